This design comes from an exercise in tuning for small area, a short achievable clock period and few clock cycles per item on the open sky130 flow, not from production work. RTL that was checked went through simulation tests only; none was proved equivalent to the original. The runs stand in the order in which they began. Some may have run side by side, so a run need not build on the results above it, and the first need not be the original design. The series may have gaps, and a smaller design here may also do less where the tests do not look. Function not checked in run 1: the RTL went through the layout flow alone.

**flow/run.sh**
```bash
#!/bin/bash
# synth_recipe.tcl (not shown) runs the flow's synth.tcl, then flattens the netlist and writes it again
# the make line also repeats each setting of config.mk as NAME=value (left out here)
make -C /OpenROAD-flow-scripts/flow DESIGN_CONFIG=/design/flow/config.mk WORK_HOME=/design/flow/orfs CLKGATE_MAP_FILE= SYNTH_SCRIPT=/design/flow/synth_recipe.tcl finish
```
**flow/config.mk**
```make
export PLATFORM = sky130hd
export DESIGN_NAME = lpe_update
export DESIGN_NICKNAME = lpe_update
export VERILOG_FILES = /design/flow/design.v
export SDC_FILE = /design/flow/constraint.sdc
export NUM_CORES = 4
export LEC_CHECK = 0
export CAP_MARGIN = 20
export CORE_MARGIN = 2
export CORE_UTILIZATION = 40
export SLEW_MARGIN = 20
```
**flow/constraint.sdc**
```tcl
create_clock -name core_clock -period 42.0 [get_ports {clk}]
set_input_delay 8.4000 -clock core_clock [delete_from_list [all_inputs] [get_ports {clk}]]
set_output_delay 8.4000 -clock core_clock [all_outputs]
set_load 0.01 [all_outputs]
```
**flow/design.v**
```verilog
module lpe_term (
    input  wire signed [31:0] c,
    input  wire signed [31:0] x,
    input  wire        [5:0]  s,
    output reg  signed [31:0] t,
    output reg                ovf
);
    localparam signed [65:0] MAXV = 66'sd2147483647;
    localparam signed [65:0] MINV = -66'sd2147483648;
    wire signed [63:0] prod = c * x;
    wire signed [65:0] rnd  = (s == 6'd0) ? 66'sd0 : (66'sd1 <<< (s - 6'd1));
    wire signed [65:0] sum  = {{2{prod[63]}}, prod} + rnd;
    wire signed [65:0] v    = sum >>> s;
    always @(*) begin
        if (v > MAXV) begin
            t   = 32'sh7fffffff;
            ovf = 1'b1;
        end else if (v < MINV) begin
            t   = 32'sh80000000;
            ovf = 1'b1;
        end else begin
            t   = v[31:0];
            ovf = 1'b0;
        end
    end
endmodule
module lpe_update (
    input  wire        clk,
    input  wire        rst,
    input  wire        in_valid,
    output wire        in_ready,
    input  wire [11:0] in_tag,
    input  wire [1:0]  in_order,
    input  wire        in_cls_f,
    input  wire        in_aid,
    input  wire [5:0]  in_s0,
    input  wire [5:0]  in_s1,
    input  wire [5:0]  in_s2,
    input  wire [5:0]  in_s3,
    input  wire [31:0] in_c0,
    input  wire [31:0] in_c1,
    input  wire [31:0] in_c2,
    input  wire [31:0] in_c3,
    input  wire [31:0] in_out_min,
    input  wire [31:0] in_out_max,
    input  wire [31:0] in_lim_a,
    input  wire [31:0] in_lim_b,
    input  wire [31:0] in_xfer_lim,
    input  wire [31:0] in_x,
    input  wire [31:0] in_sp,
    input  wire [31:0] in_a,
    input  wire [31:0] in_acc1,
    input  wire [31:0] in_acc2,
    output reg         out_valid,
    input  wire        out_ready,
    output reg  [11:0] out_tag,
    output reg  [31:0] out_y,
    output reg  [31:0] out_xfer,
    output reg  [31:0] out_acc1,
    output reg  [31:0] out_acc2,
    output reg         out_sat,
    output reg         out_clamp
);
    localparam signed [33:0] MAX32 = 34'sd2147483647;
    localparam signed [33:0] MIN32 = -34'sd2147483648;
    function automatic [31:0] sat34(input signed [33:0] v);
        if (v > MAX32)      sat34 = 32'h7fffffff;
        else if (v < MIN32) sat34 = 32'h80000000;
        else                sat34 = v[31:0];
    endfunction
    function automatic ovf34(input signed [33:0] v);
        ovf34 = (v > MAX32) || (v < MIN32);
    endfunction
    wire signed [31:0] x    = in_x;
    wire signed [31:0] sp   = in_sp;
    wire signed [31:0] acc1 = in_acc1;
    wire signed [31:0] acc2 = in_acc2;
    wire signed [31:0] omin = in_out_min;
    wire signed [31:0] omax = in_out_max;
    wire signed [31:0] imin = in_lim_a;
    wire signed [31:0] imax = in_lim_b;
    wire signed [31:0] xlim = in_xfer_lim;
    wire signed [33:0] e_raw = {{2{x[31]}}, x} - {{2{sp[31]}}, sp};
    wire signed [31:0] e     = sat34(e_raw);
    wire               e_ovf = ovf34(e_raw);
    wire signed [31:0] t0, t1, t2, t3;
    wire               t0_ovf, t1_ovf, t2_ovf, t3_ovf;
    lpe_term u_t0 (.c(in_c0), .x(e),    .s(in_s0), .t(t0), .ovf(t0_ovf));
    lpe_term u_t1 (.c(in_c1), .x(e),    .s(in_s1), .t(t1), .ovf(t1_ovf));
    lpe_term u_t2 (.c(in_c2), .x(e),    .s(in_s2), .t(t2), .ovf(t2_ovf));
    lpe_term u_t3 (.c(in_c3), .x(in_a), .s(in_s3), .t(t3), .ovf(t3_ovf));
    wire use2 = (in_order >= 2'd2);
    wire use3 = (in_order == 2'd3);
    wire signed [31:0] t3u   = in_aid ? t3 : 32'sd0;
    wire signed [33:0] y_raw = {{2{t0[31]}}, t0} + {{2{acc1[31]}}, acc1}
                             + {{2{t3u[31]}}, t3u};
    wire signed [31:0] y_sat = sat34(y_raw);
    wire               y_ovf = ovf34(y_raw);
    wire               y_lo  = (y_sat < omin);
    wire signed [31:0] y_mx  = y_lo ? omin : y_sat;
    wire               y_hi  = (y_mx > omax);
    wire signed [31:0] y     = y_hi ? omax : y_mx;
    wire               y_clamp = y_lo || y_hi;
    wire signed [33:0] a1_raw = {{2{acc1[31]}}, acc1} + {{2{t1[31]}}, t1}
                              + {{2{acc2[31]}}, acc2};
    wire signed [31:0] a1_upd = use2 ? sat34(a1_raw) : acc1;
    wire               a1_ovf = use2 && (t1_ovf || ovf34(a1_raw));
    wire signed [33:0] a2_raw = {{2{acc2[31]}}, acc2} + {{2{t2[31]}}, t2};
    wire signed [31:0] a2_new = use3 ? sat34(a2_raw) : acc2;
    wire               a2_ovf = use3 && (t2_ovf || ovf34(a2_raw));
    wire               i_lo   = (a1_upd < imin);
    wire signed [31:0] a1_mx  = i_lo ? imin : a1_upd;
    wire               i_hi   = (a1_mx > imax);
    wire signed [31:0] a1_cl  = i_hi ? imax : a1_mx;
    wire signed [31:0] a1_new = in_cls_f ? a1_cl : a1_upd;
    wire               i_clamp = (a1_cl != a1_upd);
    wire any_ovf = e_ovf || t0_ovf || (in_aid && t3_ovf) || y_ovf || a1_ovf || a2_ovf;
    wire sat     = !in_cls_f && (any_ovf || y_clamp);
    wire clamp   = in_cls_f && (y_clamp || i_clamp);
    wire        [32:0] xmag   = xlim[31] ? (33'd0 - {1'b1, xlim}) : {1'b0, xlim};
    wire signed [33:0] y34    = {{2{y[31]}}, y};
    wire signed [33:0] xpos   = {1'b0, xmag};
    wire signed [33:0] xneg   = -xpos;
    wire signed [31:0] xfer   = (xlim == 32'sd0) ? y :
                                (y34 > xpos)     ? xpos[31:0] :
                                (y34 < xneg)     ? xneg[31:0] : y;
    assign in_ready = !out_valid || out_ready;
    always @(posedge clk) begin
        if (rst) begin
            out_valid <= 1'b0;
        end else if (in_ready) begin
            out_valid <= in_valid;
        end
    end
    always @(posedge clk) begin
        if (in_valid && in_ready) begin
            out_tag   <= in_tag;
            out_y     <= y;
            out_xfer  <= xfer;
            out_acc1  <= a1_new;
            out_acc2  <= a2_new;
            out_sat   <= sat;
            out_clamp <= clamp;
        end
    end
endmodule
```
==> results of run 1 <==
-- final cells by class --
class	instances	area [um2]	share of cell area (%)
antenna	73	182.7	0.08243
clock buffer	17	425.4	0.1920
clock inverter	15	168.9	0.07622
inverter	4550	17090	7.710
multi-input combinational	18440	181400	81.87
sequential	143	4284	1.933
tap	6916	8653	3.904
timing repair buffer	1069	9380	4.233
-- Yosys cell counts, drive strengths merged, types with 117 or more instances --
master	number	area share [%]
mux2	135	0.73
nor2b	117	0.35
a21o	403	1.5
o21ai	814	2.0
xnor2	505	2.1
xor2	210	0.89
nor3	364	0.88
mux2i	379	1.8
nand4	183	0.55
a211oi	240	0.88
nand2	1931	3.5
inv	4543	8.2
nand2b	139	0.42
and2	2648	8.0
o211ai	120	0.44
fa	4400	43
nor2	1528	2.8
o21a	163	0.59
clkbuf	1253	2.3
nand3	345	0.83
a31oi	162	0.49
a21oi	977	2.4
ha	1317	8.0
edfxtp	142	2.1
-- routing by layer --
layer  wire length, um  up-vias  track usage (%)
met2            351400     6586            47.25
met5               132        -                0
li1                  -    76700                -
met1            298300    88410            36.00
met3             47610     1503            3.103
met4             39130       20            12.47
-- logic make-up after synthesis --
logic type	Yosys count	synth area share (%)
compound gates	3709	11.62
xor+xnor	717	3.048
fa+ha+maj	5719	50.47
buf+inv	5919	10.74
flops	143	2.068
mux	580	3.282
other cells	2	0.003624
simple gates	7697	18.76
-- worst min-delay path: stages (launching register included) --
cell and delay, ns:
sky130_fd_sc_hd__dfxtp_1 0.31, sky130_fd_sc_hd__nand2b_1 0.18, sky130_fd_sc_hd__a21oi_1 0.09
-- per-stage QoR --
stage                     TNS (ns)  instances  utilization, %  worst slack [ns]
final                            0      31220           42.93             2.116
after global routing      -0.02198      31200           42.92          -0.02198
after CTS                        0      31110           42.77            0.4072
after detailed placement  -0.05301      31080           42.66          -0.05301
after global placement           0      31080           42.66            0.3057
after floorplan                  0      24490               -             4.166
-- placed cells by master, fill, tap and decap left out, types with 117 or more instances in the layout --
master,n
sky130_fd_sc_hd__inv_1,4528
sky130_fd_sc_hd__fa_1,4400
sky130_fd_sc_hd__and2_1,2645
sky130_fd_sc_hd__nand2_1,1929
sky130_fd_sc_hd__nor2_1,1520
sky130_fd_sc_hd__ha_1,1317
sky130_fd_sc_hd__a21oi_1,960
sky130_fd_sc_hd__o21ai_0,779
sky130_fd_sc_hd__clkdlybuf4s50_1,561
sky130_fd_sc_hd__xnor2_1,502
sky130_fd_sc_hd__buf_4,418
sky130_fd_sc_hd__a21o_1,403
sky130_fd_sc_hd__mux2i_1,379
sky130_fd_sc_hd__nor3_1,361
sky130_fd_sc_hd__nand3_1,345
sky130_fd_sc_hd__a211oi_1,236
sky130_fd_sc_hd__xor2_1,209
sky130_fd_sc_hd__nand4_1,183
sky130_fd_sc_hd__o21a_1,163
sky130_fd_sc_hd__a31oi_1,157
sky130_fd_sc_hd__edfxtp_1,142
sky130_fd_sc_hd__nand2b_1,139
sky130_fd_sc_hd__mux2_2,135
sky130_fd_sc_hd__o211ai_1,119
sky130_fd_sc_hd__nor2b_1,117
-- state kept, by name, summed over array words and instances, names as in the netlist --
signal / cells
out_xfer: 32
out_y: 32
out_sat: 1
out_valid: 1
out_acc2: 32
out_tag: 12
out_acc1: 32
out_clamp: 1
-- repair_timing --
item,4_1_cts,5_1_grt
setup buffers,0,27
endpoints found under the setup margin,0,65
gates resized for setup,0,51
-- worst max path at each step --
| stage | from | end | slack, ns | depth (start not counted) |
|---|---|---|---|---|
| after global routing | in_sp[1] | out_xfer[30] | -0.02 | 146 |
| after global placement | in_sp[1] | out_clamp | 0.31 | 114 |
| after CTS | in_sp[1] | out_clamp | 0.41 | 114 |
| after floorplan | in_sp[1] | out_xfer[17] | 4.17 | 142 |
| final | in_sp[1] | out_xfer[30] | 2.12 | 142 |
| after detailed placement | in_sp[1] | out_clamp | -0.05 | 114 |
==> Implementation_results.wiki, run 1 <==
{| class="wikitable"
! Metric !! Value
|-
| Worst-Margin Slew || about 1.4 ns
|-
| Via count of the first global-routing pass || 183500
|-
| 1st-iter DRT viols || 13290
|-
| Gate Count Post-Synth || between 20000 and 25000
|-
| Number of ports placed on the die boundary || 636
|-
| Cell count of the worst reg-to-reg path || 3
|-
| GR Util All Layers || 27.91%
|-
| Average footprint of a synthesized cell || approximately 8.5 um2
|-
| Post-DP Area || 220200 um2
|-
| Inserted Clock Buffers || 17
|-
| Pin count of the biggest net entering global routing || 68
|-
| CP Capture Type || register
|-
| Post-DP HPWL || roughly 590 mm
|-
| Synthesis-stage register bit count || ~140
|-
| Via count of the routed design || 173200
|-
| Number of distinct standard cells referenced by the synthesized netlist || 103
|-
| Design area || 221600 um2
|-
| Arrival @ worst endpoint || 40.10 ns
|-
| Final ANT Viol Nets || 0
|-
| Initial antenna violation count || 94
|-
| Maximum single-stage delay on the critical path || 0.63 ns
|-
| Reg-to-reg startpoint || out_valid
|-
| Number of I/O port buffers || 635
|-
| Die outline area || 523800 um2
|-
| Prevailing post-synth register cell || sky130_fd_sc_hd__edfxtp_1
|-
| Number of filler instances in the final layout || slightly above 50000
|-
| Run status || complete, no violations
|-
| Critical path startpoint category || input pin
|-
| Number of vias per cell || 5.548
|-
| H-tree level count || 4
|-
| Remaining global-route overflow || 0
|-
| Kind of critical path || input pin to register
|-
| Root Driver || sky130_fd_sc_hd__clkbuf_16
|-
| Setup slack of the worst register-to-register path || 39.71 ns
|-
| Clock tree buffer depth || 2
|-
| Worst-case hold path end point || out_valid
|-
| Portion of the clock cycle consumed by the worst path in the final layout || 94.96%
|-
| Core region area || approximately 520000 um2
|-
| Wirelength per Cell || 23.59 um
|-
| Hold wc startpoint || out_valid
|-
| Starting utilization of the core area || 40.13%
|-
| Hold Buf Count CTS || 0
|-
| Critical path required time || around 42 ns
|-
| Layout overhead on the synthesized area || 6.959%
|-
| Master of the slowest instance on the critical path || sky130_fd_sc_hd__buf_4
|-
| Async SR Flop Fraction || 0%
|-
| Clock skew || 0.02021 ns
|-
| Die extent in y || 723.7 um
|-
| Count of cells along the worst hold path || 2
|-
| Max FO, Critical Path || 52
|-
| Final setup violation count || 0
|-
| Total wire length after detailed routing || between 700 and 800 mm
|-
| Final Hold Violating Endpoints || 0
|-
| Number of synthesized flops with an enable pin || about 140
|-
| Remaining max-slew budget at the tightest pin || 4.279%
|-
| Upper clock frequency limit || 0.02507 GHz
|-
| CTS sink cnt || 143
|-
| Post-synthesis cell area || ~210000 um2
|-
| Routability-driven placement congestion ratio || around 0.99
|-
| Final critical delay including setup and external delays || 39.88 ns
|-
| Number of search-and-repair iterations in the first detailed-routing pass || 8
|-
| Top cell family by delay on the critical path || compound AO/OA/AOI/OAI gates
|-
| Max-cap violation count || 0
|-
| Number of nets at the end of the flow || 30430
|-
| Worst hold path type || register to register
|-
| Horizontal die dimension || between 700 and 800 um
|-
| Hold slack final || 0.6346 ns
|-
| Buffers plus inverters on the worst setup path || 16
|-
| Final Slew Violations || 0
|-
| Register area share after synthesis || approximately 2.1%
|-
| Fraction of final layout cells with drive strength greater than 1 || about 4.0%
|-
| Synthesis Warnings || 2
|-
| First-pass GRT wire length || 1123 mm
|-
| Worst R2R End || out_acc2[10]
|-
| Insertion delay to the later sink of the worst-skew pair || 0.52 ns
|-
| Detailed-route DRC error count || 0
|-
| Cell row count || 264
|-
| Clock transition at the registers of the reported paths || 0.07 ns
|-
| Clock tree from TritonCTS || built
|}
Power of run 1 is not shown: default switching activity piles up to over one toggle a cycle in this logic, so the estimate is an artifact.
==> run 2, diff against run 1 <==
==> flow/design.v (replaced) <==
module lpe_mul (
    input  wire [31:0] a,
    input  wire [31:0] b,
    output wire [63:0] p
);
    function [63:0] kc(input dummy);
        integer n;
        begin
            kc = 64'd0;
            for (n = 0; n < 16; n = n + 1) kc = kc - (64'd1 << (32 + 2 * n));
        end
    endfunction
    localparam [63:0] KC = kc(1'b0);
    reg [63:0] acc;
    reg [32:0] q;
    reg [2:0]  w;
    reg        one, two, neg;
    reg [33:0] ax;
    integer i, j;
    always @(*) begin
        ax  = {{2{a[31]}}, a};
        acc = KC;
        for (i = 0; i < 16; i = i + 1) begin
            w   = {b[2*i+1], b[2*i], (i == 0) ? 1'b0 : b[2*i-1]};
            one = w[1] ^ w[0];
            two = (w == 3'b100) || (w == 3'b011);
            neg = w[2];
            for (j = 0; j < 33; j = j + 1)
                q[j] = ((one & ax[j]) | (two & ((j == 0) ? 1'b0 : ax[j-1]))) ^ neg;
            acc = acc + ({31'd0, ~q[32], q[31:0]} << (2 * i)) + ({63'd0, neg} << (2 * i));
        end
    end
    assign p = acc;
endmodule
module lpe_post (
    input  wire [63:0] p,
    input  wire [5:0]  s,
    output reg  [31:0] t,
    output reg         ovf
);
    wire [64:0] q0 = {p, 1'b0};
    wire [64:0] q1 = s[5] ? {{32{p[63]}}, q0[64:32]} : q0;
    wire [48:0] q2 = s[4] ? q1[64:16] : q1[48:0];
    wire [40:0] q3 = s[3] ? q2[48:8]  : q2[40:0];
    wire [36:0] q4 = s[2] ? q3[40:4]  : q3[36:0];
    wire [34:0] q5 = s[1] ? q4[36:2]  : q4[34:0];
    wire [33:0] q6 = s[0] ? q5[34:1]  : q5[33:0];
    reg fits;
    integer k;
    always @(*) begin
        fits = 1'b1;
        for (k = 0; k < 31; k = k + 1)
            if ((k >= s) && (p[k + 32] != p[63])) fits = 1'b0;
    end
    wire [33:0] v = {q6[33], q6[33:1]} + {33'd0, q6[0]};
    always @(*) begin
        if (!fits) begin
            t   = p[63] ? 32'h80000000 : 32'h7fffffff;
            ovf = 1'b1;
        end else if (v[33:31] != 3'b000 && v[33:31] != 3'b111) begin
            t   = v[33] ? 32'h80000000 : 32'h7fffffff;
            ovf = 1'b1;
        end else begin
            t   = v[31:0];
            ovf = 1'b0;
        end
    end
endmodule
module lpe_update (
    input  wire        clk,
    input  wire        rst,
    input  wire        in_valid,
    output wire        in_ready,
    input  wire [11:0] in_tag,
    input  wire [1:0]  in_order,
    input  wire        in_cls_f,
    input  wire        in_aid,
    input  wire [5:0]  in_s0,
    input  wire [5:0]  in_s1,
    input  wire [5:0]  in_s2,
    input  wire [5:0]  in_s3,
    input  wire [31:0] in_c0,
    input  wire [31:0] in_c1,
    input  wire [31:0] in_c2,
    input  wire [31:0] in_c3,
    input  wire [31:0] in_out_min,
    input  wire [31:0] in_out_max,
    input  wire [31:0] in_lim_a,
    input  wire [31:0] in_lim_b,
    input  wire [31:0] in_xfer_lim,
    input  wire [31:0] in_x,
    input  wire [31:0] in_sp,
    input  wire [31:0] in_a,
    input  wire [31:0] in_acc1,
    input  wire [31:0] in_acc2,
    output reg         out_valid,
    input  wire        out_ready,
    output reg  [11:0] out_tag,
    output reg  [31:0] out_y,
    output reg  [31:0] out_xfer,
    output reg  [31:0] out_acc1,
    output reg  [31:0] out_acc2,
    output reg         out_sat,
    output reg         out_clamp
);
    localparam signed [33:0] MAX32 = 34'sd2147483647;
    localparam signed [33:0] MIN32 = -34'sd2147483648;
    function automatic [31:0] sat34(input signed [33:0] v);
        if (v > MAX32)      sat34 = 32'h7fffffff;
        else if (v < MIN32) sat34 = 32'h80000000;
        else                sat34 = v[31:0];
    endfunction
    function automatic ovf34(input signed [33:0] v);
        ovf34 = (v > MAX32) || (v < MIN32);
    endfunction
    reg  v0, v1, sk_valid;
    wire pop     = out_valid && out_ready;
    wire push_ok = !sk_valid || pop;
    wire push    = v1 && push_ok;
    wire en1     = !v1 || push_ok;
    wire en0     = !v0 || en1;
    assign in_ready = !v0 || !v1 || !sk_valid;
    wire signed [31:0] x  = in_x;
    wire signed [31:0] sp = in_sp;
    wire signed [33:0] e_raw = {{2{x[31]}}, x} - {{2{sp[31]}}, sp};
    reg [11:0] r0_tag;
    reg [1:0]  r0_order;
    reg        r0_cls, r0_aid, r0_eovf;
    reg [5:0]  r0_s0, r0_s1, r0_s2, r0_s3;
    reg [31:0] r0_c0, r0_c1, r0_c2, r0_c3;
    reg [31:0] r0_e, r0_a;
    reg [31:0] r0_omin, r0_omax, r0_lima, r0_limb, r0_xlim, r0_acc1, r0_acc2;
    always @(posedge clk) begin
        if (rst) v0 <= 1'b0;
        else if (en0) v0 <= in_valid && in_ready;
    end
    always @(posedge clk) begin
        if (en0) begin
            r0_tag   <= in_tag;
            r0_order <= in_order;
            r0_cls   <= in_cls_f;
            r0_aid   <= in_aid;
            r0_s0    <= in_s0;
            r0_s1    <= in_s1;
            r0_s2    <= in_s2;
            r0_s3    <= in_s3;
            r0_c0    <= in_c0;
            r0_c1    <= in_c1;
            r0_c2    <= in_c2;
            r0_c3    <= in_c3;
            r0_e     <= sat34(e_raw);
            r0_eovf  <= ovf34(e_raw);
            r0_a     <= in_a;
            r0_omin  <= in_out_min;
            r0_omax  <= in_out_max;
            r0_lima  <= in_lim_a;
            r0_limb  <= in_lim_b;
            r0_xlim  <= in_xfer_lim;
            r0_acc1  <= in_acc1;
            r0_acc2  <= in_acc2;
        end
    end
    wire [63:0] p0, p1, p2, p3;
    lpe_mul u_m0 (.a(r0_e), .b(r0_c0), .p(p0));
    lpe_mul u_m1 (.a(r0_e), .b(r0_c1), .p(p1));
    lpe_mul u_m2 (.a(r0_e), .b(r0_c2), .p(p2));
    lpe_mul u_m3 (.a(r0_a), .b(r0_c3), .p(p3));
    wire signed [31:0] a_omin = r0_omin;
    wire signed [31:0] a_omax = r0_omax;
    wire signed [31:0] a_lima = r0_lima;
    wire signed [31:0] a_limb = r0_limb;
    wire signed [31:0] a_xlim = r0_xlim;
    wire        [32:0] a_xmag = a_xlim[31] ? (33'd0 - {1'b1, a_xlim}) : {1'b0, a_xlim};
    wire signed [33:0] a_xpos = {1'b0, a_xmag};
    wire signed [33:0] a_xneg = -a_xpos;
    wire signed [33:0] a_omin34 = {{2{a_omin[31]}}, a_omin};
    wire signed [33:0] a_omax34 = {{2{a_omax[31]}}, a_omax};
    reg [63:0] r1_p0, r1_p1, r1_p2, r1_p3;
    reg [11:0] r1_tag;
    reg        r1_use2, r1_use3, r1_cls, r1_aid, r1_eovf;
    reg [5:0]  r1_s0, r1_s1, r1_s2, r1_s3;
    reg [31:0] r1_omin, r1_omax, r1_lima, r1_limb, r1_acc1, r1_acc2;
    reg        r1_oinv, r1_linv, r1_xz;
    reg [32:0] r1_xpos;
    reg [31:0] r1_xneg;
    reg        r1_omin_gt, r1_omin_lt, r1_omax_gt, r1_omax_lt;
    always @(posedge clk) begin
        if (rst) v1 <= 1'b0;
        else if (en1) v1 <= v0;
    end
    always @(posedge clk) begin
        if (en1) begin
            r1_p0      <= p0;
            r1_p1      <= p1;
            r1_p2      <= p2;
            r1_p3      <= p3;
            r1_tag     <= r0_tag;
            r1_use2    <= (r0_order >= 2'd2);
            r1_use3    <= (r0_order == 2'd3);
            r1_cls     <= r0_cls;
            r1_aid     <= r0_aid;
            r1_eovf    <= r0_eovf;
            r1_s0      <= r0_s0;
            r1_s1      <= r0_s1;
            r1_s2      <= r0_s2;
            r1_s3      <= r0_s3;
            r1_omin    <= r0_omin;
            r1_omax    <= r0_omax;
            r1_lima    <= r0_lima;
            r1_limb    <= r0_limb;
            r1_acc1    <= r0_acc1;
            r1_acc2    <= r0_acc2;
            r1_oinv    <= (a_omin > a_omax);
            r1_linv    <= (a_lima > a_limb);
            r1_xz      <= (a_xlim == 32'sd0);
            r1_xpos    <= a_xmag;
            r1_xneg    <= a_xneg[31:0];
            r1_omin_gt <= (a_omin34 > a_xpos);
            r1_omin_lt <= (a_omin34 < a_xneg);
            r1_omax_gt <= (a_omax34 > a_xpos);
            r1_omax_lt <= (a_omax34 < a_xneg);
        end
    end
    wire [31:0] t0, t1, t2, t3;
    wire        t0_ovf, t1_ovf, t2_ovf, t3_ovf;
    lpe_post u_q0 (.p(r1_p0), .s(r1_s0), .t(t0), .ovf(t0_ovf));
    lpe_post u_q1 (.p(r1_p1), .s(r1_s1), .t(t1), .ovf(t1_ovf));
    lpe_post u_q2 (.p(r1_p2), .s(r1_s2), .t(t2), .ovf(t2_ovf));
    lpe_post u_q3 (.p(r1_p3), .s(r1_s3), .t(t3), .ovf(t3_ovf));
    wire signed [31:0] acc1 = r1_acc1;
    wire signed [31:0] acc2 = r1_acc2;
    wire signed [31:0] omin = r1_omin;
    wire signed [31:0] omax = r1_omax;
    wire signed [31:0] imin = r1_lima;
    wire signed [31:0] imax = r1_limb;
    wire        [31:0] t3u   = r1_aid ? t3 : 32'd0;
    wire signed [33:0] y_raw = {{2{t0[31]}}, t0} + {{2{acc1[31]}}, acc1}
                             + {{2{t3u[31]}}, t3u};
    wire signed [31:0] y_sat = sat34(y_raw);
    wire               y_ovf = ovf34(y_raw);
    wire signed [33:0] y_s34 = {{2{y_sat[31]}}, y_sat};
    wire               y_lo  = (y_sat < omin);
    wire               y_gt  = (y_sat > omax);
    wire               y_hi  = y_lo ? r1_oinv : y_gt;
    wire signed [31:0] y     = y_hi ? omax : (y_lo ? omin : y_sat);
    wire               y_clamp = y_lo || y_gt;
    wire signed [33:0] a1_raw = {{2{acc1[31]}}, acc1} + {{2{t1[31]}}, t1}
                              + {{2{acc2[31]}}, acc2};
    wire signed [31:0] a1_upd = r1_use2 ? sat34(a1_raw) : acc1;
    wire               a1_ovf = r1_use2 && (t1_ovf || ovf34(a1_raw));
    wire signed [33:0] a2_raw = {{2{acc2[31]}}, acc2} + {{2{t2[31]}}, t2};
    wire signed [31:0] a2_new = r1_use3 ? sat34(a2_raw) : acc2;
    wire               a2_ovf = r1_use3 && (t2_ovf || ovf34(a2_raw));
    wire               i_lo   = (a1_upd < imin);
    wire               i_gt   = (a1_upd > imax);
    wire               i_eq   = (a1_upd == imax);
    wire               i_hi   = i_lo ? r1_linv : i_gt;
    wire signed [31:0] a1_cl  = i_hi ? imax : (i_lo ? imin : a1_upd);
    wire signed [31:0] a1_new = r1_cls ? a1_cl : a1_upd;
    wire               i_clamp = i_lo ? (!i_hi || !i_eq) : i_hi;
    wire any_ovf = r1_eovf || t0_ovf || (r1_aid && t3_ovf) || y_ovf || a1_ovf || a2_ovf;
    wire sat     = !r1_cls && (any_ovf || y_clamp);
    wire clamp   = r1_cls && (y_clamp || i_clamp);
    wire signed [33:0] xpos34 = {1'b0, r1_xpos};
    wire signed [31:0] xneg32 = r1_xneg;
    wire ys_gt  = (y_s34 > xpos34);
    wire ys_lt  = (y_sat < xneg32);
    wire yc_gt  = y_hi ? r1_omax_gt : (y_lo ? r1_omin_gt : ys_gt);
    wire yc_lt  = y_hi ? r1_omax_lt : (y_lo ? r1_omin_lt : ys_lt);
    wire [31:0] xfer = r1_xz ? y :
                       yc_gt ? r1_xpos[31:0] :
                       yc_lt ? r1_xneg : y;
    reg [11:0] sk_tag;
    reg [31:0] sk_y, sk_xfer, sk_acc1, sk_acc2;
    reg        sk_sat, sk_clamp;
    wire out_load = pop ? (sk_valid || push) : (!out_valid && push);
    always @(posedge clk) begin
        if (rst) begin
            out_valid <= 1'b0;
            sk_valid  <= 1'b0;
        end else begin
            out_valid <= out_valid ? (!pop || sk_valid || push) : push;
            sk_valid  <= sk_valid ? (!pop || push) : (out_valid && !pop && push);
        end
    end
    always @(posedge clk) begin
        if (push) begin
            sk_tag   <= r1_tag;
            sk_y     <= y;
            sk_xfer  <= xfer;
            sk_acc1  <= a1_new;
            sk_acc2  <= a2_new;
            sk_sat   <= sat;
            sk_clamp <= clamp;
        end
        if (out_load) begin
            out_tag   <= sk_valid ? sk_tag   : r1_tag;
            out_y     <= sk_valid ? sk_y     : y;
            out_xfer  <= sk_valid ? sk_xfer  : xfer;
            out_acc1  <= sk_valid ? sk_acc1  : a1_new;
            out_acc2  <= sk_valid ? sk_acc2  : a2_new;
            out_sat   <= sk_valid ? sk_sat   : sat;
            out_clamp <= sk_valid ? sk_clamp : clamp;
        end
    end
endmodule
==> run 2 against run 1 <==
Compared with the run above:
- critical path type is now register to register
- die area fell by 9.3%
- first-iteration DRC count rose by 52%
- sequential share of layout area rose by 17 points
- critical path depth fell by 97
- critical endpoint is now out_xfer[8]
- final area fell by 7.8%
- worst hold slack got worse by 0.30 ns
- non-clock buffer count fell by 59
- area after synthesis fell by 9.4%
- still clean
- final cell count fell by 20%
- highest routed layer unchanged
- register-to-register slack got worse by 14 ns
- synthesized cell count fell by 22%
==> Implementation_results.wiki, run 2 <==
{| class="wikitable"
! Metric !! Value
|-
| Run status || complete, no violations
|-
| Number of ports placed on the die boundary || 636 (unchanged)
|-
| Final setup violation count || 0 (unchanged)
|-
| Routability-driven placement congestion ratio || 0.9779 (-1.6%)
|-
| First-pass GRT wire length || 1058 mm (-5.8%)
|-
| Die outline area || 475100 um2 (-9.3%)
|-
| Remaining max-slew budget at the tightest pin || 8.378% (+4.1 points)
|-
| Synthesis-stage register bit count || 1305 (+810%)
|-
| Most frequent cells in the layout || sky130_fd_sc_hd__xnor2_1, sky130_fd_sc_hd__inv_1, sky130_fd_sc_hd__a22oi_1
|-
| Core region area || 467600 um2 (-9.4%)
|-
| Critical path startpoint category || register
|-
| CP Capture Type || register
|-
| Cell with the most instances after synthesis || sky130_fd_sc_hd__xnor2_1
|-
| Resized cells post-CTS || 0 (unchanged)
|-
| Final critical delay including setup and external delays || 16.55 ns (-23.33 ns)
|-
| Post-DP HPWL || 509.9 mm (-14%)
|-
| Cell row count || 251 (-4.9%)
|-
| Prevailing post-synth register cell || sky130_fd_sc_hd__edfxtp_1
|-
| Remaining global-route overflow || 0 (unchanged)
|-
| Cell type contributing the most total cell area after synthesis || sky130_fd_sc_hd__edfxtp_1
|-
| Wirelength per Cell || 29.11 um (+23%)
|-
| Share of the synthesized area in the top cell type || 20.80% (-22 points)
|-
| Number of nets at the end of the flow || 22430 (-26%)
|-
| Most frequent standard cell in the layout excluding fill and tap cells || sky130_fd_sc_hd__xnor2_1
|-
| Root Driver || sky130_fd_sc_hd__clkbuf_16
|-
| Design area || 204300 um2 (-7.8%)
|-
| Final Hold Violating Endpoints || 0 (unchanged)
|-
| Average footprint of a synthesized cell || 9.860 um2 (+17%)
|-
| GR Util All Layers || 29.80% (+1.9 points)
|-
| List of most frequent post-synthesis cells || sky130_fd_sc_hd__xnor2_1, sky130_fd_sc_hd__inv_1, sky130_fd_sc_hd__a22oi_1
|-
| Layout overhead on the synthesized area || 8.775%
|-
| Die extent in y || 689.3 um (-4.8%)
|-
| Async SR Flop Fraction || 0% (unchanged)
|-
| Horizontal die dimension || 689.3 um (-4.8%)
|-
| Final ANT Viol Nets || 0 (unchanged)
|-
| Worst hold path type || register to register
|-
| Gate Count Post-Synth || 19050 (-22%)
|-
| Clock tree from TritonCTS || built
|-
| Via count of the first global-routing pass || 152300 (-17%)
|-
| Number of filler instances in the final layout || 44610 (-14%)
|-
| Post-CTS repair timing setup buffer count || 0 (unchanged)
|-
| Number of distinct standard cells referenced by the synthesized netlist || 122 (+18%)
|-
| Register area share after synthesis || 20.84% (+19 points)
|-
| Max-cap violation count || 0 (unchanged)
|-
| 1st-iter DRT viols || 20170 (+52%)
|-
| Clock transition at the registers of the reported paths || 0.06 ns (about the same)
|-
| Number of vias per cell || 6.214 (+12%)
|-
| Synthesis Warnings || 3 (+1)
|-
| Upper clock frequency limit || 0.06042 GHz (+140%)
|-
| Max FO, Critical Path || 63 (+21%)
|-
| Setup TNS Final || 0 ns (unchanged)
|-
| Detailed-route DRC error count || 0 (unchanged)
|-
| Inserted Clock Buffers || 164 (+147)
|-
| Number of I/O port buffers || 635 (unchanged)
|-
| Post-synthesis cell area || 187800 um2 (-9.4%)
|-
| Hold Buf Count CTS || 0 (unchanged)
|-
| Worst-Margin Slew || 1.357 ns (-0.06899 ns)
|-
| Fraction of final layout cells with drive strength greater than 1 || 7.553% (+3.5 points)
|-
| Maximum single-stage delay on the critical path || 0.96 ns (+0.33 ns)
|-
| Arrival @ worst endpoint || 17.33 ns (-22.77 ns)
|-
| Multi-input gate area || 134600 um2 (-26%)
|-
| Most prevalent standard cell on the critical path || sky130_fd_sc_hd__buf_4
|-
| Setup repair after global routing missed its margin || no
|-
| Via count of the routed design || 155300 (-10%)
|-
| Total wire length after detailed routing || 727.4 mm (-1.2%)
|-
| Number of search-and-repair iterations in the first detailed-routing pass || 10 (+2)
|-
| Insertion delay to the later sink of the worst-skew pair || 0.97 ns (+0.45 ns)
|-
| Portion of the clock cycle consumed by the worst path in the final layout || 39.41% (-56 points)
|-
| Final Slew Violations || 0 (unchanged)
|-
| Number of synthesized flops with an enable pin || 1301 (+820%)
|-
| H-tree level count || 4 (unchanged)
|-
| Pin count of the biggest net entering global routing || 140 (+110%)
|-
| Initial antenna violation count || 82 (-13%)
|-
| Master of the slowest instance on the critical path || sky130_fd_sc_hd__edfxtp_1
|-
| Critical path required time || 42.78 ns (+0.56 ns)
|-
| Starting utilization of the core area || 40.17% (about the same)
|-
| Kind of critical path || register to register
|-
| Clock skew || 0.1295 ns (+0.1093 ns)
|-
| Clock tree buffer depth || 4 (+2)
|-
| CTS sink cnt || 1305 (+810%)
|-
| Most area-consuming cells after synthesis || sky130_fd_sc_hd__edfxtp_1, sky130_fd_sc_hd__fa_1, sky130_fd_sc_hd__xnor2_1
|-
| Post-DP Area || 198900 um2 (-9.7%)
|-
| Area used by sequential logic in the layout || 39150 um2 (+810%)
|}
==> run 2: final timing paths <==
| check | from | endpoint | slack, ns | cells after the start |
|---|---|---|---|---|
| max | r1_s0[4] | out_xfer[8] | 25.45 | 45 |
| min | r0_acc2[3] | r1_acc2[3] | 0.34 | 0 |
| max reg2reg | r1_s0[4] | out_xfer[8] | 25.45 | 45 |
| min reg2reg | r0_acc2[3] | r1_acc2[3] | 0.34 | 0 |
==> run 2: layout make-up <==
cell class                 instances  area share, %
sequential                      1305          19.16
clock buffer                     195          2.086
multi-input combinational      14030          65.87
timing repair buffer            1010          4.611
tap                             6198          3.796
inverter                        2133          3.921
antenna                           16        0.01960
clock inverter                   102         0.5303
==> run 2: routing by layer <==
metal	global-route usage [%]	wire [um]	vias up	share of wire (%)
met5	0.07143	389	-	0.053
met4	11.46	33380	56	4.6
met3	9.592	93190	1735	13
met2	43.29	301700	10250	41
met1	41.04	298800	76900	41
li1	-	-	66340	-
==> run 2: per-stage QoR <==
step | hold WS [ns] | setup slack (ns) | util (%) | instances
6_report | 0.3369 | 25.45 | 43.69 | 24990
5_1_grt | 0.3662 | 24.85 | 43.69 | 24980
4_1_cts | 0.3398 | 25.42 | 43.68 | 24970
3_5_place_dp | 0.4045 | 25.49 | 42.53 | 24670
3_3_place_gp | 0.4006 | 25.69 | 42.53 | 24670
2_1_floorplan | 0.4003 | 18.81 | - | 19050
==> run 2: logic make-up (layout without fill, tap and decap cells) <==
kind of cell / count (synthesis) / in the layout / share of synthesized area, %
DFF: 1305 / 1305 / 20.84
adders and majority gates: 3330 / 3330 / 29.11
AOI/OAI and AO/OA: 4713 / 4713 / 17.39
muxes: 812 / 812 / 6.291
xor gates and xnor gates: 2588 / 2588 / 12.07
buffers and inverters: 3716 / 3440 / 7.643
and+or+nand+nor: 2585 / 2585 / 6.646
other: 1 / 17 / 0.001996
==> run 2: worst max-delay path: cells and delay by family (launching register included) <==
kind | cells | cell delay [ns]
flops | 1 | 0.96
fa+ha+maj | 4 | 1.42
buf+inv | 7 | 2.75
mux | 2 | 1.18
simple gates | 15 | 4.46
compound gates | 17 | 5.59
Testbench counts for the RTL of run 2, summed over its fixed seeds: cycles 12,024, items 12,000.
Power of run 2 is left out for the same reason.
==> run 3, diff against run 2 <==
==> flow/design.v (replaced) <==
module lpe_mul (
    input  wire [31:0] a,
    input  wire [31:0] b,
    output wire [63:0] p
);
    function [63:0] kc(input dummy);
        integer n;
        begin
            kc = 64'd0;
            for (n = 0; n < 16; n = n + 1) kc = kc - (64'd1 << (32 + 2 * n));
        end
    endfunction
    localparam [63:0] KC = kc(1'b0);
    reg [63:0] acc;
    reg [32:0] q;
    reg [2:0]  w;
    reg        one, two, neg;
    reg [33:0] ax;
    integer i, j;
    always @(*) begin
        ax  = {{2{a[31]}}, a};
        acc = KC;
        for (i = 0; i < 16; i = i + 1) begin
            w   = {b[2*i+1], b[2*i], (i == 0) ? 1'b0 : b[2*i-1]};
            one = w[1] ^ w[0];
            two = (w == 3'b100) || (w == 3'b011);
            neg = w[2];
            for (j = 0; j < 33; j = j + 1)
                q[j] = ((one & ax[j]) | (two & ((j == 0) ? 1'b0 : ax[j-1]))) ^ neg;
            acc = acc + ({31'd0, ~q[32], q[31:0]} << (2 * i)) + ({63'd0, neg} << (2 * i));
        end
    end
    assign p = acc;
endmodule
module lpe_post (
    input  wire [63:0] p,
    input  wire [5:0]  s,
    output reg  [31:0] t,
    output reg         ovf
);
    wire [64:0] q0 = {p, 1'b0};
    wire [64:0] q1 = s[5] ? {{32{p[63]}}, q0[64:32]} : q0;
    wire [48:0] q2 = s[4] ? q1[64:16] : q1[48:0];
    wire [40:0] q3 = s[3] ? q2[48:8]  : q2[40:0];
    wire [36:0] q4 = s[2] ? q3[40:4]  : q3[36:0];
    wire [34:0] q5 = s[1] ? q4[36:2]  : q4[34:0];
    wire [33:0] q6 = s[0] ? q5[34:1]  : q5[33:0];
    reg fits;
    integer k;
    always @(*) begin
        fits = 1'b1;
        for (k = 0; k < 31; k = k + 1)
            if ((k >= s) && (p[k + 32] != p[63])) fits = 1'b0;
    end
    wire [33:0] v = {q6[33], q6[33:1]} + {33'd0, q6[0]};
    always @(*) begin
        if (!fits) begin
            t   = p[63] ? 32'h80000000 : 32'h7fffffff;
            ovf = 1'b1;
        end else if (v[33:31] != 3'b000 && v[33:31] != 3'b111) begin
            t   = v[33] ? 32'h80000000 : 32'h7fffffff;
            ovf = 1'b1;
        end else begin
            t   = v[31:0];
            ovf = 1'b0;
        end
    end
endmodule
module lpe_update (
    input  wire        clk,
    input  wire        rst,
    input  wire        in_valid,
    output wire        in_ready,
    input  wire [11:0] in_tag,
    input  wire [1:0]  in_order,
    input  wire        in_cls_f,
    input  wire        in_aid,
    input  wire [5:0]  in_s0,
    input  wire [5:0]  in_s1,
    input  wire [5:0]  in_s2,
    input  wire [5:0]  in_s3,
    input  wire [31:0] in_c0,
    input  wire [31:0] in_c1,
    input  wire [31:0] in_c2,
    input  wire [31:0] in_c3,
    input  wire [31:0] in_out_min,
    input  wire [31:0] in_out_max,
    input  wire [31:0] in_lim_a,
    input  wire [31:0] in_lim_b,
    input  wire [31:0] in_xfer_lim,
    input  wire [31:0] in_x,
    input  wire [31:0] in_sp,
    input  wire [31:0] in_a,
    input  wire [31:0] in_acc1,
    input  wire [31:0] in_acc2,
    output reg         out_valid,
    input  wire        out_ready,
    output reg  [11:0] out_tag,
    output reg  [31:0] out_y,
    output reg  [31:0] out_xfer,
    output reg  [31:0] out_acc1,
    output reg  [31:0] out_acc2,
    output reg         out_sat,
    output reg         out_clamp
);
    function automatic [31:0] sat34(input [33:0] v);
        if (v[33:31] == 3'b000 || v[33:31] == 3'b111) sat34 = v[31:0];
        else sat34 = v[33] ? 32'h80000000 : 32'h7fffffff;
    endfunction
    function automatic ovf34(input [33:0] v);
        ovf34 = !(v[33:31] == 3'b000 || v[33:31] == 3'b111);
    endfunction
    reg  v0, v1, v2, sk_valid;
    wire push = v2 && !sk_valid;
    wire en2  = !v2 || !sk_valid;
    wire en1  = !v1 || en2;
    wire en0  = !v0 || en1;
    assign in_ready = en0;
    always @(posedge clk) begin
        if (rst) begin
            v0 <= 1'b0;
            v1 <= 1'b0;
            v2 <= 1'b0;
        end else begin
            if (en0) v0 <= in_valid;
            if (en1) v1 <= v0;
            if (en2) v2 <= v1;
        end
    end
    wire [33:0] e_raw = {{2{in_x[31]}}, in_x} - {{2{in_sp[31]}}, in_sp};
    reg [11:0] r0_tag;
    reg [1:0]  r0_order;
    reg        r0_cls, r0_aid, r0_eovf;
    reg [5:0]  r0_s0, r0_s1, r0_s2, r0_s3;
    reg [31:0] r0_c0, r0_c1, r0_c2, r0_c3;
    reg [31:0] r0_e, r0_a;
    reg [31:0] r0_omin, r0_omax, r0_lima, r0_limb, r0_xlim, r0_acc1, r0_acc2;
    always @(posedge clk) begin
        if (en0) begin
            r0_tag   <= in_tag;
            r0_order <= in_order;
            r0_cls   <= in_cls_f;
            r0_aid   <= in_aid;
            r0_s0    <= in_s0;
            r0_s1    <= in_s1;
            r0_s2    <= in_s2;
            r0_s3    <= in_s3;
            r0_c0    <= in_c0;
            r0_c1    <= in_c1;
            r0_c2    <= in_c2;
            r0_c3    <= in_c3;
            r0_e     <= sat34(e_raw);
            r0_eovf  <= ovf34(e_raw);
            r0_a     <= in_a;
            r0_omin  <= in_out_min;
            r0_omax  <= in_out_max;
            r0_lima  <= in_lim_a;
            r0_limb  <= in_lim_b;
            r0_xlim  <= in_xfer_lim;
            r0_acc1  <= in_acc1;
            r0_acc2  <= in_acc2;
        end
    end
    wire [63:0] p0, p1, p2, p3;
    lpe_mul u_m0 (.a(r0_e), .b(r0_c0), .p(p0));
    lpe_mul u_m1 (.a(r0_e), .b(r0_c1), .p(p1));
    lpe_mul u_m2 (.a(r0_e), .b(r0_c2), .p(p2));
    lpe_mul u_m3 (.a(r0_a), .b(r0_c3), .p(p3));
    reg [63:0] r1_p0, r1_p1, r1_p2, r1_p3;
    reg [11:0] r1_tag;
    reg        r1_use2, r1_use3, r1_cls, r1_aid, r1_eovf;
    reg [5:0]  r1_s0, r1_s1, r1_s2, r1_s3;
    reg [31:0] r1_omin, r1_omax, r1_lima, r1_limb, r1_xlim, r1_acc1, r1_acc2;
    always @(posedge clk) begin
        if (en1) begin
            r1_p0   <= p0;
            r1_p1   <= p1;
            r1_p2   <= p2;
            r1_p3   <= p3;
            r1_tag  <= r0_tag;
            r1_use2 <= (r0_order >= 2'd2);
            r1_use3 <= (r0_order == 2'd3);
            r1_cls  <= r0_cls;
            r1_aid  <= r0_aid;
            r1_eovf <= r0_eovf;
            r1_s0   <= r0_s0;
            r1_s1   <= r0_s1;
            r1_s2   <= r0_s2;
            r1_s3   <= r0_s3;
            r1_omin <= r0_omin;
            r1_omax <= r0_omax;
            r1_lima <= r0_lima;
            r1_limb <= r0_limb;
            r1_xlim <= r0_xlim;
            r1_acc1 <= r0_acc1;
            r1_acc2 <= r0_acc2;
        end
    end
    wire [31:0] t0, t1, t2, t3;
    wire        t0_ovf, t1_ovf, t2_ovf, t3_ovf;
    lpe_post u_q0 (.p(r1_p0), .s(r1_s0), .t(t0), .ovf(t0_ovf));
    lpe_post u_q1 (.p(r1_p1), .s(r1_s1), .t(t1), .ovf(t1_ovf));
    lpe_post u_q2 (.p(r1_p2), .s(r1_s2), .t(t2), .ovf(t2_ovf));
    lpe_post u_q3 (.p(r1_p3), .s(r1_s3), .t(t3), .ovf(t3_ovf));
    wire [31:0] b_acc1 = r1_acc1;
    wire [31:0] b_acc2 = r1_acc2;
    wire [31:0] t3u    = r1_aid ? t3 : 32'd0;
    wire [33:0] y_raw  = {{2{t0[31]}}, t0} + {{2{b_acc1[31]}}, b_acc1}
                       + {{2{t3u[31]}}, t3u};
    wire [33:0] a1_sum = {{2{b_acc1[31]}}, b_acc1} + {{2{t1[31]}}, t1}
                       + {{2{b_acc2[31]}}, b_acc2};
    wire [33:0] a2_sum = {{2{b_acc2[31]}}, b_acc2} + {{2{t2[31]}}, t2};
    wire [33:0] a1_raw = r1_use2 ? a1_sum : {{2{b_acc1[31]}}, b_acc1};
    wire [33:0] a2_raw = r1_use3 ? a2_sum : {{2{b_acc2[31]}}, b_acc2};
    wire        t_ovf  = r1_eovf || t0_ovf || (r1_aid && t3_ovf)
                      || (r1_use2 && t1_ovf) || (r1_use3 && t2_ovf);
    wire signed [31:0] b_omin = r1_omin;
    wire signed [31:0] b_omax = r1_omax;
    wire signed [31:0] b_lima = r1_lima;
    wire signed [31:0] b_limb = r1_limb;
    wire signed [31:0] b_xlim = r1_xlim;
    wire        [32:0] b_xmag = b_xlim[31] ? (33'd0 - {1'b1, b_xlim}) : {1'b0, b_xlim};
    wire signed [33:0] b_xpos = {1'b0, b_xmag};
    wire signed [33:0] b_xneg = -b_xpos;
    wire signed [33:0] b_omin34 = {{2{b_omin[31]}}, b_omin};
    wire signed [33:0] b_omax34 = {{2{b_omax[31]}}, b_omax};
    reg [33:0] r2_y, r2_a1, r2_a2;
    reg        r2_tovf, r2_cls;
    reg [11:0] r2_tag;
    reg [31:0] r2_omin, r2_omax, r2_lima, r2_limb;
    reg        r2_oinv, r2_linv, r2_xz;
    reg [32:0] r2_xpos;
    reg [31:0] r2_xneg;
    reg        r2_omin_gt, r2_omin_lt, r2_omax_gt, r2_omax_lt;
    always @(posedge clk) begin
        if (en2) begin
            r2_y       <= y_raw;
            r2_a1      <= a1_raw;
            r2_a2      <= a2_raw;
            r2_tovf    <= t_ovf;
            r2_cls     <= r1_cls;
            r2_tag     <= r1_tag;
            r2_omin    <= r1_omin;
            r2_omax    <= r1_omax;
            r2_lima    <= r1_lima;
            r2_limb    <= r1_limb;
            r2_oinv    <= (b_omin > b_omax);
            r2_linv    <= (b_lima > b_limb);
            r2_xz      <= (b_xlim == 32'sd0);
            r2_xpos    <= b_xmag;
            r2_xneg    <= b_xneg[31:0];
            r2_omin_gt <= (b_omin34 > b_xpos);
            r2_omin_lt <= (b_omin34 < b_xneg);
            r2_omax_gt <= (b_omax34 > b_xpos);
            r2_omax_lt <= (b_omax34 < b_xneg);
        end
    end
    wire signed [31:0] omin = r2_omin;
    wire signed [31:0] omax = r2_omax;
    wire signed [31:0] imin = r2_lima;
    wire signed [31:0] imax = r2_limb;
    wire signed [31:0] y_sat = sat34(r2_y);
    wire               y_ovf = ovf34(r2_y);
    wire               y_lo  = (y_sat < omin);
    wire               y_gt  = (y_sat > omax);
    wire               y_hi  = y_lo ? r2_oinv : y_gt;
    wire signed [31:0] y     = y_hi ? omax : (y_lo ? omin : y_sat);
    wire               y_clamp = y_lo || y_gt;
    wire signed [31:0] a1_upd = sat34(r2_a1);
    wire               a1_ovf = ovf34(r2_a1);
    wire signed [31:0] a2_new = sat34(r2_a2);
    wire               a2_ovf = ovf34(r2_a2);
    wire               i_lo   = (a1_upd < imin);
    wire               i_gt   = (a1_upd > imax);
    wire               i_eq   = (a1_upd == imax);
    wire               i_hi   = i_lo ? r2_linv : i_gt;
    wire signed [31:0] a1_cl  = i_hi ? imax : (i_lo ? imin : a1_upd);
    wire signed [31:0] a1_new = r2_cls ? a1_cl : a1_upd;
    wire               i_clamp = i_lo ? (!i_hi || !i_eq) : i_hi;
    wire any_ovf = r2_tovf || y_ovf || a1_ovf || a2_ovf;
    wire sat     = !r2_cls && (any_ovf || y_clamp);
    wire clamp   = r2_cls && (y_clamp || i_clamp);
    wire signed [33:0] y_s34  = {{2{y_sat[31]}}, y_sat};
    wire signed [33:0] xpos34 = {1'b0, r2_xpos};
    wire signed [31:0] xneg32 = r2_xneg;
    wire ys_gt  = (y_s34 > xpos34);
    wire ys_lt  = (y_sat < xneg32);
    wire yc_gt  = y_hi ? r2_omax_gt : (y_lo ? r2_omin_gt : ys_gt);
    wire yc_lt  = y_hi ? r2_omax_lt : (y_lo ? r2_omin_lt : ys_lt);
    wire [31:0] xfer = r2_xz ? y :
                       yc_gt ? r2_xpos[31:0] :
                       yc_lt ? r2_xneg : y;
    reg [11:0] sk_tag;
    reg [31:0] sk_y, sk_xfer, sk_acc1, sk_acc2;
    reg        sk_sat, sk_clamp;
    wire out_load = !out_valid || out_ready;
    always @(posedge clk) begin
        if (rst) begin
            out_valid <= 1'b0;
            sk_valid  <= 1'b0;
        end else begin
            out_valid <= (out_valid && !out_ready) || sk_valid || push;
            sk_valid  <= sk_valid ? !out_ready : (out_valid && !out_ready && push);
        end
    end
    always @(posedge clk) begin
        if (push) begin
            sk_tag   <= r2_tag;
            sk_y     <= y;
            sk_xfer  <= xfer;
            sk_acc1  <= a1_new;
            sk_acc2  <= a2_new;
            sk_sat   <= sat;
            sk_clamp <= clamp;
        end
        if (out_load) begin
            out_tag   <= sk_valid ? sk_tag   : r2_tag;
            out_y     <= sk_valid ? sk_y     : y;
            out_xfer  <= sk_valid ? sk_xfer  : xfer;
            out_acc1  <= sk_valid ? sk_acc1  : a1_new;
            out_acc2  <= sk_valid ? sk_acc2  : a2_new;
            out_sat   <= sk_valid ? sk_sat   : sat;
            out_clamp <= sk_valid ? sk_clamp : clamp;
        end
    end
endmodule
==> run 3 against run 2 <==
Compared with the run above:
- still clean on timing, DRC and antenna
- critical path depth decreased by 29
- register-to-register slack improved by 5.1 ns
- clock skew decreased by 0.025 ns
- synthesized cell count increased by 0.54%
- sequential cell count increased by 276
- wire length decreased by 2.5%
- final cell count increased by 1.8%
- worst hold slack improved by 0.038 ns
- die area increased by 4.5%
- critical endpoint is now r0_e[0]
==> Implementation_results.wiki, run 3 <==
{| class="wikitable"
! Metric !! Value
|-
| Number of nets at the end of the flow || 22560 (+0.58%)
|-
| Core region area || 489400 um2 (+4.7%)
|-
| Worst-Margin Slew || 1.225 ns (-0.1317 ns)
|-
| Post-placement cell count || 25060 (+1.5%)
|-
| H-tree level count || 4 (unchanged)
|-
| Number of ports placed on the die boundary || 636 (unchanged)
|-
| Count of cells along the worst hold path || 0 (unchanged)
|-
| Starting utilization of the core area || 40.11% (-0.059 points)
|-
| Arrival @ worst endpoint || 13.96 ns (-3.37 ns)
|-
| Synthesis Warnings || 3 (unchanged)
|-
| Remaining max-slew budget at the tightest pin || 18.34% (+10 points)
|-
| Max FO, Critical Path || 26 (-59%)
|-
| Worst-case hold path end point || r2_cls
|-
| Portion of the clock cycle consumed by the worst path in the final layout || 31.57% (-7.8 points)
|-
| Fraction of final layout cells with drive strength greater than 1 || 7.834% (+0.28 points)
|-
| Number of vias per cell || 6.113 (-1.6%)
|-
| First-pass GRT wire length || 1044 mm (-1.3%)
|-
| Average footprint of a synthesized cell || 10.25 um2 (+3.9%)
|-
| Hold Buf Count CTS || 0 (unchanged)
|-
| Resized cells post-CTS || 0 (unchanged)
|-
| Reg-to-reg startpoint || r1_s1[1]
|-
| Kind of critical path || input pin to register
|-
| Routability-driven placement congestion ratio || 0.9367 (-4.2%)
|-
| Number of synthesized flops with an enable pin || 1576 (+21%)
|-
| Pin count of the biggest net entering global routing || 162 (+16%)
|-
| Clock tree from TritonCTS || built
|-
| Wirelength per Cell || 27.88 um (-4.2%)
|-
| Worst R2R End || r2_a1[32]
|-
| Via count of the routed design || 155500 (+0.13%)
|-
| Critical path required time || 42.70 ns (-0.08 ns)
|-
| Root Driver || sky130_fd_sc_hd__clkbuf_16
|-
| Setup repair after global routing missed its margin || no
|-
| Max-cap violation count || 0 (unchanged)
|-
| Die extent in y || 704.5 um (+2.2%)
|-
| Post-CTS repair timing setup buffer count || 0 (unchanged)
|-
| Die outline area || 496400 um2 (+4.5%)
|-
| Most frequent standard cell in the layout excluding fill and tap cells || sky130_fd_sc_hd__xnor2_1
|-
| Final ANT Viol Nets || 0 (unchanged)
|-
| Design area || 213900 um2 (+4.7%)
|-
| Initial antenna violation count || 68 (-17%)
|-
| Setup TNS Final || 0 ns (unchanged)
|-
| Final setup violation count || 0 (unchanged)
|-
| Gate Count Post-Synth || 19150 (+0.54%)
|-
| Synthesis-stage register bit count || 1581 (+21%)
|-
| Register area share after synthesis || 24.16% (+3.3 points)
|-
| List of most frequent post-synthesis cells || sky130_fd_sc_hd__xnor2_1, sky130_fd_sc_hd__inv_1, sky130_fd_sc_hd__a22oi_1
|-
| Run status || complete, no violations
|-
| GR Util All Layers || 27.71% (-2.1 points)
|-
| Inserted Clock Buffers || 188 (+15%)
|-
| Final Slew Violations || 0 (unchanged)
|-
| Cell with the most instances after synthesis || sky130_fd_sc_hd__xnor2_1
|-
| Post-synthesis cell area || 196300 um2 (+4.5%)
|-
| 1st-iter DRT viols || 18140 (-10%)
|-
| Via count of the first global-routing pass || 155800 (+2.3%)
|-
| Most area-consuming cells after synthesis || sky130_fd_sc_hd__edfxtp_1, sky130_fd_sc_hd__fa_1, sky130_fd_sc_hd__xnor2_1
|-
| Setup slack of the worst register-to-register path || 30.54 ns (+5.09 ns)
|-
| Most frequent cells in the layout || sky130_fd_sc_hd__xnor2_1, sky130_fd_sc_hd__inv_1, sky130_fd_sc_hd__a22oi_1
|-
| Layout overhead on the synthesized area || 8.953%
|-
| Number of distinct standard cells referenced by the synthesized netlist || 107 (-12%)
|-
| Total wire length after detailed routing || 709.2 mm (-2.5%)
|-
| Number of I/O port buffers || 635 (unchanged)
|-
| Cell row count || 257 (+2.4%)
|-
| Post-DP Area || 207500 um2 (+4.3%)
|-
| Upper clock frequency limit || 0.07542 GHz (+25%)
|-
| Clock skew || 0.1045 ns (-0.02508 ns)
|-
| Clock transition at the registers of the reported paths || 0.06 ns (about the same)
|-
| Cell count of the worst reg-to-reg path || 28 (-38%)
|-
| Hold wc startpoint || r1_cls
|-
| Number of search-and-repair iterations in the first detailed-routing pass || 9 (-1)
|-
| Remaining global-route overflow || 0 (unchanged)
|-
| Clock tree buffer depth || 4 (unchanged)
|-
| Async SR Flop Fraction || 0% (unchanged)
|-
| Worst hold path type || register to register
|-
| CP Capture Type || register
|-
| CTS sink cnt || 1581 (+21%)
|-
| Post-DP HPWL || 499.1 mm (-2.1%)
|-
| Critical path startpoint category || input pin
|-
| Insertion delay to the later sink of the worst-skew pair || 0.96 ns (about the same)
|-
| Detailed-route DRC error count || 0 (unchanged)
|-
| Final critical delay including setup and external delays || 13.26 ns (-3.292 ns)
|-
| Filler-free cell count of the finished design || 25430 (+1.8%)
|-
| Cell type contributing the most total cell area after synthesis || sky130_fd_sc_hd__edfxtp_1
|-
| Prevailing post-synth register cell || sky130_fd_sc_hd__edfxtp_1
|-
| Horizontal die dimension || 704.5 um (+2.2%)
|-
| Final Hold Violating Endpoints || 0 (unchanged)
|-
| Share of the synthesized area in the top cell type || 24.11% (+3.3 points)
|}
[run 3: metal layers]
layer / global-route usage, % / up-vias / wire [um]
li1: - / 67020 / -
met1: 37.20 / 77390 / 287000
met2: 42.23 / 9155 / 307300
met3: 6.933 / 1879 / 77660
met4: 12.42 / 46 / 37010
met5: 0 / - / 292
[run 3: through the flow]
stage	utilization, %	hold slack [ns]	setup slack [ns]
after floorplan	-	0.4003	22.99
after global placement	42.41	0.4014	27.81
after detailed placement	42.41	0.4045	27.69
after CTS	43.68	0.3798	28.61
after global routing	43.68	0.3980	28.05
final	43.70	0.3747	28.74
[run 3: worst max-delay path by stage]
| stage | endpoint | cells past startpoint | slack, ns | from |
|---|---|---|---|---|
| after floorplan | in_ready | 5 | 22.99 | sk_valid |
| after global placement | r0_e[0] | 16 | 27.81 | in_x[0] |
| after detailed placement | r0_e[0] | 16 | 27.69 | in_x[0] |
| after CTS | r0_e[0] | 16 | 28.61 | in_x[0] |
| after global routing | r0_e[0] | 16 | 28.05 | in_x[0] |
| final | r0_e[0] | 16 | 28.74 | in_x[0] |
[run 3: area by class of cell]
class                           count  area (um2)
Fill cell                       46500      275500
Multi-Input combinational cell  13840      134600
Sequential cell                  1581       47430
Timing Repair Buffer             1022        9412
Tap cell                         6475        8102
Inverter                         2139        8036
Clock buffer                      223        4921
Clock inverter                    113        1296
Antenna cell                       42       105.1
[run 3: worst max-delay path, cell delays in order]
cell	delay [ns]
sky130_fd_sc_hd__clkdlybuf4s50_1	0.45
sky130_fd_sc_hd__inv_1	0.04
sky130_fd_sc_hd__ha_1	0.21
sky130_fd_sc_hd__fa_1	0.41
sky130_fd_sc_hd__nor2b_1	0.21
sky130_fd_sc_hd__nor4_1	0.09
sky130_fd_sc_hd__o31ai_1	0.44
sky130_fd_sc_hd__a2111oi_0	0.27
sky130_fd_sc_hd__o31ai_1	0.58
sky130_fd_sc_hd__a31oi_1	0.27
sky130_fd_sc_hd__a21oi_1	0.36
sky130_fd_sc_hd__nand4_1	0.19
sky130_fd_sc_hd__a41o_1	0.21
sky130_fd_sc_hd__a31oi_1	0.72
sky130_fd_sc_hd__nand2_1	0.74
sky130_fd_sc_hd__a21oi_1	0.37
[run 3: cells by family (layout without fill, tap and decap cells)]
group	count (synthesis)	after routing	synth area share [%]
xor+xnor	2576	2576	11.49
flops	1581	1581	24.16
compound gates	4709	4709	16.57
other cells	1	43	0.001910
fa+ha+maj	3301	3301	27.71
mux	901	901	6.923
simple gates	2351	2351	5.780
buf+inv	3732	3497	7.363
Testbench counts for the RTL of run 3, summed over its fixed seeds: cycles 12,032, items 12,000.
Power of run 3 is left out for the same reason.
==> run 4, diff against run 3 <==
--- a/flow/design.v
+++ b/flow/design.v
@@ -110,30 +110,40 @@
     function automatic ovf34(input [33:0] v);
         ovf34 = !(v[33:31] == 3'b000 || v[33:31] == 3'b111);
     endfunction
-    reg  v0, v1, v2, sk_valid;
+    reg  v0, v1, v2, sk_valid, rdy;
     wire push = v2 && !sk_valid;
     wire en2  = !v2 || !sk_valid;
     wire en1  = !v1 || en2;
     wire en0  = !v0 || en1;
-    assign in_ready = en0;
+    wire sk_next = sk_valid ? !out_ready : (out_valid && !out_ready && push);
+    wire v0_next = en0 ? in_valid : v0;
+    wire v1_next = en1 ? v0 : v1;
+    wire v2_next = en2 ? v1 : v2;
+    assign in_ready = rdy;
     always @(posedge clk) begin
         if (rst) begin
-            v0 <= 1'b0;
-            v1 <= 1'b0;
-            v2 <= 1'b0;
+            v0  <= 1'b0;
+            v1  <= 1'b0;
+            v2  <= 1'b0;
+            rdy <= 1'b1;
         end else begin
-            if (en0) v0 <= in_valid;
-            if (en1) v1 <= v0;
-            if (en2) v2 <= v1;
+            v0  <= v0_next;
+            v1  <= v1_next;
+            v2  <= v2_next;
+            rdy <= !v0_next || !v1_next || !v2_next || !sk_next;
         end
     end
-    wire [33:0] e_raw = {{2{in_x[31]}}, in_x} - {{2{in_sp[31]}}, in_sp};
+    wire [16:0] e_lo  = {1'b0, in_x[15:0]} + {1'b0, ~in_sp[15:0]} + 17'd1;
+    wire [16:0] e_hi0 = {in_x[31], in_x[31:16]} + {~in_sp[31], ~in_sp[31:16]};
+    wire [16:0] e_hi1 = {in_x[31], in_x[31:16]} + {~in_sp[31], ~in_sp[31:16]} + 17'd1;
     reg [11:0] r0_tag;
     reg [1:0]  r0_order;
-    reg        r0_cls, r0_aid, r0_eovf;
+    reg        r0_cls, r0_aid, r0_ec;
+    reg [15:0] r0_elo;
+    reg [16:0] r0_ehi0, r0_ehi1;
     reg [5:0]  r0_s0, r0_s1, r0_s2, r0_s3;
     reg [31:0] r0_c0, r0_c1, r0_c2, r0_c3;
-    reg [31:0] r0_e, r0_a;
+    reg [31:0] r0_a;
     reg [31:0] r0_omin, r0_omax, r0_lima, r0_limb, r0_xlim, r0_acc1, r0_acc2;
     always @(posedge clk) begin
         if (en0) begin
@@ -149,8 +159,10 @@
             r0_c1    <= in_c1;
             r0_c2    <= in_c2;
             r0_c3    <= in_c3;
-            r0_e     <= sat34(e_raw);
-            r0_eovf  <= ovf34(e_raw);
+            r0_elo   <= e_lo[15:0];
+            r0_ec    <= e_lo[16];
+            r0_ehi0  <= e_hi0;
+            r0_ehi1  <= e_hi1;
             r0_a     <= in_a;
             r0_omin  <= in_out_min;
             r0_omax  <= in_out_max;
@@ -161,10 +173,13 @@
             r0_acc2  <= in_acc2;
         end
     end
+    wire [16:0] a_ehi  = r0_ec ? r0_ehi1 : r0_ehi0;
+    wire        a_eovf = a_ehi[16] != a_ehi[15];
+    wire [31:0] a_e    = a_eovf ? {a_ehi[16], {31{~a_ehi[16]}}} : {a_ehi[15:0], r0_elo};
     wire [63:0] p0, p1, p2, p3;
-    lpe_mul u_m0 (.a(r0_e), .b(r0_c0), .p(p0));
-    lpe_mul u_m1 (.a(r0_e), .b(r0_c1), .p(p1));
-    lpe_mul u_m2 (.a(r0_e), .b(r0_c2), .p(p2));
+    lpe_mul u_m0 (.a(a_e), .b(r0_c0), .p(p0));
+    lpe_mul u_m1 (.a(a_e), .b(r0_c1), .p(p1));
+    lpe_mul u_m2 (.a(a_e), .b(r0_c2), .p(p2));
     lpe_mul u_m3 (.a(r0_a), .b(r0_c3), .p(p3));
     reg [63:0] r1_p0, r1_p1, r1_p2, r1_p3;
     reg [11:0] r1_tag;
@@ -182,7 +197,7 @@
             r1_use3 <= (r0_order == 2'd3);
             r1_cls  <= r0_cls;
             r1_aid  <= r0_aid;
-            r1_eovf <= r0_eovf;
+            r1_eovf <= a_eovf;
             r1_s0   <= r0_s0;
             r1_s1   <= r0_s1;
             r1_s2   <= r0_s2;
@@ -300,7 +315,7 @@
             sk_valid  <= 1'b0;
         end else begin
             out_valid <= (out_valid && !out_ready) || sk_valid || push;
-            sk_valid  <= sk_valid ? !out_ready : (out_valid && !out_ready && push);
+            sk_valid  <= sk_next;
         end
     end
     always @(posedge clk) begin
==> run 4 against run 3 <==
Compared with the run above:
- critical path type is now register to register
- still clean
- global-route usage down 0.81 points
- die area fell by 0.46%
- worst setup slack gained 1.8 ns
- sequential share of layout area is 0.37 points higher
- clock-buffer cell count unchanged
==> Implementation_results.wiki, run 4 <==
{| class="wikitable"
! Metric !! Value
|-
| Final Slew Violations || 0 (unchanged)
|-
| Max-cap violation count || 0 (unchanged)
|-
| Count of cells along the worst hold path || 0 (unchanged)
|-
| Setup TNS Final || 0 ns (unchanged)
|-
| Most prevalent standard cell on the critical path || sky130_fd_sc_hd__fa_1
|-
| Via count of the first global-routing pass || 153300 (-1.6%)
|-
| Filler-free cell count of the finished design || 25300 (-0.53%)
|-
| Clock tree buffer depth || 4 (unchanged)
|-
| Resized cells post-CTS || 0 (unchanged)
|-
| Register area share after synthesis || 24.56% (+0.40 points)
|-
| Hold wc startpoint || r0_omax[21]
|-
| Final critical delay including setup and external delays || 11.47 ns (-1.789 ns)
|-
| Async SR Flop Fraction || 0% (unchanged)
|-
| Core region area || 486200 um2 (-0.65%)
|-
| Inserted Clock Buffers || 188 (unchanged)
|-
| Arrival @ worst endpoint || 12.12 ns (-1.84 ns)
|-
| Post-placement cell count || 24920 (-0.53%)
|-
| Post-DP HPWL || 478.5 mm (-4.1%)
|-
| Routability-driven placement congestion ratio || 0.9427 (+0.64%)
|-
| Wirelength per Cell || 26.98 um (-3.2%)
|-
| Remaining max-slew budget at the tightest pin || 13.92% (-4.4 points)
|-
| Run status || complete, no violations
|-
| Final setup violation count || 0 (unchanged)
|-
| Fraction of final layout cells with drive strength greater than 1 || 7.785% (-0.049 points)
|-
| Most area-consuming cells after synthesis || sky130_fd_sc_hd__edfxtp_1, sky130_fd_sc_hd__fa_1, sky130_fd_sc_hd__xnor2_1
|-
| Prevailing post-synth register cell || sky130_fd_sc_hd__edfxtp_1
|-
| H-tree level count || 4 (unchanged)
|-
| WL met2 || 297.4 mm (-3.2%)
|-
| Cell with the most instances after synthesis || sky130_fd_sc_hd__xnor2_1
|-
| Number of distinct standard cells referenced by the synthesized netlist || 130 (+21%)
|-
| Critical path required time || 42.65 ns (-0.05 ns)
|-
| Routed wire length on met3 || 73.53 mm (-5.3%)
|-
| Starting utilization of the core area || 40.18% (+0.075 points)
|-
| Metal-1 WL || 279.3 mm (-2.7%)
|-
| Cell row count || 256 (-0.39%)
|-
| Average footprint of a synthesized cell || 10.28 um2 (+0.26%)
|-
| Post-synthesis cell area || 195400 um2 (-0.46%)
|-
| Insertion delay to the later sink of the worst-skew pair || 0.93 ns (-0.03 ns)
|-
| Launch point of the critical path || r0_ec
|-
| Root Driver || sky130_fd_sc_hd__clkbuf_16
|-
| 1st-iter DRT viols || 17280 (-4.7%)
|-
| Post-CTS repair timing setup buffer count || 0 (unchanged)
|-
| Portion of the clock cycle consumed by the worst path in the final layout || 27.31% (-4.3 points)
|-
| Cell type contributing the most total cell area after synthesis || sky130_fd_sc_hd__edfxtp_1
|-
| Number of ports placed on the die boundary || 636 (unchanged)
|-
| Die extent in y || 702.9 um (-0.23%)
|-
| Clock tree from TritonCTS || built
|-
| List of most frequent post-synthesis cells || sky130_fd_sc_hd__xnor2_1, sky130_fd_sc_hd__inv_1, sky130_fd_sc_hd__a22oi_1
|-
| GR Util All Layers || 26.90% (-0.81 points)
|-
| Critical path startpoint category || register
|-
| First-pass GRT wire length || 1007 mm (-3.5%)
|-
| Number of I/O port buffers || 635 (unchanged)
|-
| Number of search-and-repair iterations in the first detailed-routing pass || 7 (-2)
|-
| Layout overhead on the synthesized area || 8.960% (about the same)
|-
| Max FO, Critical Path || 37 (+42%)
|-
| Area used by sequential logic in the layout || 47990 um2 (+1.2%)
|-
| Clock transition at the registers of the reported paths || 0.07 ns (about the same)
|-
| Reg-to-reg startpoint || r0_ec
|-
| CP Capture Type || register
|-
| Detailed-route DRC error count || 0 (unchanged)
|-
| Total wire length after detailed routing || 682.5 mm (-3.8%)
|-
| Number of nets at the end of the flow || 22460 (-0.45%)
|-
| Top routing layer used || met5
|-
| CTS sink cnt || 1600 (+1.2%)
|-
| Horizontal die dimension || 702.9 um (-0.23%)
|-
| Most frequent cells in the layout || sky130_fd_sc_hd__xnor2_1, sky130_fd_sc_hd__inv_1, sky130_fd_sc_hd__a22oi_1
|-
| Most frequent standard cell in the layout excluding fill and tap cells || sky130_fd_sc_hd__xnor2_1
|-
| Master of the slowest instance on the critical path || sky130_fd_sc_hd__edfxtp_1
|-
| Multi-input gate area || 133500 um2 (-0.78%)
|-
| Die outline area || 494100 um2 (-0.46%)
|-
| Synthesis Warnings || 3 (unchanged)
|-
| Share of the synthesized area in the top cell type || 24.50% (+0.39 points)
|-
| Number of synthesized flops with an enable pin || 1594 (+1.1%)
|-
| Maximum single-stage delay on the critical path || 1.00 ns (+0.26 ns)
|-
| Clock skew || 0.07082 ns (-0.03363 ns)
|-
| Remaining global-route overflow || 0 (unchanged)
|-
| Initial antenna violation count || 66 (-2.9%)
|-
| Upper clock frequency limit || 0.08718 GHz (+16%)
|-
| Kind of critical path || register to register
|-
| Number of vias per cell || 6.017 (-1.6%)
|-
| Final Hold Violating Endpoints || 0 (unchanged)
|-
| Via count of the routed design || 152200 (-2.1%)
|-
| Cell count of the worst reg-to-reg path || 27 (-3.6%)
|-
| Final ANT Viol Nets || 0 (unchanged)
|-
| Worst hold path type || register to register
|-
| Pin count of the biggest net entering global routing || 118 (-27%)
|-
| Number of filler instances in the final layout || 45930 (-1.2%)
|-
| Gate Count Post-Synth || 19010 (-0.73%)
|-
| Worst-Margin Slew || 1.291 ns (+0.06637 ns)
|-
| Hold Buf Count CTS || 0 (unchanged)
|-
| Setup repair after global routing missed its margin || no
|-
| Synthesis-stage register bit count || 1600 (+1.2%)
|}
==> run 4: worst paths after layout <==
path / end / slack (ns)
worst max register to register: r1_p1[61] / 30.53
worst min-delay path: r1_omax[21] / 0.38
worst min register to register: r1_omax[21] / 0.38
worst max-delay path: r1_p1[61] / 30.53
==> run 4: final cells by class <==
| class | instances | share of cell area, % |
|---|---|---|
| Tap cell | 6450 | 3.791 |
| Multi-Input combinational cell | 13760 | 62.72 |
| Timing Repair Buffer | 997 | 4.299 |
| Clock inverter | 118 | 0.5583 |
| Inverter | 2123 | 3.748 |
| Sequential cell | 1600 | 22.54 |
| Antenna cell | 30 | 0.03526 |
| Clock buffer | 223 | 2.310 |
==> run 4: kinds of logic (layout without fill, tap and decap cells) <==
logic type	Yosys count	in the layout	synth area share (%)
buffers and inverters	3656	3461	7.386
DFF	1600	1600	24.56
muxes	897	897	6.591
other	1	31	0.001919
adders and majority gates	3298	3298	27.83
AOI/OAI and AO/OA	4589	4589	16.17
xor gates and xnor gates	2587	2587	11.60
and+or+nand+nor	2385	2385	5.859
==> run 4: stage by stage <==
| stage | hold slack (ns) | worst slack, ns | util [%] | instance area [um2] |
|---|---|---|---|---|
| finish | 0.3810 | 30.53 | 43.78 | 212900 |
| global route | 0.3919 | 29.86 | 43.77 | 212800 |
| CTS | 0.3732 | 30.56 | 43.75 | 212700 |
| detailed placement | 0.4045 | 29.63 | 42.49 | 206600 |
| global placement | 0.4012 | 29.50 | 42.49 | 206600 |
| floorplan | 0.4003 | 29.63 | - | 195400 |
==> run 4: per-layer routing <==
| metal | GRT usage [%] | vias up |
|---|---|---|
| met3 | 6.872 | 1647 |
| met4 | 10.95 | 54 |
| met2 | 41.14 | 8383 |
| met1 | 36.30 | 75860 |
| li1 | - | 66270 |
| met5 | 0 | - |
==> run 4: worst max-delay path: cells and delay by family (launching register included) <==
family | cells | cell delay (ns)
AOI/OAI and AO/OA | 11 | 3.93
xor gates and xnor gates | 2 | 0.23
adders and majority gates | 7 | 3.27
buffers and inverters | 2 | 0.47
DFF | 1 | 1.00
muxes | 1 | 0.76
and+or+nand+nor | 4 | 1.45
Testbench counts for the RTL of run 4, summed over its fixed seeds: cycles 12,032, items 12,000.
Power of run 4 is left out for the same reason.
==> run 5, diff against run 4 <==
--- a/flow/design.v
+++ b/flow/design.v
@@ -35,8 +35,9 @@
 module lpe_post (
     input  wire [63:0] p,
     input  wire [5:0]  s,
-    output reg  [31:0] t,
-    output reg         ovf
+    output wire [31:0] tw,
+    output wire        tr,
+    output wire        ovf
 );
     wire [64:0] q0 = {p, 1'b0};
     wire [64:0] q1 = s[5] ? {{32{p[63]}}, q0[64:32]} : q0;
@@ -52,19 +53,17 @@
         for (k = 0; k < 31; k = k + 1)
             if ((k >= s) && (p[k + 32] != p[63])) fits = 1'b0;
     end
-    wire [33:0] v = {q6[33], q6[33:1]} + {33'd0, q6[0]};
-    always @(*) begin
-        if (!fits) begin
-            t   = p[63] ? 32'h80000000 : 32'h7fffffff;
-            ovf = 1'b1;
-        end else if (v[33:31] != 3'b000 && v[33:31] != 3'b111) begin
-            t   = v[33] ? 32'h80000000 : 32'h7fffffff;
-            ovf = 1'b1;
-        end else begin
-            t   = v[31:0];
-            ovf = 1'b0;
-        end
-    end
+    wire [32:0] w     = q6[33:1];           
+    wire        r     = q6[0];              
+    wire        inr   = (w[32] == w[31]);   
+    wire        ones  = &w[30:0];
+    wire        w_max = inr && !w[31] && ones;           
+    wire        w_mm1 = (w[32:31] == 2'b10) && ones;     
+    wire        sgn   = fits ? w[32] : p[63];
+    wire        keep  = fits && inr;
+    assign tw  = keep ? w[31:0] : (sgn ? 32'h80000000 : 32'h7fffffff);
+    assign tr  = keep && r && !w_max;
+    assign ovf = !fits || (!inr && !(w_mm1 && r)) || (w_max && r);
 endmodule
 module lpe_update (
     input  wire        clk,
@@ -212,19 +211,21 @@
         end
     end
     wire [31:0] t0, t1, t2, t3;
+    wire        tc0, tc1, tc2, tc3;
     wire        t0_ovf, t1_ovf, t2_ovf, t3_ovf;
-    lpe_post u_q0 (.p(r1_p0), .s(r1_s0), .t(t0), .ovf(t0_ovf));
-    lpe_post u_q1 (.p(r1_p1), .s(r1_s1), .t(t1), .ovf(t1_ovf));
-    lpe_post u_q2 (.p(r1_p2), .s(r1_s2), .t(t2), .ovf(t2_ovf));
-    lpe_post u_q3 (.p(r1_p3), .s(r1_s3), .t(t3), .ovf(t3_ovf));
+    lpe_post u_q0 (.p(r1_p0), .s(r1_s0), .tw(t0), .tr(tc0), .ovf(t0_ovf));
+    lpe_post u_q1 (.p(r1_p1), .s(r1_s1), .tw(t1), .tr(tc1), .ovf(t1_ovf));
+    lpe_post u_q2 (.p(r1_p2), .s(r1_s2), .tw(t2), .tr(tc2), .ovf(t2_ovf));
+    lpe_post u_q3 (.p(r1_p3), .s(r1_s3), .tw(t3), .tr(tc3), .ovf(t3_ovf));
     wire [31:0] b_acc1 = r1_acc1;
     wire [31:0] b_acc2 = r1_acc2;
     wire [31:0] t3u    = r1_aid ? t3 : 32'd0;
+    wire        tc3u   = r1_aid && tc3;
     wire [33:0] y_raw  = {{2{t0[31]}}, t0} + {{2{b_acc1[31]}}, b_acc1}
-                       + {{2{t3u[31]}}, t3u};
+                       + {{2{t3u[31]}}, t3u} + {33'd0, tc0} + {33'd0, tc3u};
     wire [33:0] a1_sum = {{2{b_acc1[31]}}, b_acc1} + {{2{t1[31]}}, t1}
-                       + {{2{b_acc2[31]}}, b_acc2};
-    wire [33:0] a2_sum = {{2{b_acc2[31]}}, b_acc2} + {{2{t2[31]}}, t2};
+                       + {{2{b_acc2[31]}}, b_acc2} + {33'd0, tc1};
+    wire [33:0] a2_sum = {{2{b_acc2[31]}}, b_acc2} + {{2{t2[31]}}, t2} + {33'd0, tc2};
     wire [33:0] a1_raw = r1_use2 ? a1_sum : {{2{b_acc1[31]}}, b_acc1};
     wire [33:0] a2_raw = r1_use3 ? a2_sum : {{2{b_acc2[31]}}, b_acc2};
     wire        t_ovf  = r1_eovf || t0_ovf || (r1_aid && t3_ovf)
==> run 5 against run 4 <==
Compared with the run above:
- core utilization increased by 0.22 points
- non-clock buffer count increased by 4
- still clean
- critical path depth increased by 3
- worst hold slack improved by 0.018 ns
- clock skew increased by 0.021 ns
- largest cell class unchanged
- maximum frequency decreased by 1.1%
- sequential share of layout area increased by 0.42 points
- clock-buffer cell count decreased by 2
- critical path type unchanged
- global-route usage increased by 0.66 points
- wire length increased by 0.19%
==> Implementation_results.wiki, run 5 <==
{| class="wikitable"
! Metric !! Value
|-
| Share of the synthesized area in the top cell type || 25.07% (+0.57 points)
|-
| Total wire length after detailed routing || 683.8 mm (+0.19%)
|-
| Remaining global-route overflow || 0 (unchanged)
|-
| Clock tree buffer depth || 4 (unchanged)
|-
| Final design utilization || 44.01% (+0.22 points)
|-
| Final ANT Viol Nets || 0 (unchanged)
|-
| Kind of critical path || register to register
|-
| Clock tree from TritonCTS || built
|-
| CTS sink cnt || 1601 (+0.063%)
|-
| Layout overhead on the synthesized area || 9.458%
|-
| Async SR Flop Fraction || 0% (unchanged)
|-
| Most frequent cells in the layout || sky130_fd_sc_hd__xnor2_1, sky130_fd_sc_hd__inv_1, sky130_fd_sc_hd__a22oi_1
|-
| Upper clock frequency limit || 0.08619 GHz (-1.1%)
|-
| Synthesis Warnings || 3 (unchanged)
|-
| Post-DP Area || 202700 um2 (-1.9%)
|-
| Cell with the most instances after synthesis || sky130_fd_sc_hd__xnor2_1
|-
| H-tree level count || 4 (unchanged)
|-
| Most area-consuming cells after synthesis || sky130_fd_sc_hd__edfxtp_1, sky130_fd_sc_hd__fa_1, sky130_fd_sc_hd__xnor2_1
|-
| Clock transition at the registers of the reported paths || 0.06 ns (about the same)
|-
| Hold Buf Count CTS || 0 (unchanged)
|-
| GR peak layer || met2
|-
| Final Hold Violating Endpoints || 0 (unchanged)
|-
| Count of cells along the worst hold path || 0 (unchanged)
|-
| Final Slew Violations || 0 (unchanged)
|-
| Most frequent standard cell in the layout excluding fill and tap cells || sky130_fd_sc_hd__xnor2_1
|-
| Routability-driven placement congestion ratio || 0.9462 (+0.37%)
|-
| Worst R2R End || r1_p2[58]
|-
| Portion of the clock cycle consumed by the worst path in the final layout || 27.62% (+0.31 points)
|-
| GR Util All Layers || 27.56% (+0.66 points)
|-
| Number of ports placed on the die boundary || 636 (unchanged)
|-
| Detailed-route DRC error count || 0 (unchanged)
|-
| Clock skew || 0.09187 ns (+0.02105 ns)
|-
| Number of vias per cell || 6.009 (-0.13%)
|-
| Final setup violation count || 0 (unchanged)
|-
| Multi-input gate area || 129600 um2 (-2.9%)
|-
| Root Driver || sky130_fd_sc_hd__clkbuf_16
|-
| Hold wc startpoint || r0_acc1[2]
|-
| Cell type contributing the most total cell area after synthesis || sky130_fd_sc_hd__edfxtp_1
|-
| Post-DP HPWL || 479.4 mm (+0.18%)
|-
| Die outline area || 483100 um2 (-2.2%)
|-
| Global routing usage on met1 || 36.50% (+0.20 points)
|-
| Design area || 209100 um2 (-1.8%)
|-
| Wirelength per Cell || 27.50 um (+1.9%)
|-
| Initial antenna violation count || 73 (+11%)
|-
| Critical path startpoint category || register
|-
| Max-cap violation count || 0 (unchanged)
|-
| Core region area || 475100 um2 (-2.3%)
|-
| Synthesis-stage register bit count || 1601 (+0.063%)
|-
| Number of filler instances in the final layout || 45060 (-1.9%)
|-
| List of most frequent post-synthesis cells || sky130_fd_sc_hd__xnor2_1, sky130_fd_sc_hd__inv_1, sky130_fd_sc_hd__a22oi_1
|-
| Cell row count || 253 (-1.2%)
|-
| Starting utilization of the core area || 40.21% (about the same)
|-
| Remaining max-slew budget at the tightest pin || 17.62% (+3.7 points)
|-
| Average footprint of a synthesized cell || 10.24 um2 (-0.37%)
|-
| Setup TNS Final || 0 ns (unchanged)
|-
| Number of search-and-repair iterations in the first detailed-routing pass || 7 (unchanged)
|-
| Prevailing post-synth register cell || sky130_fd_sc_hd__edfxtp_1
|-
| Resized cells post-CTS || 0 (unchanged)
|-
| Post-CTS repair timing setup buffer count || 0 (unchanged)
|-
| GR met2 Demand/Resource || 41.68% (+0.55 points)
|-
| Number of I/O port buffers || 635 (unchanged)
|-
| Max FO, Critical Path || 42 (+14%)
|-
| Horizontal die dimension || 695.1 um (-1.1%)
|-
| 1st-iter DRT viols || 16900 (-2.2%)
|-
| Register area share after synthesis || 25.13% (+0.57 points)
|-
| Die extent in y || 695.1 um (-1.1%)
|-
| Most prevalent standard cell on the critical path || sky130_fd_sc_hd__fa_1
|-
| Fraction of final layout cells with drive strength greater than 1 || 7.002% (-0.78 points)
|-
| Hold slack final || 0.3994 ns (+0.01841 ns)
|-
| Worst-case hold path end point || r1_acc1[2]
|-
| Arrival @ worst endpoint || 12.20 ns (+0.08 ns)
|-
| Gate Count Post-Synth || 18660 (-1.9%)
|-
| Setup repair after global routing missed its margin || no
|-
| Final critical delay including setup and external delays || 11.60 ns (+0.1310 ns)
|-
| Pin count of the biggest net entering global routing || 142 (+20%)
|-
| Maximum single-stage delay on the critical path || 0.76 ns (-0.24 ns)
|-
| GR met3 Demand/Resource || 6.960% (+0.088 points)
|-
| Cell count of the worst reg-to-reg path || 30 (+11%)
|-
| Worst hold path type || register to register
|-
| Number of nets at the end of the flow || 22100 (-1.6%)
|-
| Number of synthesized flops with an enable pin || 1595 (+0.063%)
|-
| Inserted Clock Buffers || 190 (+1.1%)
|-
| Insertion delay to the later sink of the worst-skew pair || 0.94 ns (about the same)
|-
| Critical path required time || 42.60 ns (-0.05 ns)
|-
| Number of distinct standard cells referenced by the synthesized netlist || 100 (-23%)
|-
| Run status || complete, no violations
|-
| Setup slack of the worst register-to-register path || 30.40 ns (-0.13 ns)
|-
| Post-synthesis cell area || 191000 um2 (-2.2%)
|-
| CP Capture Type || register
|-
| Reg-to-reg startpoint || r0_ec
|-
| Master of the slowest instance on the critical path || sky130_fd_sc_hd__a2111oi_0
|-
| First-pass GRT wire length || 1002 mm (-0.57%)
|-
| Via count of the first global-routing pass || 148900 (-2.9%)
|-
| Worst-Margin Slew || 1.233 ns (-0.05812 ns)
|-
| Via count of the routed design || 149400 (-1.8%)
|-
| Area used by sequential logic in the layout || 48020 um2 (about the same)
|}
-- run 5: cell types whose count changed in the layout (fill, tap and decap cells not counted), moves of 33 or more --
cell,before,now
sky130_fd_sc_hd__mux2_2,295,243
sky130_fd_sc_hd__nand3_1,181,134
sky130_fd_sc_hd__nand2_1,702,646
sky130_fd_sc_hd__a22o_1,37,4
sky130_fd_sc_hd__nor2b_1,95,132
sky130_fd_sc_hd__mux2i_1,319,383
sky130_fd_sc_hd__nor2_1,626,711
sky130_fd_sc_hd__mux4_2,251,217
sky130_fd_sc_hd__nor3_1,161,115
sky130_fd_sc_hd__xor2_1,246,176
sky130_fd_sc_hd__o21a_1,106,142
-- run 5: layout make-up --
class                   count  area share [%]
clock inverters           122          0.6863
inverters                2094           3.763
well taps                6375           3.815
diodes                     28         0.03351
clock buffers             221           2.344
flip-flops and latches   1601           22.96
multi-input cells       13430           61.99
repair buffers           1001           4.403
-- run 5: how the worst max path moves through the flow --
stage	startpoint	end	slack, ns
after CTS	in_x[16]	r0_ehi1[15]	30.53
after global placement	in_x[16]	r0_ehi1[15]	29.45
after floorplan	out_ready	out_acc1[0]	29.63
after detailed placement	in_x[16]	r0_ehi1[15]	29.56
final	r0_ec	r1_p2[58]	30.40
after global routing	r0_ec	r1_p2[58]	30.09
-- run 5: kinds of logic (layout without fill, tap and decap cells) --
family          Yosys count  count (layout)  share of synthesized area [%]
simple gates           2266            2266                          5.559
buf+inv                3631            3438                          7.272
flops                  1601            1601                          25.13
xor+xnor               2495            2495                          11.44
mux                     846             846                          6.020
compound gates         4520            4520                          16.09
fa+ha+maj              3299            3299                          28.48
other cells               1              29                       0.001963
-- run 5: critical path, delay by kind of cell, from the launching register on --
kind,cells,cell delay (ns)
AOI/OAI and AO/OA,13,4.35
xor gates and xnor gates,2,0.29
adders and majority gates,7,2.97
buffers and inverters,5,1.75
DFF,1,0.40
and+or+nand+nor,3,1.42
-- run 5: routing by layer --
layer,vias to the layer above,part of all wire [%]
li1,64670,-
met1,74240,40
met2,8694,43
met3,1792,11
met4,48,5.9
met5,-,0.047
-- run 5: metrics by stage --
step | setup slack [ns] | cells
floorplan | 29.63 | 18660
global placement | 29.45 | 24500
detailed placement | 29.56 | 24500
CTS | 30.53 | 24840
global route | 30.09 | 24860
finish | 30.40 | 24870
Testbench counts for the RTL of run 5, summed over its fixed seeds: cycles 12,032, items 12,000.
Power of run 5 is left out for the same reason.
==> run 6, diff against run 5 <==
--- a/flow/config.mk
+++ b/flow/config.mk
@@ -7,5 +7,6 @@
 export LEC_CHECK = 0
 export CAP_MARGIN = 20
 export CORE_MARGIN = 2
-export CORE_UTILIZATION = 40
+export CORE_UTILIZATION = 55
+export PLACE_DENSITY = 0.72
 export SLEW_MARGIN = 20
==> run 6 against run 5 <==
Compared with the run above:
- clock skew is 0.017 ns lower
- critical path depth fell by 15
- final cell count fell by 7.2%
- first-iteration DRC count rose by 18%
- still clean
- synthesized cell count unchanged
- sequential cell count is the same
- global-route usage up 8.0 points
- register-to-register slack better by 0.22 ns
==> Implementation_results.wiki, run 6 <==
{| class="wikitable"
! Metric !! Value
|-
| Run status || complete, no violations
|-
| Number of nets at the end of the flow || 22090 (-0.059%)
|-
| Critical path required time || 42.60 ns (about the same)
|-
| Hold Buf Count CTS || 0 (unchanged)
|-
| Cell type contributing the most total cell area after synthesis || sky130_fd_sc_hd__edfxtp_1
|-
| Setup repair after global routing missed its margin || no
|-
| CTS sink cnt || 1601 (unchanged)
|-
| Number of filler instances in the final layout || 28780 (-36%)
|-
| Cell with the most instances after synthesis || sky130_fd_sc_hd__xnor2_1
|-
| Most frequent cells in the layout || sky130_fd_sc_hd__xnor2_1, sky130_fd_sc_hd__inv_1, sky130_fd_sc_hd__a22oi_1
|-
| Clock transition at the registers of the reported paths || 0.06 ns (about the same)
|-
| Remaining max-slew budget at the tightest pin || 20.92% (+3.3 points)
|-
| Fraction of the mapped netlist area in compound gates || 16.09% (unchanged)
|-
| Cell count of the worst reg-to-reg path || 30 (unchanged)
|-
| Post-DP HPWL || 446.0 mm (-7.0%)
|-
| GR Util All Layers || 35.57% (+8.0 points)
|-
| Die outline area || 352100 um2 (-27%)
|-
| Kind of critical path || input pin to register
|-
| H-tree level count || 4 (unchanged)
|-
| Worst R2R End || r1_p2[58]
|-
| Cell row count || 216 (-15%)
|-
| Largest family of logic cells by synthesized area || adder cells
|-
| Insertion delay to the later sink of the worst-skew pair || 0.92 ns (-0.02 ns)
|-
| Max FO, Critical Path || 4 (-90%)
|-
| Synthesis Warnings || 3 (unchanged)
|-
| Core region area || 345900 um2 (-27%)
|-
| Layout overhead on the synthesized area || 8.113%
|-
| Post-synthesis share of cell area spent on xor and xnor gates || 11.44% (unchanged)
|-
| Die extent in y || 593.4 um (-15%)
|-
| Final Hold Violating Endpoints || 0 (unchanged)
|-
| Launch point of the critical path || in_x[16]
|-
| Worst hold path type || register to register
|-
| Upper clock frequency limit || 0.08706 GHz (+1.0%)
|-
| Most frequent standard cell in the layout excluding fill and tap cells || sky130_fd_sc_hd__xnor2_1
|-
| Number of distinct standard cells referenced by the synthesized netlist || 100 (unchanged)
|-
| Starting utilization of the core area || 55.22% (+15 points)
|-
| Share of the synthesized area in the top cell type || 25.07% (unchanged)
|-
| 1st-iter DRT viols || 19990 (+18%)
|-
| Register area share after synthesis || 25.13% (unchanged)
|-
| Number of vias per cell || 6.573 (+9.4%)
|-
| Number of ports placed on the die boundary || 636 (unchanged)
|-
| Wirelength per Cell || 27.64 um (+0.51%)
|-
| List of most frequent post-synthesis cells || sky130_fd_sc_hd__xnor2_1, sky130_fd_sc_hd__inv_1, sky130_fd_sc_hd__a22oi_1
|-
| Post-CTS repair timing setup buffer count || 0 (unchanged)
|-
| Horizontal die dimension || 593.4 um (-15%)
|-
| Routability-driven placement congestion ratio || 1.007 (+6.4%)
|-
| Arrival @ worst endpoint || 12.09 ns (-0.11 ns)
|-
| First-pass GRT wire length || 947.7 mm (-5.4%)
|-
| Max-cap violation count || 0 (unchanged)
|-
| Setup TNS Final || 0 ns (unchanged)
|-
| Fraction of final layout cells with drive strength greater than 1 || 6.820% (-0.18 points)
|-
| Adder-cell share of the synthesized area || 28.48% (unchanged)
|-
| Root Driver || sky130_fd_sc_hd__clkbuf_16
|-
| Average footprint of a synthesized cell || 10.24 um2 (unchanged)
|-
| Final ANT Viol Nets || 0 (unchanged)
|-
| Clock tree from TritonCTS || built
|-
| Worst-path cell chain || clkdlybuf4s50_1 > ha_1 > inv_1 > fa_1 > nor2b_1 > o21ai_0 > a21boi_0 > o21ai_0 > a21boi_0 > o21ai_0 > a21oi_1 > o211ai_1 > o311ai_0 > nand4_1 > xnor2_1
|-
| CP Capture Type || register
|-
| Share of cell area taken by muxes after synthesis || 6.020% (unchanged)
|-
| Final design utilization || 59.70% (+16 points)
|-
| Pin count of the biggest net entering global routing || 99 (-30%)
|-
| Synthesis-stage register bit count || 1601 (unchanged)
|-
| Portion of the clock cycle consumed by the worst path in the final layout || 27.35% (-0.27 points)
|-
| Simple logic cell fraction of the synthesized area || 5.559% (unchanged)
|-
| Total wire length after detailed routing || 637.9 mm (-6.7%)
|-
| Worst-Margin Slew || 1.186 ns (-0.04695 ns)
|-
| Reg-to-reg startpoint || r0_ec
|-
| Via count of the first global-routing pass || 150400 (+1.0%)
|-
| Final setup violation count || 0 (unchanged)
|-
| Initial antenna violation count || 62 (-15%)
|-
| Most area-consuming cells after synthesis || sky130_fd_sc_hd__edfxtp_1, sky130_fd_sc_hd__fa_1, sky130_fd_sc_hd__xnor2_1
|-
| Hold wc startpoint || r0_s0[4]
|-
| Pre-CTS worst setup slack || 29.64 ns (+0.07990 ns)
|-
| Most prevalent standard cell on the critical path || sky130_fd_sc_hd__o21ai_0
|-
| Final Slew Violations || 0 (unchanged)
|-
| Clock tree buffer depth || 4 (unchanged)
|-
| Master of the slowest instance on the critical path || sky130_fd_sc_hd__o311ai_0
|-
| Detailed-route DRC error count || 0 (unchanged)
|-
| Number of synthesized flops with an enable pin || 1595 (unchanged)
|-
| Worst-case hold path end point || r1_s0[4]
|-
| Critical path startpoint category || input pin
|-
| Hold slack final || 0.3502 ns (-0.04926 ns)
|-
| Setup slack of the worst register-to-register path || 30.62 ns (+0.22 ns)
|-
| Post-synthesis cell area || 191000 um2 (unchanged)
|-
| Number of I/O port buffers || 635 (unchanged)
|-
| Number of search-and-repair iterations in the first detailed-routing pass || 7 (unchanged)
|-
| Via count of the routed design || 151700 (+1.5%)
|-
| Resized cells post-CTS || 0 (unchanged)
|-
| Gate Count Post-Synth || 18660 (unchanged)
|-
| Least setup slack across all paths after layout || 30.51 ns (+0.1154 ns)
|-
| Maximum single-stage delay on the critical path || 0.71 ns (-0.05 ns)
|-
| Prevailing post-synth register cell || sky130_fd_sc_hd__edfxtp_1
|-
| Final critical delay including setup and external delays || 11.49 ns (-0.1154 ns)
|-
| Remaining global-route overflow || 0 (unchanged)
|-
| Async SR Flop Fraction || 0% (unchanged)
|-
| Inserted Clock Buffers || 181 (-4.7%)
|-
| Count of cells along the worst hold path || 0 (unchanged)
|-
| Clock skew || 0.07481 ns (-0.01706 ns)
|}
## run 6: critical path, delay by kind of cell
kind / cells / cell delay [ns]
compound gates: 8 / 2.12
buf+inv: 2 / 0.52
xor+xnor: 1 / 0.17
simple gates: 2 / 0.32
fa+ha+maj: 2 / 0.55
## run 6: worst max-delay path by stage
stage                       end  slack (ns)
floorplan           out_acc1[0]       29.63
global placement    r0_ehi1[15]       29.58
detailed placement  r0_ehi1[15]       29.64
CTS                 r0_ehi1[15]       30.55
global route        r0_ehi1[15]       30.11
finish              r0_ehi1[15]       30.51
## run 6: final cells by class
class	count	area, um2	share of cell area [%]
sequential	1601	48020	23.25
timing repair buffer	997	9161	4.436
clock inverter	118	1375	0.6658
clock buffer	209	4666	2.259
antenna	56	140.1	0.06785
multi-input combinational	13430	129600	62.74
tap	4578	5728	2.773
inverter	2094	7869	3.810
## run 6: cell families (layout without fill, tap and decap cells)
| logic type | after synthesis | after routing |
|---|---|---|
| DFF | 1601 | 1601 |
| muxes | 846 | 846 |
| xor gates and xnor gates | 2495 | 2495 |
| other | 1 | 57 |
| adders and majority gates | 3299 | 3299 |
| AOI/OAI and AO/OA | 4520 | 4520 |
| and+or+nand+nor | 2266 | 2266 |
| buffers and inverters | 3631 | 3418 |
## run 6: routing by layer
layer	global-route usage, %	part of all wire (%)
met2	52.77	43
met3	11.04	14
met4	19.59	6.5
met1	46.25	37
met5	1.123	0.063
## run 6: stage by stage
stage          std cells  area [um2]
2_1_floorplan      18660      191000
3_3_place_gp       22700      200300
3_5_place_dp       22700      200300
4_1_cts            23020      206400
5_1_grt            23060      206500
6_report           23080      206500
Power of run 6 is left out for the same reason.
==> run 7, diff against run 6 <==
--- a/flow/design.v
+++ b/flow/design.v
@@ -132,14 +132,17 @@
             rdy <= !v0_next || !v1_next || !v2_next || !sk_next;
         end
     end
-    wire [16:0] e_lo  = {1'b0, in_x[15:0]} + {1'b0, ~in_sp[15:0]} + 17'd1;
-    wire [16:0] e_hi0 = {in_x[31], in_x[31:16]} + {~in_sp[31], ~in_sp[31:16]};
-    wire [16:0] e_hi1 = {in_x[31], in_x[31:16]} + {~in_sp[31], ~in_sp[31:16]} + 17'd1;
+    wire [11:0] e_lo  = {1'b0, in_x[10:0]} + {1'b0, ~in_sp[10:0]} + 12'd1;
+    wire [11:0] e_md0 = {1'b0, in_x[21:11]} + {1'b0, ~in_sp[21:11]};
+    wire [11:0] e_md1 = {1'b0, in_x[21:11]} + {1'b0, ~in_sp[21:11]} + 12'd1;
+    wire [10:0] e_hi0 = {in_x[31], in_x[31:22]} + {~in_sp[31], ~in_sp[31:22]};
+    wire [10:0] e_hi1 = {in_x[31], in_x[31:22]} + {~in_sp[31], ~in_sp[31:22]} + 11'd1;
+    wire        e_ch  = e_lo[11] ? e_md1[11] : e_md0[11];
     reg [11:0] r0_tag;
     reg [1:0]  r0_order;
-    reg        r0_cls, r0_aid, r0_ec;
-    reg [15:0] r0_elo;
-    reg [16:0] r0_ehi0, r0_ehi1;
+    reg        r0_cls, r0_aid;
+    reg        r0_ecm, r0_ech, r0_eov0, r0_eov1;
+    reg [10:0] r0_elo, r0_emd0, r0_emd1, r0_ehi0, r0_ehi1;
     reg [5:0]  r0_s0, r0_s1, r0_s2, r0_s3;
     reg [31:0] r0_c0, r0_c1, r0_c2, r0_c3;
     reg [31:0] r0_a;
@@ -158,10 +161,15 @@
             r0_c1    <= in_c1;
             r0_c2    <= in_c2;
             r0_c3    <= in_c3;
-            r0_elo   <= e_lo[15:0];
-            r0_ec    <= e_lo[16];
+            r0_elo   <= e_lo[10:0];
+            r0_ecm   <= e_lo[11];
+            r0_emd0  <= e_md0[10:0];
+            r0_emd1  <= e_md1[10:0];
+            r0_ech   <= e_ch;
             r0_ehi0  <= e_hi0;
             r0_ehi1  <= e_hi1;
+            r0_eov0  <= e_hi0[10] != e_hi0[9];
+            r0_eov1  <= e_hi1[10] != e_hi1[9];
             r0_a     <= in_a;
             r0_omin  <= in_out_min;
             r0_omax  <= in_out_max;
@@ -172,9 +180,10 @@
             r0_acc2  <= in_acc2;
         end
     end
-    wire [16:0] a_ehi  = r0_ec ? r0_ehi1 : r0_ehi0;
-    wire        a_eovf = a_ehi[16] != a_ehi[15];
-    wire [31:0] a_e    = a_eovf ? {a_ehi[16], {31{~a_ehi[16]}}} : {a_ehi[15:0], r0_elo};
+    wire [10:0] a_emd  = r0_ecm ? r0_emd1 : r0_emd0;
+    wire [10:0] a_ehi  = r0_ech ? r0_ehi1 : r0_ehi0;
+    wire        a_eovf = r0_ech ? r0_eov1 : r0_eov0;
+    wire [31:0] a_e    = a_eovf ? {a_ehi[10], {31{~a_ehi[10]}}} : {a_ehi[9:0], a_emd, r0_elo};
     wire [63:0] p0, p1, p2, p3;
     lpe_mul u_m0 (.a(a_e), .b(r0_c0), .p(p0));
     lpe_mul u_m1 (.a(a_e), .b(r0_c1), .p(p1));
@@ -238,8 +247,6 @@
     wire        [32:0] b_xmag = b_xlim[31] ? (33'd0 - {1'b1, b_xlim}) : {1'b0, b_xlim};
     wire signed [33:0] b_xpos = {1'b0, b_xmag};
     wire signed [33:0] b_xneg = -b_xpos;
-    wire signed [33:0] b_omin34 = {{2{b_omin[31]}}, b_omin};
-    wire signed [33:0] b_omax34 = {{2{b_omax[31]}}, b_omax};
     reg [33:0] r2_y, r2_a1, r2_a2;
     reg        r2_tovf, r2_cls;
     reg [11:0] r2_tag;
@@ -247,7 +254,6 @@
     reg        r2_oinv, r2_linv, r2_xz;
     reg [32:0] r2_xpos;
     reg [31:0] r2_xneg;
-    reg        r2_omin_gt, r2_omin_lt, r2_omax_gt, r2_omax_lt;
     always @(posedge clk) begin
         if (en2) begin
             r2_y       <= y_raw;
@@ -265,10 +271,6 @@
             r2_xz      <= (b_xlim == 32'sd0);
             r2_xpos    <= b_xmag;
             r2_xneg    <= b_xneg[31:0];
-            r2_omin_gt <= (b_omin34 > b_xpos);
-            r2_omin_lt <= (b_omin34 < b_xneg);
-            r2_omax_gt <= (b_omax34 > b_xpos);
-            r2_omax_lt <= (b_omax34 < b_xneg);
         end
     end
     wire signed [31:0] omin = r2_omin;
@@ -296,13 +298,11 @@
     wire any_ovf = r2_tovf || y_ovf || a1_ovf || a2_ovf;
     wire sat     = !r2_cls && (any_ovf || y_clamp);
     wire clamp   = r2_cls && (y_clamp || i_clamp);
-    wire signed [33:0] y_s34  = {{2{y_sat[31]}}, y_sat};
+    wire signed [33:0] y_34   = {{2{y[31]}}, y};
     wire signed [33:0] xpos34 = {1'b0, r2_xpos};
     wire signed [31:0] xneg32 = r2_xneg;
-    wire ys_gt  = (y_s34 > xpos34);
-    wire ys_lt  = (y_sat < xneg32);
-    wire yc_gt  = y_hi ? r2_omax_gt : (y_lo ? r2_omin_gt : ys_gt);
-    wire yc_lt  = y_hi ? r2_omax_lt : (y_lo ? r2_omin_lt : ys_lt);
+    wire yc_gt  = (y_34 > xpos34);
+    wire yc_lt  = (y < xneg32);
     wire [31:0] xfer = r2_xz ? y :
                        yc_gt ? r2_xpos[31:0] :
                        yc_lt ? r2_xneg : y;
--- a/flow/config.mk
+++ b/flow/config.mk
@@ -7,6 +7,5 @@
 export LEC_CHECK = 0
 export CAP_MARGIN = 20
 export CORE_MARGIN = 2
-export CORE_UTILIZATION = 55
-export PLACE_DENSITY = 0.72
+export CORE_UTILIZATION = 40
 export SLEW_MARGIN = 20
==> run 7 against run 6 <==
Compared with the run above:
- worst hold slack improved by 0.018 ns
- still clean
- clock skew rose by 0.011 ns
- area after synthesis fell by 1.7%
- core utilization fell by 16 points
- critical path type is now register to register
- highest routed layer unchanged
==> Implementation_results.wiki, run 7 <==
{| class="wikitable"
! Metric !! Value
|-
| Number of ports placed on the die boundary || 636 (unchanged)
|-
| Layout overhead on the synthesized area || 9.641%
|-
| Routability-driven placement congestion ratio || 0.9470 (-5.9%)
|-
| Final setup violation count || 0 (unchanged)
|-
| Final critical delay including setup and external delays || 11.61 ns (+0.1200 ns)
|-
| Worst-Margin Slew || 1.173 ns (-0.01314 ns)
|-
| Share of the synthesized area in the top cell type || 25.56% (+0.49 points)
|-
| Number of vias per cell || 6.048 (-8.0%)
|-
| CP Capture Type || register
|-
| Worst hold path type || register to register
|-
| Detailed-route DRC error count || 0 (unchanged)
|-
| Most frequent cells in the layout || sky130_fd_sc_hd__xnor2_1, sky130_fd_sc_hd__inv_1, sky130_fd_sc_hd__a22oi_1
|-
| Max FO, Critical Path || 58 (+54)
|-
| Hold Buf Count CTS || 0 (unchanged)
|-
| Die extent in y || 689.3 um (+16%)
|-
| Average footprint of a synthesized cell || 10.31 um2 (+0.70%)
|-
| Async SR Flop Fraction || 0% (unchanged)
|-
| Starting utilization of the core area || 40.17% (-15 points)
|-
| Max-cap violation count || 0 (unchanged)
|-
| Core region area || 467600 um2 (+35%)
|-
| Number of I/O port buffers || 635 (unchanged)
|-
| First-pass GRT wire length || 981.6 mm (+3.6%)
|-
| Gate Count Post-Synth || 18220 (-2.4%)
|-
| Cell with the most instances after synthesis || sky130_fd_sc_hd__xnor2_1
|-
| Post-synthesis cell area || 187800 um2 (-1.7%)
|-
| Run status || complete, no violations
|-
| Cell type contributing the most total cell area after synthesis || sky130_fd_sc_hd__edfxtp_1
|-
| Setup TNS Final || 0 ns (unchanged)
|-
| Register area share after synthesis || 25.63% (+0.49 points)
|-
| GR Util All Layers || 27.52% (-8.1 points)
|-
| Final Hold Violating Endpoints || 0 (unchanged)
|-
| Cell row count || 251 (+16%)
|-
| Horizontal die dimension || 689.3 um (+16%)
|-
| Number of filler instances in the final layout || 44150 (+53%)
|-
| Clock tree from TritonCTS || built
|-
| Inserted Clock Buffers || 194 (+7.2%)
|-
| Wirelength per Cell || 27.73 um (+0.35%)
|-
| Clock skew || 0.08613 ns (+0.01131 ns)
|-
| Insertion delay to the later sink of the worst-skew pair || 0.96 ns (+0.04 ns)
|-
| Via count of the first global-routing pass || 144700 (-3.8%)
|-
| Post-DP HPWL || 468.5 mm (+5.0%)
|-
| Pin count of the biggest net entering global routing || 128 (+29%)
|-
| Critical path required time || 42.62 ns (+0.02 ns)
|-
| Upper clock frequency limit || 0.08616 GHz (-1.0%)
|-
| Remaining global-route overflow || 0 (unchanged)
|-
| Die outline area || 475100 um2 (+35%)
|-
| 1st-iter DRT viols || 17240 (-14%)
|-
| Final ANT Viol Nets || 0 (unchanged)
|-
| Area used by sequential logic in the layout || 48140 um2 (+0.25%)
|-
| Number of nets at the end of the flow || 21540 (-2.5%)
|-
| Setup repair after global routing missed its margin || no
|-
| Initial antenna violation count || 66 (+6.5%)
|-
| Total wire length after detailed routing || 672.9 mm (+5.5%)
|-
| Arrival @ worst endpoint || 12.23 ns (+0.14 ns)
|-
| Synthesis-stage register bit count || 1605 (+0.25%)
|-
| Fraction of final layout cells with drive strength greater than 1 || 7.161% (+0.34 points)
|-
| Number of distinct standard cells referenced by the synthesized netlist || 92 (-8.0%)
|-
| CTS sink cnt || 1605 (+0.25%)
|-
| Clock tree buffer depth || 4 (unchanged)
|-
| Most area-consuming cells after synthesis || sky130_fd_sc_hd__edfxtp_1, sky130_fd_sc_hd__fa_1, sky130_fd_sc_hd__xnor2_1
|-
| Final Slew Violations || 0 (unchanged)
|-
| Portion of the clock cycle consumed by the worst path in the final layout || 27.63% (+0.29 points)
|-
| Post-CTS repair timing setup buffer count || 0 (unchanged)
|-
| Synthesis Warnings || 3 (unchanged)
|-
| H-tree level count || 4 (unchanged)
|-
| Resized cells post-CTS || 0 (unchanged)
|-
| Via count of the routed design || 146700 (-3.3%)
|-
| Most frequent standard cell in the layout excluding fill and tap cells || sky130_fd_sc_hd__xnor2_1
|-
| Multi-input gate area || 126600 um2 (-2.3%)
|-
| Clock transition at the registers of the reported paths || 0.06 ns (about the same)
|-
| Kind of critical path || register to register
|-
| Prevailing post-synth register cell || sky130_fd_sc_hd__edfxtp_1
|-
| Root Driver || sky130_fd_sc_hd__clkbuf_16
|-
| Number of search-and-repair iterations in the first detailed-routing pass || 7 (unchanged)
|-
| Remaining max-slew budget at the tightest pin || 21.80% (+0.88 points)
|-
| Number of synthesized flops with an enable pin || 1599 (+0.25%)
|-
| Critical path startpoint category || register
|-
| List of most frequent post-synthesis cells || sky130_fd_sc_hd__xnor2_1, sky130_fd_sc_hd__inv_1, sky130_fd_sc_hd__a22oi_1
|}
## run 7: cell types whose count changed in the layout (fill, tap and decap cells not counted), sizes merged, moves of 48 or more
cell	before	now
a21oi	677	776
nor3	115	222
mux2i	385	302
nand2	664	573
ha	1546	1417
nor2	715	667
o211ai	125	77
o21ai	681	523
a211oi	122	70
## run 7: worst paths after layout
| check | start | to | slack [ns] | cells past startpoint |
|---|---|---|---|---|
| worst max-delay path | r0_ech | r1_p0[63] | 30.39 | 27 |
| worst min-delay path | r0_omax[4] | r1_omax[4] | 0.37 | 0 |
| worst max register to register | r0_ech | r1_p0[63] | 30.39 | 27 |
| worst min register to register | r0_omax[4] | r1_omax[4] | 0.37 | 0 |
## run 7: final cells by class
cell class	count	share of cell area, %
diodes	24	0.02916
clock buffers	217	2.420
clock inverters	140	0.7637
inverters	2085	3.804
multi-input cells	13030	61.48
flip-flops and latches	1605	23.38
well taps	6198	3.766
repair buffers	961	4.360
## run 7: cell families (layout without fill, tap and decap cells)
family | Yosys count | after routing | synth area share (%)
AOI/OAI and AO/OA | 4358 | 4358 | 15.86
xor gates and xnor gates | 2520 | 2520 | 11.75
adders and majority gates | 3170 | 3170 | 28.11
buffers and inverters | 3579 | 3403 | 7.248
DFF | 1605 | 1605 | 25.63
muxes | 804 | 804 | 5.922
other | 1 | 25 | 0.001997
and+or+nand+nor | 2181 | 2181 | 5.479
## run 7: per-layer routing
| layer | global-route usage, % | up-vias | routed length [um] |
|---|---|---|---|
| met4 | 11.16 | 62 | 31860 |
| met2 | 40.36 | 8623 | 283300 |
| met3 | 8.273 | 1673 | 82920 |
| li1 | - | 63120 | - |
| met5 | 0.6837 | - | 805 |
| met1 | 37.73 | 73270 | 274100 |
## run 7: critical path, stage by stage, from the launching register on
cell,delay (ns)
sky130_fd_sc_hd__edfxtp_1,0.85
sky130_fd_sc_hd__mux2i_4,0.33
sky130_fd_sc_hd__buf_4,0.70
sky130_fd_sc_hd__inv_1,0.17
sky130_fd_sc_hd__nand2_1,0.77
sky130_fd_sc_hd__nand2_4,0.89
sky130_fd_sc_hd__buf_4,0.62
sky130_fd_sc_hd__a22oi_1,0.31
sky130_fd_sc_hd__xnor2_1,0.17
sky130_fd_sc_hd__fa_1,0.47
sky130_fd_sc_hd__fa_1,0.55
sky130_fd_sc_hd__inv_1,0.06
sky130_fd_sc_hd__fa_1,0.50
sky130_fd_sc_hd__fa_1,0.41
sky130_fd_sc_hd__ha_1,0.28
sky130_fd_sc_hd__ha_1,0.28
sky130_fd_sc_hd__ha_1,0.37
sky130_fd_sc_hd__a21oi_1,0.09
sky130_fd_sc_hd__o22ai_1,0.23
sky130_fd_sc_hd__a311o_1,0.31
sky130_fd_sc_hd__nand3_1,0.12
sky130_fd_sc_hd__a21oi_1,0.41
sky130_fd_sc_hd__a211oi_1,0.17
sky130_fd_sc_hd__o21bai_1,0.44
sky130_fd_sc_hd__a41oi_1,0.39
sky130_fd_sc_hd__a311oi_1,0.83
sky130_fd_sc_hd__nor2_1,0.11
sky130_fd_sc_hd__a211oi_1,0.40
## run 7: metrics by stage
stage | utilization [%] | std cells | setup WS, ns | hold WS, ns | cell area, um2
floorplan | - | 18220 | 29.63 | 0.4003 | 187800
global placement | 42.62 | 23880 | 29.94 | 0.4009 | 199300
detailed placement | 42.62 | 23880 | 30.06 | 0.4045 | 199300
CTS | 44.02 | 24240 | 30.60 | 0.3757 | 205900
global route | 44.03 | 24240 | 29.78 | 0.3900 | 205900
finish | 44.04 | 24260 | 30.39 | 0.3686 | 205900
Testbench counts for the RTL of run 7, summed over its fixed seeds: cycles 12,032, items 12,000.
Power of run 7 is left out for the same reason.
==> run 8, diff against run 7 <==
--- a/flow/config.mk
+++ b/flow/config.mk
@@ -7,5 +7,6 @@
 export LEC_CHECK = 0
 export CAP_MARGIN = 20
 export CORE_MARGIN = 2
-export CORE_UTILIZATION = 40
-export SLEW_MARGIN = 20
+export CORE_UTILIZATION = 55
+export PLACE_DENSITY = 0.72
+export SLEW_MARGIN = 70
==> run 8 against run 7 <==
Compared with the run above:
- die area is 27% lower
- area after synthesis unchanged
- critical path depth down 11
- worst setup slack gained 0.54 ns
- critical path type is now input pin to register
- critical endpoint is now r0_ech
==> Implementation_results.wiki, run 8 <==
{| class="wikitable"
! Metric !! Value
|-
| Pin count of the biggest net entering global routing || 70 (-45%)
|-
| Cell count of the worst reg-to-reg path || 31 (+15%)
|-
| 1st-iter DRT viols || 19860 (+15%)
|-
| Worst-Margin Slew || 0.5204 ns (-0.6526 ns)
|-
| Synthesis Warnings || 3 (unchanged)
|-
| Post-DP HPWL || 454.1 mm (-3.1%)
|-
| Count of cells along the worst hold path || 0 (unchanged)
|-
| Total wire length after detailed routing || 630.8 mm (-6.3%)
|-
| Portion of the clock cycle consumed by the worst path in the final layout || 26.35% (-1.3 points)
|-
| Clock tree buffer depth || 4 (unchanged)
|-
| Number of nets at the end of the flow || 21840 (+1.4%)
|-
| Detailed-route DRC error count || 0 (unchanged)
|-
| Area used by sequential logic in the layout || 48140 um2 (unchanged)
|-
| Core region area || 339800 um2 (-27%)
|-
| Share of the synthesized area in the top cell type || 25.56% (unchanged)
|-
| Starting utilization of the core area || 55.28% (+15 points)
|-
| Register area share after synthesis || 25.63% (unchanged)
|-
| Resized cells post-CTS || 0 (unchanged)
|-
| Cell with the most instances after synthesis || sky130_fd_sc_hd__xnor2_1
|-
| Critical path required time || 42.61 ns (about the same)
|-
| Remaining global-route overflow || 0 (unchanged)
|-
| Upper clock frequency limit || 0.09035 GHz (+4.9%)
|-
| Max FO, Critical Path || 3 (-95%)
|-
| Fraction of final layout cells with drive strength greater than 1 || 9.849% (+2.7 points)
|-
| Inserted Clock Buffers || 183 (-5.7%)
|-
| Number of I/O port buffers || 635 (unchanged)
|-
| Number of distinct standard cells referenced by the synthesized netlist || 92 (unchanged)
|-
| Layout overhead on the synthesized area || 12.29%
|-
| Setup TNS Final || 0 ns (unchanged)
|-
| Cell row count || 214 (-15%)
|-
| Die extent in y || 588.4 um (-15%)
|-
| Insertion delay to the later sink of the worst-skew pair || 0.93 ns (-0.03 ns)
|-
| Die outline area || 346200 um2 (-27%)
|-
| Max-cap violation count || 0 (unchanged)
|-
| Kind of critical path || input pin to register
|-
| Hold Buf Count CTS || 0 (unchanged)
|-
| Root Driver || sky130_fd_sc_hd__clkbuf_16
|-
| Hold wc startpoint || r0_omax[7]
|-
| Number of filler instances in the final layout || 27160 (-38%)
|-
| Horizontal die dimension || 588.4 um (-15%)
|-
| Most frequent cells in the layout || sky130_fd_sc_hd__xnor2_1, sky130_fd_sc_hd__inv_1, sky130_fd_sc_hd__a22oi_1
|-
| Clock tree from TritonCTS || built
|-
| Number of vias per cell || 6.532 (+8.0%)
|-
| Final Slew Violations || 0 (unchanged)
|-
| Setup repair after global routing missed its margin || no
|-
| Master of the slowest instance on the critical path || sky130_fd_sc_hd__clkdlybuf4s50_1
|-
| Most area-consuming cells after synthesis || sky130_fd_sc_hd__edfxtp_1, sky130_fd_sc_hd__fa_1, sky130_fd_sc_hd__xnor2_1
|-
| First-pass GRT wire length || 938.8 mm (-4.4%)
|-
| List of most frequent post-synthesis cells || sky130_fd_sc_hd__xnor2_1, sky130_fd_sc_hd__inv_1, sky130_fd_sc_hd__a22oi_1
|-
| Prevailing post-synth register cell || sky130_fd_sc_hd__edfxtp_1
|-
| Remaining max-slew budget at the tightest pin || 65.15% (+43 points)
|-
| Launch point of the critical path || in_x[11]
|-
| Via count of the first global-routing pass || 147500 (+1.9%)
|-
| Initial antenna violation count || 55 (-17%)
|-
| Final critical delay including setup and external delays || 11.07 ns (-0.5387 ns)
|-
| Arrival @ worst endpoint || 11.67 ns (-0.56 ns)
|-
| Multi-input gate area || 128800 um2 (+1.7%)
|-
| Synthesis-stage register bit count || 1605 (unchanged)
|-
| Number of synthesized flops with an enable pin || 1599 (unchanged)
|-
| Post-CTS repair timing setup buffer count || 0 (unchanged)
|-
| Via count of the routed design || 149600 (+1.9%)
|-
| CTS sink cnt || 1605 (unchanged)
|-
| Reg-to-reg startpoint || r0_ech
|-
| Critical path startpoint category || input pin
|-
| Gate Count Post-Synth || 18220 (unchanged)
|-
| CP Capture Type || register
|-
| Clock skew || 0.08480 ns (-0.001331 ns)
|-
| Most frequent standard cell in the layout excluding fill and tap cells || sky130_fd_sc_hd__xnor2_1
|-
| Final ANT Viol Nets || 0 (unchanged)
|-
| Average footprint of a synthesized cell || 10.31 um2 (unchanged)
|-
| Worst-path cell chain || clkdlybuf4s50_1 > ha_1 > inv_1 > fa_1 > nor2b_1 > o21ai_0 > a21boi_0 > o21ai_0 > a21boi_0 > o21ai_0 > a21boi_0 > o21a_1 > nor2_1 > xnor2_1 > o2111ai_1 > xor2_1
|-
| Final setup violation count || 0 (unchanged)
|-
| Maximum single-stage delay on the critical path || 0.46 ns (-0.43 ns)
|-
| Wirelength per Cell || 27.55 um (-0.67%)
|-
| Routability-driven placement congestion ratio || 0.9888 (+4.4%)
|-
| Number of search-and-repair iterations in the first detailed-routing pass || 8 (+1)
|-
| Final Hold Violating Endpoints || 0 (unchanged)
|-
| Worst hold path type || register to register
|-
| Clock transition at the registers of the reported paths || 0.06 ns (about the same)
|-
| Run status || complete, no violations
|-
| Post-synthesis cell area || 187800 um2 (unchanged)
|-
| Cell type contributing the most total cell area after synthesis || sky130_fd_sc_hd__edfxtp_1
|-
| Number of ports placed on the die boundary || 636 (unchanged)
|-
| Async SR Flop Fraction || 0% (unchanged)
|-
| GR Util All Layers || 35.60% (+8.1 points)
|-
| H-tree level count || 4 (unchanged)
|}
[run 8: cell counts after synthesis]
Identical to the previous run, type by type.
[run 8: cells by family after synthesis]
family | share of synthesized area, %
compound gates | 15.86
other cells | 0.001997
buf+inv | 7.248
fa+ha+maj | 28.11
xor+xnor | 11.75
mux | 5.922
flops | 25.63
simple gates | 5.479
[run 8: path summary, 6_finish.rpt]
path / slack, ns / end
worst max register to register: 32.57 / r1_p1[60]
worst min register to register: 0.38 / r1_omax[7]
worst min-delay path: 0.38 / r1_omax[7]
worst max-delay path: 30.93 / r0_ech
[run 8: area by class of cell]
cell class,count,area share [%]
Antenna cell,38,0.04509
Clock buffer,211,2.251
Clock inverter,124,0.7285
Inverter,2085,3.762
Multi-Input combinational cell,13030,61.07
Sequential cell,1605,22.83
Tap cell,4536,2.691
Timing Repair Buffer,1268,6.623
[run 8: routing by layer]
layer	global-route usage (%)	wire, um	vias up
met5	0	218	-
met4	16.37	33960	34
met3	11.31	86560	2029
met2	52.22	268800	10440
met1	48.04	241300	73340
li1	-	-	63750
[run 8: critical path: cells and delay by family]
kind / cells / cell delay (ns)
buffers and inverters: 2 / 0.52
AND/OR/NAND/NOR: 2 / 0.16
adder cells (fa/ha/maj): 2 / 0.59
XOR/XNOR: 2 / 0.43
AO/OA/AOI/OAI: 8 / 1.58
[run 8: stage by stage]
step | std cells | setup slack [ns] | hold slack (ns) | instance area [um2] | util [%]
floorplan | 18220 | 29.63 | 0.4003 | 187800 | -
global placement | 22250 | 30.14 | 0.4011 | 197400 | 58.10
detailed placement | 22480 | 30.11 | 0.4045 | 203000 | 59.75
CTS | 22820 | 31.02 | 0.3854 | 209300 | 61.60
global route | 22870 | 30.65 | 0.3974 | 210800 | 62.05
finish | 22900 | 30.93 | 0.3821 | 210900 | 62.07
Power of run 8 is left out for the same reason.
==> run 9, diff against run 8 <==
--- a/flow/design.v
+++ b/flow/design.v
@@ -132,17 +132,21 @@
             rdy <= !v0_next || !v1_next || !v2_next || !sk_next;
         end
     end
-    wire [11:0] e_lo  = {1'b0, in_x[10:0]} + {1'b0, ~in_sp[10:0]} + 12'd1;
-    wire [11:0] e_md0 = {1'b0, in_x[21:11]} + {1'b0, ~in_sp[21:11]};
-    wire [11:0] e_md1 = {1'b0, in_x[21:11]} + {1'b0, ~in_sp[21:11]} + 12'd1;
-    wire [10:0] e_hi0 = {in_x[31], in_x[31:22]} + {~in_sp[31], ~in_sp[31:22]};
-    wire [10:0] e_hi1 = {in_x[31], in_x[31:22]} + {~in_sp[31], ~in_sp[31:22]} + 11'd1;
-    wire        e_ch  = e_lo[11] ? e_md1[11] : e_md0[11];
+    wire [8:0] e_lo  = {1'b0, in_x[7:0]} + {1'b0, ~in_sp[7:0]} + 9'd1;
+    wire [8:0] e_s10 = {1'b0, in_x[15:8]} + {1'b0, ~in_sp[15:8]};
+    wire [8:0] e_s11 = {1'b0, in_x[15:8]} + {1'b0, ~in_sp[15:8]} + 9'd1;
+    wire [8:0] e_s20 = {1'b0, in_x[23:16]} + {1'b0, ~in_sp[23:16]};
+    wire [8:0] e_s21 = {1'b0, in_x[23:16]} + {1'b0, ~in_sp[23:16]} + 9'd1;
+    wire [8:0] e_hi0 = {in_x[31], in_x[31:24]} + {~in_sp[31], ~in_sp[31:24]};
+    wire [8:0] e_hi1 = {in_x[31], in_x[31:24]} + {~in_sp[31], ~in_sp[31:24]} + 9'd1;
+    wire       e_c16 = e_lo[8] ? e_s11[8] : e_s10[8];
+    wire       e_c24 = e_c16 ? e_s21[8] : e_s20[8];
     reg [11:0] r0_tag;
     reg [1:0]  r0_order;
     reg        r0_cls, r0_aid;
-    reg        r0_ecm, r0_ech, r0_eov0, r0_eov1;
-    reg [10:0] r0_elo, r0_emd0, r0_emd1, r0_ehi0, r0_ehi1;
+    reg        r0_ec8, r0_ec16, r0_ec24, r0_eov0, r0_eov1;
+    reg [7:0]  r0_elo, r0_es10, r0_es11, r0_es20, r0_es21;
+    reg [8:0]  r0_ehi0, r0_ehi1;
     reg [5:0]  r0_s0, r0_s1, r0_s2, r0_s3;
     reg [31:0] r0_c0, r0_c1, r0_c2, r0_c3;
     reg [31:0] r0_a;
@@ -161,15 +165,18 @@
             r0_c1    <= in_c1;
             r0_c2    <= in_c2;
             r0_c3    <= in_c3;
-            r0_elo   <= e_lo[10:0];
-            r0_ecm   <= e_lo[11];
-            r0_emd0  <= e_md0[10:0];
-            r0_emd1  <= e_md1[10:0];
-            r0_ech   <= e_ch;
+            r0_elo   <= e_lo[7:0];
+            r0_ec8   <= e_lo[8];
+            r0_es10  <= e_s10[7:0];
+            r0_es11  <= e_s11[7:0];
+            r0_ec16  <= e_c16;
+            r0_es20  <= e_s20[7:0];
+            r0_es21  <= e_s21[7:0];
+            r0_ec24  <= e_c24;
             r0_ehi0  <= e_hi0;
             r0_ehi1  <= e_hi1;
-            r0_eov0  <= e_hi0[10] != e_hi0[9];
-            r0_eov1  <= e_hi1[10] != e_hi1[9];
+            r0_eov0  <= e_hi0[8] != e_hi0[7];
+            r0_eov1  <= e_hi1[8] != e_hi1[7];
             r0_a     <= in_a;
             r0_omin  <= in_out_min;
             r0_omax  <= in_out_max;
@@ -180,10 +187,11 @@
             r0_acc2  <= in_acc2;
         end
     end
-    wire [10:0] a_emd  = r0_ecm ? r0_emd1 : r0_emd0;
-    wire [10:0] a_ehi  = r0_ech ? r0_ehi1 : r0_ehi0;
-    wire        a_eovf = r0_ech ? r0_eov1 : r0_eov0;
-    wire [31:0] a_e    = a_eovf ? {a_ehi[10], {31{~a_ehi[10]}}} : {a_ehi[9:0], a_emd, r0_elo};
+    wire [7:0]  a_es1  = r0_ec8  ? r0_es11 : r0_es10;
+    wire [7:0]  a_es2  = r0_ec16 ? r0_es21 : r0_es20;
+    wire [8:0]  a_ehi  = r0_ec24 ? r0_ehi1 : r0_ehi0;
+    wire        a_eovf = r0_ec24 ? r0_eov1 : r0_eov0;
+    wire [31:0] a_e    = a_eovf ? {a_ehi[8], {31{~a_ehi[8]}}} : {a_ehi[7:0], a_es2, a_es1, r0_elo};
     wire [63:0] p0, p1, p2, p3;
     lpe_mul u_m0 (.a(a_e), .b(r0_c0), .p(p0));
     lpe_mul u_m1 (.a(a_e), .b(r0_c1), .p(p1));
==> run 9 against run 8 <==
Compared with the run above:
- clock skew grew 0.038 ns
- critical path type unchanged
- critical path depth shrank 2
- register-to-register slack lost 0.28 ns
- maximum frequency grew 3.4%
- worst setup slack gained 0.37 ns
- die area shrank 0.45%
- core utilization shrank 0.10 points
- non-clock buffer count shrank 49
- final area shrank 0.40%
- final cell count shrank 0.96%
==> Implementation_results.wiki, run 9 <==
{| class="wikitable"
! Metric !! Value
|-
| CP Capture Type || register
|-
| Number of I/O port buffers || 635 (unchanged)
|-
| Pin count of the biggest net entering global routing || 72 (+2.9%)
|-
| Cell with the most instances after synthesis || sky130_fd_sc_hd__xnor2_1
|-
| Most area-consuming cells after synthesis || sky130_fd_sc_hd__edfxtp_1, sky130_fd_sc_hd__fa_1, sky130_fd_sc_hd__xnor2_1
|-
| Horizontal die dimension || 587.1 um (-0.23%)
|-
| Max FO, Critical Path || 3 (unchanged)
|-
| Register area share after synthesis || 25.81% (+0.18 points)
|-
| Root Driver || sky130_fd_sc_hd__clkbuf_16
|-
| Layout overhead on the synthesized area || 12.35% (about the same)
|-
| Cell row count || 214 (unchanged)
|-
| Synthesis Warnings || 3 (unchanged)
|-
| Most frequent cells in the layout || sky130_fd_sc_hd__xnor2_1, sky130_fd_sc_hd__inv_1, sky130_fd_sc_hd__a22oi_1
|-
| Number of filler instances in the final layout || 27370 (+0.76%)
|-
| Synthesis-stage register bit count || 1609 (+0.25%)
|-
| Reg-to-reg startpoint || r0_ec24
|-
| Wirelength per Cell || 27.74 um (+0.70%)
|-
| First-pass GRT wire length || 935.8 mm (-0.32%)
|-
| Gate Count Post-Synth || 18050 (-0.91%)
|-
| Setup repair after global routing missed its margin || no
|-
| Share of the synthesized area in the top cell type || 25.75% (+0.18 points)
|-
| Final setup violation count || 0 (unchanged)
|-
| Number of distinct standard cells referenced by the synthesized netlist || 99 (+7.6%)
|-
| Critical path startpoint category || input pin
|-
| Upper clock frequency limit || 0.09344 GHz (+3.4%)
|-
| Resized cells post-CTS || 0 (unchanged)
|-
| Capturing element of the worst setup path || r0_ec24
|-
| Arrival @ worst endpoint || 11.32 ns (-0.35 ns)
|-
| Kind of critical path || input pin to register
|-
| Average footprint of a synthesized cell || 10.36 um2 (+0.46%)
|-
| Max-cap violation count || 0 (unchanged)
|-
| GR Util All Layers || 35.74% (+0.14 points)
|-
| Setup slack of the worst register-to-register path || 32.29 ns (-0.28 ns)
|-
| Total wire length after detailed routing || 629.2 mm (-0.27%)
|-
| Detailed-route DRC error count || 0 (unchanged)
|-
| List of most frequent post-synthesis cells || sky130_fd_sc_hd__xnor2_1, sky130_fd_sc_hd__inv_1, sky130_fd_sc_hd__a22oi_1
|-
| Via count of the routed design || 147100 (-1.7%)
|-
| Area used by sequential logic in the layout || 48260 um2 (+0.25%)
|-
| Final critical delay including setup and external delays || 10.70 ns (-0.3661 ns)
|-
| Prevailing post-synth register cell || sky130_fd_sc_hd__edfxtp_1
|-
| Clock tree buffer depth || 4 (unchanged)
|-
| Final Slew Violations || 0 (unchanged)
|-
| Multi-input gate area || 127700 um2 (-0.84%)
|-
| Async SR Flop Fraction || 0% (unchanged)
|-
| Portion of the clock cycle consumed by the worst path in the final layout || 25.48% (-0.87 points)
|-
| Post-CTS repair timing setup buffer count || 0 (unchanged)
|-
| Worst-Margin Slew || 0.5266 ns (+0.006238 ns)
|-
| Number of vias per cell || 6.485 (-0.72%)
|-
| Fraction of final layout cells with drive strength greater than 1 || 10.12% (+0.27 points)
|-
| 1st-iter DRT viols || 19080 (-3.9%)
|-
| Worst R2R End || r1_p1[52]
|-
| Clock tree from TritonCTS || built
|-
| Inserted Clock Buffers || 185 (+1.1%)
|-
| Design area || 210100 um2 (-0.40%)
|-
| Number of nets at the end of the flow || 21620 (-1.0%)
|-
| Cell count of the worst reg-to-reg path || 34 (+9.7%)
|-
| Post-DP HPWL || 450.4 mm (-0.81%)
|-
| Insertion delay to the later sink of the worst-skew pair || 0.95 ns (+0.02 ns)
|-
| Number of synthesized flops with an enable pin || 1603 (+0.25%)
|-
| CTS sink cnt || 1609 (+0.25%)
|-
| Run status || complete, no violations
|-
| Final Hold Violating Endpoints || 0 (unchanged)
|-
| Final ANT Viol Nets || 0 (unchanged)
|-
| Initial antenna violation count || 60 (+9.1%)
|-
| Most frequent standard cell in the layout excluding fill and tap cells || sky130_fd_sc_hd__xnor2_1
|-
| Number of search-and-repair iterations in the first detailed-routing pass || 8 (unchanged)
|-
| Launch point of the critical path || in_sp[9]
|-
| Hold Buf Count CTS || 0 (unchanged)
|-
| Routability-driven placement congestion ratio || 1.001 (+1.2%)
|-
| Post-DP Area || 202600 um2 (-0.23%)
|-
| Worst hold path type || register to register
|-
| Die extent in y || 587.1 um (-0.23%)
|-
| Remaining max-slew budget at the tightest pin || 64.89% (-0.25 points)
|-
| Cell type contributing the most total cell area after synthesis || sky130_fd_sc_hd__edfxtp_1
|-
| Via count of the first global-routing pass || 147200 (-0.24%)
|-
| Starting utilization of the core area || 55.16% (-0.12 points)
|-
| H-tree level count || 4 (unchanged)
|-
| Setup TNS Final || 0 ns (unchanged)
|-
| Core region area || 339000 um2 (-0.24%)
|-
| Number of ports placed on the die boundary || 636 (unchanged)
|-
| Clock skew || 0.1225 ns (+0.03770 ns)
|-
| Post-synthesis cell area || 187000 um2 (-0.46%)
|-
| Clock transition at the registers of the reported paths || 0.06 ns (about the same)
|-
| Remaining global-route overflow || 0 (unchanged)
|-
| Die outline area || 344600 um2 (-0.45%)
|-
| Critical path required time || 42.62 ns (about the same)
|}
==> run 9: cell types whose count changed after synthesis, sizes merged, moves of 26 or more <==
cell    before   now
nor3       222   109
o21ai      523   588
a21oi      776   714
inv       2060  2108
o22ai       26    60
a221oi      52    20
o21a       139   108
nor4        53    25
mux2i      302   329
nand2      573   599
o41ai       42    16
xor2       220   194
==> run 9: kinds of logic (layout without fill, tap and decap cells) <==
family,Yosys count,in the layout,share of synthesized area [%]
AO/OA/AOI/OAI,4305,4305,15.64
XOR/XNOR,2490,2490,11.66
adder cells (fa/ha/maj),3172,3172,28.26
buffers and inverters,3632,3690,7.383
flip-flops,1609,1609,25.81
multiplexers,860,860,6.363
other,1,36,0.002006
AND/OR/NAND/NOR,1983,1983,4.884
==> run 9: per-layer routing <==
metal	GRT usage (%)	vias up	wire, um
li1	-	62810	-
met3	11.51	2176	87910
met5	0	-	292
met1	47.12	71580	234400
met2	53.17	10480	269100
met4	17.28	42	37510
==> run 9: through the flow <==
| stage | setup WS, ns | hold slack [ns] | instances | util, % |
|---|---|---|---|---|
| floorplan | 29.63 | 0.4003 | 18050 | - |
| global placement | 30.40 | 0.4003 | 22060 | 57.91 |
| detailed placement | 30.46 | 0.4045 | 22270 | 59.76 |
| CTS | 31.37 | 0.3819 | 22610 | 61.60 |
| global route | 31.05 | 0.4065 | 22650 | 61.95 |
| finish | 31.30 | 0.3819 | 22680 | 61.97 |
==> run 9: worst min-delay path by stage <==
stage / cells past startpoint / end / slack [ns] / from
2_1_floorplan: 0 / r1_acc1[0] / 0.40 / r0_acc1[0]
3_3_place_gp: 0 / r1_acc2[22] / 0.40 / r0_acc2[22]
3_5_place_dp: 0 / r1_acc1[27] / 0.40 / r0_acc1[27]
4_1_cts: 0 / r1_s2[0] / 0.38 / r0_s2[0]
5_1_grt: 0 / r1_limb[19] / 0.41 / r0_limb[19]
6_report: 0 / r1_s2[0] / 0.38 / r0_s2[0]
==> run 9: cell type report <==
| class | count | share of cell area, % |
|---|---|---|
| multi-input combinational | 12810 | 60.80 |
| clock buffer | 207 | 2.253 |
| tap | 4536 | 2.702 |
| inverter | 2129 | 3.872 |
| clock inverter | 135 | 0.7189 |
| sequential | 1609 | 22.97 |
| antenna | 35 | 0.04169 |
| timing repair buffer | 1219 | 6.636 |
==> run 9: worst max-delay path: stages <==
cell,delay (ns)
sky130_fd_sc_hd__clkdlybuf4s50_1,0.51
sky130_fd_sc_hd__inv_1,0.06
sky130_fd_sc_hd__ha_1,0.26
sky130_fd_sc_hd__a21o_1,0.15
sky130_fd_sc_hd__a21oi_1,0.27
sky130_fd_sc_hd__o21bai_1,0.11
sky130_fd_sc_hd__a21oi_1,0.24
sky130_fd_sc_hd__xnor2_1,0.20
sky130_fd_sc_hd__inv_1,0.11
sky130_fd_sc_hd__nor3_1,0.33
sky130_fd_sc_hd__nand4_1,0.15
sky130_fd_sc_hd__xor2_1,0.21
sky130_fd_sc_hd__nand4_1,0.13
sky130_fd_sc_hd__xor2_1,0.16
Testbench counts for the RTL of run 9, summed over its fixed seeds: cycles 12,032, items 12,000.
Power of run 9 is left out for the same reason.
==> run 10, diff against run 9 <==
--- a/flow/config.mk
+++ b/flow/config.mk
@@ -7,6 +7,6 @@
 export LEC_CHECK = 0
 export CAP_MARGIN = 20
 export CORE_MARGIN = 2
-export CORE_UTILIZATION = 55
-export PLACE_DENSITY = 0.72
+export CORE_UTILIZATION = 65
+export PLACE_DENSITY = 0.8
 export SLEW_MARGIN = 70
==> run 10 against run 9 <==
Compared with the run above:
- register-to-register slack got worse by 0.30 ns
- highest routed layer unchanged
- sequential share of layout area increased by 0.20 points
- clock-buffer cell count is 2 lower
- area after synthesis stayed put
- critical path type unchanged
- die area is 15% lower
- sequential cell count did not move
- still clean
- synthesized cell count unchanged
==> Implementation_results.wiki, run 10 <==
{| class="wikitable"
! Metric !! Value
|-
| Cell with the most instances after synthesis || sky130_fd_sc_hd__xnor2_1
|-
| Register area share after synthesis || 25.81% (unchanged)
|-
| Wirelength per Cell || 28.70 um (+3.5%)
|-
| GR peak layer || met2
|-
| Inserted Clock Buffers || 179 (-3.2%)
|-
| Upper clock frequency limit || 0.09317 GHz (-0.29%)
|-
| Most frequent standard cell in the layout excluding fill and tap cells || sky130_fd_sc_hd__xnor2_1
|-
| Total wire length after detailed routing || 627.3 mm (-0.29%)
|-
| Clock skew || 0.07090 ns (-0.05160 ns)
|-
| Hold slack final || 0.3812 ns (-0.0006430 ns)
|-
| Post-synthesis cell area || 187000 um2 (unchanged)
|-
| Portion of the clock cycle consumed by the worst path in the final layout || 25.56% (+0.074 points)
|-
| List of most frequent post-synthesis cells || sky130_fd_sc_hd__xnor2_1, sky130_fd_sc_hd__inv_1, sky130_fd_sc_hd__a22oi_1
|-
| H-tree level count || 4 (unchanged)
|-
| 1st-iter DRT viols || 22380 (+17%)
|-
| Arrival @ worst endpoint || 11.34 ns (+0.02 ns)
|-
| Kind of critical path || input pin to register
|-
| Cell count of the worst reg-to-reg path || 31 (-8.8%)
|-
| Share of the synthesized area in the top cell type || 25.75% (unchanged)
|-
| Detailed-route DRC error count || 0 (unchanged)
|-
| Final design utilization || 72.90% (+11 points)
|-
| Initial antenna violation count || 41 (-32%)
|-
| Number of distinct standard cells referenced by the synthesized netlist || 99 (unchanged)
|-
| Worst hold path type || register to register
|-
| Most frequent cells in the layout || sky130_fd_sc_hd__xnor2_1, sky130_fd_sc_hd__inv_1, sky130_fd_sc_hd__a22oi_1
|-
| Clock transition at the registers of the reported paths || 0.07 ns (about the same)
|-
| Final setup violation count || 0 (unchanged)
|-
| Number of ports placed on the die boundary || 636 (unchanged)
|-
| Post-CTS repair timing setup buffer count || 0 (unchanged)
|-
| Post-placement cell count || 21460 (-3.6%)
|-
| Via count of the first global-routing pass || 150100 (+2.0%)
|-
| Starting utilization of the core area || 65.44% (+10 points)
|-
| Run status || complete, no violations
|-
| Hold wc startpoint || r0_s3[0]
|-
| Remaining max-slew budget at the tightest pin || 66.40% (+1.5 points)
|-
| Synthesis Warnings || 3 (unchanged)
|-
| Final ANT Viol Nets || 0 (unchanged)
|-
| Worst R2R End || r1_p2[62]
|-
| Synthesis-stage register bit count || 1609 (unchanged)
|-
| Die outline area || 292000 um2 (-15%)
|-
| Prevailing post-synth register cell || sky130_fd_sc_hd__edfxtp_1
|-
| CTS sink cnt || 1609 (unchanged)
|-
| Fraction of final layout cells with drive strength greater than 1 || 9.825% (-0.29 points)
|-
| Number of I/O port buffers || 635 (unchanged)
|-
| Final Slew Violations || 0 (unchanged)
|-
| Resized cells post-CTS || 0 (unchanged)
|-
| Global routing usage on met1 || 53.49% (+6.4 points)
|-
| Gate Count Post-Synth || 18050 (unchanged)
|-
| Filler-free cell count of the finished design || 21860 (-3.6%)
|-
| Reg-to-reg startpoint || r0_ec24
|-
| Hold Buf Count CTS || 0 (unchanged)
|-
| CP Capture Type || register
|-
| Worst-Margin Slew || 0.5040 ns (-0.02260 ns)
|-
| Final critical delay including setup and external delays || 10.73 ns (+0.03120 ns)
|-
| GR met3 Demand/Resource || 15.42% (+3.9 points)
|-
| Count of cells along the worst hold path || 0 (unchanged)
|-
| Average footprint of a synthesized cell || 10.36 um2 (unchanged)
|-
| Number of search-and-repair iterations in the first detailed-routing pass || 9 (+1)
|-
| Critical path required time || 42.61 ns (about the same)
|-
| Clock tree from TritonCTS || built
|-
| Max FO, Critical Path || 3 (unchanged)
|-
| Core region area || 285700 um2 (-16%)
|-
| Pin count of the biggest net entering global routing || 68 (-5.6%)
|-
| Clock tree buffer depth || 4 (unchanged)
|-
| Number of nets at the end of the flow || 21580 (-0.17%)
|-
| Layout overhead on the synthesized area || 11.40%
|-
| Async SR Flop Fraction || 0% (unchanged)
|-
| Post-DP HPWL || 442.4 mm (-1.8%)
|-
| Via count of the routed design || 150700 (+2.5%)
|-
| Remaining global-route overflow || 0 (unchanged)
|-
| Number of vias per cell || 6.896 (+6.3%)
|-
| Worst-case hold path end point || r1_s3[0]
|-
| Insertion delay to the later sink of the worst-skew pair || 0.90 ns (-0.05 ns)
|-
| Most area-consuming cells after synthesis || sky130_fd_sc_hd__edfxtp_1, sky130_fd_sc_hd__fa_1, sky130_fd_sc_hd__xnor2_1
|-
| GR Util All Layers || 42.00% (+6.3 points)
|-
| Setup slack of the worst register-to-register path || 31.99 ns (-0.30 ns)
|-
| First-pass GRT wire length || 930.3 mm (-0.59%)
|-
| Number of synthesized flops with an enable pin || 1603 (unchanged)
|-
| Final Hold Violating Endpoints || 0 (unchanged)
|-
| Routability-driven placement congestion ratio || 1.018 (+1.7%)
|-
| Setup TNS Final || 0 ns (unchanged)
|-
| Die extent in y || 540.3 um (-8.0%)
|-
| Horizontal die dimension || 540.3 um (-8.0%)
|-
| Critical path startpoint category || input pin
|-
| Max-cap violation count || 0 (unchanged)
|-
| Setup repair after global routing missed its margin || no
|-
| Cell row count || 196 (-8.4%)
|-
| Root Driver || sky130_fd_sc_hd__clkbuf_16
|-
| Cell type contributing the most total cell area after synthesis || sky130_fd_sc_hd__edfxtp_1
|-
| GR met2 Demand/Resource || 62.13% (+9.0 points)
|}
-- run 10: final cells by class --
class	count	area, um2
antenna	31	77.57
timing repair buffer	1188	13370
clock buffer	205	4598
clock inverter	124	1404
inverter	2129	8147
tap	3762	4707
multi-input combinational	12810	127700
fill	19760	77420
sequential	1609	48260
-- run 10: worst max path at each step --
| stage | from | endpoint | slack, ns | depth (start not counted) |
|---|---|---|---|---|
| 2_1_floorplan | out_ready | out_acc1[0] | 29.63 | 1 |
| 3_3_place_gp | in_sp[9] | r0_ec24 | 30.52 | 14 |
| 3_5_place_dp | in_sp[9] | r0_ec24 | 30.49 | 14 |
| 4_1_cts | in_sp[9] | r0_ec24 | 31.36 | 14 |
| 5_1_grt | in_sp[9] | r0_ec24 | 31.11 | 14 |
| 6_report | in_x[8] | r0_ec24 | 31.27 | 14 |
-- run 10: cells by family after synthesis --
family / Yosys count / share of synthesized area (%)
AOI/OAI and AO/OA: 4305 / 15.64
DFF: 1609 / 25.81
muxes: 860 / 6.363
other: 1 / 0.002006
and+or+nand+nor: 1983 / 4.884
buffers and inverters: 3632 / 7.383
xor gates and xnor gates: 2490 / 11.66
adders and majority gates: 3172 / 28.26
-- run 10: stage by stage --
stage | worst slack, ns | instance area [um2]
global placement | 30.52 | 195200
floorplan | 29.63 | 187000
global route | 31.11 | 208200
detailed placement | 30.49 | 200800
CTS | 31.36 | 206800
finish | 31.27 | 208300
-- run 10: per-layer routing --
layer / wire length, um / up-vias
met5: 564 / -
met4: 43260 / 33
met3: 95230 / 2949
met2: 267500 / 12310
met1: 220800 / 72750
li1: - / 62690
-- run 10: worst max-delay path, cell delays in order --
cell and delay (ns):
sky130_fd_sc_hd__clkdlybuf4s50_1 0.47, sky130_fd_sc_hd__ha_1 0.17, sky130_fd_sc_hd__inv_1 0.05, sky130_fd_sc_hd__fa_1 0.42, sky130_fd_sc_hd__inv_1 0.08, sky130_fd_sc_hd__a21oi_1 0.06, sky130_fd_sc_hd__o21bai_1 0.22, sky130_fd_sc_hd__xor2_1 0.28
sky130_fd_sc_hd__nand2_1 0.12, sky130_fd_sc_hd__nor3_1 0.35, sky130_fd_sc_hd__nand4_1 0.18, sky130_fd_sc_hd__xor2_1 0.22, sky130_fd_sc_hd__nand4_1 0.14, sky130_fd_sc_hd__xor2_1 0.18
Power of run 10 is left out for the same reason.
==> run 11, diff against run 10 <==
--- a/flow/config.mk
+++ b/flow/config.mk
@@ -7,6 +7,6 @@
 export LEC_CHECK = 0
 export CAP_MARGIN = 20
 export CORE_MARGIN = 2
-export CORE_UTILIZATION = 65
-export PLACE_DENSITY = 0.8
-export SLEW_MARGIN = 70
+export CORE_UTILIZATION = 55
+export PLACE_DENSITY = 0.72
+export SLEW_MARGIN = 60
==> run 11 against run 10 <==
Compared with the run above:
- critical path type unchanged
- largest cell class unchanged
- sequential cell count unchanged
- die area rose by 18%
- wire length fell by 0.41%
- area after synthesis unchanged
- worst setup slack improved by 0.065 ns
- non-clock buffer count fell by 130
- maximum frequency increased by 0.61%
- critical path depth did not move
- register-to-register slack better by 0.04 ns
==> Implementation_results.wiki, run 11 <==
{| class="wikitable"
! Metric !! Value
|-
| Core region area || 339000 um2 (+19%)
|-
| Most frequent cells in the layout || sky130_fd_sc_hd__xnor2_1, sky130_fd_sc_hd__inv_1, sky130_fd_sc_hd__a22oi_1
|-
| Number of I/O port buffers || 635 (unchanged)
|-
| Final design utilization || 60.48% (-12 points)
|-
| Post-DP HPWL || 438.6 mm (-0.86%)
|-
| Wirelength per Cell || 27.77 um (-3.3%)
|-
| Worst R2R End || r1_p1[61]
|-
| Number of search-and-repair iterations in the first detailed-routing pass || 8 (-1)
|-
| Arrival @ worst endpoint || 11.28 ns (-0.06 ns)
|-
| Die extent in y || 587.1 um (+8.6%)
|-
| Clock tree buffer depth || 4 (unchanged)
|-
| Number of filler instances in the final layout || 27910 (+41%)
|-
| Run status || complete, no violations
|-
| Async SR Flop Fraction || 0% (unchanged)
|-
| Setup slack of the worst register-to-register path || 32.03 ns (+0.04 ns)
|-
| Gate Count Post-Synth || 18050 (unchanged)
|-
| Root Driver || sky130_fd_sc_hd__clkbuf_16
|-
| Final Hold Violating Endpoints || 0 (unchanged)
|-
| Final setup violation count || 0 (unchanged)
|-
| Kind of critical path || input pin to register
|-
| Number of nets at the end of the flow || 21450 (-0.59%)
|-
| Via count of the routed design || 146000 (-3.1%)
|-
| Hold Buf Count CTS || 0 (unchanged)
|-
| Cell row count || 214 (+9.2%)
|-
| First-pass GRT wire length || 928.8 mm (-0.16%)
|-
| Critical path startpoint category || input pin
|-
| Max FO, Critical Path || 3 (unchanged)
|-
| Total wire length after detailed routing || 624.7 mm (-0.41%)
|-
| Resized cells post-CTS || 0 (unchanged)
|-
| Prevailing post-synth register cell || sky130_fd_sc_hd__edfxtp_1
|-
| Maximum single-stage delay on the critical path || 0.52 ns (+0.05 ns)
|-
| Initial antenna violation count || 53 (+29%)
|-
| Critical path required time || 42.62 ns (about the same)
|-
| Insertion delay to the later sink of the worst-skew pair || 0.93 ns (+0.03 ns)
|-
| Count of cells along the worst hold path || 0 (unchanged)
|-
| Die outline area || 344600 um2 (+18%)
|-
| Post-CTS repair timing setup buffer count || 0 (unchanged)
|-
| Share of the synthesized area in the top cell type || 25.75% (unchanged)
|-
| Detailed-route DRC error count || 0 (unchanged)
|-
| Clock tree from TritonCTS || built
|-
| GR Util All Layers || 35.45% (-6.6 points)
|-
| Setup TNS Final || 0 ns (unchanged)
|-
| List of most frequent post-synthesis cells || sky130_fd_sc_hd__xnor2_1, sky130_fd_sc_hd__inv_1, sky130_fd_sc_hd__a22oi_1
|-
| Number of synthesized flops with an enable pin || 1603 (unchanged)
|-
| Number of ports placed on the die boundary || 636 (unchanged)
|-
| Final Slew Violations || 0 (unchanged)
|-
| Synthesis Warnings || 3 (unchanged)
|-
| Worst hold path type || register to register
|-
| Remaining max-slew budget at the tightest pin || 54.98% (-11 points)
|-
| Max-cap violation count || 0 (unchanged)
|-
| Most frequent standard cell in the layout excluding fill and tap cells || sky130_fd_sc_hd__xnor2_1
|-
| Clock transition at the registers of the reported paths || 0.06 ns (about the same)
|-
| H-tree level count || 4 (unchanged)
|-
| Register area share after synthesis || 25.81% (unchanged)
|-
| Clock skew || 0.09154 ns (+0.02065 ns)
|-
| Hold wc startpoint || r0_acc2[30]
|-
| Final ANT Viol Nets || 0 (unchanged)
|-
| Synthesis-stage register bit count || 1609 (unchanged)
|-
| Worst-path cell chain || clkdlybuf4s50_1 > inv_1 > ha_1 > a21o_1 > a21oi_1 > o21bai_1 > a21oi_1 > xnor2_1 > inv_1 > nor3_1 > nand4_1 > xor2_1 > nand4_1 > xor2_1
|-
| Portion of the clock cycle consumed by the worst path in the final layout || 25.40% (-0.15 points)
|-
| Cell type contributing the most total cell area after synthesis || sky130_fd_sc_hd__edfxtp_1
|-
| 1st-iter DRT viols || 19060 (-15%)
|-
| Number of vias per cell || 6.491 (-5.9%)
|-
| Worst-Margin Slew || 0.6683 ns (+0.1643 ns)
|-
| Reg-to-reg startpoint || r0_ec24
|-
| Cell count of the worst reg-to-reg path || 28 (-9.7%)
|-
| Via count of the first global-routing pass || 145900 (-2.8%)
|-
| Master of the slowest instance on the critical path || sky130_fd_sc_hd__clkdlybuf4s50_1
|-
| Pin count of the biggest net entering global routing || 86 (+26%)
|-
| Final critical delay including setup and external delays || 10.67 ns (-0.06510 ns)
|-
| Number of distinct standard cells referenced by the synthesized netlist || 99 (unchanged)
|-
| Post-synthesis cell area || 187000 um2 (unchanged)
|-
| CTS sink cnt || 1609 (unchanged)
|-
| Setup repair after global routing missed its margin || no
|-
| Cell with the most instances after synthesis || sky130_fd_sc_hd__xnor2_1
|-
| Horizontal die dimension || 587.1 um (+8.6%)
|-
| Most area-consuming cells after synthesis || sky130_fd_sc_hd__edfxtp_1, sky130_fd_sc_hd__fa_1, sky130_fd_sc_hd__xnor2_1
|-
| Remaining global-route overflow || 0 (unchanged)
|-
| Fraction of final layout cells with drive strength greater than 1 || 8.285% (-1.5 points)
|-
| Inserted Clock Buffers || 182 (+1.7%)
|-
| Routability-driven placement congestion ratio || 1.001 (-1.7%)
|-
| Average footprint of a synthesized cell || 10.36 um2 (unchanged)
|-
| Starting utilization of the core area || 55.16% (-10 points)
|-
| CP Capture Type || register
|-
| Upper clock frequency limit || 0.09374 GHz (+0.61%)
|-
| Worst-case hold path end point || r1_acc2[30]
|-
| Layout overhead on the synthesized area || 9.649%
|}
run 11: cell type report:
cell class	count	area [um2]	share of cell area, %
multi-input combinational	12810	126300	61.60
sequential	1609	48260	23.54
timing repair buffer	1058	10650	5.192
inverter	2129	8066	3.935
tap	4536	5675	2.768
clock buffer	213	4692	2.289
clock inverter	117	1313	0.6402
antenna	28	70.07	0.03418
run 11: per-layer routing:
metal  wire [um]  part of all wire, %  track usage (%)  up-vias
met1      234900                   38            46.77    71210
met5         407                0.065           0.3322        -
li1            -                    -                -    62490
met4       35370                  5.7            16.81       40
met3       85870                   14            11.28     2045
met2      268200                   43            52.92    10260
run 11: metrics by stage:
step | cell area [um2] | hold WS, ns | setup slack (ns) | cells
floorplan | 187000 | 0.4003 | 29.63 | 18050
global placement | 196300 | 0.4003 | 30.40 | 22060
detailed placement | 198400 | 0.4045 | 30.42 | 22130
CTS | 204400 | 0.3849 | 31.35 | 22460
global route | 204900 | 0.3903 | 31.01 | 22480
finish | 205000 | 0.3823 | 31.33 | 22500
run 11: critical path: cells and delay by family:
kind	cells	cell delay, ns
compound gates	4	0.72
buf+inv	3	0.69
xor+xnor	3	0.58
fa+ha+maj	1	0.26
simple gates	3	0.64
run 11: worst max-delay path by stage:
stage / from / to / slack [ns] / cells after the start
after detailed placement: in_sp[9] / r0_ec24 / 30.42 / 14
after global routing: in_sp[9] / r0_ec24 / 31.01 / 14
after CTS: in_sp[9] / r0_ec24 / 31.35 / 14
final: in_sp[9] / r0_ec24 / 31.33 / 14
after global placement: in_sp[2] / r0_ec24 / 30.40 / 15
after floorplan: out_ready / out_acc1[0] / 29.63 / 1
run 11: kinds of logic after synthesis:
kind of cell	Yosys count	share of synthesized area, %
AOI/OAI and AO/OA	4305	15.64
buffers and inverters	3632	7.383
adders and majority gates	3172	28.26
xor gates and xnor gates	2490	11.66
and+or+nand+nor	1983	4.884
DFF	1609	25.81
muxes	860	6.363
other	1	0.002006
Power of run 11 is left out for the same reason.
==> run 12, diff against run 11 <==
--- a/flow/config.mk
+++ b/flow/config.mk
@@ -9,4 +9,4 @@
 export CORE_MARGIN = 2
 export CORE_UTILIZATION = 55
 export PLACE_DENSITY = 0.72
-export SLEW_MARGIN = 60
+export SLEW_MARGIN = 55
==> run 12 against run 11 <==
Compared with the run above:
- highest routed layer unchanged
- critical path type unchanged
- largest cell class unchanged
- still clean
- die area unchanged
- critical endpoint unchanged
- global-route usage about the same
- via count is essentially flat
==> Implementation_results.wiki, run 12 <==
{| class="wikitable"
! Metric !! Value
|-
| Run status || complete, no violations
|-
| Hold Buf Count CTS || 0 (unchanged)
|-
| Gate Count Post-Synth || 18050 (unchanged)
|-
| Maximum single-stage delay on the critical path || 0.52 ns (about the same)
|-
| Remaining max-slew budget at the tightest pin || 51.15% (-3.8 points)
|-
| Cell type contributing the most total cell area after synthesis || sky130_fd_sc_hd__edfxtp_1
|-
| Die outline area || 344600 um2 (unchanged)
|-
| Pre-CTS worst setup slack || 30.41 ns (-0.01140 ns)
|-
| Number of ports placed on the die boundary || 636 (unchanged)
|-
| Clock transition at the registers of the reported paths || 0.06 ns (about the same)
|-
| Critical path required time || 42.64 ns (+0.02 ns)
|-
| Number of vias per cell || 6.500 (+0.14%)
|-
| 1st-iter DRT viols || 18590 (-2.5%)
|-
| Remaining global-route overflow || 0 (unchanged)
|-
| H-tree level count || 4 (unchanged)
|-
| GR met2 Demand/Resource || 52.82% (-0.10 points)
|-
| Clock skew || 0.07688 ns (-0.01466 ns)
|-
| Synthesis Warnings || 3 (unchanged)
|-
| Insertion delay to the later sink of the worst-skew pair || 0.92 ns (about the same)
|-
| Async SR Flop Fraction || 0% (unchanged)
|-
| Final critical delay including setup and external delays || 10.66 ns (-0.004700 ns)
|-
| Number of I/O port buffers || 635 (unchanged)
|-
| Setup slack of the worst register-to-register path || 32.02 ns (about the same)
|-
| Master of the slowest instance on the critical path || sky130_fd_sc_hd__a21oi_1
|-
| List of most frequent post-synthesis cells || sky130_fd_sc_hd__xnor2_1, sky130_fd_sc_hd__inv_1, sky130_fd_sc_hd__a22oi_1
|-
| Via count of the routed design || 146100 (+0.054%)
|-
| Resized cells post-CTS || 0 (unchanged)
|-
| Die extent in y || 587.1 um (unchanged)
|-
| Worst hold path type || register to register
|-
| Global routing usage on met1 || 46.82% (about the same)
|-
| Buffers plus inverters on the worst setup path || 2 (-1)
|-
| Total wire length after detailed routing || 624.7 mm (about the same)
|-
| Worst-Margin Slew || 0.7251 ns (+0.05687 ns)
|-
| Final Hold Violating Endpoints || 0 (unchanged)
|-
| Via count of the first global-routing pass || 145500 (-0.28%)
|-
| Final ANT Viol Nets || 0 (unchanged)
|-
| Fraction of final layout cells with drive strength greater than 1 || 7.998% (-0.29 points)
|-
| Least setup slack across all paths after layout || 31.34 ns (+0.004700 ns)
|-
| Routability-driven placement congestion ratio || 1.001 (unchanged)
|-
| GR met3 Demand/Resource || 11.48% (+0.20 points)
|-
| Post-synthesis cell area || 187000 um2 (unchanged)
|-
| Setup TNS Final || 0 ns (unchanged)
|-
| Hold slack final || 0.3975 ns (+0.01523 ns)
|-
| GR peak layer || met2
|-
| Most frequent cells in the layout || sky130_fd_sc_hd__xnor2_1, sky130_fd_sc_hd__inv_1, sky130_fd_sc_hd__a22oi_1
|-
| CP Capture Type || register
|-
| Critical path startpoint category || input pin
|-
| Final design utilization || 60.27% (-0.21 points)
|-
| Initial antenna violation count || 62 (+17%)
|-
| Kind of critical path || input pin to register
|-
| Synthesis-stage register bit count || 1609 (unchanged)
|-
| Portion of the clock cycle consumed by the worst path in the final layout || 25.39% (about the same)
|-
| Post-DP HPWL || 437.3 mm (-0.30%)
|-
| Clock tree buffer depth || 4 (unchanged)
|-
| Number of filler instances in the final layout || 28010 (+0.34%)
|-
| Pin count of the biggest net entering global routing || 95 (+10%)
|-
| Horizontal die dimension || 587.1 um (unchanged)
|-
| Post-CTS repair timing setup buffer count || 0 (unchanged)
|-
| Max-cap violation count || 0 (unchanged)
|-
| Number of synthesized flops with an enable pin || 1603 (unchanged)
|-
| Cell with the most instances after synthesis || sky130_fd_sc_hd__xnor2_1
|-
| Number of distinct standard cells referenced by the synthesized netlist || 99 (unchanged)
|-
| Average footprint of a synthesized cell || 10.36 um2 (unchanged)
|-
| First-pass GRT wire length || 928.6 mm (about the same)
|-
| Upper clock frequency limit || 0.09378 GHz (about the same)
|-
| Detailed-route DRC error count || 0 (unchanged)
|-
| Starting utilization of the core area || 55.16% (unchanged)
|-
| Final setup violation count || 0 (unchanged)
|-
| Root Driver || sky130_fd_sc_hd__clkbuf_16
|-
| Register area share after synthesis || 25.81% (unchanged)
|-
| GR Util All Layers || 35.45% (about the same)
|-
| Arrival @ worst endpoint || 11.30 ns (+0.02 ns)
|-
| Most area-consuming cells after synthesis || sky130_fd_sc_hd__edfxtp_1, sky130_fd_sc_hd__fa_1, sky130_fd_sc_hd__xnor2_1
|-
| Top cell family by delay on the critical path || compound AO/OA/AOI/OAI gates
|-
| Final Slew Violations || 0 (unchanged)
|-
| Prevailing post-synth register cell || sky130_fd_sc_hd__edfxtp_1
|-
| Most frequent standard cell in the layout excluding fill and tap cells || sky130_fd_sc_hd__xnor2_1
|-
| Wirelength per Cell || 27.79 um (about the same)
|-
| Number of search-and-repair iterations in the first detailed-routing pass || 11 (+3)
|-
| Layout overhead on the synthesized area || 9.264%
|-
| Max FO, Critical Path || 3 (unchanged)
|-
| Core region area || 339000 um2 (unchanged)
|-
| Clock tree from TritonCTS || built
|-
| Setup repair after global routing missed its margin || no
|-
| Worst-path cell chain || clkdlybuf4s50_1 > inv_1 > ha_1 > nor2b_1 > o21ai_0 > nand2b_1 > a21oi_1 > nor2b_1 > o21ai_0 > nand2b_1 > a21o_1 > nand4_1 > xor2_1 > nand4_1 > xor2_1
|-
| Cell row count || 214 (unchanged)
|-
| Inserted Clock Buffers || 184 (+1.1%)
|-
| Share of the synthesized area in the top cell type || 25.75% (unchanged)
|-
| CTS sink cnt || 1609 (unchanged)
|-
| Number of nets at the end of the flow || 21430 (-0.089%)
|}
-- run 12: cell counts after synthesis --
No cell type changed its count.
-- run 12: per-stage QoR --
step / instance area [um2] / cells
floorplan: 187000 / 18050
global placement: 196300 / 22060
detailed placement: 197800 / 22110
CTS: 203800 / 22440
global route: 204200 / 22460
finish: 204300 / 22480
-- run 12: final timing paths --
path / startpoint / to / cells after the start
worst min-delay path: r0_acc1[3] / r1_acc1[3] / 0
worst min register to register: r0_acc1[3] / r1_acc1[3] / 0
worst max-delay path: in_sp[2] / r0_ec24 / 15
worst max register to register: r0_ec24 / r1_p2[63] / 29
-- run 12: per-layer routing --
layer	part of all wire (%)	routed length (um)
met5	0.051	317
met4	5.8	36460
met3	14	86330
met2	43	267200
met1	38	234400
-- run 12: final cells by class --
type / instances / area [um2] / area share, %
antenna: 29 / 72.57 / 0.03552
clock buffer: 211 / 4770 / 2.335
clock inverter: 119 / 1241 / 0.6076
inverter: 2129 / 8056 / 3.944
multi-input combinational: 12810 / 126000 / 61.69
sequential: 1609 / 48260 / 23.62
tap: 4536 / 5675 / 2.778
timing repair buffer: 1037 / 10190 / 4.987
-- run 12: cells by family (layout without fill, tap and decap cells) --
family	Yosys count	in the layout	synth area share (%)
AO/OA/AOI/OAI	4305	4305	15.64
XOR/XNOR	2490	2490	11.66
adder cells (fa/ha/maj)	3172	3172	28.26
buffers and inverters	3632	3496	7.383
flip-flops	1609	1609	25.81
multiplexers	860	860	6.363
other	1	30	0.002006
AND/OR/NAND/NOR	1983	1983	4.884
Power of run 12 is left out for the same reason.

==> afterwards: timing with drivers on the ports <==
The flow's constraints put no driver on any port. The routed layouts listed below were extracted and timed again, unchanged, in two steps.
Step 1, drivers: a clkbuf_16 drives clk and a buf_2 each remaining input, both assumed.
Step 2 moves the port delays by t, midway between the first and last clock arrival at a register: inputs arrive t later, outputs are due t later. That takes back most of the time a late clock gives input paths.
Three values: ideal ports, drivers, drivers and shift; two values: the first two.
| run | t, ns | slack for setup (ns) | clock arrival spread, ns |
|---|---|---|---|
| run 1 | 0.583 | 2.116 / 2.168 / 1.585 | 0.032 / 0.032 |
| run 2 | 1.028 | 25.448 / 25.448 / 25.448 | 0.130 / 0.130 |
| run 3 | 1.046 | 28.740 / 28.850 / 27.804 | 0.110 / 0.110 |
| run 4 | 1.022 | 30.529 / 30.529 / 29.621 | 0.077 / 0.077 |
| run 5 | 1.021 | 30.398 / 30.398 / 29.544 | 0.096 / 0.096 |
| run 6 | 1.007 | 30.513 / 30.606 / 29.598 | 0.087 / 0.087 |
| run 7 | 1.028 | 30.393 / 30.393 / 30.057 | 0.103 / 0.103 |
| run 8 | 1.002 | 30.932 / 31.017 / 30.015 | 0.087 / 0.088 |
| run 9 | 1.001 | 31.298 / 31.387 / 30.386 | 0.126 / 0.126 |
| run 10 | 0.978 | 31.267 / 31.345 / 30.367 | 0.096 / 0.095 |
| run 11 | 0.992 | 31.332 / 31.423 / 30.431 | 0.091 / 0.092 |
| run 12 | 0.991 | 31.337 / 31.423 / 30.432 | 0.084 / 0.084 |
After both steps setup and hold are still met in every run listed. For run 3, which loses most, drivers alone change the setup slack by +0.110 ns; drivers and shift together by -0.936 ns.
